This design comes from an exercise in tuning for small area, a short achievable clock period and few clock cycles per item on the open sky130 flow, not from production work.
Where RTL was checked, it was by simulation tests only, not by an equivalence proof against the original.
The runs stand in the order in which they began. Some may have run side by side, so a run need not build on the results above it, and the first need not be the original design.
The series may have gaps, and a smaller design here may also do less where the tests do not look.
For runs 2 to 9, 16 and 17, only the layout was checked, not whether the RTL still works.

===== design/flow/run.sh =====
#!/bin/bash
# synth_recipe.tcl (not shown) runs the flow's synth.tcl, then flattens the netlist and writes it again
# the make line also repeats each setting of config.mk as NAME=value (left out here)
make -C /OpenROAD-flow-scripts/flow DESIGN_CONFIG=/design/flow/config.mk WORK_HOME=/design/flow/orfs CLKGATE_MAP_FILE= SYNTH_SCRIPT=/design/flow/synth_recipe.tcl finish

===== design/flow/config.mk =====
export PLATFORM = sky130hd
export DESIGN_NAME = par_engine
export DESIGN_NICKNAME = par_engine
export VERILOG_FILES = /design/flow/design.v
export SDC_FILE = /design/flow/constraint.sdc
export NUM_CORES = 4
export LEC_CHECK = 0
export CAP_MARGIN = 20
export CORE_MARGIN = 2
export CORE_UTILIZATION = 40
export SLEW_MARGIN = 20

===== design/flow/constraint.sdc =====
create_clock -name core_clock -period 8.0 [get_ports {clk}]
set_input_delay 1.6000 -clock core_clock [delete_from_list [all_inputs] [get_ports {clk}]]
set_output_delay 1.6000 -clock core_clock [all_outputs]
set_load 0.01 [all_outputs]

===== design/flow/design.v =====
module par_engine (
  input  wire        clk,
  input  wire        rst,
  input  wire        cmd_valid,
  output wire        cmd_ready,
  input  wire [1:0]  cmd_mode,     
  input  wire [4:0]  cmd_n,        
  input  wire [4:0]  cmd_a,        
  input  wire [4:0]  cmd_b,        
  input  wire [11:0] cmd_cols,     
  input  wire        in_valid,
  output wire        in_ready,
  input  wire [63:0] in_data,
  output reg         out_valid,
  input  wire        out_ready,
  output reg  [63:0] out_data,
  output reg         out_last
);
  localparam [1:0] M_GEN = 2'd0, M_UPD = 2'd1, M_REC = 2'd2;
  localparam [2:0] S_IDLE = 3'd0, S_SET1 = 3'd1, S_SET2 = 3'd2, S_IN = 3'd3,
                   S_CALC = 3'd4, S_OUT = 3'd5;
  function automatic [7:0] gf_mul(input [7:0] x, input [7:0] y);
    reg [7:0] acc, t;
    integer i;
    begin
      acc = 8'h00;
      t   = x;
      for (i = 0; i < 8; i = i + 1) begin
        if (y[i]) acc = acc ^ t;
        t = {t[6:0], 1'b0} ^ (t[7] ? 8'h1d : 8'h00);
      end
      gf_mul = acc;
    end
  endfunction
  function automatic [63:0] gf_mul_w(input [63:0] w, input [7:0] c);
    integer l;
    begin
      for (l = 0; l < 8; l = l + 1)
        gf_mul_w[8*l +: 8] = gf_mul(w[8*l +: 8], c);
    end
  endfunction
  localparam [255:0] EXP_TAB = {
      8'hc0, 8'h60, 8'h30, 8'h18, 8'h0c, 8'h06, 8'h03, 8'h8f,
      8'hc9, 8'hea, 8'h75, 8'hb4, 8'h5a, 8'h2d, 8'h98, 8'h4c,
      8'h26, 8'h13, 8'h87, 8'hcd, 8'he8, 8'h74, 8'h3a, 8'h1d,
      8'h80, 8'h40, 8'h20, 8'h10, 8'h08, 8'h04, 8'h02, 8'h01};
  localparam [255:0] EXPN_TAB = {
      8'h12, 8'h24, 8'h48, 8'h90, 8'h3d, 8'h7a, 8'hf4, 8'hf5,
      8'hf7, 8'hf3, 8'hfb, 8'heb, 8'hcb, 8'h8b, 8'h0b, 8'h16,
      8'h2c, 8'h58, 8'hb0, 8'h7d, 8'hfa, 8'he9, 8'hcf, 8'h83,
      8'h1b, 8'h36, 8'h6c, 8'hd8, 8'had, 8'h47, 8'h8e, 8'h01};
  localparam [2047:0] INV_TAB = {
      8'hfd, 8'h7e, 8'hff, 8'h7f, 8'h75, 8'he8, 8'hd4, 8'h42,
      8'hc9, 8'hd3, 8'h8f, 8'h03, 8'hea, 8'hb5, 8'he7, 8'he3,
      8'h6a, 8'hb2, 8'h21, 8'h6d, 8'hb4, 8'hf3, 8'h74, 8'hfa,
      8'hf1, 8'he2, 8'hb1, 8'h86, 8'hf0, 8'he6, 8'h3f, 8'h14,
      8'h91, 8'h19, 8'h0a, 8'h99, 8'h78, 8'h76, 8'h73, 8'h10,
      8'hd6, 8'hd7, 8'h43, 8'hf9, 8'hf6, 8'hc8, 8'h71, 8'h29,
      8'h3a, 8'ha8, 8'h7d, 8'h85, 8'h5a, 8'h62, 8'hf7, 8'hd2,
      8'h9e, 8'ha3, 8'hb8, 8'h65, 8'h35, 8'ha5, 8'h59, 8'h12,
      8'hb6, 8'hae, 8'h9a, 8'h95, 8'h7b, 8'h07, 8'h64, 8'hc5,
      8'haf, 8'hbf, 8'hf2, 8'heb, 8'h6b, 8'hee, 8'he5, 8'h87,
      8'hb7, 8'hbe, 8'h08, 8'h9c, 8'h3c, 8'h0d, 8'h3b, 8'hce,
      8'h05, 8'h46, 8'hc2, 8'h34, 8'hc6, 8'h9f, 8'h82, 8'h1c,
      8'ha2, 8'hc7, 8'h09, 8'hac, 8'h94, 8'hbd, 8'hdc, 8'h0b,
      8'h5c, 8'h0f, 8'hbc, 8'h9b, 8'h4f, 8'h44, 8'hdf, 8'h18,
      8'hf5, 8'h02, 8'h69, 8'h53, 8'h2d, 8'h27, 8'h31, 8'h49,
      8'hb0, 8'he4, 8'hcc, 8'h7c, 8'h1d, 8'ha1, 8'h54, 8'h1b,
      8'hfc, 8'hfe, 8'hcd, 8'h84, 8'hbb, 8'h06, 8'h77, 8'hdb,
      8'h79, 8'hda, 8'hfb, 8'he9, 8'hd9, 8'h11, 8'hd1, 8'h28,
      8'h32, 8'h2f, 8'hec, 8'h20, 8'hb3, 8'hef, 8'h8d, 8'h52,
      8'h4d, 8'h17, 8'hc4, 8'hb9, 8'h5b, 8'hca, 8'h57, 8'h24,
      8'h41, 8'h37, 8'h0e, 8'h97, 8'h63, 8'hcb, 8'hc1, 8'h13,
      8'h61, 8'h25, 8'h1a, 8'h81, 8'h8c, 8'h68, 8'h23, 8'h38,
      8'h93, 8'h45, 8'h67, 8'h16, 8'h1e, 8'h2b, 8'h88, 8'h30,
      8'h04, 8'ha6, 8'h4e, 8'h92, 8'hd5, 8'hf8, 8'h5f, 8'h36,
      8'he1, 8'h15, 8'h0c, 8'hab, 8'ha9, 8'hcf, 8'h22, 8'h50,
      8'h5e, 8'h40, 8'hc3, 8'ha4, 8'h2e, 8'h6f, 8'h89, 8'h48,
      8'h6e, 8'h33, 8'h8b, 8'h26, 8'h4a, 8'h1f, 8'hd0, 8'h70,
      8'h8a, 8'h2c, 8'h56, 8'h60, 8'h51, 8'h39, 8'hed, 8'h6c,
      8'h2a, 8'h4b, 8'h83, 8'ha0, 8'h80, 8'h55, 8'hde, 8'h90,
      8'h66, 8'h4c, 8'h3e, 8'he0, 8'h58, 8'hc0, 8'h72, 8'hd8,
      8'h96, 8'h5d, 8'haa, 8'h3d, 8'h98, 8'hdd, 8'h9d, 8'had,
      8'hba, 8'h7a, 8'ha7, 8'h47, 8'hf4, 8'h8e, 8'h01, 8'h00};
  function automatic [7:0] gf_exp(input [4:0] e);
    gf_exp = EXP_TAB[8*e +: 8];
  endfunction
  function automatic [7:0] gf_exp_neg(input [4:0] e);
    gf_exp_neg = EXPN_TAB[8*e +: 8];
  endfunction
  function automatic [7:0] gf_inv(input [7:0] x);
    gf_inv = INV_TAB[8*x +: 8];
  endfunction
  reg [2:0]  state;
  reg [1:0]  mode;
  reg [4:0]  n;
  reg [4:0]  lo, hi;          
  reg        two;             
  reg [11:0] cols_left;
  reg [4:0]  k;               
  reg [4:0]  last_k;          
  reg        out_idx;         
  reg        out_two;         
  reg [7:0]  c_glo, c_ghi, c_ginvlo, c_inv;
  reg [63:0] ps, qs, pin, qin;
  reg [63:0] res1;
  wire [7:0] exp_lo   = gf_exp(lo);
  wire [7:0] exp_hi   = gf_exp(hi);
  wire [7:0] expn_lo  = gf_exp_neg(lo);
  wire [7:0] inv_lohi = gf_inv(c_glo ^ c_ghi);
  assign cmd_ready = (state == S_IDLE);
  assign in_ready  = (state == S_IN);
  wire        in_fire = in_valid && in_ready;
  wire        k_data  = (k < n);
  wire        k_lost  = two ? (k == lo || k == hi) : (k == lo);
  wire        do_acc  = (mode == M_GEN) ||
                        (mode == M_UPD && k < 5'd2) ||
                        (mode == M_REC && k_data && !k_lost);
  wire        do_pin  = (mode == M_UPD && k == 5'd2) || (mode == M_REC && k == n);
  wire        do_qin  = (mode == M_UPD && k == 5'd3) || (mode == M_REC && k == n + 5'd1);
  wire [7:0]  in_coef = (mode == M_UPD) ? c_glo : gf_exp(k);
  wire [63:0] in_term = gf_mul_w(in_data, in_coef);
  wire [63:0] pp = ps ^ pin;           
  wire [63:0] qq = qs ^ qin;           
  wire        lo_data = (lo < n);
  wire        hi_data = (hi < n);
  wire        hi_p    = (hi == n);
  wire [63:0] dd_a = gf_mul_w(qq ^ gf_mul_w(pp, c_ghi), c_inv);
  wire [63:0] dp_a = gf_mul_w(qq, c_ginvlo);
  wire [63:0] dq_q = qs ^ gf_mul_w(pp, c_glo);
  reg  [63:0] r0, r1;
  reg         r_two;
  always @* begin
    r0    = ps;
    r1    = qs;
    r_two = 1'b1;
    case (mode)
      M_UPD: begin
        r0 = pp;
        r1 = qq;
      end
      M_REC: begin
        r_two = two;
        if (!two) begin
          r0 = lo_data ? pp : (lo == n) ? ps : qs;
        end else if (lo_data && hi_data) begin
          r0 = dd_a;
          r1 = pp ^ dd_a;
        end else if (lo_data && hi_p) begin
          r0 = dp_a;
          r1 = ps ^ dp_a;
        end else if (lo_data) begin
          r0 = pp;
          r1 = dq_q;
        end else begin
          r0 = ps;
          r1 = qs;
        end
      end
      default: ;
    endcase
  end
  always @(posedge clk) begin
    if (rst) begin
      state     <= S_IDLE;
      out_valid <= 1'b0;
      out_last  <= 1'b0;
    end else begin
      case (state)
        S_IDLE: if (cmd_valid) begin
          mode      <= cmd_mode;
          n         <= cmd_n;
          cols_left <= cmd_cols;
          if (cmd_mode == M_REC && cmd_b != 5'd31 && cmd_b < cmd_a) begin
            lo <= cmd_b;
            hi <= cmd_a;
          end else begin
            lo <= cmd_a;
            hi <= cmd_b;
          end
          two    <= (cmd_mode == M_REC) && (cmd_b != 5'd31);
          last_k <= (cmd_mode == M_GEN) ? cmd_n - 5'd1 :
                    (cmd_mode == M_UPD) ? 5'd3 : cmd_n + 5'd1;
          state  <= S_SET1;
        end
        S_SET1: begin
          c_glo    <= exp_lo;
          c_ghi    <= exp_hi;
          c_ginvlo <= expn_lo;
          state    <= S_SET2;
        end
        S_SET2: begin
          c_inv <= inv_lohi;
          k     <= 5'd0;
          ps    <= 64'd0;
          qs    <= 64'd0;
          state <= S_IN;
        end
        S_IN: if (in_fire) begin
          if (do_acc) begin
            ps <= ps ^ in_data;
            qs <= qs ^ in_term;
          end
          if (do_pin) pin <= in_data;
          if (do_qin) qin <= in_data;
          k <= k + 5'd1;
          if (k == last_k) state <= S_CALC;
        end
        S_CALC: begin
          out_valid <= 1'b1;
          out_data  <= r0;
          out_last  <= !r_two && (cols_left == 12'd1);
          res1      <= r1;
          out_two   <= r_two;
          out_idx   <= 1'b0;
          state     <= S_OUT;
        end
        S_OUT: if (out_ready) begin
          if (!out_idx && out_two) begin
            out_data <= res1;
            out_last <= (cols_left == 12'd1);
            out_idx  <= 1'b1;
          end else begin
            out_valid <= 1'b0;
            out_last  <= 1'b0;
            k         <= 5'd0;
            ps        <= 64'd0;
            qs        <= 64'd0;
            cols_left <= cols_left - 12'd1;
            state     <= (cols_left == 12'd1) ? S_IDLE : S_IN;
          end
        end
        default: state <= S_IDLE;
      endcase
    end
  end
endmodule

==> impl_metrics.csv, run 1 <==
group,metric,value,unit
cells_and_area,fillerInstances,20305,
logic_synthesis,syn_area_per_cell,7.40,um2
clock_network,clockBufferDepth,3,
logic_synthesis,ys_ff_latch,463,
routing,route.detailed.drc,0,
clock_network,clk_pin_slew,60,ps
clock_network,cts_sinks,463,
floorplan,start_util,40.2,%
logic_synthesis,synth.distinct_cells,89,
floorplan,die_width,454,um
timing,setup_tns,0,ps
cells_and_area,syn2layout_area_growth,7.50,%
logic_synthesis,async_reset_ff_share,0,%
critical_path,endpoint_kind,"flip-flop",
timing,setup_viol,0,
clock_network,cts_buffers,59,
logic_synthesis,synth_area,0.0811,mm2
routing,post_drt_wl_per_cell,27.1,um
clock_network,cts-root-buf,"clkbuf_16",
critical_path,cp_max_fo,13,
global_route,overflow,0,
critical_path,arrival,6720,ps
logic_synthesis,yosysTopAreaCell,"xnor2_1",
global_route,grt_pass1_wl,516000,um
logic_synthesis,yosys_warnings,1,
critical_path,cp.required,8460,ps
critical_path,crit_type,"reg2reg",
timing,fmax,0.160,GHz
global_route,antenna_found_initial,16,
clock_network,cts_setup_buffers,0,
floorplan,pin_count,166,
timing,slew_headroom,15.6,%
cells_and_area,final_nets,10699,
logic_synthesis,yosys-top-cells-area,"xnor2_1, edfxtp_1, nand2_1",
logic_synthesis,synth_ff_type,"edfxtp_1",
run,maxCapViolCount,0,
timing,grt_setup_unrepaired,"false",
global_route,grt_pass1_vias,73297,
clock_network,holdBufCountCts,0,
routing,via_per_inst,6.10,
logic_synthesis,synth.net_count,11128,
placed_design,dp_hpwl,255000,um
cells_and_area,drive_above_1_share,6.28,%
min_path,min_path_type,"reg2reg",
cells_and_area,postLayoutCoreUtil,43.2,%
floorplan,fp.dieH,454,um
logic_synthesis,synth_edf_count,458,
logic_synthesis,yosysMostFrequentCell,"xnor2_1",
logic_synthesis,yosysSeqAreaShare,17.1,%
routing,via_count,80832,
status,status,"finished clean",
routing,wl,359000,um
routing,first_pass_iters,10,
clock_network,post_cts_resize_count,0,
placed_design,port_buffers,165,
clock_network,htreeDepth,2,
floorplan,coreArea,0.202,mm2
logic_synthesis,syn_inst,10966,
global_route,grt_start_max_net_pins,125,
floorplan,die_area,0.206,mm2
timing,hold_violations,0,
clock_network,clock_latency,710,ps
timing,worst_clock_skew,35.1,ps
timing,worst_pin_slew,1260,ps
routing,drtIter0Drc,13075,
critical_path,startpoint_type,"flip-flop",
timing,slew_violations,0,
logic_synthesis,synth_top_cells_by_count,"xnor2_1, nand2_1, nor2_1",
routing,final_antenna_net_count,0,
placed_design,gp_congestion,0.973,
timing,finalCriticalPeriod,6260,ps
global_route,grtUsageTotal,33.4,%
logic_synthesis,synth.top_cell.area_share,24.5,%
timing,period_share,78.3,%
floorplan,rows,165,
clock_network,cts_tree,"built",
## cell families after synthesis
logic type	synth area share, %
buf+inv	5.36
flops	17.1
simple gates	18.7
fa+ha+maj	0.987
compound gates	17.2
mux	2.21
xor+xnor	38.4
## worst paths after layout
check                               from          end  slack, ps  depth (start not counted)
worst max register to register     ps[8]  out_data[8]       1740                         15
worst max-delay path               ps[8]  out_data[8]       1740                         15
worst min-delay path            out_last     out_last        470                          2
worst min register to register  out_last     out_last        470                          2
## cells in the final DEF, fill, tap and decap left out, types with 119 or more instances in the layout
cell type        Yosys  layout
clkdlybuf4s50_1      0     165
buf_4               11     297
nand3_1            204     203
nand2_1           2022    2018
a21oi_1            564     559
a22oi_1            206     206
o21ai_0            807     806
edfxtp_1           458     458
inv_1              122     119
xnor2_1           2273    2260
nor2_1            1004     998
xnor3_1            120     120
mux2i_1            136     136
xor2_1             663     652
nor3_1             137     133
## per-stage QoR
step                      hold WS [ps]  std cells  instance area [um2]  setup slack (ps)
after detailed placement           465      13147                85100              1980
after global placement             458      13147                85100              1920
after floorplan                    481      10966                81100               817
after global routing               496      13259                87200              1320
after CTS                          473      13256                87100              1960
final                              472      13262                87200              1740
## worst max-delay path: stages, from the launching register on
cell and delay (ps):
edfxtp_1 520, xor2_2 670, xnor2_1 280, xor2_1 640, nand2_1 110, xnor3_1 440
xnor2_2 770, xnor2_2 250, xor2_2 390, xor2_1 360, nor2b_1 100, xnor2_1 160
xnor2_1 880, o21ai_0 170, a21oi_1 180, o21ai_1 80
## per-layer routing
metal / part of all wire, % / wire length (um) / global-route usage, % / up-vias
met5: 0.0070 / 25 / 0 / -
met4: 6.0 / 21600 / 16.5 / 4
met3: 13 / 47200 / 8.27 / 826
met2: 40 / 146000 / 47.8 / 5367
met1: 40 / 145000 / 46.3 / 38656
li1: - / - / - / 35979
## sequential cells by signal (all words and copies together), names as in the netlist, 2 cells and up
name / count
cols_left: 12
n: 5
qs: 64
pin: 64
mode: 2
c_glo: 8
c_inv: 8
last_k: 5
state: 3
hi: 5
lo: 5
ps: 64
c_ginvlo: 8
qin: 64
res1: 64
out_data: 64
k: 5
c_ghi: 8
## cell type report
| class | count | area, um2 | area share, % |
|---|---|---|---|
| Clock inverter | 35 | 384 | 0.441 |
| Multi-Input combinational cell | 9406 | 63400 | 72.7 |
| Clock buffer | 74 | 1570 | 1.81 |
| Timing Repair Buffer | 476 | 4150 | 4.76 |
| Inverter | 131 | 492 | 0.564 |
| Sequential cell | 463 | 13900 | 15.9 |
| Antenna cell | 5 | 12.5 | 0.0144 |
| Tap cell | 2672 | 3340 | 3.83 |
Testbench counts, summed over its fixed seeds: cycles 151,506, columns 10,233.
Power of run 1 is not shown: the default activity estimate is doubtful for this run.
==> run 2, diff against run 1 <==
==> design/flow/design.v (replaced) <==
module par_engine (
  input  wire        clk,
  input  wire        rst,
  input  wire        cmd_valid,
  output wire        cmd_ready,
  input  wire [1:0]  cmd_mode,     
  input  wire [4:0]  cmd_n,        
  input  wire [4:0]  cmd_a,        
  input  wire [4:0]  cmd_b,        
  input  wire [11:0] cmd_cols,     
  input  wire        in_valid,
  output wire        in_ready,
  input  wire [63:0] in_data,
  output reg         out_valid,
  input  wire        out_ready,
  output reg  [63:0] out_data,
  output reg         out_last
);
  localparam [1:0] M_GEN = 2'd0, M_UPD = 2'd1, M_REC = 2'd2;
  localparam [1:0] S_IDLE = 2'd0, S_SET = 2'd1, S_RUN = 2'd2;
  function automatic [7:0] mul_g(input [7:0] x);        
    mul_g = {x[6:0], 1'b0} ^ (x[7] ? 8'h1d : 8'h00);
  endfunction
  function automatic [7:0] mul_ginv(input [7:0] x);     
    mul_ginv = {1'b0, x[7:1]} ^ (x[0] ? 8'h8e : 8'h00);
  endfunction
  function automatic [63:0] mul_w(input [63:0] w, input [7:0] c);
    reg [7:0] cg [0:7];
    reg [7:0] acc;
    integer i, l;
    begin
      cg[0] = c;
      for (i = 1; i < 8; i = i + 1) cg[i] = mul_g(cg[i-1]);
      for (l = 0; l < 8; l = l + 1) begin
        acc = 8'h00;
        for (i = 0; i < 8; i = i + 1)
          if (w[8*l + i]) acc = acc ^ cg[i];
        mul_w[8*l +: 8] = acc;
      end
    end
  endfunction
  function automatic [7:0] tab_t(input [4:0] d);
    case (d)
      5'd1:  tab_t = 8'hf4;  5'd2:  tab_t = 8'ha7;  5'd3:  tab_t = 8'h9d;
      5'd4:  tab_t = 8'h72;  5'd5:  tab_t = 8'hed;  5'd6:  tab_t = 8'h5f;
      5'd7:  tab_t = 8'h54;  5'd8:  tab_t = 8'ha0;  5'd9:  tab_t = 8'ha9;
      5'd10: tab_t = 8'hfb;  5'd11: tab_t = 8'h74;  5'd12: tab_t = 8'h85;
      5'd13: tab_t = 8'he4;  5'd14: tab_t = 8'hc0;  5'd15: tab_t = 8'h8a;
      5'd16: tab_t = 8'h67;  5'd17: tab_t = 8'hdc;  5'd18: tab_t = 8'h26;
      5'd19: tab_t = 8'h63;  5'd20: tab_t = 8'hf2;  5'd21: tab_t = 8'he9;
      default: tab_t = 8'h00;
    endcase
  endfunction
  reg [1:0]  state;
  reg [1:0]  mode;
  reg [4:0]  n_eff;           
  reg [4:0]  last_k;          
  reg [4:0]  lo, hi;          
  reg        c_first_r;       
  reg        c_sec_x;         
  reg        c_two;           
  reg [11:0] cols_left;
  reg [4:0]  cnt_a, cnt_b;    
  reg [7:0]  alpha, beta;
  reg [4:0]  k;
  reg [7:0]  s;               
  reg [7:0]  c_cur;           
  reg        a_cur;           
  reg        first_cur;       
  reg        last_cur;        
  reg [63:0] acc_a, acc_r;
  reg        full;            
  reg        f_first_r, f_sec_x, f_two, f_last;
  reg [63:0] sec_data;
  reg        sec_valid, sec_last;
  wire cmd_fire = cmd_valid && cmd_ready;
  wire in_fire  = in_valid && in_ready;
  wire cap      = full && !out_valid;
  assign cmd_ready = (state == S_IDLE);
  assign in_ready  = (state == S_RUN) && !(full && out_valid);
  wire [4:0] k_nx    = last_cur ? 5'd0 : k + 5'd1;
  wire [7:0] s_nx    = last_cur ? alpha : mul_g(s);
  wire       lost_nx = (mode == M_REC) && (k_nx == lo || k_nx == hi);
  wire       data_nx = (k_nx < n_eff);
  wire       p_nx    = (k_nx == n_eff);
  wire       upd     = (mode == M_UPD);
  wire [7:0] c_nx    = lost_nx ? 8'h00 :
                       data_nx ? (s_nx ^ beta) :
                       p_nx    ? (upd ? 8'h00 : beta) :
                                 (upd ? 8'h01 : alpha);
  wire        c_rec   = (cmd_mode == M_REC);
  wire        c_two_l = c_rec && (cmd_b != 5'd31);
  wire        c_swap  = c_two_l && (cmd_b < cmd_a);
  wire [4:0]  c_lo    = c_swap ? cmd_b : cmd_a;
  wire [4:0]  c_hi    = c_swap ? cmd_a : cmd_b;
  wire [4:0]  c_d     = c_hi - c_lo;
  wire        c_hi_p  = (c_hi == cmd_n);
  wire        c_hi_q  = (c_hi == cmd_n + 5'd1);
  wire        c_lo_q  = (c_lo == cmd_n + 5'd1);
  wire        c_lo_dt = (c_lo < cmd_n);
  wire        c_dd    = c_two_l && c_lo_dt && !c_hi_p && !c_hi_q;
  wire        c_dp    = c_two_l && c_lo_dt && c_hi_p;
  wire        c_dq    = c_two_l && c_lo_dt && c_hi_q;
  always @(posedge clk) begin
    if (rst) begin
      state     <= S_IDLE;
      full      <= 1'b0;
      out_valid <= 1'b0;
      out_last  <= 1'b0;
      sec_valid <= 1'b0;
    end else begin
      case (state)
        S_IDLE: if (cmd_fire) begin
          mode      <= cmd_mode;
          n_eff     <= (cmd_mode == M_UPD) ? 5'd2 : cmd_n;
          last_k    <= (cmd_mode == M_GEN) ? cmd_n - 5'd1 :
                       (cmd_mode == M_UPD) ? 5'd3 : cmd_n + 5'd1;
          lo        <= c_rec ? c_lo : 5'd31;
          hi        <= c_two_l ? c_hi : 5'd31;
          cols_left <= cmd_cols;
          c_two     <= !c_rec || c_two_l;
          c_first_r <= c_rec && (c_two_l ? (c_dd || c_dp) : c_lo_q);
          c_sec_x   <= c_dd || c_dp;
          alpha     <= (cmd_mode == M_UPD) ? 8'h00 :
                       c_dd ? tab_t(c_d) : 8'h01;
          beta      <= (cmd_mode == M_UPD || c_dq) ? 8'h01 :
                       c_dd ? tab_t(c_d) : 8'h00;
          cnt_a     <= (c_dd || c_dp) ? c_lo : 5'd0;
          cnt_b     <= (cmd_mode == M_UPD) ? cmd_a :
                       c_dq ? c_lo : c_dd ? c_d : 5'd0;
          state     <= S_SET;
        end
        S_SET: begin
          if (cnt_a != 5'd0) begin
            alpha <= mul_ginv(alpha);
            cnt_a <= cnt_a - 5'd1;
          end
          if (cnt_b != 5'd0) begin
            beta  <= mul_g(beta);
            cnt_b <= cnt_b - 5'd1;
          end
          if (cnt_a == 5'd0 && cnt_b == 5'd0) begin
            k         <= 5'd0;
            s         <= alpha;
            c_cur     <= (mode == M_REC && (lo == 5'd0 || hi == 5'd0)) ? 8'h00 :
                         (alpha ^ beta);
            a_cur     <= !(mode == M_REC && (lo == 5'd0 || hi == 5'd0));
            first_cur <= 1'b1;
            last_cur  <= 1'b0;
            state     <= S_RUN;
          end
        end
        S_RUN: if (in_fire) begin
          k         <= k_nx;
          s         <= s_nx;
          c_cur     <= c_nx;
          a_cur     <= !lost_nx && (data_nx || p_nx);
          first_cur <= last_cur;
          last_cur  <= (k_nx == last_k);
          if (last_cur) begin
            cols_left <= cols_left - 12'd1;
            if (cols_left == 12'd1) state <= S_IDLE;
          end
        end
        default: state <= S_IDLE;
      endcase
      if (in_fire) begin
        acc_a <= (first_cur ? 64'd0 : acc_a) ^ (a_cur ? in_data : 64'd0);
        acc_r <= (first_cur ? 64'd0 : acc_r) ^ mul_w(in_data, c_cur);
      end
      if (in_fire && last_cur) begin
        full      <= 1'b1;
        f_first_r <= c_first_r;
        f_sec_x   <= c_sec_x;
        f_two     <= c_two;
        f_last    <= (cols_left == 12'd1);
      end else if (cap) begin
        full      <= 1'b0;
      end
      if (cap) begin
        out_valid <= 1'b1;
        out_data  <= f_first_r ? acc_r : acc_a;
        out_last  <= f_last && !f_two;
        sec_data  <= f_sec_x ? (acc_a ^ acc_r) : acc_r;
        sec_valid <= f_two;
        sec_last  <= f_last;
      end else if (out_valid && out_ready) begin
        if (sec_valid) begin
          out_data  <= sec_data;
          out_last  <= sec_last;
          sec_valid <= 1'b0;
        end else begin
          out_valid <= 1'b0;
        end
      end
    end
  end
endmodule
==> impl_metrics.csv, run 2 <==
group,metric,value,unit
clock_network,cts_setup_buffers,0,
clock_network,htreeDepth,2,
logic_synthesis,synth_area,0.0257,mm2
global_route,overflow,0,
global_route,antenna_found_initial,4,
timing,hold_violations,0,
global_route,grt_pass1_vias,19474,
cells_and_area,seq_area,0.0106,mm2
routing,via_per_inst,5.25,
routing,drtIter0Drc,1546,
global_route,grt_pass1_wl,114000,um
cells_and_area,diodes,0,
critical_path,crit_chain,"clkdlybuf4s50_1, inv_1, ha_1, o211a_1, o31a_4, nor3_2, nand2_1, o21ai_1, ha_1, nor2b_1, o21a_1, o21a_1, o21ai_0, nand2_1, a41o_1, a21oi_2, nand2_1, o311ai_1",
timing,worst_pin_slew,1110,ps
timing,grt_setup_unrepaired,"false",
clock_network,cts_tree,"built",
timing,worst_clock_skew,27.5,ps
cells_and_area,fillerInstances,5836,
critical_path,crit_family,"compound AO/OA/AOI/OAI gates",
logic_synthesis,synth.net_count,2933,
timing,fmax,0.164,GHz
routing,final_antenna_net_count,0,
timing,setup_tns,0,ps
timing,finalCriticalPeriod,6090,ps
clock_network,cts_buffers,43,
cells_and_area,layout_commonest_cell,"nand2_1",
cells_and_area,drive_above_1_share,5.63,%
floorplan,pin_count,166,
routing,route.detailed.drc,0,
logic_synthesis,synthXorXnorAreaFrac,23.3,%
logic_synthesis,synth.distinct_cells,70,
logic_synthesis,yosys.area_share.simple,17.9,%
floorplan,coreArea,0.0632,mm2
logic_synthesis,yosys-top-cells-area,"edfxtp_1, xnor2_1, nand2_1",
critical_path,worstPathBufferInverterCount,2,
routing,post_drt_wl_per_cell,19.6,um
clock_network,post_cts_resize_count,0,
floorplan,die_area,0.0662,mm2
logic_synthesis,synth_ff_type,"edfxtp_1",
status,status,"finished clean",
cells_and_area,multi_input_area,0.0143,mm2
global_route,met1_usage,28.2,%
global_route,met2_usage,37.4,%
clock_network,clk_pin_slew,60,ps
critical_path,startpoint_type,"input pin",
placed_design,dp_hpwl,47400,um
routing,first_pass_iters,6,
clock_network,holdBufCountCts,0,
placed_design,gp_congestion,0.833,
critical_path,endpoint_kind,"flip-flop",
clock_network,cts_sinks,354,
critical_path,crit_top_cell,"nand2_1",
placed_design,port_buffers,165,
run,maxCapViolCount,0,
floorplan,die_width,257,um
logic_synthesis,yosys_warnings,2,
clock_network,cts-root-buf,"clkbuf_16",
logic_synthesis,syn_area_per_cell,9.16,um2
critical_path,crit_type,"in2reg",
critical_path,cp_max_fo,12,
cells_and_area,layout_common_cells,"nand2_1, xnor2_1, edfxtp_1, clkdlybuf4s50_1, o21ai_0",
floorplan,rows,92,
routing,via_count,19553,
timing,slew_violations,0,
logic_synthesis,synth_edf_count,348,
logic_synthesis,synth_fa_ha_area_share,1.61,%
logic_synthesis,ys_ff_latch,354,
routing,wl,73100,um
cells_and_area,syn2layout_area_growth,14.4,%
logic_synthesis,async_reset_ff_share,0,%
critical_path,cp_slowest_cell,"nor3_2",
clock_network,clockBufferDepth,3,
logic_synthesis,syn_inst,2802,
logic_synthesis,synth_top_cells_by_count,"nand2_1, xnor2_1, edfxtp_1",
floorplan,start_util,40.6,%
global_route,grt_start_max_net_pins,129,
min_path,min_path_type,"reg2reg",
logic_synthesis,synth_compound_area_share,8.26,%
cells_and_area,final_nets,2981,
clock_network,clock_latency,580,ps
logic_synthesis,synth.top_cell.area_share,40.7,%
critical_path,arrival,6460,ps
logic_synthesis,yosysSeqAreaShare,41.2,%
global_route,grtUsageTotal,21.7,%
global_route,gr-usage-met3,3.05,%
timing,period_share,76.2,%
timing,slew_headroom,25.5,%
logic_synthesis,yosysMostFrequentCell,"nand2_1",
timing,setup_viol,0,
logic_synthesis,yosysTopAreaCell,"edfxtp_1",
floorplan,fp.dieH,257,um
cells_and_area,postLayoutCoreUtil,46.5,%
critical_path,cp_slowest_stage_delay,650,ps
logic_synthesis,synth.area.mux_share,4.16,%
logic_synthesis,synth_comb_area_leader,"XOR/XNOR gates",
global_route,grt-busiest-layer,"met2",
critical_path,cp.required,8360,ps
-- run 2: worst register-to-register path: stages, from the launching register on --
cell and delay, ps:
edfxtp_1 1050, xor2_1 900, xor2_1 330, xor2_2 830
buf_4 410, nand2_1 120, xnor2_1 200, xnor2_1 150
xnor2_1 160, xnor2_1 100
-- run 2: path summary, 6_finish.rpt --
kind	cells past startpoint	endpoint	slack (ps)	startpoint
max	18	alpha[3]	1910	cmd_a[2]
min	0	f_sec_x	430	c_sec_x
max reg2reg	9	acc_r[60]	3480	c_cur[0]
min reg2reg	0	f_sec_x	430	c_sec_x
-- run 2: metal layers --
layer	wire length, um	vias up	part of all wire [%]
li1	-	9416	-
met2	35300	604	48
met5	46	-	0.063
met1	31600	9387	43
met4	2030	8	2.8
met3	4150	138	5.7
-- run 2: cell type report --
type | count | share of cell area (%)
multi-input cells | 2216 | 48.8
flip-flops and latches | 354 | 36.0
repair buffers | 202 | 6.61
clock buffers | 52 | 3.78
well taps | 846 | 3.60
clock inverters | 23 | 0.835
inverters | 33 | 0.422
-- run 2: cells by family (layout without fill, tap and decap cells) --
| family | Yosys count | in the layout |
|---|---|---|
| simple gates | 1060 | 1060 |
| xor+xnor | 681 | 681 |
| flops | 354 | 354 |
| compound gates | 339 | 339 |
| buf+inv | 232 | 310 |
| mux | 103 | 103 |
| fa+ha+maj | 33 | 33 |
-- run 2: per-stage QoR --
stage	setup WS, ps	instances	hold WS [ps]	instance area, um2
2_1_floorplan	222	2802	400	25700
3_3_place_gp	1370	3651	427	28000
3_5_place_dp	1340	3651	420	28000
4_1_cts	1910	3726	429	29400
5_1_grt	1600	3726	442	29400
6_report	1910	3726	428	29400
Power of run 2 is not shown: the default activity estimate is doubtful for this run.
==> run 3, diff against run 2 <==
==> design/flow/design.v (replaced) <==
module par_engine (
  input  wire        clk,
  input  wire        rst,
  input  wire        cmd_valid,
  output reg         cmd_ready,
  input  wire [1:0]  cmd_mode,     
  input  wire [4:0]  cmd_n,        
  input  wire [4:0]  cmd_a,        
  input  wire [4:0]  cmd_b,        
  input  wire [11:0] cmd_cols,     
  input  wire        in_valid,
  output reg         in_ready,
  input  wire [63:0] in_data,
  output reg         out_valid,
  input  wire        out_ready,
  output reg  [63:0] out_data,
  output reg         out_last
);
  localparam [1:0] M_GEN = 2'd0, M_UPD = 2'd1, M_REC = 2'd2;
  localparam [1:0] S_IDLE = 2'd0, S_DEC = 2'd1, S_SET = 2'd2, S_RUN = 2'd3;
  function automatic [7:0] mul_g(input [7:0] x);        
    mul_g = {x[6:0], 1'b0} ^ (x[7] ? 8'h1d : 8'h00);
  endfunction
  function automatic [7:0] mul_ginv(input [7:0] x);     
    mul_ginv = {1'b0, x[7:1]} ^ (x[0] ? 8'h8e : 8'h00);
  endfunction
  function automatic [63:0] mul_w(input [63:0] w, input [7:0] c);
    reg [7:0] cg [0:7];
    reg [7:0] acc;
    integer i, l;
    begin
      cg[0] = c;
      for (i = 1; i < 8; i = i + 1) cg[i] = mul_g(cg[i-1]);
      for (l = 0; l < 8; l = l + 1) begin
        acc = 8'h00;
        for (i = 0; i < 8; i = i + 1)
          if (w[8*l + i]) acc = acc ^ cg[i];
        mul_w[8*l +: 8] = acc;
      end
    end
  endfunction
  function automatic [7:0] tab_t(input [4:0] d);
    case (d)
      5'd1:  tab_t = 8'hf4;  5'd2:  tab_t = 8'ha7;  5'd3:  tab_t = 8'h9d;
      5'd4:  tab_t = 8'h72;  5'd5:  tab_t = 8'hed;  5'd6:  tab_t = 8'h5f;
      5'd7:  tab_t = 8'h54;  5'd8:  tab_t = 8'ha0;  5'd9:  tab_t = 8'ha9;
      5'd10: tab_t = 8'hfb;  5'd11: tab_t = 8'h74;  5'd12: tab_t = 8'h85;
      5'd13: tab_t = 8'he4;  5'd14: tab_t = 8'hc0;  5'd15: tab_t = 8'h8a;
      5'd16: tab_t = 8'h67;  5'd17: tab_t = 8'hdc;  5'd18: tab_t = 8'h26;
      5'd19: tab_t = 8'h63;  5'd20: tab_t = 8'hf2;  5'd21: tab_t = 8'he9;
      default: tab_t = 8'h00;
    endcase
  endfunction
  reg [1:0]  state;
  reg [1:0]  mode;
  reg        rec, upd;
  reg [4:0]  n;               
  reg [4:0]  n_eff;           
  reg [4:0]  last_k;          
  reg [4:0]  lo, hi;          
  reg [4:0]  d;               
  reg        t_load;          
  reg        c_first_r;       
  reg        c_sec_x;         
  reg        c_two;           
  reg [11:0] cols_left;
  reg [4:0]  cnt_a, cnt_b;    
  reg [7:0]  alpha, beta;
  reg [4:0]  k;
  reg [7:0]  s;               
  reg [7:0]  c_cur;           
  reg        a_cur;           
  reg        first_cur;       
  reg        last_cur;        
  reg [63:0] acc_a, acc_r;
  reg        full;            
  reg        f_first_r, f_sec_x, f_two, f_last;
  reg [63:0] sec_data;
  reg        sec_valid, sec_last;
  wire cmd_fire = cmd_valid && cmd_ready;
  wire in_fire  = in_valid && in_ready;
  wire cap      = full && !out_valid;
  wire [4:0] k_nx    = last_cur ? 5'd0 : k + 5'd1;
  wire [7:0] s_nx    = last_cur ? alpha : mul_g(s);
  wire       lost_nx = rec && (k_nx == lo || k_nx == hi);
  wire       data_nx = (k_nx < n_eff);
  wire       p_nx    = (k_nx == n_eff);
  wire [7:0] c_nx    = lost_nx ? 8'h00 :
                       data_nx ? (s_nx ^ beta) :
                       p_nx    ? (upd ? 8'h00 : beta) :
                                 (upd ? 8'h01 : alpha);
  wire        r_rec   = (mode == M_REC);
  wire        r_upd   = (mode == M_UPD);
  wire        r_two   = r_rec && (hi != 5'd31);
  wire        r_swap  = r_two && (hi < lo);
  wire [4:0]  r_lo    = r_swap ? hi : lo;
  wire [4:0]  r_hi    = r_swap ? lo : hi;
  wire [4:0]  r_d     = r_swap ? lo - hi : hi - lo;
  wire [4:0]  n1      = n + 5'd1;
  wire        a_dt    = (lo < n),  b_dt = (hi < n);
  wire        a_p     = (lo == n), b_p  = (hi == n);
  wire        a_q     = (lo == n1), b_q = (hi == n1);
  wire        r_lo_dt = r_swap ? b_dt : a_dt;
  wire        r_hi_p  = r_swap ? a_p : b_p;
  wire        r_hi_q  = r_swap ? a_q : b_q;
  wire        r_lo_q  = a_q;                  
  wire        r_dd    = r_two && r_lo_dt && !r_hi_p && !r_hi_q;
  wire        r_dp    = r_two && r_lo_dt && r_hi_p;
  wire        r_dq    = r_two && r_lo_dt && r_hi_q;
  wire [4:0]  r_cnt_a = (r_dd || r_dp) ? r_lo : 5'd0;
  wire [4:0]  r_cnt_b = r_upd ? lo : r_dq ? r_lo : r_dd ? r_d : 5'd0;
  wire        r_lost0 = r_rec && (lo == 5'd0 || (r_two && hi == 5'd0));
  wire        r_steps = r_dd || (r_cnt_a != 5'd0) || (r_cnt_b != 5'd0);
  wire        set_done = !t_load && cnt_a == 5'd0 && cnt_b == 5'd0;
  wire        run_end  = in_fire && last_cur && (cols_left == 12'd1);
  reg [1:0] state_nx;
  always @* begin
    state_nx = state;
    case (state)
      S_IDLE: if (cmd_fire) state_nx = S_DEC;
      S_DEC:  state_nx = r_steps ? S_SET : S_RUN;
      S_SET:  if (set_done) state_nx = S_RUN;
      S_RUN:  if (run_end) state_nx = S_IDLE;
      default: state_nx = S_IDLE;
    endcase
  end
  wire full_nx      = (in_fire && last_cur) ? 1'b1 : cap ? 1'b0 : full;
  wire out_valid_nx = cap ? 1'b1 :
                      (out_valid && out_ready && !sec_valid) ? 1'b0 : out_valid;
  always @(posedge clk) begin
    if (rst) begin
      state     <= S_IDLE;
      cmd_ready <= 1'b1;
      in_ready  <= 1'b0;
      full      <= 1'b0;
      out_valid <= 1'b0;
      out_last  <= 1'b0;
      sec_valid <= 1'b0;
    end else begin
      state     <= state_nx;
      cmd_ready <= (state_nx == S_IDLE);
      in_ready  <= (state_nx == S_RUN) && !(full_nx && out_valid_nx);
      full      <= full_nx;
      out_valid <= out_valid_nx;
      case (state)
        S_IDLE: if (cmd_fire) begin
          mode      <= cmd_mode;
          n         <= cmd_n;
          lo        <= cmd_a;
          hi        <= cmd_b;
          cols_left <= cmd_cols;
        end
        S_DEC: begin
          rec       <= r_rec;
          upd       <= r_upd;
          n_eff     <= r_upd ? 5'd2 : n;
          last_k    <= (mode == M_GEN) ? n - 5'd1 : r_upd ? 5'd3 : n1;
          lo        <= r_rec ? r_lo : 5'd31;
          hi        <= r_two ? r_hi : 5'd31;
          d         <= r_d;
          t_load    <= r_dd;
          c_two     <= !r_rec || r_two;
          c_first_r <= r_rec && (r_two ? (r_dd || r_dp) : r_lo_q);
          c_sec_x   <= r_dd || r_dp;
          alpha     <= r_upd ? 8'h00 : 8'h01;
          beta      <= (r_upd || r_dq) ? 8'h01 : 8'h00;
          cnt_a     <= r_cnt_a;
          cnt_b     <= r_cnt_b;
          k         <= 5'd0;
          s         <= r_upd ? 8'h00 : 8'h01;
          c_cur     <= r_lost0 ? 8'h00 : 8'h01;
          a_cur     <= !r_lost0;
          first_cur <= 1'b1;
          last_cur  <= 1'b0;
        end
        S_SET: begin
          if (t_load) begin
            alpha  <= tab_t(d);
            beta   <= tab_t(d);
            t_load <= 1'b0;
          end else begin
            if (cnt_a != 5'd0) begin
              alpha <= mul_ginv(alpha);
              cnt_a <= cnt_a - 5'd1;
            end
            if (cnt_b != 5'd0) begin
              beta  <= mul_g(beta);
              cnt_b <= cnt_b - 5'd1;
            end
          end
          s     <= alpha;
          c_cur <= (rec && (lo == 5'd0 || hi == 5'd0)) ? 8'h00 : (alpha ^ beta);
        end
        S_RUN: if (in_fire) begin
          k         <= k_nx;
          s         <= s_nx;
          c_cur     <= c_nx;
          a_cur     <= !lost_nx && (data_nx || p_nx);
          first_cur <= last_cur;
          last_cur  <= (k_nx == last_k);
          if (last_cur) cols_left <= cols_left - 12'd1;
        end
        default: ;
      endcase
      if (in_fire) begin
        acc_a <= (first_cur ? 64'd0 : acc_a) ^ (a_cur ? in_data : 64'd0);
        acc_r <= (first_cur ? 64'd0 : acc_r) ^ mul_w(in_data, c_cur);
      end
      if (in_fire && last_cur) begin
        f_first_r <= c_first_r;
        f_sec_x   <= c_sec_x;
        f_two     <= c_two;
        f_last    <= (cols_left == 12'd1);
      end
      if (cap) begin
        out_data  <= f_first_r ? acc_r : acc_a;
        out_last  <= f_last && !f_two;
        sec_data  <= f_sec_x ? (acc_a ^ acc_r) : acc_r;
        sec_valid <= f_two;
        sec_last  <= f_last;
      end else if (out_valid && out_ready && sec_valid) begin
        out_data  <= sec_data;
        out_last  <= sec_last;
        sec_valid <= 1'b0;
      end
    end
  end
endmodule
--- a/design/flow/config.mk
+++ b/design/flow/config.mk
@@ -5,7 +5,9 @@
 export SDC_FILE = /design/flow/constraint.sdc
 export NUM_CORES = 4
 export LEC_CHECK = 0
+export ABC_CLOCK_PERIOD_IN_PS = 3000
 export CAP_MARGIN = 20
 export CORE_MARGIN = 2
-export CORE_UTILIZATION = 40
+export CORE_UTILIZATION = 50
+export SETUP_SLACK_MARGIN = 4.5
 export SLEW_MARGIN = 20
==> impl_metrics.csv, run 3 <==
group,metric,value,unit
clock_network,cts_tree,"built",
critical_path,r2r_slack,4560,ps
floorplan,die_width,236,um
routing,first_pass_iters,6,
cells_and_area,drive_above_1_share,7.08,%
clock_network,cts_buffers,45,
logic_synthesis,synth_edf_count,361,
clock_network,cts-root-buf,"clkbuf_16",
routing,final_antenna_net_count,0,
timing,fmax,0.291,GHz
critical_path,cp.required,8480,ps
logic_synthesis,synth_top_cells_by_count,"nand2_1, xnor2_1, edfxtp_1",
timing,worst_clock_skew,18.2,ps
placed_design,placed_cells,3602,
clock_network,cts_sinks,377,
critical_path,crit_type,"reg2reg",
critical_path,arrival,3910,ps
timing,setup_ws,4560,ps
logic_synthesis,yosys_warnings,2,
global_route,grtUsageTotal,27.5,%
logic_synthesis,yosys-top-cells-area,"edfxtp_1, xnor2_1, nand2_1",
status,status,"finished clean",
routing,wl,77200,um
logic_synthesis,syn_inst,2919,
cells_and_area,multi_input_area,0.0151,mm2
critical_path,startpoint_type,"flip-flop",
logic_synthesis,yosysTopAreaCell,"edfxtp_1",
floorplan,pin_count,166,
timing,slew_headroom,26.7,%
logic_synthesis,synth.top_cell.area_share,40.4,%
clock_network,clockBufferDepth,3,
routing,route.detailed.drc,0,
logic_synthesis,syn_area_per_cell,9.20,um2
cells_and_area,final_nets,3139,
clock_network,clk_pin_slew,60,ps
floorplan,fp.dieH,236,um
min_path,hp-start,"c_sec_x",
logic_synthesis,yosysSeqAreaShare,41.6,%
global_route,overflow,0,
timing,grt_setup_unrepaired,"true",
logic_synthesis,synth.distinct_cells,71,
logic_synthesis,synth.net_count,3059,
run,maxCapViolCount,0,
global_route,grt_pass1_wl,120000,um
critical_path,worstReg2RegEnd,"cmd_ready",
cells_and_area,final_cell_count_no_fill,3725,
logic_synthesis,yosysMostFrequentCell,"nand2_1",
timing,finalCriticalPeriod,3440,ps
cells_and_area,layout_commonest_cell,"nand2_1",
logic_synthesis,synth_area,0.0269,mm2
logic_synthesis,synth_ff_type,"edfxtp_1",
placed_design,dp_slack,3150,ps
global_route,grt_pass1_vias,20667,
global_route,grt_start_max_net_pins,129,
global_route,antenna_found_initial,2,
routing,via_per_inst,5.58,
timing,slew_violations,0,
cells_and_area,syn2layout_area_growth,15.5,%
timing,setup_viol,0,
floorplan,rows,84,
logic_synthesis,ys_ff_latch,377,
critical_path,cp_max_fo,12,
routing,post_drt_wl_per_cell,20.7,um
cells_and_area,seq_area,0.0112,mm2
routing,via_count,20791,
placed_design,gp_congestion,0.902,
timing,period_share,43.0,%
routing,drtIter0Drc,1697,
timing,worst_pin_slew,1100,ps
placed_design,port_buffers,165,
timing,setup_tns,0,ps
placed_design,dp_hpwl,48400,um
floorplan,coreArea,0.0529,mm2
critical_path,regToRegStartpoint,"lo[3]",
clock_network,holdBufCountCts,0,
timing,hold_violations,0,
cells_and_area,layout_common_cells,"nand2_1, xnor2_1, edfxtp_1, clkdlybuf4s50_1, o21ai_0",
logic_synthesis,async_reset_ff_share,0,%
min_path,min_path_type,"reg2reg",
clock_network,htreeDepth,2,
cells_and_area,fillerInstances,4637,
floorplan,start_util,50.8,%
min_path,holdPathStages,0,
placed_design,place_area,0.0290,mm2
critical_path,endpoint_kind,"flip-flop",
clock_network,clock_latency,590,ps
min_path,hold_end,"f_sec_x",
critical_path,r2r_cells,11,
floorplan,die_area,0.0556,mm2
cells_and_area,fin_area,0.0310,mm2
## run 3: cell count changes in the layout (fill, tap and decap cells not counted), sizes merged, moves of 14 or more
cell	change
nand2b	+14
a31oi	+14
buf	+34
inv	+14
a21oi	+41
mux2i	+21
o21ai	-23
xnor2	+17
a22oi	-21
nor2	+17
## run 3: final cells by class
| type | count | area share [%] |
|---|---|---|
| multi-input cells | 2291 | 48.7 |
| flip-flops and latches | 377 | 36.0 |
| repair buffers | 236 | 7.21 |
| clock buffers | 62 | 4.07 |
| well taps | 688 | 2.77 |
| clock inverters | 21 | 0.682 |
| inverters | 48 | 0.597 |
| diodes | 2 | 0.0161 |
## run 3: cells by family (layout without fill, tap and decap cells)
group / count (synthesis) / in the layout / share of synthesized area (%)
xor gates and xnor gates: 697 / 698 / 22.8
AOI/OAI and AO/OA: 368 / 368 / 8.32
and+or+nand+nor: 1065 / 1067 / 17.1
adders and majority gates: 42 / 42 / 2.01
buffers and inverters: 254 / 367 / 3.65
muxes: 116 / 116 / 4.50
DFF: 377 / 377 / 41.6
other: 0 / 2 / 0
## run 3: worst max path at each step
stage,startpoint,to,slack (ps),cells past startpoint
floorplan,rst,acc_a[0],3810,3
detailed placement,rst,flip-flop,3150,8
global placement,rst,flip-flop,3190,8
global route,n[0],cmd_ready,4410,11
CTS,lo[4],flip-flop,4510,11
finish,lo[3],cmd_ready,4560,11
## run 3: through the flow
| stage | hold WS (ps) | util [%] |
|---|---|---|
| 3_5_place_dp | 408 | 54.8 |
| 3_3_place_gp | 403 | 54.8 |
| 4_1_cts | 422 | 58.1 |
| 5_1_grt | 443 | 58.7 |
| 6_report | 420 | 58.7 |
| 2_1_floorplan | 400 | - |
## run 3: what timing repair did
item                       CTS  global route
resized for setup           26            22
setup buffers               13            21
setup endpoints to repair  155            50
pin swaps                    4             5
cloned                       3             0
## run 3: critical path: stages, from the launching register on
cell and delay, ps:
edfxtp_1 440, inv_1 180, ha_1 340, a21o_1 270, a21oi_4 270, nand3_4 240, mux2i_1 200, a211o_1 310
a31o_2 270, a211oi_1 290, o2111ai_2 220, a211o_1 310
## run 3: routing by layer
metal	global-route usage, %	share of wire (%)	wire [um]	up-vias
met5	0	0.017	13	-
met4	8.92	2.8	2130	2
met3	4.54	6.0	4620	156
met2	46.6	48	37300	692
met1	36.0	43	33200	10075
li1	-	-	-	9866
Power of run 3 is not shown: the default activity estimate is doubtful for this run.
==> run 4, diff against run 3 <==
==> design/flow/config.mk (replaced) <==
export PLATFORM = sky130hd
export DESIGN_NAME = par_engine
export DESIGN_NICKNAME = par_engine
export VERILOG_FILES = /design/flow/design.v
export SDC_FILE = /design/flow/constraint.sdc
export NUM_CORES = 4
export LEC_CHECK = 0
export ABC_CLOCK_PERIOD_IN_PS = 2500
export CAP_MARGIN = 20
export CORE_MARGIN = 2
export CORE_UTILIZATION = 55
export SETUP_SLACK_MARGIN = 5
export SLEW_MARGIN = 20
==> impl_metrics.csv, run 4 <==
group,metric,value,unit
timing,grt_setup_unrepaired,"true",
cells_and_area,layout_commonest_cell,"nand2_1",
placed_design,gp_congestion,0.917,
clock_network,clockBufferDepth,3,
timing,finalCriticalPeriod,3250,ps
logic_synthesis,syn_area_per_cell,9.20,um2
cells_and_area,drive_above_1_share,11.3,%
routing,wl,78800,um
floorplan,coreArea,0.0479,mm2
placed_design,dp_hpwl,47600,um
logic_synthesis,synth_area,0.0269,mm2
critical_path,cp_max_fo,9,
status,status,"finished clean",
placed_design,port_buffers,165,
routing,final_antenna_net_count,0,
critical_path,crit_start,"n[0]",
timing,slew_violations,0,
critical_path,endpoint_kind,"flip-flop",
global_route,grtUsageTotal,30.5,%
timing,period_share,40.6,%
critical_path,crit_type,"reg2reg",
timing,setup_tns,0,ps
timing,hold_violations,0,
global_route,antenna_found_initial,3,
clock_network,clock_latency,590,ps
clock_network,cts_sinks,377,
run,maxCapViolCount,0,
global_route,grt_start_max_net_pins,129,
logic_synthesis,syn_inst,2919,
logic_synthesis,synth.net_count,3059,
logic_synthesis,ys_ff_latch,377,
critical_path,arrival,3720,ps
cells_and_area,layout_common_cells,"nand2_1, xnor2_1, edfxtp_1, o21ai_0, buf_4",
logic_synthesis,synth_top_cells_by_count,"nand2_1, xnor2_1, edfxtp_1",
routing,first_pass_iters,6,
routing,route.detailed.drc,0,
logic_synthesis,yosys_warnings,2,
routing,via_per_inst,5.74,
logic_synthesis,yosysMostFrequentCell,"nand2_1",
logic_synthesis,yosys-top-cells-area,"edfxtp_1, xnor2_1, nand2_1",
timing,setup_viol,0,
critical_path,startpoint_type,"flip-flop",
global_route,grt_pass1_wl,120000,um
cells_and_area,syn2layout_area_growth,19.9,%
global_route,grt_pass1_vias,21102,
timing,worst_clock_skew,21.1,ps
floorplan,die_width,225,um
min_path,hp-start,"c_sec_x",
clock_network,htreeDepth,2,
global_route,overflow,0,
floorplan,start_util,56.0,%
logic_synthesis,synth_edf_count,361,
floorplan,pin_count,166,
logic_synthesis,yosysSeqAreaShare,41.6,%
critical_path,regToRegStartpoint,"n[0]",
routing,post_drt_wl_per_cell,21.2,um
logic_synthesis,synth.top_cell.area_share,40.4,%
min_path,min_path_type,"reg2reg",
logic_synthesis,synth.distinct_cells,71,
cells_and_area,fillerInstances,3764,
critical_path,cp.required,8460,ps
clock_network,holdBufCountCts,0,
logic_synthesis,synth_ff_type,"edfxtp_1",
clock_network,cts_tree,"built",
cells_and_area,final_nets,3216,
timing,slew_headroom,27.9,%
clock_network,clk_pin_slew,60,ps
routing,via_count,21376,
clock_network,cts_buffers,44,
floorplan,rows,80,
cells_and_area,postLayoutCoreUtil,67.2,%
timing,worst_pin_slew,1070,ps
logic_synthesis,yosysTopAreaCell,"edfxtp_1",
timing,fmax,0.308,GHz
clock_network,cts-root-buf,"clkbuf_16",
routing,drtIter0Drc,1858,
floorplan,fp.dieH,225,um
logic_synthesis,async_reset_ff_share,0,%
floorplan,die_area,0.0506,mm2
run 4: cell count changes in the layout (fill, tap and decap cells not counted), moves of 9 or more:
cell,delta
clkdlybuf4s50_1,-114
dlygate4sd2_1,+88
buf_4,+52
dlymetal6s2s_1,+24
buf_12,+10
buf_6,+10
clkbuf_1,-9
ha_1,-9
ha_4,+9
o21ai_0,-9
run 4: cell type report:
cell class / instances / area [um2] / share of cell area (%)
multi-input cells: 2294 / 15600 / 48.5
flip-flops and latches: 377 / 11200 / 34.7
repair buffers: 311 / 2970 / 9.21
clock buffers: 49 / 1160 / 3.61
well taps: 615 / 769 / 2.39
clock inverters: 26 / 320 / 0.994
inverters: 48 / 198 / 0.614
diodes: 2 / 5.00 / 0.0155
run 4: final timing paths:
check / end / slack (ps) / cells past startpoint
setup / recovery: cmd_ready / 4750 / 11
hold / removal: f_sec_x / 420 / 0
setup reg to reg: cmd_ready / 4750 / 11
hold reg to reg: f_sec_x / 420 / 0
run 4: per-stage QoR:
| stage | setup WS (ps) | instance area [um2] | std cells | hold WS, ps |
|---|---|---|---|---|
| global placement | 3470 | 29000 | 3528 | 403 |
| global route | 4670 | 32200 | 3721 | 424 |
| CTS | 4800 | 31500 | 3682 | 423 |
| detailed placement | 3410 | 29000 | 3528 | 409 |
| finish | 4750 | 32200 | 3722 | 423 |
| floorplan | 3810 | 27100 | 2919 | 400 |
run 4: critical path: stages (launching register included):
cell and delay [ps]:
edfxtp_1 500, inv_2 130, ha_4 210, xor2_1 140, a311o_1 370, a2111oi_4 280
buf_4 210, and2_2 220, o21ai_2 180, a221oi_2 390, o2111ai_4 210, a211o_1 310
run 4: cell families (layout without fill, tap and decap cells):
logic type      after synthesis  after routing  share of synthesized area [%]
simple gates               1065           1067                           17.1
xor+xnor                    697            698                           22.8
flops                       377            377                           41.6
compound gates              368            369                           8.32
buf+inv                     254            434                           3.65
mux                         116            118                           4.50
fa+ha+maj                    42             42                           2.01
other cells                   0              2                              0
run 4: layer usage:
metal | track usage (%) | wire [um] | vias up
met4 | 12.8 | 3530 | 4
met2 | 53.7 | 39100 | 771
met5 | 0 | 25 | -
met1 | 37.4 | 31500 | 10376
li1 | - | - | 10009
met3 | 4.13 | 4700 | 216
run 4: timing repair:
action                                  in CTS  in global routing
pin swaps                                   30                 19
setup buffers                               75                 33
cloned                                       4                  5
resized for setup                          190                 79
endpoints found under the setup margin     455                125
endpoints found under the hold margin        0                  0
Power of run 4 is not shown: the default activity estimate is doubtful for this run.
==> run 5, diff against run 4 <==
--- a/design/flow/design.v
+++ b/design/flow/design.v
@@ -53,18 +53,16 @@
   endfunction
   reg [1:0]  state;
   reg [1:0]  mode;
-  reg        rec, upd;
   reg [4:0]  n;               
-  reg [4:0]  n_eff;           
   reg [4:0]  last_k;          
   reg [4:0]  lo, hi;          
-  reg [4:0]  d;               
+  reg        go_set;          
   reg        t_load;          
+  reg        sx;              
+  reg        bq;              
   reg        c_first_r;       
-  reg        c_sec_x;         
   reg        c_two;           
   reg [11:0] cols_left;
-  reg [4:0]  cnt_a, cnt_b;    
   reg [7:0]  alpha, beta;
   reg [4:0]  k;
   reg [7:0]  s;               
@@ -77,25 +75,24 @@
   reg        f_first_r, f_sec_x, f_two, f_last;
   reg [63:0] sec_data;
   reg        sec_valid, sec_last;
+  wire rec = (mode == M_REC);
+  wire upd = (mode == M_UPD);
   wire cmd_fire = cmd_valid && cmd_ready;
   wire in_fire  = in_valid && in_ready;
   wire cap      = full && !out_valid;
   wire [4:0] k_nx    = last_cur ? 5'd0 : k + 5'd1;
   wire [7:0] s_nx    = last_cur ? alpha : mul_g(s);
   wire       lost_nx = rec && (k_nx == lo || k_nx == hi);
-  wire       data_nx = (k_nx < n_eff);
-  wire       p_nx    = (k_nx == n_eff);
+  wire       data_nx = (k_nx < n);
+  wire       p_nx    = (k_nx == n);
   wire [7:0] c_nx    = lost_nx ? 8'h00 :
                        data_nx ? (s_nx ^ beta) :
                        p_nx    ? (upd ? 8'h00 : beta) :
                                  (upd ? 8'h01 : alpha);
-  wire        r_rec   = (mode == M_REC);
-  wire        r_upd   = (mode == M_UPD);
-  wire        r_two   = r_rec && (hi != 5'd31);
+  wire        r_two   = rec && (hi != 5'd31);
   wire        r_swap  = r_two && (hi < lo);
   wire [4:0]  r_lo    = r_swap ? hi : lo;
   wire [4:0]  r_hi    = r_swap ? lo : hi;
-  wire [4:0]  r_d     = r_swap ? lo - hi : hi - lo;
   wire [4:0]  n1      = n + 5'd1;
   wire        a_dt    = (lo < n),  b_dt = (hi < n);
   wire        a_p     = (lo == n), b_p  = (hi == n);
@@ -103,22 +100,23 @@
   wire        r_lo_dt = r_swap ? b_dt : a_dt;
   wire        r_hi_p  = r_swap ? a_p : b_p;
   wire        r_hi_q  = r_swap ? a_q : b_q;
-  wire        r_lo_q  = a_q;                  
   wire        r_dd    = r_two && r_lo_dt && !r_hi_p && !r_hi_q;
-  wire        r_dp    = r_two && r_lo_dt && r_hi_p;
+  wire        r_sx    = r_two && r_lo_dt && !r_hi_q;
   wire        r_dq    = r_two && r_lo_dt && r_hi_q;
-  wire [4:0]  r_cnt_a = (r_dd || r_dp) ? r_lo : 5'd0;
-  wire [4:0]  r_cnt_b = r_upd ? lo : r_dq ? r_lo : r_dd ? r_d : 5'd0;
-  wire        r_lost0 = r_rec && (lo == 5'd0 || (r_two && hi == 5'd0));
-  wire        r_steps = r_dd || (r_cnt_a != 5'd0) || (r_cnt_b != 5'd0);
-  wire        set_done = !t_load && cnt_a == 5'd0 && cnt_b == 5'd0;
+  wire        r_lost0 = rec && (lo == 5'd0 || (r_two && hi == 5'd0));
+  wire        k_lt_lo  = (k < lo);
+  wire        k_lt_hi  = (k < hi);
+  wire        a_step   = sx && k_lt_lo;
+  wire        b_step   = sx ? (!k_lt_lo && k_lt_hi) : (bq && k_lt_lo);
+  wire        set_done = !t_load && (sx ? (k == hi) : bq ? (k == lo) : 1'b1);
+  wire        lost0    = rec && (lo == 5'd0 || hi == 5'd0);
   wire        run_end  = in_fire && last_cur && (cols_left == 12'd1);
   reg [1:0] state_nx;
   always @* begin
     state_nx = state;
     case (state)
       S_IDLE: if (cmd_fire) state_nx = S_DEC;
-      S_DEC:  state_nx = r_steps ? S_SET : S_RUN;
+      S_DEC:  state_nx = go_set ? S_SET : S_RUN;
       S_SET:  if (set_done) state_nx = S_RUN;
       S_RUN:  if (run_end) state_nx = S_IDLE;
       default: state_nx = S_IDLE;
@@ -127,6 +125,8 @@
   wire full_nx      = (in_fire && last_cur) ? 1'b1 : cap ? 1'b0 : full;
   wire out_valid_nx = cap ? 1'b1 :
                       (out_valid && out_ready && !sec_valid) ? 1'b0 : out_valid;
+  wire run_nx       = (state == S_DEC && !go_set) || (state == S_SET && set_done) ||
+                      (state == S_RUN && !run_end);
   always @(posedge clk) begin
     if (rst) begin
       state     <= S_IDLE;
@@ -138,8 +138,8 @@
       sec_valid <= 1'b0;
     end else begin
       state     <= state_nx;
-      cmd_ready <= (state_nx == S_IDLE);
-      in_ready  <= (state_nx == S_RUN) && !(full_nx && out_valid_nx);
+      cmd_ready <= (state == S_IDLE && !cmd_fire) || run_end;
+      in_ready  <= run_nx && !(full_nx && out_valid_nx);
       full      <= full_nx;
       out_valid <= out_valid_nx;
       case (state)
@@ -149,25 +149,22 @@
           lo        <= cmd_a;
           hi        <= cmd_b;
           cols_left <= cmd_cols;
+          go_set    <= (cmd_mode == M_UPD) || (cmd_mode == M_REC && cmd_b != 5'd31);
         end
         S_DEC: begin
-          rec       <= r_rec;
-          upd       <= r_upd;
-          n_eff     <= r_upd ? 5'd2 : n;
-          last_k    <= (mode == M_GEN) ? n - 5'd1 : r_upd ? 5'd3 : n1;
-          lo        <= r_rec ? r_lo : 5'd31;
+          n         <= upd ? 5'd2 : n;
+          last_k    <= (mode == M_GEN) ? n - 5'd1 : upd ? 5'd3 : n1;
+          lo        <= (rec || upd) ? r_lo : 5'd31;
           hi        <= r_two ? r_hi : 5'd31;
-          d         <= r_d;
           t_load    <= r_dd;
-          c_two     <= !r_rec || r_two;
-          c_first_r <= r_rec && (r_two ? (r_dd || r_dp) : r_lo_q);
-          c_sec_x   <= r_dd || r_dp;
-          alpha     <= r_upd ? 8'h00 : 8'h01;
-          beta      <= (r_upd || r_dq) ? 8'h01 : 8'h00;
-          cnt_a     <= r_cnt_a;
-          cnt_b     <= r_cnt_b;
+          sx        <= r_sx;
+          bq        <= upd || r_dq;
+          c_two     <= !rec || r_two;
+          c_first_r <= rec && (r_two ? r_sx : a_q);
+          alpha     <= upd ? 8'h00 : 8'h01;
+          beta      <= (upd || r_dq) ? 8'h01 : 8'h00;
           k         <= 5'd0;
-          s         <= r_upd ? 8'h00 : 8'h01;
+          s         <= upd ? 8'h00 : 8'h01;
           c_cur     <= r_lost0 ? 8'h00 : 8'h01;
           a_cur     <= !r_lost0;
           first_cur <= 1'b1;
@@ -175,21 +172,17 @@
         end
         S_SET: begin
           if (t_load) begin
-            alpha  <= tab_t(d);
-            beta   <= tab_t(d);
+            alpha  <= tab_t(hi - lo);
+            beta   <= tab_t(hi - lo);
             t_load <= 1'b0;
           end else begin
-            if (cnt_a != 5'd0) begin
-              alpha <= mul_ginv(alpha);
-              cnt_a <= cnt_a - 5'd1;
-            end
-            if (cnt_b != 5'd0) begin
-              beta  <= mul_g(beta);
-              cnt_b <= cnt_b - 5'd1;
-            end
+            if (a_step) alpha <= mul_ginv(alpha);
+            if (b_step) beta  <= mul_g(beta);
+            k <= set_done ? 5'd0 : k + 5'd1;
           end
           s     <= alpha;
-          c_cur <= (rec && (lo == 5'd0 || hi == 5'd0)) ? 8'h00 : (alpha ^ beta);
+          c_cur <= lost0 ? 8'h00 : (alpha ^ beta);
+          a_cur <= !lost0;
         end
         S_RUN: if (in_fire) begin
           k         <= k_nx;
@@ -202,13 +195,13 @@
         end
         default: ;
       endcase
-      if (in_fire) begin
-        acc_a <= (first_cur ? 64'd0 : acc_a) ^ (a_cur ? in_data : 64'd0);
+      acc_a <= ((in_fire && first_cur) ? 64'd0 : acc_a) ^
+               ((in_fire && a_cur) ? in_data : 64'd0);
+      if (in_fire)
         acc_r <= (first_cur ? 64'd0 : acc_r) ^ mul_w(in_data, c_cur);
-      end
       if (in_fire && last_cur) begin
         f_first_r <= c_first_r;
-        f_sec_x   <= c_sec_x;
+        f_sec_x   <= sx;
         f_two     <= c_two;
         f_last    <= (cols_left == 12'd1);
       end
==> design/flow/config.mk (replaced) <==
export PLATFORM = sky130hd
export DESIGN_NAME = par_engine
export DESIGN_NICKNAME = par_engine
export VERILOG_FILES = /design/flow/design.v
export SDC_FILE = /design/flow/constraint.sdc
export NUM_CORES = 4
export LEC_CHECK = 0
export CAP_MARGIN = 20
export CORE_MARGIN = 2
export CORE_UTILIZATION = 70
export SETUP_SLACK_MARGIN = 5
export SLEW_MARGIN = 20
export TNS_END_PERCENT = 100
==> impl_metrics.csv, run 5 <==
group,metric,value,unit
timing,worst_clock_skew,19.6,ps
clock_network,cts_sinks,349,
critical_path,cp_max_fo,18,
logic_synthesis,synth.top_cell.area_share,40.2,%
cells_and_area,final_nets,3018,
timing,setup_tns,0,ps
critical_path,endpoint_kind,"flip-flop",
routing,final_antenna_net_count,0,
placed_design,port_buffers,165,
timing,fmax,0.334,GHz
timing,slew_violations,0,
min_path,hp-start,"c_two",
critical_path,crit_type,"in2reg",
floorplan,rows,69,
routing,via_per_inst,6.23,
logic_synthesis,synth_compound_area_share,7.12,%
cells_and_area,layout_common_cells,"nand2_1, xnor2_1, edfxtp_1, o21ai_0, xor2_1",
status,status,"finished clean",
global_route,grt_pass1_vias,21169,
placed_design,dp_hpwl,45500,um
critical_path,r2r_cells,8,
logic_synthesis,yosys_warnings,2,
floorplan,fp.dieH,195,um
clock_network,cts_buffers,39,
floorplan,pin_count,166,
timing,grt_setup_unrepaired,"true",
logic_synthesis,synth_comb_area_leader,"XOR/XNOR gates",
logic_synthesis,synth.area.mux_share,4.56,%
global_route,overflow,0,
timing,fin_hold_ws,420,ps
floorplan,die_area,0.0380,mm2
critical_path,regToRegStartpoint,"c_cur[5]",
logic_synthesis,yosysMostFrequentCell,"nand2_1",
logic_synthesis,synth.distinct_cells,59,
clock_network,cts_tree,"built",
timing,finalCriticalPeriod,2990,ps
floorplan,die_width,195,um
logic_synthesis,synth.net_count,2944,
logic_synthesis,async_reset_ff_share,0,%
global_route,antenna_found_initial,3,
timing,hold_violations,0,
critical_path,worstReg2RegEnd,"acc_r[27]",
global_route,grt_start_max_net_pins,84,
routing,via_count,20927,
run,maxCapViolCount,0,
global_route,grtUsageTotal,37.2,%
cells_and_area,layout_commonest_cell,"nand2_1",
critical_path,r2r_slack,5010,ps
logic_synthesis,synth_fa_ha_area_share,2.48,%
logic_synthesis,synth_area,0.0255,mm2
min_path,holdPathStages,0,
floorplan,start_util,71.3,%
routing,route.detailed.drc,0,
timing,period_share,37.4,%
logic_synthesis,yosysSeqAreaShare,40.8,%
critical_path,arrival,3070,ps
logic_synthesis,synth_ff_type,"edfxtp_1",
logic_synthesis,yosys.area_share.simple,16.8,%
routing,wl,71500,um
clock_network,holdBufCountCts,0,
cells_and_area,postLayoutCoreUtil,81.6,%
placed_design,place_area,0.0273,mm2
clock_network,clockBufferDepth,3,
timing,slew_headroom,41.9,%
floorplan,coreArea,0.0357,mm2
cells_and_area,drive_above_1_share,7.70,%
clock_network,htreeDepth,2,
clock_network,clk_pin_slew,60,ps
global_route,grt_pass1_wl,111000,um
clock_network,cts-root-buf,"clkbuf_16",
logic_synthesis,ys_ff_latch,349,
logic_synthesis,synthXorXnorAreaFrac,24.6,%
clock_network,clock_latency,550,ps
min_path,min_path_type,"reg2reg",
logic_synthesis,yosys-top-cells-area,"edfxtp_1, xnor2_1, nand2_1",
critical_path,cp.required,8070,ps
logic_synthesis,syn_area_per_cell,9.12,um2
cells_and_area,syn2layout_area_growth,14.4,%
routing,post_drt_wl_per_cell,21.3,um
timing,setup_viol,0,
logic_synthesis,synth_top_cells_by_count,"nand2_1, xnor2_1, edfxtp_1",
routing,drtIter0Drc,2282,
timing,worst_pin_slew,871,ps
logic_synthesis,yosysTopAreaCell,"edfxtp_1",
routing,first_pass_iters,12,
placed_design,gp_congestion,0.947,
cells_and_area,fin_area,0.0292,mm2
critical_path,startpoint_type,"input pin",
logic_synthesis,syn_inst,2796,
logic_synthesis,synth_edf_count,341,
min_path,hold_end,"f_two",
## run 5: cell count changes after synthesis, sizes merged, moves of 20 or more
cell | previous run | this run
nand2 | 724 | 767
xnor2 | 616 | 553
nand2b | 62 | 30
a21oi | 84 | 53
edfxtp | 361 | 341
nor2b | 97 | 50
xor2 | 81 | 147
## run 5: layout make-up
type | count | area (um2)
repair inverters | 1 | 5.00
multi-input cells | 2206 | 14700
fillers | 2229 | 6590
well taps | 461 | 577
flip-flops and latches | 349 | 10400
clock inverters | 19 | 155
clock buffers | 49 | 1060
inverters | 45 | 173
diodes | 1 | 2.50
repair buffers | 228 | 2100
## run 5: cells by family (layout without fill, tap and decap cells)
logic type | after synthesis | after routing
flops | 349 | 349
buf+inv | 245 | 342
simple gates | 1032 | 1034
other cells | 0 | 1
compound gates | 307 | 307
mux | 112 | 112
xor+xnor | 701 | 703
fa+ha+maj | 50 | 50
## run 5: how the worst max path moves through the flow
| stage | from | to | slack (ps) | depth (start not counted) |
|---|---|---|---|---|
| floorplan | rst | out_data[0] | 4620 | 3 |
| finish | rst | acc_a[35] | 5010 | 3 |
| global placement | rst | lo[0] | 3780 | 6 |
| global route | hi[0] | alpha[2] | 4960 | 11 |
| detailed placement | rst | lo[2] | 3730 | 6 |
| CTS | c_cur[6] | acc_r[43] | 4830 | 8 |
## run 5: what timing repair did
action / 4_1_cts / 5_1_grt
setup endpoints to repair: 440 / 280
setup buffers: 13 / 18
pin swaps: 8 / 8
gates resized for setup: 149 / 53
gates cloned: 5 / 0
## run 5: metrics by stage
stage	setup WS [ps]	std cells
floorplan	4620	2796
global route	4960	3359
finish	5010	3359
CTS	4830	3340
global placement	3780	3254
detailed placement	3730	3254
## run 5: critical path: stages
cell and delay [ps]:
clkdlybuf4s50_1 450, buf_4 310, clkinvlp_2 680
## run 5: metal layers
metal / up-vias / GRT usage, % / wire length [um]
li1: 9408 / - / -
met3: 316 / 6.42 / 6940
met4: 4 / 20.1 / 3960
met2: 1268 / 65.7 / 35300
met5: - / 0 / 21
met1: 9931 / 43.2 / 25300
Power of run 5 is not shown: the default activity estimate is doubtful for this run.
==> run 6, diff against run 5 <==
--- a/design/flow/config.mk
+++ b/design/flow/config.mk
@@ -7,7 +7,6 @@
 export LEC_CHECK = 0
 export CAP_MARGIN = 20
 export CORE_MARGIN = 2
-export CORE_UTILIZATION = 70
+export CORE_UTILIZATION = 55
 export SETUP_SLACK_MARGIN = 5
 export SLEW_MARGIN = 20
-export TNS_END_PERCENT = 100
==> impl_metrics.csv, run 6 <==
group,metric,value,unit
routing,via_count,19958,
critical_path,regToRegStartpoint,"k[1]",
floorplan,coreArea,0.0456,mm2
cells_and_area,layout_commonest_cell,"nand2_1",
min_path,hold_end,"f_first_r",
logic_synthesis,synth.distinct_cells,59,
logic_synthesis,yosysTopAreaCell,"edfxtp_1",
floorplan,rows,78,
clock_network,cts_tree,"built",
critical_path,arrival,3330,ps
routing,post_drt_wl_per_cell,20.8,um
placed_design,gp_congestion,0.890,
clock_network,cts-root-buf,"clkbuf_16",
routing,drtIter0Drc,1705,
critical_path,r2r_slack,5010,ps
status,status,"finished clean",
critical_path,startpoint_type,"flip-flop",
cells_and_area,syn2layout_area_growth,15.7,%
timing,setup_viol,0,
min_path,min_path_type,"reg2reg",
floorplan,die_width,219,um
cells_and_area,layout_common_cells,"nand2_1, xnor2_1, edfxtp_1, o21ai_0, xor2_1",
clock_network,cts_buffers,41,
routing,wl,73200,um
critical_path,cp.required,8340,ps
timing,hold_violations,0,
critical_path,r2r_cells,11,
global_route,grt_pass1_wl,114000,um
timing,slew_headroom,28.7,%
global_route,grt_start_max_net_pins,75,
min_path,holdPathStages,0,
floorplan,pin_count,166,
logic_synthesis,synth_top_cells_by_count,"nand2_1, xnor2_1, edfxtp_1",
routing,via_per_inst,5.68,
timing,setup_ws,5010,ps
critical_path,worstReg2RegEnd,"c_cur[0]",
timing,worst_pin_slew,1070,ps
routing,final_antenna_net_count,0,
floorplan,die_area,0.0481,mm2
placed_design,dp_slack,3150,ps
cells_and_area,final_nets,3037,
global_route,antenna_found_initial,2,
timing,slew_violations,0,
timing,finalCriticalPeriod,2990,ps
logic_synthesis,synth_ff_type,"edfxtp_1",
logic_synthesis,synth_edf_count,341,
run,maxCapViolCount,0,
logic_synthesis,async_reset_ff_share,0,%
timing,period_share,37.3,%
placed_design,dp_hpwl,46100,um
logic_synthesis,yosysSeqAreaShare,40.8,%
logic_synthesis,synth_area,0.0255,mm2
global_route,grt_pass1_vias,19797,
placed_design,port_buffers,165,
global_route,grtUsageTotal,30.8,%
routing,route.detailed.drc,0,
routing,first_pass_iters,5,
global_route,overflow,0,
timing,grt_setup_unrepaired,"true",
clock_network,holdBufCountCts,0,
logic_synthesis,syn_inst,2796,
logic_synthesis,yosys-top-cells-area,"edfxtp_1, xnor2_1, nand2_1",
clock_network,cts_sinks,349,
critical_path,endpoint_kind,"flip-flop",
logic_synthesis,ys_ff_latch,349,
timing,fmax,0.335,GHz
critical_path,cp_max_fo,5,
floorplan,start_util,55.9,%
timing,worst_clock_skew,17.1,ps
critical_path,crit_type,"reg2reg",
cells_and_area,drive_above_1_share,8.66,%
clock_network,clock_latency,570,ps
logic_synthesis,synth.top_cell.area_share,40.2,%
clock_network,clk_pin_slew,60,ps
clock_network,htreeDepth,2,
min_path,hp-start,"c_first_r",
logic_synthesis,synth.net_count,2944,
floorplan,fp.dieH,219,um
logic_synthesis,yosys_warnings,2,
timing,setup_tns,0,ps
logic_synthesis,yosysMostFrequentCell,"nand2_1",
logic_synthesis,syn_area_per_cell,9.12,um2
clock_network,clockBufferDepth,3,
[run 6: worst max path at each step]
| stage | from | endpoint | slack [ps] | cells after the start |
|---|---|---|---|---|
| 2_1_floorplan | rst | out_data[0] | 4620 | 3 |
| 3_3_place_gp | rst | acc_a[24] | 3160 | 3 |
| 3_5_place_dp | rst | acc_a[27] | 3150 | 3 |
| 4_1_cts | in_valid | k[0] | 4870 | 5 |
| 5_1_grt | hi[0] | beta[0] | 4920 | 11 |
| 6_report | k[1] | c_cur[0] | 5010 | 11 |
[run 6: cell families (layout without fill, tap and decap cells)]
logic type / Yosys count / count (layout) / synth area share, %
buffers and inverters: 245 / 357 / 3.72
AOI/OAI and AO/OA: 307 / 308 / 7.12
adders and majority gates: 50 / 50 / 2.48
and+or+nand+nor: 1032 / 1034 / 16.8
other: 0 / 2 / 0
DFF: 349 / 349 / 40.8
xor gates and xnor gates: 701 / 701 / 24.6
muxes: 112 / 112 / 4.56
[run 6: layout make-up]
cell class,instances,area [um2]
antenna,2,5.00
clock buffer,47,1090
clock inverter,18,149
fill,3817,16100
inverter,45,175
multi-input combinational,2205,14700
sequential,349,10400
tap,600,751
timing repair buffer,246,2220
timing repair inverter,1,7.51
[run 6: per-stage QoR]
stage	cells	instance area (um2)	utilization [%]	hold slack [ps]
finish	3513	29500	64.7	420
detailed placement	3391	27500	60.3	408
CTS	3489	29100	63.8	419
floorplan	2796	25600	-	400
global route	3512	29500	64.7	441
global placement	3391	27500	60.3	407
[run 6: worst max-delay path, stage by stage, from the launching register on]
cell and delay, ps:
edfxtp_1 480, buf_4 190, nand3_1 140, xor2_2 260
nor2_4 90, ha_1 320, and3_1 190, a221oi_1 270
buf_4 220, mux2i_1 200, nor2_1 60, o31ai_1 340
[run 6: metal layers]
layer | global-route usage (%) | routed length [um]
met5 | 0 | 0
met4 | 11.7 | 2570
met1 | 39.9 | 30300
met2 | 52.5 | 35500
met3 | 4.14 | 4800
[run 6: what timing repair did]
action / CTS / global route
gates resized for setup: 149 / 61
setup endpoints to repair: 541 / 257
gates cloned: 4 / 0
pin swaps: 7 / 5
setup buffers: 29 / 22
Power of run 6 is not shown: the default activity estimate is doubtful for this run.
==> run 7, diff against run 6 <==
--- a/design/flow/design.v
+++ b/design/flow/design.v
@@ -39,6 +39,43 @@
       end
     end
   endfunction
+  function automatic [7:0] gf_exp(input [4:0] e);
+    case (e)
+      5'd0: gf_exp = 8'h01;
+      5'd1: gf_exp = 8'h02;
+      5'd2: gf_exp = 8'h04;
+      5'd3: gf_exp = 8'h08;
+      5'd4: gf_exp = 8'h10;
+      5'd5: gf_exp = 8'h20;
+      5'd6: gf_exp = 8'h40;
+      5'd7: gf_exp = 8'h80;
+      5'd8: gf_exp = 8'h1d;
+      5'd9: gf_exp = 8'h3a;
+      5'd10: gf_exp = 8'h74;
+      5'd11: gf_exp = 8'he8;
+      5'd12: gf_exp = 8'hcd;
+      5'd13: gf_exp = 8'h87;
+      5'd14: gf_exp = 8'h13;
+      5'd15: gf_exp = 8'h26;
+      5'd16: gf_exp = 8'h4c;
+      5'd17: gf_exp = 8'h98;
+      5'd18: gf_exp = 8'h2d;
+      5'd19: gf_exp = 8'h5a;
+      5'd20: gf_exp = 8'hb4;
+      5'd21: gf_exp = 8'h75;
+      5'd22: gf_exp = 8'hea;
+      5'd23: gf_exp = 8'hc9;
+      5'd24: gf_exp = 8'h8f;
+      5'd25: gf_exp = 8'h03;
+      5'd26: gf_exp = 8'h06;
+      5'd27: gf_exp = 8'h0c;
+      5'd28: gf_exp = 8'h18;
+      5'd29: gf_exp = 8'h30;
+      5'd30: gf_exp = 8'h60;
+      5'd31: gf_exp = 8'hc0;
+      default: gf_exp = 8'h00;
+    endcase
+  endfunction
   function automatic [7:0] tab_t(input [4:0] d);
     case (d)
       5'd1:  tab_t = 8'hf4;  5'd2:  tab_t = 8'ha7;  5'd3:  tab_t = 8'h9d;
@@ -59,6 +96,7 @@
   reg        go_set;          
   reg        t_load;          
   reg        sx;              
+  reg        dd;              
   reg        bq;              
   reg        c_first_r;       
   reg        c_two;           
@@ -104,11 +142,7 @@
   wire        r_sx    = r_two && r_lo_dt && !r_hi_q;
   wire        r_dq    = r_two && r_lo_dt && r_hi_q;
   wire        r_lost0 = rec && (lo == 5'd0 || (r_two && hi == 5'd0));
-  wire        k_lt_lo  = (k < lo);
-  wire        k_lt_hi  = (k < hi);
-  wire        a_step   = sx && k_lt_lo;
-  wire        b_step   = sx ? (!k_lt_lo && k_lt_hi) : (bq && k_lt_lo);
-  wire        set_done = !t_load && (sx ? (k == hi) : bq ? (k == lo) : 1'b1);
+  wire        set_done = !t_load && !(sx && k != lo);
   wire        lost0    = rec && (lo == 5'd0 || hi == 5'd0);
   wire        run_end  = in_fire && last_cur && (cols_left == 12'd1);
   reg [1:0] state_nx;
@@ -156,13 +190,14 @@
           last_k    <= (mode == M_GEN) ? n - 5'd1 : upd ? 5'd3 : n1;
           lo        <= (rec || upd) ? r_lo : 5'd31;
           hi        <= r_two ? r_hi : 5'd31;
-          t_load    <= r_dd;
+          t_load    <= 1'b1;
           sx        <= r_sx;
+          dd        <= r_dd;
           bq        <= upd || r_dq;
           c_two     <= !rec || r_two;
           c_first_r <= rec && (r_two ? r_sx : a_q);
           alpha     <= upd ? 8'h00 : 8'h01;
-          beta      <= (upd || r_dq) ? 8'h01 : 8'h00;
+          beta      <= 8'h00;
           k         <= 5'd0;
           s         <= upd ? 8'h00 : 8'h01;
           c_cur     <= r_lost0 ? 8'h00 : 8'h01;
@@ -172,12 +207,12 @@
         end
         S_SET: begin
           if (t_load) begin
-            alpha  <= tab_t(hi - lo);
-            beta   <= tab_t(hi - lo);
+            if (dd) alpha <= tab_t(hi - lo);
+            if (dd) beta  <= tab_t(hi - lo) ^ 8'h01;
+            if (bq) beta  <= gf_exp(lo);
             t_load <= 1'b0;
           end else begin
-            if (a_step) alpha <= mul_ginv(alpha);
-            if (b_step) beta  <= mul_g(beta);
+            if (sx && k != lo) alpha <= mul_ginv(alpha);
             k <= set_done ? 5'd0 : k + 5'd1;
           end
           s     <= alpha;
==> impl_metrics.csv, run 7 <==
group,metric,value,unit
critical_path,cp.required,8440,ps
clock_network,cts-root-buf,"clkbuf_16",
floorplan,die_area,0.0498,mm2
logic_synthesis,yosys-top-cells-area,"edfxtp_1, xnor2_1, nand2_1",
critical_path,cp_num_cells,12,
floorplan,start_util,55.6,%
floorplan,fp.dieH,223,um
floorplan,die_width,223,um
status,status,"finished clean",
global_route,overflow,0,
critical_path,worstReg2RegEnd,"c_cur[7]",
timing,slew_violations,0,
critical_path,cp_slowest_stage_delay,350,ps
logic_synthesis,ys_ff_latch,358,
logic_synthesis,yosysMostFrequentCell,"nand2_1",
routing,route.detailed.drc,0,
global_route,grtUsageTotal,31.6,%
clock_network,clk_pin_slew,60,ps
critical_path,r2r_cells,11,
timing,setup_viol,0,
logic_synthesis,synth.distinct_cells,77,
critical_path,worstPathBufferInverterCount,4,
global_route,grt_pass1_wl,123000,um
critical_path,crit_family,"compound AO/OA/AOI/OAI gates",
cells_and_area,layout_common_cells,"nand2_1, xnor2_1, edfxtp_1, o21ai_0, xor2_1",
routing,wl,80200,um
global_route,grt_start_max_net_pins,66,
logic_synthesis,syn_area_per_cell,9.06,um2
critical_path,endpoint_kind,"flip-flop",
critical_path,crit_type,"in2reg",
critical_path,arrival,3470,ps
timing,grt_setup_unrepaired,"true",
clock_network,holdBufCountCts,0,
min_path,min_path_type,"reg2reg",
timing,hold_violations,0,
logic_synthesis,synth.top_cell.area_share,38.9,%
placed_design,dp_slack,2720,ps
cells_and_area,final_nets,3203,
logic_synthesis,yosysTopAreaCell,"edfxtp_1",
floorplan,rows,80,
logic_synthesis,synth_ff_type,"edfxtp_1",
critical_path,cp_max_fo,7,
clock_network,cts_buffers,43,
timing,setup_tns,0,ps
logic_synthesis,yosysSeqAreaShare,40.1,%
floorplan,coreArea,0.0475,mm2
cells_and_area,syn2layout_area_growth,17.6,%
routing,via_count,21766,
critical_path,crit_start,"rst",
logic_synthesis,synth_edf_count,342,
timing,fmax,0.330,GHz
clock_network,clock_latency,580,ps
placed_design,port_buffers,165,
timing,fin_hold_ws,415,ps
critical_path,crit_chain,"buf_16, nand4b_1, inv_2, a21oi_4, a31oi_4, buf_6, mux2i_4, inv_4, ha_4, o21a_1, o21ai_2, o311ai_2",
clock_network,clockBufferDepth,3,
routing,final_antenna_net_count,0,
floorplan,pin_count,166,
run,maxCapViolCount,0,
timing,setup_ws,4970,ps
global_route,antenna_found_initial,2,
critical_path,cp_slowest_cell,"mux2i_4",
cells_and_area,drive_above_1_share,11.9,%
routing,post_drt_wl_per_cell,21.7,um
routing,first_pass_iters,6,
clock_network,cts_tree,"built",
routing,via_per_inst,5.88,
logic_synthesis,synth.net_count,3062,
routing,drtIter0Drc,1931,
global_route,grt_pass1_vias,21325,
timing,worst_pin_slew,1030,ps
cells_and_area,seq_area,0.0106,mm2
logic_synthesis,async_reset_ff_share,0,%
cells_and_area,layout_commonest_cell,"nand2_1",
placed_design,gp_congestion,0.910,
critical_path,regToRegStartpoint,"k[0]",
cells_and_area,multi_input_area,0.0155,mm2
clock_network,cts_sinks,358,
clock_network,htreeDepth,2,
logic_synthesis,synth_area,0.0264,mm2
logic_synthesis,yosys_warnings,2,
critical_path,r2r_slack,5020,ps
cells_and_area,fillerInstances,3880,
timing,slew_headroom,31.1,%
timing,finalCriticalPeriod,3030,ps
logic_synthesis,syn_inst,2916,
logic_synthesis,synth_top_cells_by_count,"nand2_1, xnor2_1, edfxtp_1",
placed_design,dp_hpwl,49300,um
timing,period_share,37.9,%
timing,worst_clock_skew,23.6,ps
critical_path,startpoint_type,"input pin",
[run 7: cell count changes after synthesis, moves of 13 or more]
cell / before / now
nor2b_1: 50 / 33
xnor2_1: 552 / 480
a22oi_1: 31 / 77
a21oi_1: 53 / 86
nand2b_1: 30 / 60
nor2_1: 92 / 124
o22ai_1: 15 / 2
nand2_1: 767 / 702
o21ai_0: 139 / 213
[run 7: how the worst min path moves through the flow]
stage               cells after the start         to       from
finish                                  0  f_first_r  c_first_r
global route                            0  f_first_r  c_first_r
CTS                                     0  f_first_r  c_first_r
detailed placement                      0  f_first_r  c_first_r
global placement                        0  f_first_r  c_first_r
floorplan                               0  f_first_r  c_first_r
[run 7: metal layers]
metal	vias to the layer above	track usage, %	wire [um]
met3	185	5.37	6350
met1	10487	40.4	31900
li1	10114	-	-
met5	-	0	13
met2	978	53.6	39200
met4	2	12.4	2770
[run 7: what timing repair did]
| action | CTS | global route |
|---|---|---|
| setup endpoints to repair | 507 | 121 |
| pin swaps | 15 | 21 |
| setup buffers | 46 | 62 |
| gates cloned | 2 | 4 |
| resized for setup | 189 | 105 |
[run 7: worst reg2reg max path, cell delays in order, from the launching register on]
cell and delay (ps):
edfxtp_1 450, ha_4 330, inv_1 80, nor2_2 130, ha_1 260, a21o_1 210, a21oi_2 270, o21ai_4 110
buf_4 150, or3_1 460, nor3b_1 260, a221o_1 140
[run 7: logic make-up (layout without fill, tap and decap cells)]
group | after synthesis | after routing | share of synthesized area (%)
simple gates | 1014 | 1015 | 16.2
xor+xnor | 640 | 641 | 21.8
compound gates | 482 | 483 | 11.2
flops | 358 | 358 | 40.1
buf+inv | 261 | 427 | 3.92
mux | 113 | 114 | 4.47
fa+ha+maj | 48 | 48 | 2.30
other cells | 0 | 1 | 0
[run 7: cell type report]
type,count,share of cell area (%)
tap,615,2.48
clock inverter,22,0.701
antenna,1,0.00805
multi-input combinational,2301,49.7
sequential,358,34.1
inverter,46,0.572
timing repair buffer,307,8.80
clock buffer,52,3.60
[run 7: per-stage QoR]
stage	utilization, %	cells	instance area, um2
finish	65.3	3702	31100
global route	65.3	3701	31100
global placement	59.7	3513	28400
detailed placement	59.7	3513	28400
CTS	63.7	3635	30300
floorplan	-	2916	26600
Power of run 7 is not shown: the default activity estimate is doubtful for this run.
==> run 8, diff against run 7 <==
==> design/flow/flow/run.sh (new file) <==
#!/bin/bash
set -euo pipefail
bash standard.sh SETUP_SLACK_MARGIN=5.4 \
  "BUFFER_PORTS_ARGS=-buffer_cell sky130_fd_sc_hd__buf_1" finish > make.log 2>&1
==> design/flow/standard.sh (new file) <==
#!/bin/bash
# synth_recipe.tcl (not shown) runs the flow's synth.tcl, then flattens the netlist and writes it again
# the make line also repeats each setting of config.mk as NAME=value (left out here)
make -C /OpenROAD-flow-scripts/flow DESIGN_CONFIG=/design/flow/config.mk WORK_HOME=/design/flow/orfs CLKGATE_MAP_FILE= SYNTH_SCRIPT=/design/flow/synth_recipe.tcl "${@:-finish}"
--- a/design/flow/config.mk
+++ b/design/flow/config.mk
@@ -8,5 +8,4 @@
 export CAP_MARGIN = 20
 export CORE_MARGIN = 2
 export CORE_UTILIZATION = 55
-export SETUP_SLACK_MARGIN = 5
 export SLEW_MARGIN = 20
removed: design/flow/run.sh
==> impl_metrics.csv, run 8 <==
group,metric,value,unit
routing,via_count,22677,
routing,post_drt_wl_per_cell,23.4,um
timing,fmax,0.319,GHz
clock_network,htreeDepth,2,
clock_network,cts_tree,"built",
cells_and_area,diodes,0,
placed_design,gp_congestion,0.891,
critical_path,crit_start,"rst",
critical_path,crit_chain,"buf_6, buf_8, nand4b_1, inv_2, a21oi_4, a31oi_4, buf_6, mux2i_4, inv_4, ha_4, o21a_1, a22o_1, a22oi_2",
critical_path,arrival,3650,ps
cells_and_area,syn2layout_area_growth,24.8,%
clock_network,cts_buffers,42,
logic_synthesis,ys_ff_latch,358,
cells_and_area,final_nets,3284,
critical_path,crit_family,"compound AO/OA/AOI/OAI gates",
routing,final_antenna_net_count,0,
logic_synthesis,syn_inst,2916,
floorplan,coreArea,0.0475,mm2
routing,first_pass_iters,9,
global_route,grtUsageTotal,33.4,%
clock_network,cts_sinks,358,
logic_synthesis,yosysMostFrequentCell,"nand2_1",
clock_network,clock_latency,590,ps
timing,hold_violations,0,
global_route,antenna_found_initial,4,
global_route,grt_start_max_net_pins,71,
logic_synthesis,synth_edf_count,342,
min_path,hp-start,"c_first_r",
critical_path,regToRegStartpoint,"mode[0]",
routing,wl,88700,um
critical_path,cp_slowest_cell,"mux2i_4",
logic_synthesis,yosys_warnings,2,
routing,route.detailed.drc,0,
critical_path,cp.required,8510,ps
logic_synthesis,yosys-top-cells-area,"edfxtp_1, xnor2_1, nand2_1",
cells_and_area,fillerInstances,3577,
critical_path,startpoint_type,"input pin",
cells_and_area,postLayoutCoreUtil,69.3,%
logic_synthesis,synth_top_cells_by_count,"nand2_1, xnor2_1, edfxtp_1",
global_route,overflow,0,
logic_synthesis,yosysTopAreaCell,"edfxtp_1",
timing,setup_tns,0,ps
logic_synthesis,synth.net_count,3062,
min_path,min_path_type,"reg2reg",
floorplan,die_width,223,um
floorplan,pin_count,166,
logic_synthesis,synth.distinct_cells,77,
clock_network,clockBufferDepth,3,
floorplan,die_area,0.0498,mm2
timing,fin_hold_ws,431,ps
timing,worst_pin_slew,878,ps
floorplan,rows,80,
cells_and_area,layout_commonest_cell,"nand2_1",
critical_path,crit_top_cell,"buf_6",
logic_synthesis,yosysSeqAreaShare,40.1,%
logic_synthesis,synth_area,0.0264,mm2
status,status,"finished clean",
routing,via_per_inst,5.99,
clock_network,cts-root-buf,"clkbuf_16",
logic_synthesis,synth.top_cell.area_share,38.9,%
floorplan,fp.dieH,223,um
cells_and_area,drive_above_1_share,23.5,%
critical_path,cp_max_fo,6,
cells_and_area,final_cell_count_no_fill,3786,
run,maxCapViolCount,0,
critical_path,crit_type,"in2reg",
floorplan,start_util,55.6,%
critical_path,cp_slowest_stage_delay,320,ps
timing,setup_viol,0,
timing,slew_headroom,41.5,%
timing,finalCriticalPeriod,3140,ps
timing,worst_clock_skew,20.9,ps
cells_and_area,layout_common_cells,"nand2_1, xnor2_1, edfxtp_1, o21ai_0, buf_4",
routing,drtIter0Drc,2362,
placed_design,dp_hpwl,50500,um
logic_synthesis,syn_area_per_cell,9.06,um2
logic_synthesis,async_reset_ff_share,0,%
critical_path,worstPathBufferInverterCount,5,
timing,period_share,39.2,%
timing,grt_setup_unrepaired,"true",
placed_design,placed_cells,3516,
logic_synthesis,synth_ff_type,"edfxtp_1",
clock_network,clk_pin_slew,60,ps
global_route,grt_pass1_wl,128000,um
critical_path,endpoint_kind,"flip-flop",
global_route,grt_pass1_vias,21658,
timing,slew_violations,0,
placed_design,port_buffers,165,
clock_network,holdBufCountCts,0,
## run 8: cell counts after synthesis
No cell type changed its count.
## run 8: area by class of cell
| type | count | area (um2) | share of cell area [%] |
|---|---|---|---|
| timing repair buffer | 386 | 3180 | 9.66 |
| clock inverter | 23 | 324 | 0.983 |
| multi-input combinational | 2304 | 16700 | 50.8 |
| inverter | 46 | 183 | 0.554 |
| clock buffer | 54 | 1160 | 3.52 |
| tap | 615 | 769 | 2.33 |
| sequential | 358 | 10600 | 32.2 |
## run 8: routing by layer
layer,share of wire [%],vias up,global-route usage [%]
met5,0.026,-,0
met4,5.3,4,15.1
met2,48,1147,56.8
li1,-,10300,-
met3,8.4,313,5.36
met1,39,10913,42.0
## run 8: kinds of logic (layout without fill, tap and decap cells)
family	after synthesis	after routing	share of synthesized area, %
AOI/OAI and AO/OA	482	482	11.2
xor gates and xnor gates	640	641	21.8
adders and majority gates	48	48	2.30
buffers and inverters	261	509	3.92
DFF	358	358	40.1
muxes	113	114	4.47
and+or+nand+nor	1014	1019	16.2
## run 8: final timing paths
kind | end | slack, ps | cells past startpoint
worst min register to register | f_first_r | 430 | 0
worst min-delay path | f_first_r | 430 | 0
worst max-delay path | flip-flop | 4860 | 13
worst max register to register | flip-flop | 5000 | 13
## run 8: metrics by stage
step                      setup slack, ps  instance area (um2)
after floorplan                      4290                28200
after global placement               3250                28100
after detailed placement             3490                28100
after CTS                            4880                31700
after global routing                 4780                33000
final                                4860                33000
## run 8: what timing repair did
item | CTS | global route
pin swaps | 61 | 79
cloned | 9 | 9
hold endpoints to repair | 0 | 0
gates resized for setup | 235 | 219
setup endpoints to repair | 356 | 250
setup buffers | 118 | 57
Power of run 8 is not shown: the default activity estimate is doubtful for this run.
==> run 9, diff against run 8 <==
--- a/design/flow/design.v
+++ b/design/flow/design.v
@@ -104,10 +104,12 @@
   reg [7:0]  alpha, beta;
   reg [4:0]  k;
   reg [7:0]  s;               
-  reg [7:0]  c_cur;           
-  reg        a_cur;           
-  reg        first_cur;       
-  reg        last_cur;        
+  reg [63:0] w1;              
+  reg        v1;              
+  reg [7:0]  c1;              
+  reg        a1;              
+  reg        first1;          
+  reg        last1;           
   reg [63:0] acc_a, acc_r;
   reg        full;            
   reg        f_first_r, f_sec_x, f_two, f_last;
@@ -118,15 +120,14 @@
   wire cmd_fire = cmd_valid && cmd_ready;
   wire in_fire  = in_valid && in_ready;
   wire cap      = full && !out_valid;
-  wire [4:0] k_nx    = last_cur ? 5'd0 : k + 5'd1;
-  wire [7:0] s_nx    = last_cur ? alpha : mul_g(s);
-  wire       lost_nx = rec && (k_nx == lo || k_nx == hi);
-  wire       data_nx = (k_nx < n);
-  wire       p_nx    = (k_nx == n);
-  wire [7:0] c_nx    = lost_nx ? 8'h00 :
-                       data_nx ? (s_nx ^ beta) :
-                       p_nx    ? (upd ? 8'h00 : beta) :
-                                 (upd ? 8'h01 : alpha);
+  wire       w_lost  = rec && (k == lo || k == hi);
+  wire       w_data  = (k < n);
+  wire       w_p     = (k == n);
+  wire       w_last  = (k == last_k);
+  wire [7:0] w_c     = w_lost ? 8'h00 :
+                       w_data ? (s ^ beta) :
+                       w_p    ? (upd ? 8'h00 : beta) :
+                                (upd ? 8'h01 : alpha);
   wire        r_two   = rec && (hi != 5'd31);
   wire        r_swap  = r_two && (hi < lo);
   wire [4:0]  r_lo    = r_swap ? hi : lo;
@@ -141,10 +142,8 @@
   wire        r_dd    = r_two && r_lo_dt && !r_hi_p && !r_hi_q;
   wire        r_sx    = r_two && r_lo_dt && !r_hi_q;
   wire        r_dq    = r_two && r_lo_dt && r_hi_q;
-  wire        r_lost0 = rec && (lo == 5'd0 || (r_two && hi == 5'd0));
   wire        set_done = !t_load && !(sx && k != lo);
-  wire        lost0    = rec && (lo == 5'd0 || hi == 5'd0);
-  wire        run_end  = in_fire && last_cur && (cols_left == 12'd1);
+  wire        run_end  = in_fire && w_last && (cols_left == 12'd1);
   reg [1:0] state_nx;
   always @* begin
     state_nx = state;
@@ -156,16 +155,24 @@
       default: state_nx = S_IDLE;
     endcase
   end
-  wire full_nx      = (in_fire && last_cur) ? 1'b1 : cap ? 1'b0 : full;
+  wire full_nx      = (v1 && last1) ? 1'b1 : cap ? 1'b0 : full;
   wire out_valid_nx = cap ? 1'b1 :
                       (out_valid && out_ready && !sec_valid) ? 1'b0 : out_valid;
   wire run_nx       = (state == S_DEC && !go_set) || (state == S_SET && set_done) ||
                       (state == S_RUN && !run_end);
   always @(posedge clk) begin
+    w1     <= in_data;
+    c1     <= w_c;
+    a1     <= !w_lost && (w_data || w_p);
+    first1 <= (k == 5'd0);
+    last1  <= w_last;
+  end
+  always @(posedge clk) begin
     if (rst) begin
       state     <= S_IDLE;
       cmd_ready <= 1'b1;
       in_ready  <= 1'b0;
+      v1        <= 1'b0;
       full      <= 1'b0;
       out_valid <= 1'b0;
       out_last  <= 1'b0;
@@ -173,7 +180,8 @@
     end else begin
       state     <= state_nx;
       cmd_ready <= (state == S_IDLE && !cmd_fire) || run_end;
-      in_ready  <= run_nx && !(full_nx && out_valid_nx);
+      in_ready  <= run_nx && !((full_nx || (in_fire && w_last)) && out_valid_nx);
+      v1        <= in_fire;
       full      <= full_nx;
       out_valid <= out_valid_nx;
       case (state)
@@ -200,10 +208,6 @@
           beta      <= 8'h00;
           k         <= 5'd0;
           s         <= upd ? 8'h00 : 8'h01;
-          c_cur     <= r_lost0 ? 8'h00 : 8'h01;
-          a_cur     <= !r_lost0;
-          first_cur <= 1'b1;
-          last_cur  <= 1'b0;
         end
         S_SET: begin
           if (t_load) begin
@@ -216,25 +220,19 @@
             k <= set_done ? 5'd0 : k + 5'd1;
           end
           s     <= alpha;
-          c_cur <= lost0 ? 8'h00 : (alpha ^ beta);
-          a_cur <= !lost0;
         end
         S_RUN: if (in_fire) begin
-          k         <= k_nx;
-          s         <= s_nx;
-          c_cur     <= c_nx;
-          a_cur     <= !lost_nx && (data_nx || p_nx);
-          first_cur <= last_cur;
-          last_cur  <= (k_nx == last_k);
-          if (last_cur) cols_left <= cols_left - 12'd1;
+          k         <= w_last ? 5'd0 : k + 5'd1;
+          s         <= w_last ? alpha : mul_g(s);
+          if (w_last) cols_left <= cols_left - 12'd1;
         end
         default: ;
       endcase
-      acc_a <= ((in_fire && first_cur) ? 64'd0 : acc_a) ^
-               ((in_fire && a_cur) ? in_data : 64'd0);
-      if (in_fire)
-        acc_r <= (first_cur ? 64'd0 : acc_r) ^ mul_w(in_data, c_cur);
-      if (in_fire && last_cur) begin
+      if (v1) begin
+        acc_a <= (first1 ? 64'd0 : acc_a) ^ (a1 ? w1 : 64'd0);
+        acc_r <= (first1 ? 64'd0 : acc_r) ^ mul_w(w1, c1);
+      end
+      if (in_fire && w_last) begin
         f_first_r <= c_first_r;
         f_sec_x   <= sx;
         f_two     <= c_two;
==> design/flow/flow/run.sh (replaced) <==
#!/bin/bash
set -euo pipefail
rm -rf scripts_abc
cp -r "$FLOW_HOME/scripts" scripts_abc
cp flow/abc_map_area.script scripts_abc/abc_speed.script
bash standard.sh SCRIPTS_DIR="$PWD/scripts_abc" SETUP_SLACK_MARGIN=5.4 \
  "BUFFER_PORTS_ARGS=-buffer_cell sky130_fd_sc_hd__buf_1" finish > make.log 2>&1
==> design/flow/flow/abc_map_area.script (new file) <==
strash
dch
map -a
topo
==> impl_metrics.csv, run 9 <==
group,metric,value,unit
status,status,"finished clean",
routing,drt-met1-wl,30200,um
floorplan,die_width,218,um
critical_path,startpoint_type,"input pin",
logic_synthesis,synth_ff_type,"edfxtp_1",
routing,met2WireLength,37300,um
clock_network,cts_sinks,423,
run,maxCapViolCount,0,
clock_network,clk_pin_slew,60,ps
critical_path,endpoint_kind,"flip-flop",
logic_synthesis,yosysSeqAreaShare,46.6,%
routing,post_drt_wl_per_cell,20.0,um
timing,setup_ws,5060,ps
clock_network,cts_tree,"built",
cells_and_area,final_nets,3345,
logic_synthesis,syn_inst,2833,
floorplan,rows,78,
logic_synthesis,ys_ff_latch,423,
timing,setup_tns,0,ps
timing,hold_violations,0,
critical_path,cp_slowest_stage_delay,230,ps
clock_network,clockBufferDepth,3,
timing,grt_setup_unrepaired,"true",
routing,first_pass_iters,7,
clock_network,clock_latency,600,ps
logic_synthesis,synth.net_count,2980,
min_path,min_path_type,"reg2reg",
critical_path,r2r_slack,5100,ps
timing,slew_headroom,37.6,%
logic_synthesis,yosys_warnings,2,
routing,final_antenna_net_count,0,
timing,fmax,0.340,GHz
floorplan,pin_count,166,
timing,worst_clock_skew,22.3,ps
logic_synthesis,synth_area,0.0253,mm2
timing,period_share,36.8,%
logic_synthesis,synth.distinct_cells,35,
logic_synthesis,synth.top_cell.area_share,39.3,%
clock_network,htreeDepth,2,
logic_synthesis,async_reset_ff_share,0,%
critical_path,cp.required,8470,ps
routing,route.detailed.drc,0,
placed_design,port_buffers,165,
routing,wl_met3,5420,um
routing,drtIter0Drc,1835,
routing,via_count,21398,
placed_design,dp_slack,3820,ps
critical_path,crit_chain,"buf_6, buf_12, a21oi_4, o21ai_4, a31oi_4, buf_12, buf_6, o21ai_4, buf_4, ha_2, nand2_2, o311ai_1, a32o_1",
global_route,grt_pass1_wl,117000,um
routing,top_layer_used,"met5",
floorplan,start_util,55.7,%
cells_and_area,layout_commonest_cell,"nand2_1",
placed_design,place_area,0.0273,mm2
logic_synthesis,synth_top_cells_by_count,"nand2_1, xor2_1, edfxtp_1",
clock_network,cts_buffers,46,
logic_synthesis,synth_edf_count,331,
floorplan,fp.dieH,218,um
global_route,grt_start_max_net_pins,79,
global_route,grtUsageTotal,31.8,%
timing,slew_violations,0,
floorplan,coreArea,0.0454,mm2
critical_path,cp_max_fo,8,
timing,setup_viol,0,
logic_synthesis,yosysTopAreaCell,"edfxtp_1",
critical_path,cp_slowest_cell,"a32o_1",
cells_and_area,drive_above_1_share,14.9,%
routing,via_per_inst,5.58,
logic_synthesis,syn_area_per_cell,8.93,um2
cells_and_area,syn2layout_area_growth,22.0,%
timing,worst_pin_slew,936,ps
cells_and_area,layout_common_cells,"nand2_1, xor2_1, edfxtp_1, nor2_1, xnor2_1",
logic_synthesis,yosysMostFrequentCell,"nand2_1",
placed_design,dp_hpwl,46000,um
logic_synthesis,yosys-top-cells-area,"edfxtp_1, xor2_1, nand2_1",
clock_network,holdBufCountCts,0,
critical_path,arrival,3410,ps
cells_and_area,fin_area,0.0309,mm2
routing,wl,76500,um
critical_path,crit_type,"in2reg",
global_route,antenna_found_initial,1,
clock_network,cts-root-buf,"clkbuf_16",
global_route,grt_pass1_vias,20898,
timing,finalCriticalPeriod,2940,ps
floorplan,die_area,0.0477,mm2
global_route,overflow,0,
placed_design,gp_congestion,0.897,
## run 9: through the flow
stage                     std cells  hold slack (ps)  util [%]
final                          3834              451      68.0
after global routing           3833              452      68.0
after CTS                      3793              454      66.4
after detailed placement       3612              441      60.2
after global placement         3612              436      60.2
after floorplan                2833              400         -
## run 9: worst max-delay path: cells and delay by family
kind / cells / cell delay [ps]
and+or+nand+nor: 1 / 90
AOI/OAI and AO/OA: 6 / 870
adders and majority gates: 1 / 210
buffers and inverters: 5 / 660
## run 9: cell families after synthesis
group,Yosys count,synth area share (%)
xor+xnor,668,23.1
simple gates,1173,17.7
fa+ha+maj,49,2.45
compound gates,347,7.55
buf+inv,173,2.57
flops,423,46.6
## run 9: timing repair
| item | in CTS | in global routing |
|---|---|---|
| setup buffers | 93 | 39 |
| pin swaps | 41 | 30 |
| setup endpoints to repair | 416 | 323 |
| resized for setup | 116 | 142 |
| cloned | 5 | 1 |
## run 9: layer usage
metal,track usage [%],vias to the layer above
li1,-,10026
met1,39.2,10265
met2,54.5,879
met3,5.19,226
met4,14.7,2
met5,0,-
## run 9: final cells by class
cell class              instances  area, um2
diodes                          1       2.50
flip-flops and latches        423      11800
repair buffers                312       2110
clock inverters                24        248
multi-input cells            2242      13900
inverters                     173        769
well taps                     600        751
fillers                      3668      14500
clock buffers                  59       1290
## run 9: path summary, 6_finish.rpt
path              startpoint         to  cells past startpoint
setup / recovery         rst  flip-flop                     13
hold reg to reg    c_first_r  f_first_r                      0
setup reg to reg       lo[1]  flip-flop                     19
hold / removal     c_first_r  f_first_r                      0
Power of run 9 is not shown: the default activity estimate is doubtful for this run.
==> run 10, diff against run 9 <==
--- a/design/flow/design.v
+++ b/design/flow/design.v
@@ -94,13 +94,17 @@
   reg [4:0]  last_k;          
   reg [4:0]  lo, hi;          
   reg        go_set;          
-  reg        t_load;          
+  reg [1:0]  set_ph;          
+  reg        pa_dt, pa_p, pa_q;   
+  reg        pb_dt, pb_p, pb_q;   
+  reg        p_swap;          
   reg        sx;              
   reg        dd;              
   reg        bq;              
   reg        c_first_r;       
   reg        c_two;           
   reg [11:0] cols_left;
+  reg        col_last;        
   reg [7:0]  alpha, beta;
   reg [4:0]  k;
   reg [7:0]  s;               
@@ -128,22 +132,18 @@
                        w_data ? (s ^ beta) :
                        w_p    ? (upd ? 8'h00 : beta) :
                                 (upd ? 8'h01 : alpha);
-  wire        r_two   = rec && (hi != 5'd31);
-  wire        r_swap  = r_two && (hi < lo);
+  wire        r_two   = rec && go_set;
+  wire        r_swap  = r_two && p_swap;
   wire [4:0]  r_lo    = r_swap ? hi : lo;
   wire [4:0]  r_hi    = r_swap ? lo : hi;
-  wire [4:0]  n1      = n + 5'd1;
-  wire        a_dt    = (lo < n),  b_dt = (hi < n);
-  wire        a_p     = (lo == n), b_p  = (hi == n);
-  wire        a_q     = (lo == n1), b_q = (hi == n1);
-  wire        r_lo_dt = r_swap ? b_dt : a_dt;
-  wire        r_hi_p  = r_swap ? a_p : b_p;
-  wire        r_hi_q  = r_swap ? a_q : b_q;
+  wire        r_lo_dt = r_swap ? pb_dt : pa_dt;
+  wire        r_hi_p  = r_swap ? pa_p : pb_p;
+  wire        r_hi_q  = r_swap ? pa_q : pb_q;
   wire        r_dd    = r_two && r_lo_dt && !r_hi_p && !r_hi_q;
   wire        r_sx    = r_two && r_lo_dt && !r_hi_q;
   wire        r_dq    = r_two && r_lo_dt && r_hi_q;
-  wire        set_done = !t_load && !(sx && k != lo);
-  wire        run_end  = in_fire && w_last && (cols_left == 12'd1);
+  wire        set_done = (set_ph == 2'd0) && !(sx && k != lo);
+  wire        run_end  = in_fire && w_last && col_last;
   reg [1:0] state_nx;
   always @* begin
     state_nx = state;
@@ -191,30 +191,43 @@
           lo        <= cmd_a;
           hi        <= cmd_b;
           cols_left <= cmd_cols;
+          col_last  <= (cmd_cols == 12'd1);
           go_set    <= (cmd_mode == M_UPD) || (cmd_mode == M_REC && cmd_b != 5'd31);
+          last_k    <= (cmd_mode == M_GEN) ? cmd_n - 5'd1 :
+                       (cmd_mode == M_UPD) ? 5'd3 : cmd_n + 5'd1;
+          pa_dt     <= (cmd_a < cmd_n);
+          pa_p      <= (cmd_a == cmd_n);
+          pa_q      <= (cmd_a == cmd_n + 5'd1);
+          pb_dt     <= (cmd_b < cmd_n);
+          pb_p      <= (cmd_b == cmd_n);
+          pb_q      <= (cmd_b == cmd_n + 5'd1);
+          p_swap    <= (cmd_b < cmd_a);
         end
         S_DEC: begin
           n         <= upd ? 5'd2 : n;
-          last_k    <= (mode == M_GEN) ? n - 5'd1 : upd ? 5'd3 : n1;
           lo        <= (rec || upd) ? r_lo : 5'd31;
           hi        <= r_two ? r_hi : 5'd31;
-          t_load    <= 1'b1;
+          set_ph    <= 2'd2;
           sx        <= r_sx;
           dd        <= r_dd;
           bq        <= upd || r_dq;
           c_two     <= !rec || r_two;
-          c_first_r <= rec && (r_two ? r_sx : a_q);
+          c_first_r <= rec && (r_two ? r_sx : pa_q);
           alpha     <= upd ? 8'h00 : 8'h01;
           beta      <= 8'h00;
           k         <= 5'd0;
           s         <= upd ? 8'h00 : 8'h01;
         end
         S_SET: begin
-          if (t_load) begin
-            if (dd) alpha <= tab_t(hi - lo);
-            if (dd) beta  <= tab_t(hi - lo) ^ 8'h01;
+          if (set_ph == 2'd2) begin
+            k      <= hi - lo;
+            set_ph <= 2'd1;
+          end else if (set_ph == 2'd1) begin
+            if (dd) alpha <= tab_t(k);
+            if (dd) beta  <= tab_t(k) ^ 8'h01;
             if (bq) beta  <= gf_exp(lo);
-            t_load <= 1'b0;
+            k      <= 5'd0;
+            set_ph <= 2'd0;
           end else begin
             if (sx && k != lo) alpha <= mul_ginv(alpha);
             k <= set_done ? 5'd0 : k + 5'd1;
@@ -224,7 +237,10 @@
         S_RUN: if (in_fire) begin
           k         <= w_last ? 5'd0 : k + 5'd1;
           s         <= w_last ? alpha : mul_g(s);
-          if (w_last) cols_left <= cols_left - 12'd1;
+          if (w_last) begin
+            cols_left <= cols_left - 12'd1;
+            col_last  <= (cols_left == 12'd2);
+          end
         end
         default: ;
       endcase
@@ -236,7 +252,7 @@
         f_first_r <= c_first_r;
         f_sec_x   <= sx;
         f_two     <= c_two;
-        f_last    <= (cols_left == 12'd1);
+        f_last    <= col_last;
       end
       if (cap) begin
         out_data  <= f_first_r ? acc_r : acc_a;
==> design/flow/run.sh (new file) <==
#!/bin/bash
# synth_recipe.tcl (not shown) runs the flow's synth.tcl, then flattens the netlist and writes it again
# the make line also repeats each setting of config.mk as NAME=value (left out here)
make -C /OpenROAD-flow-scripts/flow DESIGN_CONFIG=/design/flow/config.mk WORK_HOME=/design/flow/orfs CLKGATE_MAP_FILE= SYNTH_SCRIPT=/design/flow/synth_recipe.tcl finish
--- a/design/flow/config.mk
+++ b/design/flow/config.mk
@@ -8,4 +8,5 @@
 export CAP_MARGIN = 20
 export CORE_MARGIN = 2
 export CORE_UTILIZATION = 55
+export SETUP_SLACK_MARGIN = 5
 export SLEW_MARGIN = 20
removed: design/flow/flow/run.sh
removed: design/flow/flow/abc_map_area.script
removed: design/flow/standard.sh
==> impl_metrics.csv, run 10 <==
group,metric,value,unit
critical_path,cp_slowest_stage_delay,350,ps
routing,wl,76600,um
floorplan,die_area,0.0527,mm2
critical_path,cp_slowest_cell,"a311oi_4",
routing,route.detailed.drc,0,
logic_synthesis,synth.net_count,3128,
logic_synthesis,synthXorXnorAreaFrac,21.7,%
clock_network,cts-root-buf,"clkbuf_16",
critical_path,startpoint_type,"input pin",
logic_synthesis,synth_ff_type,"edfxtp_1",
timing,setup_ws,5010,ps
floorplan,start_util,55.8,%
critical_path,r2r_slack,5100,ps
floorplan,die_width,230,um
cells_and_area,syn2layout_area_growth,18.7,%
timing,slew_headroom,28.7,%
logic_synthesis,syn_area_per_cell,9.39,um2
logic_synthesis,synth_fa_ha_area_share,2.13,%
logic_synthesis,yosys-top-cells-area,"edfxtp_1, xnor2_1, nand2_1",
cells_and_area,layout_commonest_cell,"nand2_1",
run,maxCapViolCount,0,
clock_network,cts_tree,"built",
global_route,antenna_found_initial,0,
global_route,grt-busiest-layer,"met2",
min_path,hp-start,"c_first_r",
timing,setup_tns,0,ps
logic_synthesis,yosysTopAreaCell,"edfxtp_1",
cells_and_area,final_nets,3270,
min_path,min_path_type,"reg2reg",
clock_network,clock_latency,610,ps
logic_synthesis,synth_area,0.0280,mm2
critical_path,r2r_cells,11,
global_route,overflow,0,
routing,final_antenna_net_count,0,
routing,via_count,21349,
timing,hold_violations,0,
logic_synthesis,synth.area.mux_share,4.43,%
routing,drtIter0Drc,1415,
critical_path,crit_top_cell,"buf_6",
placed_design,gp_congestion,0.864,
global_route,gr-usage-met3,3.52,%
timing,grt_setup_unrepaired,"true",
clock_network,clockBufferDepth,3,
clock_network,cts_buffers,50,
critical_path,endpoint_kind,"flip-flop",
timing,setup_viol,0,
global_route,grt_start_max_net_pins,129,
cells_and_area,diodes,0,
timing,period_share,37.4,%
logic_synthesis,synth.top_cell.area_share,36.5,%
clock_network,clk_pin_slew,60,ps
critical_path,crit_chain,"buf_6, buf_12, buf_6, a21o_4, buf_6, nand2_2, o211ai_1, a311oi_4, buf_4, clkbuf_16, o31ai_4, a311oi_1",
floorplan,pin_count,166,
logic_synthesis,synth_comb_area_leader,"XOR/XNOR gates",
timing,worst_pin_slew,1070,ps
logic_synthesis,synth_edf_count,340,
critical_path,crit_type,"in2reg",
cells_and_area,postLayoutCoreUtil,66.3,%
timing,finalCriticalPeriod,2990,ps
logic_synthesis,yosysSeqAreaShare,43.6,%
logic_synthesis,ys_ff_latch,440,
critical_path,cp.required,8500,ps
critical_path,regToRegStartpoint,"k[2]",
placed_design,port_buffers,165,
logic_synthesis,yosysMostFrequentCell,"nand2_1",
global_route,met2_usage,50.5,%
placed_design,dp_slack,2960,ps
logic_synthesis,synth_compound_area_share,8.15,%
placed_design,dp_hpwl,48100,um
global_route,grtUsageTotal,28.9,%
floorplan,fp.dieH,230,um
logic_synthesis,yosys.area_share.simple,16.5,%
status,status,"finished clean",
floorplan,rows,82,
global_route,grt_pass1_wl,120000,um
global_route,grt_pass1_vias,21210,
critical_path,arrival,3490,ps
clock_network,cts_sinks,440,
routing,post_drt_wl_per_cell,20.0,um
routing,via_per_inst,5.56,
timing,worst_clock_skew,39.6,ps
global_route,met1_usage,36.5,%
logic_synthesis,yosys_warnings,2,
clock_network,htreeDepth,2,
floorplan,coreArea,0.0502,mm2
timing,slew_violations,0,
critical_path,crit_start,"rst",
cells_and_area,drive_above_1_share,10.5,%
timing,fmax,0.334,GHz
logic_synthesis,syn_inst,2983,
cells_and_area,layout_common_cells,"nand2_1, xnor2_1, edfxtp_1, o21ai_0, nor2_1",
logic_synthesis,async_reset_ff_share,0,%
logic_synthesis,synth_top_cells_by_count,"nand2_1, xnor2_1, edfxtp_1",
logic_synthesis,synth.distinct_cells,72,
timing,fin_hold_ws,423,ps
routing,first_pass_iters,5,
critical_path,cp_max_fo,6,
## run 10: stage by stage
stage / instance area, um2 / std cells
after floorplan: 28200 / 2983
after global placement: 30200 / 3642
after detailed placement: 30200 / 3642
after CTS: 32700 / 3799
after global routing: 33200 / 3838
final: 33200 / 3838
## run 10: worst min path at each step
stage / end / cells past startpoint
4_1_cts: f_first_r / 0
5_1_grt: f_first_r / 0
6_report: f_first_r / 0
2_1_floorplan: f_first_r / 0
3_3_place_gp: f_first_r / 0
3_5_place_dp: f_first_r / 0
## run 10: area by class of cell
cell class                 count  area, um2
clock buffer                  75       1470
tap                          672        841
multi-input combinational   2291      15500
clock inverter                18        188
inverter                      50        203
sequential                   440      12200
fill                        3971      16900
timing repair buffer         292       2810
## run 10: timing repair
item	CTS	global route
setup buffers	63	38
hold buffers	0	0
resized for setup	149	40
cloned	1	1
endpoints found under the setup margin	213	63
pin swaps	22	17
## run 10: worst max-delay path: cells and delay by family
kind            cells  cell delay [ps]
compound gates      5             1040
simple gates        1               50
buf+inv             6              790
## run 10: per-layer routing
layer  vias to the layer above  part of all wire [%]
li1                      10182                     -
met2                       705                    50
met1                     10285                    41
met5                         -                     0
met3                       177                   5.1
met4                         0                   3.7
## run 10: kinds of logic (layout without fill, tap and decap cells)
| kind of cell | count (synthesis) | count (layout) |
|---|---|---|
| AOI/OAI and AO/OA | 371 | 371 |
| xor gates and xnor gates | 678 | 679 |
| adders and majority gates | 47 | 47 |
| buffers and inverters | 253 | 435 |
| DFF | 440 | 440 |
| muxes | 121 | 121 |
| and+or+nand+nor | 1073 | 1073 |
Testbench counts for the RTL of run 10, summed over its fixed seeds: cycles 121,430, columns 10,233.
Power of run 10 is not shown: the default activity estimate is doubtful for this run.
==> run 11, diff against run 10 <==
--- a/design/flow/design.v
+++ b/design/flow/design.v
@@ -39,54 +39,21 @@
       end
     end
   endfunction
+  localparam [255:0] EXP_TAB = {
+      8'hc0, 8'h60, 8'h30, 8'h18, 8'h0c, 8'h06, 8'h03, 8'h8f,
+      8'hc9, 8'hea, 8'h75, 8'hb4, 8'h5a, 8'h2d, 8'h98, 8'h4c,
+      8'h26, 8'h13, 8'h87, 8'hcd, 8'he8, 8'h74, 8'h3a, 8'h1d,
+      8'h80, 8'h40, 8'h20, 8'h10, 8'h08, 8'h04, 8'h02, 8'h01};
+  localparam [255:0] T_TAB = {
+      8'h59, 8'h57, 8'h89, 8'hde, 8'haa, 8'hba, 8'h8e, 8'h02,
+      8'hd2, 8'hb4, 8'he9, 8'hf2, 8'h63, 8'h26, 8'hdc, 8'h67,
+      8'h8a, 8'hc0, 8'he4, 8'h85, 8'h74, 8'hfb, 8'ha9, 8'ha0,
+      8'h54, 8'h5f, 8'hed, 8'h72, 8'h9d, 8'ha7, 8'hf4, 8'h00};
   function automatic [7:0] gf_exp(input [4:0] e);
-    case (e)
-      5'd0: gf_exp = 8'h01;
-      5'd1: gf_exp = 8'h02;
-      5'd2: gf_exp = 8'h04;
-      5'd3: gf_exp = 8'h08;
-      5'd4: gf_exp = 8'h10;
-      5'd5: gf_exp = 8'h20;
-      5'd6: gf_exp = 8'h40;
-      5'd7: gf_exp = 8'h80;
-      5'd8: gf_exp = 8'h1d;
-      5'd9: gf_exp = 8'h3a;
-      5'd10: gf_exp = 8'h74;
-      5'd11: gf_exp = 8'he8;
-      5'd12: gf_exp = 8'hcd;
-      5'd13: gf_exp = 8'h87;
-      5'd14: gf_exp = 8'h13;
-      5'd15: gf_exp = 8'h26;
-      5'd16: gf_exp = 8'h4c;
-      5'd17: gf_exp = 8'h98;
-      5'd18: gf_exp = 8'h2d;
-      5'd19: gf_exp = 8'h5a;
-      5'd20: gf_exp = 8'hb4;
-      5'd21: gf_exp = 8'h75;
-      5'd22: gf_exp = 8'hea;
-      5'd23: gf_exp = 8'hc9;
-      5'd24: gf_exp = 8'h8f;
-      5'd25: gf_exp = 8'h03;
-      5'd26: gf_exp = 8'h06;
-      5'd27: gf_exp = 8'h0c;
-      5'd28: gf_exp = 8'h18;
-      5'd29: gf_exp = 8'h30;
-      5'd30: gf_exp = 8'h60;
-      5'd31: gf_exp = 8'hc0;
-      default: gf_exp = 8'h00;
-    endcase
+    gf_exp = EXP_TAB[8*e +: 8];
   endfunction
   function automatic [7:0] tab_t(input [4:0] d);
-    case (d)
-      5'd1:  tab_t = 8'hf4;  5'd2:  tab_t = 8'ha7;  5'd3:  tab_t = 8'h9d;
-      5'd4:  tab_t = 8'h72;  5'd5:  tab_t = 8'hed;  5'd6:  tab_t = 8'h5f;
-      5'd7:  tab_t = 8'h54;  5'd8:  tab_t = 8'ha0;  5'd9:  tab_t = 8'ha9;
-      5'd10: tab_t = 8'hfb;  5'd11: tab_t = 8'h74;  5'd12: tab_t = 8'h85;
-      5'd13: tab_t = 8'he4;  5'd14: tab_t = 8'hc0;  5'd15: tab_t = 8'h8a;
-      5'd16: tab_t = 8'h67;  5'd17: tab_t = 8'hdc;  5'd18: tab_t = 8'h26;
-      5'd19: tab_t = 8'h63;  5'd20: tab_t = 8'hf2;  5'd21: tab_t = 8'he9;
-      default: tab_t = 8'h00;
-    endcase
+    tab_t = T_TAB[8*d +: 8];
   endfunction
   reg [1:0]  state;
   reg [1:0]  mode;
@@ -162,10 +129,20 @@
                       (state == S_RUN && !run_end);
   always @(posedge clk) begin
     w1     <= in_data;
-    c1     <= w_c;
-    a1     <= !w_lost && (w_data || w_p);
-    first1 <= (k == 5'd0);
+    c1     <= in_fire ? w_c : 8'h00;
+    a1     <= in_fire && !w_lost && (w_data || w_p);
+    first1 <= in_fire && (k == 5'd0);
     last1  <= w_last;
+  end
+  always @(posedge clk) begin
+    acc_a <= (first1 ? 64'd0 : acc_a) ^ (a1 ? w1 : 64'd0);
+    acc_r <= (first1 ? 64'd0 : acc_r) ^ mul_w(w1, c1);
+    if (cap) begin
+      out_data <= f_first_r ? acc_r : acc_a;
+      sec_data <= f_sec_x ? (acc_a ^ acc_r) : acc_r;
+    end else if (out_valid && out_ready && sec_valid) begin
+      out_data <= sec_data;
+    end
   end
   always @(posedge clk) begin
     if (rst) begin
@@ -244,10 +221,6 @@
         end
         default: ;
       endcase
-      if (v1) begin
-        acc_a <= (first1 ? 64'd0 : acc_a) ^ (a1 ? w1 : 64'd0);
-        acc_r <= (first1 ? 64'd0 : acc_r) ^ mul_w(w1, c1);
-      end
       if (in_fire && w_last) begin
         f_first_r <= c_first_r;
         f_sec_x   <= sx;
@@ -255,13 +228,10 @@
         f_last    <= col_last;
       end
       if (cap) begin
-        out_data  <= f_first_r ? acc_r : acc_a;
         out_last  <= f_last && !f_two;
-        sec_data  <= f_sec_x ? (acc_a ^ acc_r) : acc_r;
         sec_valid <= f_two;
         sec_last  <= f_last;
       end else if (out_valid && out_ready && sec_valid) begin
-        out_data  <= sec_data;
         out_last  <= sec_last;
         sec_valid <= 1'b0;
       end
==> impl_metrics.csv, run 11 <==
group,metric,value,unit
critical_path,startpoint_type,"flip-flop",
cells_and_area,multi_input_area,0.0145,mm2
logic_synthesis,synth_comb_area_leader,"XOR/XNOR gates",
floorplan,rows,79,
cells_and_area,layout_common_cells,"nand2_1, xnor2_1, edfxtp_1, dfxtp_1, o21ai_0",
critical_path,cp_max_fo,16,
logic_synthesis,synth_compound_area_share,6.63,%
logic_synthesis,syn_area_per_cell,8.91,um2
placed_design,dp_hpwl,44700,um
floorplan,fp.dieH,221,um
logic_synthesis,ys_ff_latch,424,
logic_synthesis,synth.distinct_cells,59,
min_path,holdPathStages,0,
timing,hold_violations,0,
cells_and_area,seq_area,0.0106,mm2
logic_synthesis,yosys_warnings,2,
min_path,hp-start,"f_last",
clock_network,clk_pin_slew,60,ps
routing,route.detailed.drc,0,
critical_path,regToRegStartpoint,"k[0]",
min_path,min_path_type,"reg2reg",
global_route,grt_start_max_net_pins,88,
global_route,grt_pass1_wl,108000,um
timing,slew_violations,0,
timing,finalCriticalPeriod,2930,ps
global_route,grtUsageTotal,28.8,%
floorplan,coreArea,0.0465,mm2
logic_synthesis,synth.net_count,3037,
logic_synthesis,synth.top_cell.area_share,24.7,%
critical_path,r2r_cells,6,
clock_network,clockBufferDepth,3,
global_route,grt_pass1_vias,19305,
run,maxCapViolCount,0,
clock_network,cts_buffers,48,
clock_network,clock_latency,610,ps
floorplan,die_area,0.0486,mm2
placed_design,port_buffers,165,
logic_synthesis,yosysMostFrequentCell,"nand2_1",
global_route,antenna_found_initial,0,
timing,period_share,36.6,%
timing,slew_headroom,28.0,%
floorplan,start_util,55.5,%
cells_and_area,drive_above_1_share,5.65,%
clock_network,cts_tree,"built",
timing,setup_viol,0,
status,status,"finished clean",
routing,via_count,19608,
floorplan,die_width,221,um
clock_network,cts-root-buf,"clkbuf_16",
logic_synthesis,yosysTopAreaCell,"edfxtp_1",
logic_synthesis,synthXorXnorAreaFrac,24.1,%
logic_synthesis,synth_edf_count,212,
timing,setup_tns,0,ps
timing,worst_pin_slew,1070,ps
logic_synthesis,async_reset_ff_share,0,%
logic_synthesis,yosys-top-cells-area,"edfxtp_1, xnor2_1, dfxtp_1",
critical_path,crit_type,"reg2reg",
logic_synthesis,synth_top_cells_by_count,"nand2_1, xnor2_1, dfxtp_1, edfxtp_1, clkbuf_1",
clock_network,cts_sinks,424,
critical_path,endpoint_kind,"flip-flop",
logic_synthesis,syn_inst,2893,
cells_and_area,syn2layout_area_growth,14.4,%
routing,wl,69800,um
global_route,overflow,0,
critical_path,worstReg2RegEnd,"k[0]",
logic_synthesis,yosysSeqAreaShare,41.2,%
timing,worst_clock_skew,21.1,ps
routing,via_per_inst,5.47,
cells_and_area,diodes,0,
placed_design,gp_congestion,0.880,
logic_synthesis,synth_fa_ha_area_share,2.26,%
critical_path,cp.required,8320,ps
logic_synthesis,synth_area,0.0258,mm2
critical_path,arrival,3250,ps
floorplan,pin_count,166,
cells_and_area,layout_commonest_cell,"nand2_1",
min_path,hold_end,"sec_last",
timing,grt_setup_unrepaired,"true",
logic_synthesis,synth.area.mux_share,4.56,%
clock_network,htreeDepth,2,
cells_and_area,fillerInstances,3935,
routing,first_pass_iters,5,
routing,final_antenna_net_count,0,
routing,post_drt_wl_per_cell,19.5,um
logic_synthesis,yosys.area_share.simple,17.5,%
routing,drtIter0Drc,1400,
timing,fmax,0.341,GHz
critical_path,r2r_slack,5070,ps
logic_synthesis,synth_ff_type,"edfxtp_1",
cells_and_area,final_nets,3081,
-- run 11: through the flow --
| step | hold WS, ps | instances | setup WS [ps] | util (%) | area [um2] |
|---|---|---|---|---|---|
| finish | 457 | 3583 | 5070 | 63.5 | 29500 |
| global route | 483 | 3583 | 4990 | 63.5 | 29500 |
| CTS | 459 | 3579 | 4900 | 63.3 | 29400 |
| detailed placement | 442 | 3487 | 4150 | 59.7 | 27700 |
| global placement | 424 | 3487 | 4020 | 59.6 | 27700 |
| floorplan | 400 | 2893 | 5090 | - | 25800 |
-- run 11: how the worst max path moves through the flow --
| stage | to | depth (start not counted) | slack (ps) | start |
|---|---|---|---|---|
| 6_report | k[0] | 6 | 5070 | k[0] |
| 3_3_place_gp | cols_left[6] | 3 | 4020 | rst |
| 2_1_floorplan | out_data[0] | 2 | 5090 | out_ready |
| 5_1_grt | lo[0] | 5 | 4990 | cmd_valid |
| 3_5_place_dp | hi[1] | 4 | 4150 | rst |
| 4_1_cts | acc_r[59] | 7 | 4900 | c1[5] |
-- run 11: cell families (layout without fill, tap and decap cells) --
kind of cell,Yosys count,in the layout
AO/OA/AOI/OAI,288,288
XOR/XNOR,710,711
adder cells (fa/ha/maj),46,46
buffers and inverters,252,334
flip-flops,424,424
multiplexers,112,112
AND/OR/NAND/NOR,1061,1061
-- run 11: area by class of cell --
class,instances,area share (%)
Sequential cell,424,36.0
Inverter,49,0.632
Clock inverter,24,0.848
Timing Repair Buffer,196,6.19
Tap cell,607,2.57
Multi-Input combinational cell,2218,49.1
Clock buffer,65,4.64
-- run 11: repair_timing --
action,in CTS,in global routing
hold buffers,0,0
endpoints found under the hold margin,0,0
cloned,1,0
pin swaps,1,3
setup buffers,2,4
resized for setup,89,12
endpoints found under the setup margin,211,51
-- run 11: worst max-delay path: stages, from the launching register on --
cell      delay [ps]
edfxtp_1         620
xor2_1           250
nor3_1           580
nand2_2          400
a32o_1           330
a21oi_1          320
o22ai_1          150
-- run 11: layer usage --
layer	GRT usage (%)	share of wire [%]	vias up
met3	4.92	6.1	146
met5	0	0	-
li1	-	-	9430
met1	36.5	42	9407
met4	10.1	3.3	0
met2	49.5	48	625
Testbench counts for the RTL of run 11, summed over its fixed seeds: cycles 121,430, columns 10,233.
Power of run 11 is not shown: the default activity estimate is doubtful for this run.
==> run 12, diff against run 11 <==
==> design/flow/flow/run.sh (new file) <==
#!/bin/bash
# Layout: the standard ORFS flow (standard.sh) with three changes:
#  - synthesis maps with an area-oriented ABC script (flow/abc_map_area.script,
#    used in place of ORFS's abc_speed.script; the rest of synthesis, and so
#    the registers, are unchanged),
#  - setup repair aimed at 5 ns of slack (a 3 ns period),
#  - the smallest buffer cell for the port buffers.
# make's output goes to make.log in this folder; ORFS keeps its per-step logs
# under orfs/logs.
set -euo pipefail
rm -rf scripts_abc
cp -r "$FLOW_HOME/scripts" scripts_abc
cp flow/abc_map_area.script scripts_abc/abc_speed.script
bash standard.sh SCRIPTS_DIR="$PWD/scripts_abc" SETUP_SLACK_MARGIN=5 \
  "BUFFER_PORTS_ARGS=-buffer_cell sky130_fd_sc_hd__buf_1" finish > make.log 2>&1
==> design/flow/flow/abc_map_area.script (new file) <==
strash
dch
map -a
topo
==> design/flow/standard.sh (new file) <==
#!/bin/bash
# synth_recipe.tcl (not shown) runs the flow's synth.tcl, then flattens the netlist and writes it again
# the make line also repeats each setting of config.mk as NAME=value (left out here)
make -C /OpenROAD-flow-scripts/flow DESIGN_CONFIG=/design/flow/config.mk WORK_HOME=/design/flow/orfs CLKGATE_MAP_FILE= SYNTH_SCRIPT=/design/flow/synth_recipe.tcl "${@:-finish}"
--- a/design/flow/config.mk
+++ b/design/flow/config.mk
@@ -8,5 +8,4 @@
 export CAP_MARGIN = 20
 export CORE_MARGIN = 2
 export CORE_UTILIZATION = 55
-export SETUP_SLACK_MARGIN = 5
 export SLEW_MARGIN = 20
removed: design/flow/run.sh
==> impl_metrics.csv, run 12 <==
group,metric,value,unit
timing,finalCriticalPeriod,2890,ps
logic_synthesis,synth_ff_type,"edfxtp_1",
cells_and_area,drive_above_1_share,5.68,%
logic_synthesis,ys_ff_latch,424,
routing,post_drt_wl_per_cell,19.3,um
timing,setup_tns,0,ps
routing,route.detailed.drc,0,
routing,via_per_inst,5.46,
min_path,hold_end,"f_first_r",
critical_path,cp_max_fo,16,
clock_network,htreeDepth,2,
global_route,grt_start_max_net_pins,74,
timing,slew_violations,0,
critical_path,crit_type,"reg2reg",
clock_network,cts_sinks,424,
logic_synthesis,yosys-top-cells-area,"edfxtp_1, dfxtp_1, xor2_1",
critical_path,r2r_slack,5110,ps
timing,worst_clock_skew,16.2,ps
timing,worst_pin_slew,1000,ps
global_route,grt_pass1_wl,110000,um
timing,slew_headroom,32.5,%
min_path,hp-start,"c_first_r",
cells_and_area,diodes,0,
floorplan,rows,76,
logic_synthesis,yosysTopAreaCell,"edfxtp_1",
logic_synthesis,yosysSeqAreaShare,43.8,%
critical_path,r2r_cells,7,
clock_network,cts-root-buf,"clkbuf_16",
global_route,overflow,0,
placed_design,port_buffers,165,
cells_and_area,fillerInstances,3771,
min_path,holdPathStages,0,
logic_synthesis,yosysMostFrequentCell,"nand2_1",
timing,hold_violations,0,
logic_synthesis,async_reset_ff_share,0,%
placed_design,dp_hpwl,48900,um
timing,period_share,36.1,%
timing,grt_setup_unrepaired,"true",
critical_path,endpoint_kind,"flip-flop",
logic_synthesis,synth_top_cells_by_count,"nand2_1, xor2_1, nor2_1",
timing,fmax,0.346,GHz
routing,drtIter0Drc,1531,
clock_network,clockBufferDepth,3,
routing,via_count,20300,
timing,setup_viol,0,
clock_network,clk_pin_slew,60,ps
cells_and_area,seq_area,0.0106,mm2
floorplan,start_util,56.0,%
cells_and_area,syn2layout_area_growth,14.9,%
logic_synthesis,syn_inst,2845,
clock_network,holdBufCountCts,0,
logic_synthesis,synth.top_cell.area_share,26.3,%
run,maxCapViolCount,0,
logic_synthesis,synth_area,0.0242,mm2
logic_synthesis,synth_edf_count,212,
critical_path,worstReg2RegEnd,"c1[7]",
global_route,antenna_found_initial,2,
min_path,min_path_type,"reg2reg",
routing,first_pass_iters,6,
clock_network,clock_latency,590,ps
floorplan,fp.dieH,214,um
global_route,grt_pass1_vias,19639,
floorplan,die_area,0.0457,mm2
floorplan,pin_count,166,
cells_and_area,layout_common_cells,"nand2_1, xor2_1, nor2_1, xnor2_1, edfxtp_1",
cells_and_area,layout_commonest_cell,"nand2_1",
clock_network,cts_buffers,46,
critical_path,regToRegStartpoint,"k[4]",
critical_path,arrival,3350,ps
routing,final_antenna_net_count,0,
placed_design,gp_congestion,0.966,
cells_and_area,final_nets,3241,
routing,wl,71800,um
critical_path,cp.required,8460,ps
floorplan,coreArea,0.0433,mm2
logic_synthesis,syn_area_per_cell,8.51,um2
placed_design,dp_slack,3780,ps
global_route,grtUsageTotal,31.3,%
floorplan,die_width,214,um
logic_synthesis,yosys_warnings,2,
status,status,"finished clean",
clock_network,cts_tree,"built",
timing,setup_ws,5110,ps
logic_synthesis,synth.distinct_cells,35,
cells_and_area,multi_input_area,0.0132,mm2
logic_synthesis,synth.net_count,2989,
critical_path,startpoint_type,"flip-flop",
run 12: worst max-delay path by stage:
stage / from / to / slack (ps) / cells after the start
detailed placement: c1[7] / acc_r[36] / 3780 / 9
global route: c1[6] / acc_r[31] / 4970 / 9
finish: k[4] / c1[7] / 5110 / 7
global placement: c1[7] / acc_r[60] / 3990 / 9
CTS: state[0] / k[2] / 5000 / 8
floorplan: full / sec_last / 3820 / 4
run 12: routing by layer:
layer | GRT usage [%] | part of all wire, %
met5 | 0 | 0.036
met4 | 12.3 | 3.8
met3 | 3.43 | 5.7
met2 | 55.3 | 49
met1 | 39.4 | 41
run 12: critical path, cell delays in order (launching register included):
cell      delay [ps]
edfxtp_1         810
ha_1             380
a21oi_1          140
o31ai_1           90
nor2_1           660
nor2_1           350
a21oi_1          280
nor2_1            60
run 12: cells by family (layout without fill, tap and decap cells):
group           Yosys count  count (layout)  synth area share (%)
simple gates           1194            1195                  18.9
xor+xnor                675             675                  24.4
compound gates          342             342                  7.89
fa+ha+maj                46              46                  2.41
buf+inv                 164             453                  2.54
flops                   424             424                  43.8
run 12: stage by stage:
stage | area (um2) | instances | utilization (%) | hold slack (ps)
final | 27800 | 3720 | 64.3 | 428
after global routing | 27800 | 3720 | 64.3 | 444
after CTS | 27700 | 3709 | 63.9 | 427
after detailed placement | 25800 | 3611 | 59.6 | 411
after global placement | 25800 | 3611 | 59.5 | 403
after floorplan | 24300 | 2845 | - | 400
run 12: repair_timing:
item | in CTS | in global routing
gates resized for setup | 40 | 18
setup endpoints to repair | 105 | 55
gates cloned | 1 | 0
pin swaps | 2 | 1
setup buffers | 11 | 11
run 12: area by class of cell:
cell class / instances / share of cell area, %
clock inverter: 18 / 0.634
clock buffer: 68 / 5.06
multi-input combinational: 2258 / 47.5
inverter: 164 / 2.39
timing repair buffer: 203 / 3.51
sequential: 424 / 38.2
tap: 585 / 2.63
Power of run 12 is not shown: the default activity estimate is doubtful for this run.
==> run 13, diff against run 12 <==
==> design/flow/flow/run.sh (replaced) <==
#!/bin/bash
# Layout: the standard ORFS flow (standard.sh) with three changes:
#  - synthesis maps with an area-oriented ABC script (flow/abc_map_area.script,
#    used in place of ORFS's abc_speed.script; the rest of synthesis, and so
#    the registers, are unchanged),
#  - setup repair aimed at 4.7 ns of slack (a 3.3 ns period),
#  - the smallest buffer cell for the port buffers.
# make's output goes to make.log in this folder; ORFS keeps its per-step logs
# under orfs/logs.
set -euo pipefail
rm -rf scripts_abc
cp -r "$FLOW_HOME/scripts" scripts_abc
cp flow/abc_map_area.script scripts_abc/abc_speed.script
bash standard.sh SCRIPTS_DIR="$PWD/scripts_abc" SETUP_SLACK_MARGIN=4.7 \
  "BUFFER_PORTS_ARGS=-buffer_cell sky130_fd_sc_hd__buf_1" finish > make.log 2>&1
==> impl_metrics.csv, run 13 <==
group,metric,value,unit
clock_network,clockBufferDepth,3,
logic_synthesis,yosysTopAreaCell,"edfxtp_1",
global_route,grt_start_max_net_pins,84,
logic_synthesis,syn_inst,2845,
cells_and_area,syn2layout_area_growth,13.6,%
floorplan,die_width,214,um
logic_synthesis,synth_area,0.0242,mm2
critical_path,endpoint_kind,"flip-flop",
logic_synthesis,synth.top_cell.area_share,26.3,%
clock_network,cts_buffers,46,
critical_path,cp.required,8500,ps
cells_and_area,layout_commonest_cell,"nand2_1",
logic_synthesis,synth_top_cells_by_count,"nand2_1, xor2_1, nor2_1",
floorplan,fp.dieH,214,um
timing,period_share,40.4,%
logic_synthesis,syn_area_per_cell,8.51,um2
timing,worst_pin_slew,970,ps
min_path,min_path_type,"reg2reg",
global_route,overflow,0,
timing,slew_headroom,34.7,%
status,status,"finished clean",
global_route,antenna_found_initial,2,
routing,first_pass_iters,6,
timing,slew_violations,0,
min_path,hp-start,"c_two",
logic_synthesis,ys_ff_latch,424,
clock_network,clock_latency,590,ps
critical_path,cp_slowest_stage_delay,740,ps
clock_network,cts-root-buf,"clkbuf_16",
routing,route.detailed.drc,0,
logic_synthesis,synth_edf_count,212,
logic_synthesis,yosysMostFrequentCell,"nand2_1",
cells_and_area,final_nets,3231,
logic_synthesis,async_reset_ff_share,0,%
placed_design,port_buffers,165,
routing,final_antenna_net_count,0,
timing,hold_violations,0,
logic_synthesis,yosysSeqAreaShare,43.8,%
routing,via_count,20089,
logic_synthesis,synth.distinct_cells,35,
logic_synthesis,synth.net_count,2989,
floorplan,start_util,56.0,%
timing,worst_clock_skew,20.5,ps
placed_design,gp_congestion,0.936,
timing,grt_setup_unrepaired,"true",
critical_path,crit_chain,"clkinv_2, a22oi_1, o221ai_1, nor2_1, nand3_1, nand2_1, clkinv_1, a211oi_1, o21ai_0, a31oi_1",
clock_network,cts_sinks,424,
timing,setup_tns,0,ps
routing,post_drt_wl_per_cell,18.7,um
global_route,grtUsageTotal,30.6,%
critical_path,crit_start,"k[2]",
critical_path,cp_slowest_cell,"edfxtp_1",
routing,wl,69300,um
global_route,met2_usage,53.0,%
floorplan,pin_count,166,
run,maxCapViolCount,0,
critical_path,regToRegStartpoint,"k[2]",
timing,setup_viol,0,
clock_network,htreeDepth,2,
floorplan,coreArea,0.0433,mm2
clock_network,holdBufCountCts,0,
logic_synthesis,yosys_warnings,2,
routing,via_per_inst,5.41,
clock_network,clk_pin_slew,60,ps
clock_network,cts_tree,"built",
placed_design,place_area,0.0258,mm2
global_route,grt_pass1_wl,108000,um
global_route,gr-usage-met3,4.55,%
critical_path,crit_type,"reg2reg",
cells_and_area,drive_above_1_share,4.64,%
global_route,grt-busiest-layer,"met2",
global_route,grt_pass1_vias,19646,
critical_path,startpoint_type,"flip-flop",
cells_and_area,layout_common_cells,"nand2_1, xor2_1, nor2_1, xnor2_1, edfxtp_1",
timing,finalCriticalPeriod,3240,ps
cells_and_area,fin_area,0.0275,mm2
floorplan,die_area,0.0457,mm2
critical_path,arrival,3740,ps
critical_path,cp_max_fo,18,
logic_synthesis,synth_ff_type,"edfxtp_1",
routing,drtIter0Drc,1612,
logic_synthesis,yosys-top-cells-area,"edfxtp_1, dfxtp_1, xor2_1",
placed_design,dp_hpwl,48400,um
global_route,met1_usage,38.5,%
floorplan,rows,76,
timing,fmax,0.309,GHz
==> run 13: cell counts after synthesis <==
Identical to the previous run, type by type.
==> run 13: cell type report <==
class / count / area, um2
Fill cell: 3835 / 15800
Multi-Input combinational cell: 2257 / 13100
Sequential cell: 424 / 10600
Clock buffer: 68 / 1340
Timing Repair Buffer: 194 / 860
Tap cell: 585 / 732
Inverter: 164 / 641
Clock inverter: 18 / 170
Antenna cell: 1 / 2.50
==> run 13: metrics by stage <==
step / util [%] / setup slack, ps / std cells / hold WS, ps
2_1_floorplan: - / 3820 / 2845 / 400
3_3_place_gp: 59.6 / 3920 / 3618 / 403
3_5_place_dp: 59.6 / 3750 / 3618 / 407
4_1_cts: 63.3 / 4700 / 3706 / 421
5_1_grt: 63.6 / 4630 / 3710 / 426
6_report: 63.6 / 4760 / 3711 / 421
==> run 13: kinds of logic (layout without fill, tap and decap cells) <==
group / after synthesis / in the layout / share of synthesized area [%]
simple gates: 1194 / 1194 / 18.9
xor+xnor: 675 / 675 / 24.4
flops: 424 / 424 / 43.8
compound gates: 342 / 342 / 7.89
buf+inv: 164 / 444 / 2.54
fa+ha+maj: 46 / 46 / 2.41
other cells: 0 / 1 / 0
==> run 13: critical path: cells and delay by family, from the launching register on <==
kind | cells | cell delay, ps
flip-flops | 1 | 740
AND/OR/NAND/NOR | 3 | 740
buffers and inverters | 2 | 510
AO/OA/AOI/OAI | 5 | 1160
==> run 13: final timing paths <==
path / endpoint / slack (ps) / depth (start not counted)
max: state[0] / 4760 / 10
min: f_two / 420 / 0
max reg2reg: state[0] / 4760 / 10
min reg2reg: f_two / 420 / 0
==> run 13: per-layer routing <==
metal / part of all wire, % / up-vias
met5: 0.019 / -
met4: 3.7 / 2
met3: 5.5 / 170
met2: 49 / 656
met1: 42 / 9516
li1: - / 9745
==> run 13: timing repair <==
| item | 4_1_cts | 5_1_grt |
|---|---|---|
| setup endpoints to repair | 73 | 31 |
| pin swaps | 1 | 0 |
| resized for setup | 24 | 15 |
| setup buffers | 2 | 4 |
Power of run 13 is not shown: the default activity estimate is doubtful for this run.
==> run 14, diff against run 13 <==
==> design/flow/flow/run.sh (replaced) <==
#!/bin/bash
# Layout: the standard ORFS flow (standard.sh) with three changes:
#  - synthesis maps with an area-oriented ABC script (flow/abc_map_area.script,
#    used in place of ORFS's abc_speed.script; the rest of synthesis, and so
#    the registers, are unchanged),
#  - setup repair aimed at 5 ns of slack (a 3 ns period),
#  - the smallest buffer cell for the port buffers.
# make's output goes to make.log in this folder; ORFS keeps its per-step logs
# under orfs/logs.
set -euo pipefail
rm -rf scripts_abc
cp -r "$FLOW_HOME/scripts" scripts_abc
cp flow/abc_map_area.script scripts_abc/abc_speed.script
bash standard.sh SCRIPTS_DIR="$PWD/scripts_abc" SETUP_SLACK_MARGIN=5 \
  "BUFFER_PORTS_ARGS=-buffer_cell sky130_fd_sc_hd__buf_1" finish > make.log 2>&1
--- a/design/flow/config.mk
+++ b/design/flow/config.mk
@@ -8,4 +8,6 @@
 export CAP_MARGIN = 20
 export CORE_MARGIN = 2
 export CORE_UTILIZATION = 55
+export CTS_CLUSTER_DIAMETER = 100
+export CTS_CLUSTER_SIZE = 30
 export SLEW_MARGIN = 20
==> impl_metrics.csv, run 14 <==
group,metric,value,unit
status,status,"finished clean",
min_path,min_path_type,"reg2reg",
floorplan,die_area,0.0457,mm2
logic_synthesis,synth_edf_count,212,
floorplan,start_util,56.0,%
run,maxCapViolCount,0,
clock_network,clock_latency,570,ps
logic_synthesis,synth.top_cell.area_share,26.3,%
cells_and_area,final_nets,3217,
floorplan,coreArea,0.0433,mm2
timing,setup_tns,0,ps
floorplan,rows,76,
routing,drtIter0Drc,1731,
timing,worst_clock_skew,28.3,ps
timing,fmax,0.352,GHz
timing,grt_setup_unrepaired,"true",
timing,period_share,35.6,%
clock_network,cts_buffers,18,
critical_path,r2r_cells,12,
logic_synthesis,syn_area_per_cell,8.51,um2
cells_and_area,layout_common_cells,"nand2_1, xor2_1, nor2_1, xnor2_1, edfxtp_1",
floorplan,die_width,214,um
critical_path,startpoint_type,"flip-flop",
critical_path,cp_slowest_stage_delay,470,ps
clock_network,clk_pin_slew,120,ps
timing,fin_hold_ws,438,ps
global_route,antenna_found_initial,2,
logic_synthesis,syn_inst,2845,
routing,final_antenna_net_count,0,
logic_synthesis,async_reset_ff_share,0,%
timing,slew_headroom,29.1,%
clock_network,cts_sinks,424,
logic_synthesis,yosysTopAreaCell,"edfxtp_1",
critical_path,crit_chain,"nor2_1, or2_2, nand2_1, nand2_8, inv_4, nand2_1, nand2_4, clkinv_4, nand2_1, xor2_1, xor2_1, xor2_1",
clock_network,clockBufferDepth,3,
logic_synthesis,yosysMostFrequentCell,"nand2_1",
critical_path,crit_type,"reg2reg",
cells_and_area,drive_above_1_share,4.12,%
global_route,grtUsageTotal,30.9,%
clock_network,cts_tree,"built",
logic_synthesis,synth_top_cells_by_count,"nand2_1, xor2_1, nor2_1",
critical_path,cp_slowest_cell,"dfxtp_2",
routing,first_pass_iters,7,
cells_and_area,layout_commonest_cell,"nand2_1",
global_route,grt_pass1_wl,109000,um
logic_synthesis,synth.distinct_cells,35,
critical_path,r2r_slack,5160,ps
timing,worst_pin_slew,1050,ps
critical_path,cp.required,8490,ps
logic_synthesis,ys_ff_latch,424,
critical_path,arrival,3340,ps
logic_synthesis,synth_area,0.0242,mm2
timing,slew_violations,0,
logic_synthesis,yosys_warnings,2,
critical_path,worstPathBufferInverterCount,2,
routing,route.detailed.drc,0,
cells_and_area,diodes,0,
logic_synthesis,yosys-top-cells-area,"edfxtp_1, dfxtp_1, xor2_1",
logic_synthesis,synth_ff_type,"edfxtp_1",
timing,hold_violations,0,
routing,via_per_inst,5.50,
global_route,grt_start_max_net_pins,74,
critical_path,cp_max_fo,11,
critical_path,worstReg2RegEnd,"acc_r[60]",
routing,via_count,20203,
floorplan,pin_count,166,
placed_design,port_buffers,165,
global_route,overflow,0,
clock_network,cts-root-buf,"clkbuf_16",
floorplan,fp.dieH,214,um
critical_path,crit_family,"simple AND/OR/NAND/NOR gates",
placed_design,gp_congestion,0.966,
critical_path,regToRegStartpoint,"c1[2]",
global_route,grt_pass1_vias,19275,
cells_and_area,syn2layout_area_growth,10.9,%
routing,post_drt_wl_per_cell,19.5,um
logic_synthesis,yosysSeqAreaShare,43.8,%
critical_path,endpoint_kind,"flip-flop",
routing,wl,71600,um
clock_network,htreeDepth,1,
critical_path,crit_start,"c1[2]",
timing,setup_viol,0,
timing,finalCriticalPeriod,2840,ps
critical_path,cp-endpoint,"acc_r[60]",
critical_path,cp_num_cells,12,
placed_design,dp_hpwl,48900,um
logic_synthesis,synth.net_count,2989,
==> run 14: layout make-up <==
cell class                 instances  area [um2]
sequential                       424       10600
multi-input combinational       2259       13300
clock inverter                     2        28.8
timing repair buffer             206        1010
tap                              585         732
fill                            3872       16400
clock buffer                      30         517
inverter                         164         659
==> run 14: logic make-up (layout without fill, tap and decap cells) <==
| logic type | after synthesis | count (layout) | share of synthesized area, % |
|---|---|---|---|
| AND/OR/NAND/NOR | 1194 | 1196 | 18.9 |
| XOR/XNOR | 675 | 675 | 24.4 |
| flip-flops | 424 | 424 | 43.8 |
| AO/OA/AOI/OAI | 342 | 342 | 7.89 |
| buffers and inverters | 164 | 402 | 2.54 |
| adder cells (fa/ha/maj) | 46 | 46 | 2.41 |
==> run 14: stage by stage <==
step / util, % / setup WS (ps) / area, um2 / cells
global placement: 59.5 / 3990 / 25800 / 3611
finish: 62.0 / 5160 / 26800 / 3670
floorplan: - / 3820 / 24300 / 2845
detailed placement: 59.6 / 3780 / 25800 / 3611
global route: 62.0 / 4960 / 26800 / 3670
CTS: 61.6 / 4990 / 26600 / 3655
==> run 14: per-layer routing <==
metal	part of all wire (%)	wire (um)	track usage (%)
met1	42	29800	39.6
met2	49	35200	54.8
met3	5.7	4060	2.90
met4	3.5	2470	10.3
met5	0.038	27	0
==> run 14: worst min path at each step <==
stage	slack, ps	depth (start not counted)	from	end
6_report	440	0	c_first_r	f_first_r
5_1_grt	450	0	c_first_r	f_first_r
4_1_cts	440	0	c_first_r	f_first_r
3_5_place_dp	410	0	c_first_r	f_first_r
3_3_place_gp	400	0	c_first_r	f_first_r
2_1_floorplan	400	0	c_first_r	f_first_r
==> run 14: repair_timing <==
action,CTS,global route
setup endpoints to repair,97,51
gates cloned,1,1
gates resized for setup,42,16
pin swaps,2,1
setup buffers,11,14
hold buffers,0,0
==> run 14: worst register-to-register path: stages, from the launching register on <==
cell      delay (ps)
dfxtp_2          470
nor2_1            60
or2_2            420
nand2_1          370
nand2_8          190
inv_4            180
nand2_1          110
nand2_4          170
clkinv_4         160
nand2_1          120
xor2_1           190
xor2_1           190
xor2_1           150
Power of run 14 is not shown: the default activity estimate is doubtful for this run.
==> run 15, diff against run 14 <==
==> design/flow/flow/run.sh (replaced) <==
#!/bin/bash
# Layout: the standard ORFS flow (standard.sh) with three changes:
#  - synthesis maps with an area-oriented ABC script (flow/abc_map_area.script,
#    used in place of ORFS's abc_speed.script; the rest of synthesis, and so
#    the registers, are unchanged),
#  - setup repair aimed at 5.4 ns of slack (a 2.6 ns period),
#  - the smallest buffer cell for the port buffers.
# make's output goes to make.log in this folder; ORFS keeps its per-step logs
# under orfs/logs.
set -euo pipefail
rm -rf scripts_abc
cp -r "$FLOW_HOME/scripts" scripts_abc
cp flow/abc_map_area.script scripts_abc/abc_speed.script
bash standard.sh SCRIPTS_DIR="$PWD/scripts_abc" SETUP_SLACK_MARGIN=5.4 \
  "BUFFER_PORTS_ARGS=-buffer_cell sky130_fd_sc_hd__buf_1" finish > make.log 2>&1
--- a/design/flow/config.mk
+++ b/design/flow/config.mk
@@ -9,5 +9,5 @@
 export CORE_MARGIN = 2
 export CORE_UTILIZATION = 55
 export CTS_CLUSTER_DIAMETER = 100
-export CTS_CLUSTER_SIZE = 30
+export CTS_CLUSTER_SIZE = 20
 export SLEW_MARGIN = 20
==> impl_metrics.csv, run 15 <==
group,metric,value,unit
min_path,min_path_type,"reg2reg",
logic_synthesis,synth.net_count,2989,
logic_synthesis,syn_inst,2845,
logic_synthesis,synth_edf_count,212,
status,status,"finished clean",
logic_synthesis,ys_ff_latch,424,
routing,final_antenna_net_count,0,
placed_design,port_buffers,165,
logic_synthesis,synth_ff_type,"edfxtp_1",
timing,slew_headroom,40.1,%
clock_network,cts_sinks,424,
timing,hold_violations,0,
logic_synthesis,yosysSeqAreaShare,43.8,%
placed_design,dp_hpwl,47200,um
critical_path,r2r_cells,10,
floorplan,die_width,214,um
timing,worst_clock_skew,35.1,ps
critical_path,crit_type,"reg2out",
routing,route.detailed.drc,0,
critical_path,r2r_slack,5490,ps
floorplan,start_util,56.0,%
logic_synthesis,async_reset_ff_share,0,%
routing,first_pass_iters,5,
min_path,hp-start,"c_two",
logic_synthesis,synth.distinct_cells,35,
critical_path,crit_family,"flip-flops",
logic_synthesis,synth.area.mux_share,0,%
logic_synthesis,yosys_warnings,2,
logic_synthesis,yosysTopAreaCell,"edfxtp_1",
cells_and_area,syn2layout_area_growth,15.5,%
timing,fmax,0.356,GHz
critical_path,cp_max_fo,1,
critical_path,regToRegStartpoint,"k[2]",
run,maxCapViolCount,0,
logic_synthesis,synthXorXnorAreaFrac,24.4,%
cells_and_area,seq_area,0.0107,mm2
clock_network,clockBufferDepth,3,
critical_path,cp.required,6400,ps
clock_network,clk_pin_slew,90,ps
clock_network,htreeDepth,1,
critical_path,worstPathBufferInverterCount,1,
global_route,grtUsageTotal,31.9,%
timing,grt_setup_unrepaired,"true",
logic_synthesis,synth_comb_area_leader,"XOR/XNOR gates",
logic_synthesis,syn_area_per_cell,8.51,um2
logic_synthesis,synth.top_cell.area_share,26.3,%
critical_path,cp_slowest_cell,"edfxtp_1",
critical_path,startpoint_type,"flip-flop",
timing,slew_violations,0,
logic_synthesis,yosys-top-cells-area,"edfxtp_1, dfxtp_1, xor2_1",
cells_and_area,layout_commonest_cell,"nand2_1",
logic_synthesis,synth_area,0.0242,mm2
cells_and_area,fillerInstances,3808,
cells_and_area,layout_common_cells,"nand2_1, xor2_1, nor2_1, xnor2_1, edfxtp_1",
critical_path,worstReg2RegEnd,"state[0]",
logic_synthesis,yosys.area_share.simple,18.9,%
routing,wl,73700,um
global_route,overflow,0,
floorplan,coreArea,0.0433,mm2
clock_network,cts-root-buf,"clkbuf_16",
timing,setup_viol,0,
timing,setup_tns,0,ps
routing,post_drt_wl_per_cell,19.8,um
routing,drtIter0Drc,1714,
clock_network,clock_latency,600,ps
logic_synthesis,synth_fa_ha_area_share,2.41,%
logic_synthesis,synth_top_cells_by_count,"nand2_1, xor2_1, nor2_1",
global_route,grt_start_max_net_pins,75,
floorplan,fp.dieH,214,um
min_path,hold_end,"f_two",
logic_synthesis,synth_compound_area_share,7.89,%
floorplan,pin_count,166,
critical_path,arrival,1210,ps
critical_path,cp_slowest_stage_delay,460,ps
clock_network,cts_tree,"built",
routing,via_per_inst,5.52,
routing,via_count,20591,
placed_design,gp_congestion,0.940,
global_route,grt_pass1_wl,112000,um
timing,period_share,35.2,%
clock_network,cts_buffers,25,
critical_path,crit_chain,"clkbuf_2",
timing,finalCriticalPeriod,2810,ps
min_path,holdPathStages,0,
critical_path,endpoint_kind,"output port",
global_route,grt_pass1_vias,19675,
clock_network,holdBufCountCts,0,
floorplan,die_area,0.0457,mm2
floorplan,rows,76,
logic_synthesis,yosysMostFrequentCell,"nand2_1",
global_route,antenna_found_initial,4,
cells_and_area,final_nets,3265,
cells_and_area,multi_input_area,0.0136,mm2
timing,worst_pin_slew,898,ps
cells_and_area,drive_above_1_share,9.52,%
==> run 15: cell counts after synthesis <==
No cell type changed its count.
==> run 15: timing repair <==
item / 4_1_cts / 5_1_grt
hold endpoints to repair: 0 / 0
pin swaps: 6 / 10
cloned: 6 / 2
endpoints found under the setup margin: 331 / 210
setup buffers: 34 / 32
gates resized for setup: 88 / 85
==> run 15: per-layer routing <==
metal  vias up  track usage [%]  part of all wire (%)
met5         -                0                 0.035
met4         4             13.6                   4.8
met3       211             3.73                   7.1
met2       867             54.4                    48
met1      9714             41.1                    40
li1       9795                -                     -
==> run 15: logic make-up after synthesis <==
logic type / after synthesis
simple gates: 1194
xor+xnor: 675
flops: 424
compound gates: 342
buf+inv: 164
fa+ha+maj: 46
==> run 15: area by class of cell <==
| class | instances | area share [%] |
|---|---|---|
| Multi-Input combinational cell | 2262 | 48.7 |
| Timing Repair Buffer | 243 | 5.46 |
| Clock buffer | 44 | 2.49 |
| Sequential cell | 424 | 38.1 |
| Clock inverter | 2 | 0.0895 |
| Antenna cell | 2 | 0.0179 |
| Inverter | 164 | 2.47 |
| Timing Repair inverter | 1 | 0.0313 |
| Tap cell | 585 | 2.62 |
==> run 15: how the worst max path moves through the flow <==
| stage | start | to | slack [ps] | cells past startpoint |
|---|---|---|---|---|
| floorplan | full | sec_last | 3820 | 4 |
| global placement | c1[4] | acc_r[11] | 4230 | 8 |
| detailed placement | c1[4] | acc_r[36] | 4430 | 13 |
| CTS | out_data[1] | out_data[1] | 5160 | 1 |
| global route | out_data[1] | out_data[1] | 5160 | 1 |
| finish | out_data[1] | out_data[1] | 5190 | 1 |
==> run 15: through the flow <==
| stage | util (%) | hold slack (ps) | worst slack (ps) | area [um2] | std cells |
|---|---|---|---|---|---|
| after floorplan | - | 400 | 3820 | 24600 | 2845 |
| after global placement | 60.1 | 422 | 4230 | 26000 | 3605 |
| after detailed placement | 60.1 | 423 | 4430 | 26000 | 3605 |
| after CTS | 63.5 | 452 | 5160 | 27500 | 3691 |
| after global routing | 64.6 | 453 | 5160 | 28000 | 3725 |
| final | 64.6 | 451 | 5190 | 28000 | 3727 |
Power of run 15 is not shown: the default activity estimate is doubtful for this run.
==> run 16, diff against run 15 <==
--- a/design/flow/design.v
+++ b/design/flow/design.v
@@ -75,12 +75,10 @@
   reg [7:0]  alpha, beta;
   reg [4:0]  k;
   reg [7:0]  s;               
-  reg [63:0] w1;              
-  reg        v1;              
-  reg [7:0]  c1;              
-  reg        a1;              
-  reg        first1;          
-  reg        last1;           
+  reg [7:0]  c_cur;           
+  reg        a_cur;           
+  reg        first_cur;       
+  reg        last_cur;        
   reg [63:0] acc_a, acc_r;
   reg        full;            
   reg        f_first_r, f_sec_x, f_two, f_last;
@@ -91,14 +89,15 @@
   wire cmd_fire = cmd_valid && cmd_ready;
   wire in_fire  = in_valid && in_ready;
   wire cap      = full && !out_valid;
-  wire       w_lost  = rec && (k == lo || k == hi);
-  wire       w_data  = (k < n);
-  wire       w_p     = (k == n);
-  wire       w_last  = (k == last_k);
-  wire [7:0] w_c     = w_lost ? 8'h00 :
-                       w_data ? (s ^ beta) :
-                       w_p    ? (upd ? 8'h00 : beta) :
-                                (upd ? 8'h01 : alpha);
+  wire [4:0] k_nx    = last_cur ? 5'd0 : k + 5'd1;
+  wire [7:0] s_nx    = last_cur ? alpha : mul_g(s);
+  wire       lost_nx = rec && (k_nx == lo || k_nx == hi);
+  wire       data_nx = (k_nx < n);
+  wire       p_nx    = (k_nx == n);
+  wire [7:0] c_nx    = lost_nx ? 8'h00 :
+                       data_nx ? (s_nx ^ beta) :
+                       p_nx    ? (upd ? 8'h00 : beta) :
+                                 (upd ? 8'h01 : alpha);
   wire        r_two   = rec && go_set;
   wire        r_swap  = r_two && p_swap;
   wire [4:0]  r_lo    = r_swap ? hi : lo;
@@ -109,8 +108,10 @@
   wire        r_dd    = r_two && r_lo_dt && !r_hi_p && !r_hi_q;
   wire        r_sx    = r_two && r_lo_dt && !r_hi_q;
   wire        r_dq    = r_two && r_lo_dt && r_hi_q;
+  wire        r_lost0 = rec && (lo == 5'd0 || (r_two && hi == 5'd0));
   wire        set_done = (set_ph == 2'd0) && !(sx && k != lo);
-  wire        run_end  = in_fire && w_last && col_last;
+  wire        lost0    = rec && (lo == 5'd0 || hi == 5'd0);
+  wire        run_end  = in_fire && last_cur && col_last;
   reg [1:0] state_nx;
   always @* begin
     state_nx = state;
@@ -122,21 +123,16 @@
       default: state_nx = S_IDLE;
     endcase
   end
-  wire full_nx      = (v1 && last1) ? 1'b1 : cap ? 1'b0 : full;
+  wire full_nx      = (in_fire && last_cur) ? 1'b1 : cap ? 1'b0 : full;
   wire out_valid_nx = cap ? 1'b1 :
                       (out_valid && out_ready && !sec_valid) ? 1'b0 : out_valid;
   wire run_nx       = (state == S_DEC && !go_set) || (state == S_SET && set_done) ||
                       (state == S_RUN && !run_end);
   always @(posedge clk) begin
-    w1     <= in_data;
-    c1     <= in_fire ? w_c : 8'h00;
-    a1     <= in_fire && !w_lost && (w_data || w_p);
-    first1 <= in_fire && (k == 5'd0);
-    last1  <= w_last;
-  end
-  always @(posedge clk) begin
-    acc_a <= (first1 ? 64'd0 : acc_a) ^ (a1 ? w1 : 64'd0);
-    acc_r <= (first1 ? 64'd0 : acc_r) ^ mul_w(w1, c1);
+    acc_a <= ((in_fire && first_cur) ? 64'd0 : acc_a) ^
+             ((in_fire && a_cur) ? in_data : 64'd0);
+    acc_r <= ((in_fire && first_cur) ? 64'd0 : acc_r) ^
+             (in_fire ? mul_w(in_data, c_cur) : 64'd0);
     if (cap) begin
       out_data <= f_first_r ? acc_r : acc_a;
       sec_data <= f_sec_x ? (acc_a ^ acc_r) : acc_r;
@@ -149,7 +145,6 @@
       state     <= S_IDLE;
       cmd_ready <= 1'b1;
       in_ready  <= 1'b0;
-      v1        <= 1'b0;
       full      <= 1'b0;
       out_valid <= 1'b0;
       out_last  <= 1'b0;
@@ -157,8 +152,7 @@
     end else begin
       state     <= state_nx;
       cmd_ready <= (state == S_IDLE && !cmd_fire) || run_end;
-      in_ready  <= run_nx && !((full_nx || (in_fire && w_last)) && out_valid_nx);
-      v1        <= in_fire;
+      in_ready  <= run_nx && !(full_nx && out_valid_nx);
       full      <= full_nx;
       out_valid <= out_valid_nx;
       case (state)
@@ -194,6 +188,10 @@
           beta      <= 8'h00;
           k         <= 5'd0;
           s         <= upd ? 8'h00 : 8'h01;
+          c_cur     <= r_lost0 ? 8'h00 : 8'h01;
+          a_cur     <= !r_lost0;
+          first_cur <= 1'b1;
+          last_cur  <= 1'b0;
         end
         S_SET: begin
           if (set_ph == 2'd2) begin
@@ -210,18 +208,24 @@
             k <= set_done ? 5'd0 : k + 5'd1;
           end
           s     <= alpha;
+          c_cur <= lost0 ? 8'h00 : (alpha ^ beta);
+          a_cur <= !lost0;
         end
         S_RUN: if (in_fire) begin
-          k         <= w_last ? 5'd0 : k + 5'd1;
-          s         <= w_last ? alpha : mul_g(s);
-          if (w_last) begin
+          k         <= k_nx;
+          s         <= s_nx;
+          c_cur     <= c_nx;
+          a_cur     <= !lost_nx && (data_nx || p_nx);
+          first_cur <= last_cur;
+          last_cur  <= (k_nx == last_k);
+          if (last_cur) begin
             cols_left <= cols_left - 12'd1;
             col_last  <= (cols_left == 12'd2);
           end
         end
         default: ;
       endcase
-      if (in_fire && w_last) begin
+      if (in_fire && last_cur) begin
         f_first_r <= c_first_r;
         f_sec_x   <= sx;
         f_two     <= c_two;
==> design/flow/flow/run.sh (replaced) <==
#!/bin/bash
# Layout: the standard ORFS flow (standard.sh) with three changes:
#  - synthesis maps with an area-oriented ABC script (flow/abc_map_area.script,
#    used in place of ORFS's abc_speed.script; the rest of synthesis, and so
#    the registers, are unchanged),
#  - setup repair aimed at 5 ns of slack (a 3 ns period),
#  - the smallest buffer cell for the port buffers.
# make's output goes to make.log in this folder; ORFS keeps its per-step logs
# under orfs/logs.
set -euo pipefail
rm -rf scripts_abc
cp -r "$FLOW_HOME/scripts" scripts_abc
cp flow/abc_map_area.script scripts_abc/abc_speed.script
bash standard.sh SCRIPTS_DIR="$PWD/scripts_abc" SETUP_SLACK_MARGIN=5 \
  "BUFFER_PORTS_ARGS=-buffer_cell sky130_fd_sc_hd__buf_1" finish > make.log 2>&1
==> impl_metrics.csv, run 16 <==
group,metric,value,unit
critical_path,arrival,3470,ps
logic_synthesis,synth.distinct_cells,36,
floorplan,coreArea,0.0422,mm2
critical_path,cp.required,8460,ps
routing,via_count,21715,
timing,fmax,0.332,GHz
clock_network,clockBufferDepth,3,
critical_path,crit_family,"XOR/XNOR gates",
cells_and_area,drive_above_1_share,8.50,%
critical_path,startpoint_type,"flip-flop",
global_route,grt_pass1_vias,20635,
routing,via_per_inst,5.77,
cells_and_area,syn2layout_area_growth,15.5,%
logic_synthesis,synth_area,0.0237,mm2
routing,wl,77100,um
clock_network,clock_latency,570,ps
run,maxCapViolCount,0,
global_route,antenna_found_initial,5,
logic_synthesis,async_reset_ff_share,0,%
routing,final_antenna_net_count,0,
clock_network,clk_pin_slew,100,ps
status,status,"finished clean",
timing,slew_headroom,33.4,%
cells_and_area,layout_common_cells,"nand2_1, xor2_1, nor2_1, xnor2_1, edfxtp_1",
critical_path,regToRegStartpoint,"c_cur[6]",
critical_path,cp_slowest_stage_delay,500,ps
critical_path,crit_top_cell,"xor2_1",
floorplan,die_area,0.0447,mm2
clock_network,cts_buffers,21,
cells_and_area,layout_commonest_cell,"nand2_1",
logic_synthesis,yosysSeqAreaShare,39.8,%
global_route,grtUsageTotal,32.6,%
placed_design,dp_hpwl,48100,um
routing,top_layer_used,"met5",
timing,setup_viol,0,
critical_path,crit_type,"reg2reg",
timing,grt_setup_unrepaired,"true",
routing,met2WireLength,37500,um
routing,wl_met3,6160,um
clock_network,htreeDepth,1,
logic_synthesis,syn_area_per_cell,8.09,um2
routing,route.detailed.drc,0,
logic_synthesis,yosysMostFrequentCell,"nand2_1",
floorplan,pin_count,166,
timing,hold_violations,0,
critical_path,crit_chain,"buf_12, or2_2, nand2_4, xor2_2, clkinv_1, nor2_1, xor2_1, xor2_1, nand3b_1, nand3_1, xor2_1",
floorplan,start_util,56.0,%
global_route,grt_start_max_net_pins,129,
timing,worst_clock_skew,20.9,ps
logic_synthesis,synth.top_cell.area_share,28.3,%
cells_and_area,final_nets,3351,
clock_network,cts_tree,"built",
floorplan,rows,75,
timing,setup_tns,0,ps
routing,post_drt_wl_per_cell,20.5,um
logic_synthesis,syn_inst,2925,
placed_design,place_area,0.0256,mm2
min_path,min_path_type,"reg2reg",
timing,finalCriticalPeriod,3010,ps
critical_path,worstPathBufferInverterCount,2,
floorplan,fp.dieH,211,um
routing,drtIter0Drc,2125,
clock_network,cts-root-buf,"clkbuf_16",
logic_synthesis,yosysTopAreaCell,"edfxtp_1",
timing,slew_violations,0,
cells_and_area,postLayoutCoreUtil,64.7,%
placed_design,gp_congestion,0.903,
logic_synthesis,yosys_warnings,2,
critical_path,cp_slowest_cell,"xor2_2",
global_route,overflow,0,
logic_synthesis,yosys-top-cells-area,"edfxtp_1, xor2_1, nand2_1",
placed_design,placed_cells,3644,
cells_and_area,fillerInstances,3759,
logic_synthesis,ys_ff_latch,359,
critical_path,crit_start,"c_cur[6]",
logic_synthesis,synth_ff_type,"edfxtp_1",
placed_design,port_buffers,165,
routing,drt-met1-wl,29400,um
critical_path,endpoint_kind,"flip-flop",
logic_synthesis,synth_top_cells_by_count,"nand2_1, xor2_1, nor2_1",
floorplan,die_width,211,um
cells_and_area,fin_area,0.0273,mm2
routing,first_pass_iters,5,
global_route,grt_pass1_wl,114000,um
critical_path,cp_max_fo,38,
min_path,hp-start,"c_first_r",
timing,worst_pin_slew,994,ps
timing,period_share,37.6,%
clock_network,cts_sinks,359,
cells_and_area,final_cell_count_no_fill,3762,
logic_synthesis,synth_edf_count,223,
logic_synthesis,synth.net_count,3069,
==> run 16: cell types whose count changed in the layout (fill, tap and decap cells not counted), sizes merged, moves of 35 or more <==
cell	delta
o21ai	+65
buf	+37
clkbuf	-35
nor2	+51
dfxtp	-76
nand2	-38
==> run 16: final timing paths <==
check | endpoint | slack (ps) | depth (start not counted)
setup / recovery | acc_r[2] | 4990 | 11
hold / removal | f_first_r | 430 | 0
setup reg to reg | acc_r[2] | 4990 | 11
hold reg to reg | f_first_r | 430 | 0
==> run 16: kinds of logic after synthesis <==
kind of cell / count (synthesis) / share of synthesized area [%]
AO/OA/AOI/OAI: 453 / 10.8
XOR/XNOR: 636 / 23.5
adder cells (fa/ha/maj): 46 / 2.46
buffers and inverters: 196 / 3.11
flip-flops: 359 / 39.8
AND/OR/NAND/NOR: 1235 / 20.3
==> run 16: through the flow <==
stage	hold WS [ps]	setup WS, ps
floorplan	400	3850
global placement	406	3950
detailed placement	405	3840
CTS	424	4970
global route	429	4850
finish	425	4990
==> run 16: layout make-up <==
| cell class | count | area [um2] | share of cell area (%) |
|---|---|---|---|
| clock inverter | 1 | 8.76 | 0.0320 |
| inverter | 196 | 858 | 3.14 |
| multi-input combinational | 2380 | 14300 | 52.3 |
| timing repair buffer | 249 | 1490 | 5.44 |
| clock buffer | 37 | 586 | 2.14 |
| tap | 539 | 674 | 2.47 |
| antenna | 1 | 2.50 | 0.00916 |
| sequential | 359 | 9420 | 34.5 |
==> run 16: what timing repair did <==
action,in CTS,in global routing
cloned,4,11
hold buffers,0,0
setup buffers,28,35
resized for setup,49,73
setup endpoints to repair,115,162
pin swaps,11,22
==> run 16: layer usage <==
metal / track usage (%) / up-vias
met3: 4.64 / 266
li1: - / 10188
met4: 15.2 / 6
met2: 57.4 / 982
met5: 0 / -
met1: 39.3 / 10273
Power of run 16 is not shown: the default activity estimate is doubtful for this run.
==> run 17, diff against run 16 <==
==> design/flow/flow/run.sh (replaced) <==
#!/bin/bash
# Layout: the standard ORFS flow (standard.sh) with three changes:
#  - synthesis maps with an area-oriented ABC script (flow/abc_map_area.script,
#    used in place of ORFS's abc_speed.script; the rest of synthesis, and so
#    the registers, are unchanged),
#  - setup repair aimed at 5.4 ns of slack (a 2.6 ns period),
#  - the smallest buffer cell for the port buffers.
# make's output goes to make.log in this folder; ORFS keeps its per-step logs
# under orfs/logs.
set -euo pipefail
rm -rf scripts_abc
cp -r "$FLOW_HOME/scripts" scripts_abc
cp flow/abc_map_area.script scripts_abc/abc_speed.script
bash standard.sh SCRIPTS_DIR="$PWD/scripts_abc" SETUP_SLACK_MARGIN=5.4 \
  "BUFFER_PORTS_ARGS=-buffer_cell sky130_fd_sc_hd__buf_1" finish > make.log 2>&1
==> impl_metrics.csv, run 17 <==
group,metric,value,unit
timing,period_share,40.5,%
cells_and_area,drive_above_1_share,22.8,%
logic_synthesis,synth_top_cells_by_count,"nand2_1, xor2_1, nor2_1",
global_route,antenna_found_initial,2,
placed_design,gp_congestion,0.900,
logic_synthesis,synth.net_count,3069,
logic_synthesis,async_reset_ff_share,0,%
floorplan,die_area,0.0447,mm2
logic_synthesis,synth_edf_count,223,
cells_and_area,layout_common_cells,"nand2_1, xor2_1, nor2_1, edfxtp_1, xnor2_1",
timing,worst_pin_slew,810,ps
placed_design,port_buffers,165,
cells_and_area,final_nets,3457,
routing,first_pass_iters,9,
logic_synthesis,yosys-top-cells-area,"edfxtp_1, xor2_1, nand2_1",
min_path,min_path_type,"reg2reg",
status,status,"finished clean",
cells_and_area,postLayoutCoreUtil,73.1,%
floorplan,die_width,211,um
clock_network,clock_latency,560,ps
cells_and_area,fin_area,0.0309,mm2
global_route,grt_pass1_wl,127000,um
run,maxCapViolCount,0,
critical_path,crit_type,"in2reg",
logic_synthesis,synth_ff_type,"edfxtp_1",
cells_and_area,fillerInstances,3162,
placed_design,dp_hpwl,48400,um
routing,final_antenna_net_count,0,
critical_path,cp_slowest_cell,"xor2_2",
logic_synthesis,yosys_warnings,2,
routing,post_drt_wl_per_cell,23.1,um
floorplan,rows,75,
timing,finalCriticalPeriod,3240,ps
logic_synthesis,yosysTopAreaCell,"edfxtp_1",
routing,via_per_inst,6.06,
timing,setup_viol,0,
critical_path,cp_max_fo,7,
floorplan,coreArea,0.0422,mm2
routing,wl,89300,um
timing,fmax,0.309,GHz
timing,fin_hold_ws,428,ps
cells_and_area,syn2layout_area_growth,30.5,%
logic_synthesis,synth.distinct_cells,36,
logic_synthesis,yosysMostFrequentCell,"nand2_1",
global_route,overflow,0,
timing,slew_violations,0,
clock_network,clk_pin_slew,90,ps
logic_synthesis,yosysSeqAreaShare,39.8,%
floorplan,pin_count,166,
clock_network,cts-root-buf,"clkbuf_16",
global_route,grtUsageTotal,37.0,%
timing,worst_clock_skew,14.2,ps
floorplan,fp.dieH,211,um
critical_path,cp_slowest_stage_delay,450,ps
critical_path,crit_top_cell,"xor2_2",
clock_network,htreeDepth,1,
logic_synthesis,synth_area,0.0237,mm2
routing,route.detailed.drc,0,
cells_and_area,diodes,0,
clock_network,clockBufferDepth,3,
timing,grt_setup_unrepaired,"true",
logic_synthesis,syn_inst,2925,
clock_network,cts_buffers,21,
logic_synthesis,ys_ff_latch,359,
cells_and_area,layout_commonest_cell,"nand2_1",
timing,setup_tns,0,ps
critical_path,cp.required,8450,ps
logic_synthesis,syn_area_per_cell,8.09,um2
timing,slew_headroom,46.0,%
clock_network,cts_tree,"built",
routing,drtIter0Drc,2618,
timing,hold_violations,0,
logic_synthesis,synth.top_cell.area_share,28.3,%
critical_path,endpoint_kind,"flip-flop",
floorplan,start_util,56.0,%
clock_network,cts_sinks,359,
critical_path,crit_chain,"buf_12, inv_8, nor2_4, xor2_2, xnor2_2, xor2_2, xor2_2, nand3b_1, nand3_2, xor2_1",
critical_path,arrival,3690,ps
placed_design,place_area,0.0259,mm2
global_route,grt_start_max_net_pins,70,
critical_path,startpoint_type,"input pin",
routing,via_count,23422,
global_route,grt_pass1_vias,22104,
[run 17: cell counts after synthesis]
Identical to the previous run, type by type.
[run 17: repair_timing]
action                                  in CTS  in global routing
pin swaps                                  178                183
gates cloned                                28                  3
setup buffers                               98                 54
resized for setup                          420                291
hold buffers                                 0                  0
endpoints found under the setup margin     356                224
[run 17: through the flow]
step           instances  worst slack [ps]
3_5_place_dp        3645              3990
5_1_grt             3866              4780
4_1_cts             3808              5250
3_3_place_gp        3645              4120
2_1_floorplan       2925              3850
6_report            3866              4760
[run 17: cells by family after synthesis]
| group | share of synthesized area, % |
|---|---|
| and+or+nand+nor | 20.3 |
| xor gates and xnor gates | 23.5 |
| AOI/OAI and AO/OA | 10.8 |
| DFF | 39.8 |
| buffers and inverters | 3.11 |
| adders and majority gates | 2.46 |
[run 17: final cells by class]
cell class / count / area, um2 / share of cell area (%)
Tap cell: 539 / 674 / 2.18
Sequential cell: 359 / 9430 / 30.5
Multi-Input combinational cell: 2391 / 16100 / 52.3
Clock buffer: 37 / 586 / 1.90
Timing Repair inverter: 3 / 30.0 / 0.0972
Inverter: 196 / 997 / 3.23
Timing Repair Buffer: 341 / 3030 / 9.80
[run 17: final timing paths]
kind / start / end / slack [ps] / cells after the start
hold / removal: c_two / f_two / 430 / 0
setup reg to reg: c_cur[7] / acc_r[42] / 4830 / 13
hold reg to reg: c_two / f_two / 430 / 0
setup / recovery: in_data[42] / acc_r[42] / 4760 / 10
[run 17: routing by layer]
layer | track usage [%] | share of wire [%] | vias up | wire [um]
met5 | 0 | 0.015 | - | 13
met1 | 44.6 | 36 | 11042 | 31800
li1 | - | - | 10425 | -
met2 | 63.1 | 47 | 1475 | 41800
met3 | 6.42 | 11 | 478 | 9550
met4 | 19.5 | 6.9 | 2 | 6120
[run 17: worst max-delay path: cells and delay by family]
family,cells,cell delay [ps]
buffers and inverters,2,150
and+or+nand+nor,3,330
xor gates and xnor gates,5,1600
Power of run 17 is not shown: the default activity estimate is doubtful for this run.
==> run 18, diff against run 17 <==
==> design/flow/design.v: back to that of run 11 <==
==> design/flow/flow/run.sh (replaced) <==
#!/bin/bash
# Layout: the standard ORFS flow (standard.sh) with three changes:
#  - synthesis maps with an area-oriented ABC script (flow/abc_map_area.script,
#    used in place of ORFS's abc_speed.script; the rest of synthesis, and so
#    the registers, are unchanged),
#  - setup repair aimed at 5 ns of slack (a 3 ns period),
#  - the smallest buffer cell for the port buffers.
# make's output goes to make.log in this folder; ORFS keeps its per-step logs
# under orfs/logs.
set -euo pipefail
rm -rf scripts_abc
cp -r "$FLOW_HOME/scripts" scripts_abc
cp flow/abc_map_area.script scripts_abc/abc_speed.script
bash standard.sh SCRIPTS_DIR="$PWD/scripts_abc" SETUP_SLACK_MARGIN=5 \
  "BUFFER_PORTS_ARGS=-buffer_cell sky130_fd_sc_hd__buf_1" finish > make.log 2>&1
==> impl_metrics.csv, run 18 <==
group,metric,value,unit
status,status,"finished clean",
cells_and_area,layout_commonest_cell,"nand2_1",
timing,period_share,35.6,%
routing,final_antenna_net_count,0,
logic_synthesis,syn_inst,2845,
timing,grt_setup_unrepaired,"false",
global_route,grtUsageTotal,31.0,%
timing,finalCriticalPeriod,2850,ps
logic_synthesis,async_reset_ff_share,0,%
cells_and_area,final_nets,3223,
critical_path,crit_type,"reg2reg",
floorplan,die_width,214,um
global_route,overflow,0,
critical_path,cp_slowest_stage_delay,680,ps
placed_design,port_buffers,165,
routing,route.detailed.drc,0,
critical_path,arrival,3320,ps
cells_and_area,seq_area,0.0106,mm2
cells_and_area,fillerInstances,3829,
timing,slew_violations,0,
logic_synthesis,yosys-top-cells-area,"edfxtp_1, dfxtp_1, xor2_1",
floorplan,fp.dieH,214,um
routing,via_per_inst,5.50,
placed_design,gp_congestion,0.966,
timing,setup_tns,0,ps
critical_path,startpoint_type,"flip-flop",
critical_path,cp_slowest_cell,"edfxtp_1",
routing,first_pass_iters,5,
floorplan,die_area,0.0457,mm2
routing,wl,71600,um
cells_and_area,diodes,0,
clock_network,clockBufferDepth,3,
global_route,grt_start_max_net_pins,74,
logic_synthesis,synth.net_count,2989,
placed_design,dp_hpwl,48900,um
logic_synthesis,yosysMostFrequentCell,"nand2_1",
critical_path,crit_chain,"clkinv_1, a22oi_1, o221ai_1, nor2_2, nand3_1, nand2_1, clkinv_1, a211oi_2, o21ai_0, a31oi_1",
placed_design,dp_slack,3780,ps
logic_synthesis,synth_edf_count,212,
cells_and_area,drive_above_1_share,4.29,%
clock_network,cts_buffers,25,
min_path,min_path_type,"reg2reg",
clock_network,clk_pin_slew,90,ps
timing,setup_viol,0,
clock_network,cts-root-buf,"clkbuf_16",
floorplan,start_util,56.0,%
timing,slew_headroom,30.5,%
logic_synthesis,yosysSeqAreaShare,43.8,%
floorplan,rows,76,
global_route,grt_pass1_wl,110000,um
cells_and_area,syn2layout_area_growth,11.5,%
clock_network,cts_tree,"built",
run,maxCapViolCount,0,
logic_synthesis,yosys_warnings,2,
critical_path,crit_top_cell,"clkinv_1",
logic_synthesis,ys_ff_latch,424,
clock_network,cts_sinks,424,
critical_path,cp_max_fo,11,
floorplan,pin_count,166,
critical_path,cp.required,8470,ps
cells_and_area,final_cell_count_no_fill,3682,
logic_synthesis,synth_ff_type,"edfxtp_1",
floorplan,coreArea,0.0433,mm2
timing,fmax,0.351,GHz
logic_synthesis,yosysTopAreaCell,"edfxtp_1",
cells_and_area,layout_common_cells,"nand2_1, xor2_1, nor2_1, xnor2_1, edfxtp_1",
clock_network,clock_latency,590,ps
clock_network,holdBufCountCts,0,
routing,via_count,20233,
logic_synthesis,synth.top_cell.area_share,26.3,%
timing,worst_pin_slew,1030,ps
timing,hold_violations,0,
placed_design,placed_cells,3611,
logic_synthesis,synth.distinct_cells,35,
global_route,antenna_found_initial,2,
logic_synthesis,synth_area,0.0242,mm2
cells_and_area,multi_input_area,0.0133,mm2
timing,setup_ws,5150,ps
timing,worst_clock_skew,35.1,ps
routing,post_drt_wl_per_cell,19.5,um
logic_synthesis,syn_area_per_cell,8.51,um2
routing,drtIter0Drc,1684,
clock_network,htreeDepth,1,
critical_path,endpoint_kind,"flip-flop",
global_route,grt_pass1_vias,19406,
logic_synthesis,synth_top_cells_by_count,"nand2_1, xor2_1, nor2_1",
==> run 18: worst max-delay path, delay by kind of cell, from the launching register on <==
kind	cells	cell delay (ps)
compound gates	5	970
flops	1	680
simple gates	3	590
buf+inv	2	510
==> run 18: final cells by class <==
class | count | area share [%]
Timing Repair Buffer | 205 | 3.72
Sequential cell | 424 | 39.4
Tap cell | 585 | 2.71
Clock inverter | 1 | 0.0603
Multi-Input combinational cell | 2259 | 49.1
Inverter | 164 | 2.44
Clock buffer | 44 | 2.58
==> run 18: path summary, 6_finish.rpt <==
path	depth (start not counted)	slack, ps	endpoint	from
worst max-delay path	10	5150	state[0]	k[1]
worst max register to register	10	5150	state[0]	k[1]
worst min register to register	0	430	f_first_r	c_first_r
worst min-delay path	0	430	f_first_r	c_first_r
==> run 18: metal layers <==
metal / global-route usage, % / vias to the layer above / routed length (um)
met1: 39.4 / 9637 / 29900
met4: 10.5 / 4 / 2750
met2: 55.0 / 736 / 35000
met3: 3.41 / 162 / 3920
li1: - / 9694 / -
met5: 0 / - / 30
==> run 18: what timing repair did <==
item / in CTS / in global routing
setup buffers: 11 / 13
pin swaps: 2 / 1
endpoints found under the setup margin: 97 / 39
resized for setup: 43 / 16
cloned: 1 / 1
==> run 18: cell families (layout without fill, tap and decap cells) <==
group	Yosys count	count (layout)	synth area share [%]
adder cells (fa/ha/maj)	46	46	2.41
AND/OR/NAND/NOR	1194	1196	18.9
AO/OA/AOI/OAI	342	342	7.89
buffers and inverters	164	414	2.54
XOR/XNOR	675	675	24.4
flip-flops	424	424	43.8
==> run 18: stage by stage <==
| step | utilization (%) | hold WS (ps) | instance area [um2] |
|---|---|---|---|
| after floorplan | - | 400 | 24300 |
| after global placement | 59.5 | 403 | 25800 |
| after detailed placement | 59.6 | 411 | 25800 |
| after CTS | 62.0 | 431 | 26800 |
| after global routing | 62.4 | 444 | 27000 |
| final | 62.4 | 431 | 27000 |
Testbench counts for the RTL of run 18, summed over its fixed seeds: cycles 121,430, columns 10,233.
Power of run 18 is not shown: the default activity estimate is doubtful for this run.
==> run 19, diff against run 18 <==
--- a/design/flow/config.mk
+++ b/design/flow/config.mk
@@ -7,7 +7,7 @@
 export LEC_CHECK = 0
 export CAP_MARGIN = 20
 export CORE_MARGIN = 2
-export CORE_UTILIZATION = 55
+export CORE_UTILIZATION = 65
 export CTS_CLUSTER_DIAMETER = 100
 export CTS_CLUSTER_SIZE = 20
 export SLEW_MARGIN = 20
==> impl_metrics.csv, run 19 <==
group,metric,value,unit
routing,wl,69400,um
cells_and_area,syn2layout_area_growth,10.5,%
cells_and_area,diodes,0,
placed_design,port_buffers,165,
timing,finalCriticalPeriod,2890,ps
critical_path,arrival,3220,ps
timing,worst_pin_slew,1010,ps
floorplan,die_width,197,um
status,status,"finished clean",
logic_synthesis,synth_top_cells_by_count,"nand2_1, xor2_1, nor2_1",
routing,via_per_inst,5.78,
routing,first_pass_iters,5,
critical_path,crit_type,"in2reg",
floorplan,fp.dieH,197,um
logic_synthesis,synth_area,0.0242,mm2
cells_and_area,fillerInstances,2883,
global_route,grt_pass1_wl,108000,um
global_route,grtUsageTotal,35.4,%
cells_and_area,drive_above_1_share,4.17,%
critical_path,crit_chain,"buf_1, clkinv_1, nand3_1, a211oi_1, buf_4",
placed_design,gp_congestion,0.984,
logic_synthesis,async_reset_ff_share,0,%
logic_synthesis,yosys_warnings,2,
critical_path,cp_slowest_cell,"buf_1",
logic_synthesis,ys_ff_latch,424,
placed_design,dp_slack,3960,ps
floorplan,coreArea,0.0366,mm2
timing,slew_headroom,31.8,%
logic_synthesis,yosysTopAreaCell,"edfxtp_1",
routing,via_count,20579,
logic_synthesis,yosys-top-cells-area,"edfxtp_1, dfxtp_1, xor2_1",
timing,slew_violations,0,
clock_network,cts-root-buf,"clkbuf_16",
logic_synthesis,synth_edf_count,212,
clock_network,clk_pin_slew,90,ps
logic_synthesis,synth.net_count,2989,
placed_design,dp_hpwl,47800,um
timing,setup_tns,0,ps
global_route,grt_start_max_net_pins,80,
global_route,overflow,0,
floorplan,start_util,66.1,%
timing,period_share,36.2,%
clock_network,htreeDepth,1,
cells_and_area,layout_common_cells,"nand2_1, xor2_1, nor2_1, xnor2_1, edfxtp_1",
global_route,grt_pass1_vias,20037,
logic_synthesis,yosysMostFrequentCell,"nand2_1",
critical_path,cp_max_fo,13,
critical_path,startpoint_type,"input pin",
cells_and_area,layout_commonest_cell,"nand2_1",
logic_synthesis,syn_inst,2845,
floorplan,die_area,0.0388,mm2
timing,hold_violations,0,
critical_path,cp.required,8330,ps
logic_synthesis,synth.top_cell.area_share,26.3,%
floorplan,pin_count,166,
timing,setup_viol,0,
routing,post_drt_wl_per_cell,19.5,um
clock_network,cts_tree,"built",
timing,worst_clock_skew,31.3,ps
clock_network,cts_buffers,25,
routing,drtIter0Drc,1788,
routing,route.detailed.drc,0,
logic_synthesis,synth_ff_type,"edfxtp_1",
logic_synthesis,yosysSeqAreaShare,43.8,%
timing,grt_setup_unrepaired,"true",
logic_synthesis,synth.distinct_cells,35,
critical_path,cp_slowest_stage_delay,690,ps
routing,final_antenna_net_count,0,
run,maxCapViolCount,0,
clock_network,clockBufferDepth,3,
critical_path,endpoint_kind,"flip-flop",
timing,setup_ws,5110,ps
logic_synthesis,syn_area_per_cell,8.51,um2
clock_network,clock_latency,580,ps
timing,fmax,0.346,GHz
min_path,min_path_type,"reg2reg",
global_route,antenna_found_initial,2,
cells_and_area,final_nets,3221,
floorplan,rows,70,
clock_network,cts_sinks,424,
run 19: worst paths after layout:
path | start | slack, ps | cells past startpoint | end
max | rst | 5110 | 5 | alpha[2]
min | c_first_r | 440 | 0 | f_first_r
max reg2reg | state[0] | 5150 | 8 | k[2]
min reg2reg | c_first_r | 440 | 0 | f_first_r
run 19: kinds of logic (layout without fill, tap and decap cells):
logic type / after synthesis / count (layout) / synth area share, %
DFF: 424 / 424 / 43.8
xor gates and xnor gates: 675 / 675 / 24.4
buffers and inverters: 164 / 413 / 2.54
adders and majority gates: 46 / 46 / 2.41
and+or+nand+nor: 1194 / 1195 / 18.9
AOI/OAI and AO/OA: 342 / 342 / 7.89
run 19: cell type report:
class | count | area [um2] | share of cell area [%]
Inverter | 164 | 647 | 2.42
Clock buffer | 44 | 697 | 2.61
Multi-Input combinational cell | 2258 | 13200 | 49.4
Clock inverter | 1 | 16.3 | 0.0608
Tap cell | 468 | 586 | 2.19
Sequential cell | 424 | 10600 | 39.7
Timing Repair Buffer | 204 | 956 | 3.57
run 19: metrics by stage:
step	instance area, um2	cells	util [%]	hold WS (ps)
3_5_place_dp	25600	3493	69.9	408
4_1_cts	26600	3550	72.6	436
6_report	26800	3563	73.1	438
5_1_grt	26800	3563	73.1	451
3_3_place_gp	25600	3493	69.9	404
2_1_floorplan	24300	2845	-	400
run 19: metal layers:
layer | vias up | track usage, % | routed length [um]
li1 | 9697 | - | -
met1 | 9658 | 44.4 | 26900
met2 | 982 | 60.8 | 33300
met3 | 238 | 5.61 | 5800
met4 | 4 | 15.5 | 3400
met5 | - | 0 | 22
run 19: timing repair:
| action | in CTS | in global routing |
|---|---|---|
| endpoints found under the setup margin | 89 | 51 |
| gates resized for setup | 33 | 18 |
| hold buffers | 0 | 0 |
| pin swaps | 2 | 1 |
| cloned | 1 | 0 |
| setup buffers | 11 | 13 |
run 19: critical path, delay by kind of cell:
family	cells	cell delay, ps
AND/OR/NAND/NOR	1	210
AO/OA/AOI/OAI	1	60
buffers and inverters	3	1340
Power of run 19 is not shown: the default activity estimate is doubtful for this run.
==> run 20, diff against run 19 <==
--- a/design/flow/design.v
+++ b/design/flow/design.v
@@ -57,7 +57,6 @@
   endfunction
   reg [1:0]  state;
   reg [1:0]  mode;
-  reg [4:0]  n;               
   reg [4:0]  last_k;          
   reg [4:0]  lo, hi;          
   reg        go_set;          
@@ -92,8 +91,9 @@
   wire in_fire  = in_valid && in_ready;
   wire cap      = full && !out_valid;
   wire       w_lost  = rec && (k == lo || k == hi);
-  wire       w_data  = (k < n);
-  wire       w_p     = (k == n);
+  wire [4:0] k1      = k + 5'd1;
+  wire       w_data  = (mode == M_GEN) || (k1 < last_k);
+  wire       w_p     = (mode != M_GEN) && (k1 == last_k);
   wire       w_last  = (k == last_k);
   wire [7:0] w_c     = w_lost ? 8'h00 :
                        w_data ? (s ^ beta) :
@@ -109,7 +109,7 @@
   wire        r_dd    = r_two && r_lo_dt && !r_hi_p && !r_hi_q;
   wire        r_sx    = r_two && r_lo_dt && !r_hi_q;
   wire        r_dq    = r_two && r_lo_dt && r_hi_q;
-  wire        set_done = (set_ph == 2'd0) && !(sx && k != lo);
+  wire        set_done = (set_ph == 2'd2) ? !sx : (set_ph == 2'd0) && !(sx && k != lo);
   wire        run_end  = in_fire && w_last && col_last;
   reg [1:0] state_nx;
   always @* begin
@@ -164,7 +164,6 @@
       case (state)
         S_IDLE: if (cmd_fire) begin
           mode      <= cmd_mode;
-          n         <= cmd_n;
           lo        <= cmd_a;
           hi        <= cmd_b;
           cols_left <= cmd_cols;
@@ -181,7 +180,6 @@
           p_swap    <= (cmd_b < cmd_a);
         end
         S_DEC: begin
-          n         <= upd ? 5'd2 : n;
           lo        <= (rec || upd) ? r_lo : 5'd31;
           hi        <= r_two ? r_hi : 5'd31;
           set_ph    <= 2'd2;
@@ -197,22 +195,22 @@
         end
         S_SET: begin
           if (set_ph == 2'd2) begin
-            k      <= hi - lo;
-            set_ph <= 2'd1;
+            if (bq) beta <= gf_exp(lo);
+            if (dd) k    <= hi - lo;
+            set_ph <= dd ? 2'd1 : 2'd0;
           end else if (set_ph == 2'd1) begin
-            if (dd) alpha <= tab_t(k);
-            if (dd) beta  <= tab_t(k) ^ 8'h01;
-            if (bq) beta  <= gf_exp(lo);
+            alpha  <= tab_t(k);
+            beta   <= tab_t(k) ^ 8'h01;
             k      <= 5'd0;
             set_ph <= 2'd0;
           end else begin
             if (sx && k != lo) alpha <= mul_ginv(alpha);
-            k <= set_done ? 5'd0 : k + 5'd1;
+            k <= set_done ? 5'd0 : k1;
           end
           s     <= alpha;
         end
         S_RUN: if (in_fire) begin
-          k         <= w_last ? 5'd0 : k + 5'd1;
+          k         <= w_last ? 5'd0 : k1;
           s         <= w_last ? alpha : mul_g(s);
           if (w_last) begin
             cols_left <= cols_left - 12'd1;
==> design/flow/flow/run.sh (replaced) <==
#!/bin/bash
# Layout: the standard ORFS flow (standard.sh) with three changes:
#  - synthesis maps with an area-oriented ABC script (flow/abc_map_area.script,
#    used in place of ORFS's abc_speed.script; the rest of synthesis, and so
#    the registers, are unchanged),
#  - setup repair aimed at 5.4 ns of slack (a 2.6 ns period),
#  - the smallest buffer cell for the port buffers.
# make's output goes to make.log in this folder; ORFS keeps its per-step logs
# under orfs/logs.
set -euo pipefail
rm -rf scripts_abc
cp -r "$FLOW_HOME/scripts" scripts_abc
cp flow/abc_map_area.script scripts_abc/abc_speed.script
bash standard.sh SCRIPTS_DIR="$PWD/scripts_abc" SETUP_SLACK_MARGIN=5.4 \
  "BUFFER_PORTS_ARGS=-buffer_cell sky130_fd_sc_hd__buf_1" finish > make.log 2>&1
--- a/design/flow/config.mk
+++ b/design/flow/config.mk
@@ -7,7 +7,7 @@
 export LEC_CHECK = 0
 export CAP_MARGIN = 20
 export CORE_MARGIN = 2
-export CORE_UTILIZATION = 65
+export CORE_UTILIZATION = 55
 export CTS_CLUSTER_DIAMETER = 100
 export CTS_CLUSTER_SIZE = 20
 export SLEW_MARGIN = 20
==> impl_metrics.csv, run 20 <==
group,metric,value,unit
status,status,"finished clean",
floorplan,coreArea,0.0431,mm2
clock_network,htreeDepth,1,
floorplan,die_area,0.0454,mm2
routing,drtIter0Drc,1693,
timing,setup_ws,5230,ps
clock_network,cts_buffers,25,
cells_and_area,diodes,0,
critical_path,cp_max_fo,1,
routing,via_count,20157,
run,maxCapViolCount,0,
critical_path,cp_slowest_cell,"edfxtp_1",
critical_path,startpoint_type,"flip-flop",
clock_network,clockBufferDepth,3,
routing,wl,72200,um
logic_synthesis,yosysSeqAreaShare,43.5,%
logic_synthesis,synth_top_cells_by_count,"nand2_1, xor2_1, nor2_1",
placed_design,port_buffers,165,
floorplan,start_util,55.8,%
timing,setup_viol,0,
global_route,grt_pass1_vias,19660,
timing,setup_tns,0,ps
min_path,holdPathStages,0,
critical_path,cp_slowest_stage_delay,430,ps
placed_design,gp_congestion,0.902,
floorplan,die_width,213,um
clock_network,cts_sinks,419,
global_route,grtUsageTotal,31.7,%
logic_synthesis,synth.area.mux_share,0,%
timing,finalCriticalPeriod,2770,ps
global_route,antenna_found_initial,2,
logic_synthesis,synth.top_cell.area_share,25.9,%
logic_synthesis,synth_ff_type,"dfxtp_1",
clock_network,cts_tree,"built",
min_path,min_path_type,"reg2reg",
logic_synthesis,synthXorXnorAreaFrac,25.1,%
critical_path,r2r_slack,5500,ps
cells_and_area,layout_commonest_cell,"nand2_1",
global_route,overflow,0,
logic_synthesis,synth_comb_area_leader,"XOR/XNOR gates",
timing,slew_violations,0,
logic_synthesis,syn_area_per_cell,8.54,um2
routing,via_per_inst,5.45,
cells_and_area,layout_common_cells,"nand2_1, xor2_1, nor2_1, xnor2_1, edfxtp_1",
critical_path,crit_chain,"clkbuf_2",
logic_synthesis,async_reset_ff_share,0,%
logic_synthesis,yosys-top-cells-area,"edfxtp_1, dfxtp_1, xor2_1",
critical_path,cp.required,6400,ps
timing,hold_violations,0,
logic_synthesis,synth_compound_area_share,7.64,%
timing,grt_setup_unrepaired,"true",
logic_synthesis,synth.net_count,2961,
critical_path,r2r_cells,12,
floorplan,pin_count,166,
floorplan,rows,76,
routing,route.detailed.drc,0,
critical_path,crit_family,"flip-flops",
timing,worst_pin_slew,930,ps
logic_synthesis,synth_fa_ha_area_share,2.53,%
critical_path,arrival,1170,ps
timing,slew_headroom,38.0,%
logic_synthesis,synth_edf_count,207,
global_route,grt_pass1_wl,111000,um
clock_network,clock_latency,590,ps
cells_and_area,syn2layout_area_growth,15.2,%
timing,period_share,34.6,%
clock_network,cts-root-buf,"clkbuf_16",
logic_synthesis,syn_inst,2815,
placed_design,dp_slack,4250,ps
cells_and_area,final_nets,3241,
routing,final_antenna_net_count,0,
critical_path,worstPathBufferInverterCount,1,
logic_synthesis,synth.distinct_cells,37,
timing,fmax,0.361,GHz
global_route,grt_start_max_net_pins,131,
logic_synthesis,yosysTopAreaCell,"edfxtp_1",
timing,fin_hold_ws,425,ps
critical_path,crit_type,"reg2out",
floorplan,fp.dieH,213,um
critical_path,cp_num_cells,1,
routing,first_pass_iters,7,
timing,worst_clock_skew,38.8,ps
placed_design,dp_hpwl,47300,um
routing,post_drt_wl_per_cell,19.5,um
cells_and_area,drive_above_1_share,9.19,%
logic_synthesis,ys_ff_latch,419,
logic_synthesis,yosys_warnings,2,
logic_synthesis,yosys.area_share.simple,18.6,%
clock_network,clk_pin_slew,80,ps
logic_synthesis,synth_area,0.0240,mm2
critical_path,endpoint_kind,"output port",
logic_synthesis,yosysMostFrequentCell,"nand2_1",
==> run 20: worst paths after layout <==
path                      from            to
setup / recovery  out_data[48]  out_data[48]
hold / removal       c_first_r     f_first_r
setup reg to reg         c1[7]     acc_r[36]
hold reg to reg      c_first_r     f_first_r
==> run 20: timing repair <==
item | in CTS | in global routing
setup buffers | 45 | 27
gates cloned | 4 | 2
hold buffers | 0 | 0
pin swaps | 9 | 8
gates resized for setup | 70 | 98
endpoints found under the setup margin | 238 | 199
==> run 20: cells by family (layout without fill, tap and decap cells) <==
group / count (synthesis) / after routing
xor gates and xnor gates: 689 / 689
adders and majority gates: 48 / 48
AOI/OAI and AO/OA: 324 / 324
DFF: 419 / 419
and+or+nand+nor: 1170 / 1174
buffers and inverters: 165 / 459
==> run 20: cell type report <==
type	instances	area, um2
Inverter	165	689
Fill cell	3764	15400
Multi-Input combinational cell	2235	13500
Timing Repair inverter	1	8.76
Sequential cell	419	10500
Tap cell	585	732
Clock buffer	43	693
Clock inverter	2	22.5
Timing Repair Buffer	248	1510
==> run 20: metrics by stage <==
step                      cells  cell area (um2)  util [%]
after floorplan            2815            24300         -
after global placement     3575            25800      59.8
after detailed placement   3575            25800      59.8
after CTS                  3669            27200      63.1
after global routing       3698            27700      64.3
final                      3698            27700      64.3
==> run 20: per-layer routing <==
layer,GRT usage [%],up-vias,routed length (um)
met5,0,-,25
li1,-,9678,-
met3,4.46,200,4930
met1,40.7,9512,29500
met4,12.1,4,2980
met2,54.0,763,34800
Testbench counts for the RTL of run 20, summed over its fixed seeds: cycles 121,288, columns 10,233.
Power of run 20 is not shown: the default activity estimate is doubtful for this run.
==> run 21, diff against run 20 <==
==> design/flow/flow/run.sh (replaced) <==
#!/bin/bash
# Layout: the standard ORFS flow (standard.sh) with three changes:
#  - synthesis maps with an area-oriented ABC script (flow/abc_map_area.script,
#    used in place of ORFS's abc_speed.script; the rest of synthesis, and so
#    the registers, are unchanged),
#  - setup repair aimed at 5 ns of slack (a 3 ns period),
#  - the smallest buffer cell for the port buffers.
# make's output goes to make.log in this folder; ORFS keeps its per-step logs
# under orfs/logs.
set -euo pipefail
rm -rf scripts_abc
cp -r "$FLOW_HOME/scripts" scripts_abc
cp flow/abc_map_area.script scripts_abc/abc_speed.script
bash standard.sh SCRIPTS_DIR="$PWD/scripts_abc" SETUP_SLACK_MARGIN=5 \
  "BUFFER_PORTS_ARGS=-buffer_cell sky130_fd_sc_hd__buf_1" finish > make.log 2>&1
==> impl_metrics.csv, run 21 <==
group,metric,value,unit
status,status,"finished clean",
logic_synthesis,yosys-top-cells-area,"edfxtp_1, dfxtp_1, xor2_1",
cells_and_area,layout_commonest_cell,"nand2_1",
routing,wl,69000,um
logic_synthesis,synth_top_cells_by_count,"nand2_1, xor2_1, nor2_1",
min_path,min_path_type,"reg2reg",
floorplan,start_util,55.8,%
logic_synthesis,synth_ff_type,"dfxtp_1",
routing,via_count,19775,
logic_synthesis,syn_area_per_cell,8.54,um2
critical_path,cp-endpoint,"k[2]",
timing,fmax,0.343,GHz
clock_network,cts_sinks,419,
logic_synthesis,synth_edf_count,207,
cells_and_area,syn2layout_area_growth,11.6,%
timing,grt_setup_unrepaired,"false",
timing,worst_clock_skew,25.5,ps
placed_design,place_area,0.0256,mm2
placed_design,port_buffers,165,
timing,period_share,36.5,%
critical_path,worstReg2RegEnd,"acc_r[12]",
timing,slew_headroom,36.5,%
critical_path,cp_max_fo,11,
global_route,antenna_found_initial,1,
logic_synthesis,async_reset_ff_share,0,%
logic_synthesis,yosys_warnings,2,
logic_synthesis,synth.top_cell.area_share,25.9,%
clock_network,htreeDepth,1,
floorplan,pin_count,166,
timing,finalCriticalPeriod,2920,ps
routing,wl_met3,3740,um
run,maxCapViolCount,0,
routing,route.detailed.drc,0,
timing,worst_pin_slew,952,ps
logic_synthesis,synth_area,0.0240,mm2
cells_and_area,final_nets,3195,
global_route,overflow,0,
floorplan,rows,76,
clock_network,clock_latency,580,ps
critical_path,crit_type,"in2reg",
clock_network,holdBufCountCts,0,
floorplan,fp.dieH,213,um
global_route,grt_pass1_vias,19183,
routing,post_drt_wl_per_cell,18.9,um
critical_path,crit_start,"rst",
cells_and_area,drive_above_1_share,3.98,%
min_path,holdPathStages,0,
cells_and_area,layout_common_cells,"nand2_1, xor2_1, nor2_1, xnor2_1, edfxtp_1",
cells_and_area,postLayoutCoreUtil,62.3,%
floorplan,coreArea,0.0431,mm2
routing,drtIter0Drc,1685,
critical_path,regToRegStartpoint,"c1[7]",
logic_synthesis,syn_inst,2815,
clock_network,cts-root-buf,"clkbuf_16",
routing,final_antenna_net_count,0,
routing,drt-met1-wl,29400,um
logic_synthesis,yosysMostFrequentCell,"nand2_1",
floorplan,die_area,0.0454,mm2
clock_network,cts_buffers,24,
routing,top_layer_used,"met5",
clock_network,cts_tree,"built",
routing,first_pass_iters,6,
timing,hold_violations,0,
routing,via_per_inst,5.42,
critical_path,endpoint_kind,"flip-flop",
global_route,grt_start_max_net_pins,70,
logic_synthesis,ys_ff_latch,419,
cells_and_area,diodes,0,
timing,setup_viol,0,
placed_design,dp_hpwl,47400,um
critical_path,r2r_slack,5090,ps
logic_synthesis,synth.net_count,2961,
logic_synthesis,yosysTopAreaCell,"edfxtp_1",
global_route,grt_pass1_wl,108000,um
timing,slew_violations,0,
critical_path,arrival,3200,ps
clock_network,clockBufferDepth,3,
floorplan,die_width,213,um
placed_design,gp_congestion,0.932,
critical_path,startpoint_type,"input pin",
placed_design,placed_cells,3581,
logic_synthesis,yosysSeqAreaShare,43.5,%
cells_and_area,fin_area,0.0268,mm2
cells_and_area,final_cell_count_no_fill,3651,
critical_path,cp.required,8280,ps
timing,setup_tns,0,ps
logic_synthesis,synth.distinct_cells,37,
clock_network,clk_pin_slew,90,ps
routing,met2WireLength,33800,um
critical_path,r2r_cells,11,
global_route,grtUsageTotal,30.4,%
run 21: cell counts after synthesis:
Identical to the previous run, type by type.
run 21: how the worst min path moves through the flow:
| stage | from | end | slack [ps] |
|---|---|---|---|
| after floorplan | c_first_r | f_first_r | 400 |
| after global placement | c_two | f_two | 410 |
| after detailed placement | c_first_r | f_first_r | 410 |
| after CTS | c_first_r | f_first_r | 410 |
| after global routing | c_first_r | f_first_r | 420 |
| final | c_first_r | f_first_r | 420 |
run 21: worst max-delay path, cell delays in order:
cell and delay, ps:
clkbuf_2 220, clkinv_1 160, a21oi_1 130, nor2_1 700
o21a_1 370
run 21: metrics by stage:
stage          setup WS [ps]  hold slack (ps)
3_5_place_dp            3770              408
4_1_cts                 4910              411
5_1_grt                 5000              424
6_report                5080              417
2_1_floorplan           3820              400
3_3_place_gp            3760              406
run 21: kinds of logic after synthesis:
logic type | Yosys count | synth area share (%)
compound gates | 324 | 7.64
fa+ha+maj | 48 | 2.53
flops | 419 | 43.5
simple gates | 1170 | 18.6
xor+xnor | 689 | 25.1
buf+inv | 165 | 2.58
run 21: metal layers:
metal  up-vias  GRT usage (%)
met1      9494           39.7
met4         2           9.31
met3       111           3.12
met5         -              0
li1       9564              -
met2       604           53.0
run 21: area by class of cell:
class                      instances  area [um2]
clock buffer                      43         697
fill                            3855       16300
inverter                         165         642
multi-input combinational       2231       13200
sequential                       419       10500
tap                              585         732
timing repair buffer             208        1050
run 21: timing repair:
action | CTS | global route
gates resized for setup | 38 | 16
pin swaps | 3 | 2
endpoints found under the setup margin | 95 | 63
setup buffers | 10 | 17
Power of run 21 is not shown: the default activity estimate is doubtful for this run.
==> run 22, diff against run 21 <==
==> design/flow/flow/run.sh (replaced) <==
#!/bin/bash
# Layout: the standard ORFS flow (standard.sh) with three changes:
#  - synthesis maps with an area-oriented ABC script (flow/abc_map_area.script,
#    used in place of ORFS's abc_speed.script; the rest of synthesis, and so
#    the registers, are unchanged),
#  - setup repair aimed at 6.0 ns of slack,
#  - the smallest buffer cell for the port buffers.
# make's output goes to make.log in this folder; ORFS keeps its per-step logs
# under orfs/logs.
set -euo pipefail
rm -rf scripts_abc
cp -r "$FLOW_HOME/scripts" scripts_abc
cp flow/abc_map_area.script scripts_abc/abc_speed.script
bash standard.sh SCRIPTS_DIR="$PWD/scripts_abc" SETUP_SLACK_MARGIN=6.0 \
  "BUFFER_PORTS_ARGS=-buffer_cell sky130_fd_sc_hd__buf_1" finish > make.log 2>&1
==> impl_metrics.csv, run 22 <==
group,metric,value,unit
critical_path,r2r_slack,5190,ps
critical_path,arrival,1230,ps
critical_path,crit_family,"flip-flops",
logic_synthesis,yosysMostFrequentCell,"nand2_1",
logic_synthesis,yosysSeqAreaShare,43.5,%
clock_network,clock_latency,620,ps
min_path,min_path_type,"reg2reg",
routing,via_count,23392,
logic_synthesis,ys_ff_latch,419,
min_path,holdPathStages,0,
floorplan,start_util,55.8,%
timing,slew_headroom,38.5,%
min_path,hp-start,"c_first_r",
logic_synthesis,yosysTopAreaCell,"edfxtp_1",
logic_synthesis,syn_area_per_cell,8.54,um2
critical_path,endpoint_kind,"output port",
clock_network,cts_tree,"built",
routing,post_drt_wl_per_cell,24.3,um
timing,setup_viol,0,
critical_path,r2r_cells,14,
logic_synthesis,synth_ff_type,"dfxtp_1",
cells_and_area,diodes,0,
global_route,grtUsageTotal,37.4,%
logic_synthesis,yosys-top-cells-area,"edfxtp_1, dfxtp_1, xor2_1",
critical_path,startpoint_type,"flip-flop",
critical_path,regToRegStartpoint,"c1[7]",
global_route,antenna_found_initial,3,
floorplan,rows,76,
routing,final_antenna_net_count,0,
global_route,grt_pass1_wl,128000,um
timing,period_share,35.3,%
clock_network,cts_buffers,24,
critical_path,cp_max_fo,1,
logic_synthesis,synth.net_count,2961,
timing,fmax,0.354,GHz
clock_network,clk_pin_slew,90,ps
routing,route.detailed.drc,0,
logic_synthesis,yosys_warnings,2,
cells_and_area,drive_above_1_share,27.1,%
placed_design,port_buffers,165,
status,status,"finished clean",
critical_path,crit_type,"reg2out",
cells_and_area,layout_commonest_cell,"nand2_1",
logic_synthesis,synth_top_cells_by_count,"nand2_1, xor2_1, nor2_1",
floorplan,pin_count,166,
timing,worst_pin_slew,921,ps
timing,grt_setup_unrepaired,"true",
floorplan,die_width,213,um
routing,wl,95200,um
run,maxCapViolCount,0,
timing,setup_tns,0,ps
floorplan,die_area,0.0454,mm2
cells_and_area,layout_common_cells,"nand2_1, xor2_1, nor2_1, xnor2_1, edfxtp_1",
logic_synthesis,syn_inst,2815,
routing,drtIter0Drc,3058,
logic_synthesis,synth.distinct_cells,37,
critical_path,worstPathBufferInverterCount,1,
critical_path,worstReg2RegEnd,"acc_r[19]",
floorplan,fp.dieH,213,um
placed_design,gp_congestion,0.935,
min_path,hold_end,"f_first_r",
critical_path,cp.required,6400,ps
timing,slew_violations,0,
floorplan,coreArea,0.0431,mm2
placed_design,dp_hpwl,46300,um
clock_network,htreeDepth,1,
critical_path,cp_slowest_cell,"edfxtp_1",
routing,first_pass_iters,11,
logic_synthesis,synth.top_cell.area_share,25.9,%
clock_network,clockBufferDepth,3,
global_route,grt_pass1_vias,21771,
logic_synthesis,synth_area,0.0240,mm2
timing,worst_clock_skew,35.0,ps
critical_path,crit_chain,"clkbuf_2",
routing,via_per_inst,5.97,
clock_network,holdBufCountCts,0,
logic_synthesis,async_reset_ff_share,0,%
logic_synthesis,synth_edf_count,207,
critical_path,cp_slowest_stage_delay,460,ps
cells_and_area,final_nets,3461,
timing,hold_violations,0,
timing,finalCriticalPeriod,2830,ps
cells_and_area,syn2layout_area_growth,39.9,%
clock_network,cts-root-buf,"clkbuf_16",
clock_network,cts_sinks,419,
global_route,overflow,0,
global_route,grt_start_max_net_pins,90,
-- run 22: cell types whose count changed in the layout (fill, tap and decap cells not counted), moves of 47 or more --
cell      previous run  this run
buf_1              164        81
buf_12               5        52
buf_4               32       139
buf_6                4        87
clkbuf_2             1        60
clkinv_1           154       101
nand2_1            829       703
nand2_2              0        49
nand2_4              4        71
nor2_1             279       209
-- run 22: cell families (layout without fill, tap and decap cells) --
group                      count (synthesis)  count (layout)  share of synthesized area, %
buffers and inverters                    165             667                          2.58
DFF                                      419             419                          43.5
adders and majority gates                 48              48                          2.53
AOI/OAI and AO/OA                        324             324                          7.64
xor gates and xnor gates                 689             689                          25.1
and+or+nand+nor                         1170            1186                          18.6
-- run 22: area by class of cell --
type / count / area, um2
timing repair buffer: 452 / 4270
multi-input combinational: 2247 / 16300
sequential: 419 / 10500
clock buffer: 44 / 698
timing repair inverter: 6 / 131
tap: 585 / 732
inverter: 165 / 977
fill: 2774 / 9460
-- run 22: how the worst max path moves through the flow --
stage / from / to / slack (ps) / depth (start not counted)
global route: out_data[2] / out_data[2] / 5170 / 1
finish: out_data[2] / out_data[2] / 5170 / 1
CTS: out_data[2] / out_data[2] / 5200 / 1
floorplan: full / sec_last / 3820 / 4
detailed placement: c1[7] / acc_r[12] / 4460 / 10
global placement: c1[7] / acc_r[20] / 4480 / 10
-- run 22: stage by stage --
| step | util [%] | hold WS, ps | worst slack (ps) | std cells | cell area [um2] |
|---|---|---|---|---|---|
| floorplan | - | 400 | 3820 | 2815 | 25200 |
| global placement | 61.9 | 402 | 4480 | 3575 | 26700 |
| detailed placement | 61.9 | 407 | 4460 | 3575 | 26700 |
| CTS | 72.9 | 427 | 5200 | 3839 | 31400 |
| global route | 78.0 | 432 | 5170 | 3918 | 33600 |
| finish | 78.0 | 425 | 5170 | 3918 | 33600 |
-- run 22: metal layers --
| metal | GRT usage [%] | wire, um | vias up |
|---|---|---|---|
| li1 | - | - | 10095 |
| met1 | 44.6 | 32700 | 11056 |
| met2 | 61.2 | 43300 | 1621 |
| met3 | 8.91 | 11100 | 616 |
| met4 | 22.6 | 8120 | 4 |
| met5 | 0 | 26 | - |
-- run 22: repair_timing --
action,CTS,global route
pin swaps,204,218
setup buffers,192,77
resized for setup,427,371
cloned,28,2
endpoints found under the setup margin,434,322
Power of run 22 is not shown: the default activity estimate is doubtful for this run.
==> run 23, diff against run 22 <==
==> design/flow/flow/run.sh (replaced) <==
#!/bin/bash
# Layout: the standard ORFS flow (standard.sh) with three changes:
#  - synthesis maps with an area-oriented ABC script (flow/abc_map_area.script,
#    used in place of ORFS's abc_speed.script; the rest of synthesis, and so
#    the registers, are unchanged),
#  - setup repair aimed at 5.7 ns of slack,
#  - the smallest buffer cell for the port buffers.
# make's output goes to make.log in this folder; ORFS keeps its per-step logs
# under orfs/logs.
set -euo pipefail
rm -rf scripts_abc
cp -r "$FLOW_HOME/scripts" scripts_abc
cp flow/abc_map_area.script scripts_abc/abc_speed.script
bash standard.sh SCRIPTS_DIR="$PWD/scripts_abc" SETUP_SLACK_MARGIN=5.7 \
  "BUFFER_PORTS_ARGS=-buffer_cell sky130_fd_sc_hd__buf_1" finish > make.log 2>&1
==> impl_metrics.csv, run 23 <==
group,metric,value,unit
logic_synthesis,ys_ff_latch,419,
cells_and_area,seq_area,0.0105,mm2
cells_and_area,fillerInstances,3415,
critical_path,cp.required,6400,ps
logic_synthesis,synth.net_count,2961,
critical_path,arrival,1200,ps
critical_path,cp_max_fo,1,
critical_path,crit_chain,"clkbuf_2",
floorplan,die_area,0.0454,mm2
routing,post_drt_wl_per_cell,20.2,um
logic_synthesis,yosysMostFrequentCell,"nand2_1",
timing,period_share,35.0,%
clock_network,clock_latency,580,ps
critical_path,endpoint_kind,"output port",
logic_synthesis,synth_edf_count,207,
routing,route.detailed.drc,0,
clock_network,cts_sinks,419,
placed_design,place_area,0.0262,mm2
min_path,min_path_type,"reg2reg",
cells_and_area,final_nets,3314,
critical_path,worstPathBufferInverterCount,1,
critical_path,cp_slowest_cell,"edfxtp_1",
logic_synthesis,synth_ff_type,"dfxtp_1",
routing,final_antenna_net_count,0,
global_route,grt_start_max_net_pins,69,
clock_network,htreeDepth,1,
cells_and_area,layout_commonest_cell,"nand2_1",
global_route,grt_pass1_vias,20046,
logic_synthesis,synth.area.mux_share,0,%
clock_network,cts-root-buf,"clkbuf_16",
placed_design,port_buffers,165,
logic_synthesis,async_reset_ff_share,0,%
logic_synthesis,synth.distinct_cells,37,
timing,slew_headroom,38.1,%
cells_and_area,syn2layout_area_growth,23.7,%
logic_synthesis,synth_fa_ha_area_share,2.53,%
logic_synthesis,synthXorXnorAreaFrac,25.1,%
timing,hold_violations,0,
critical_path,startpoint_type,"flip-flop",
clock_network,clockBufferDepth,3,
cells_and_area,drive_above_1_share,16.1,%
placed_design,gp_congestion,0.945,
logic_synthesis,yosys-top-cells-area,"edfxtp_1, dfxtp_1, xor2_1",
status,status,"finished clean",
critical_path,crit_family,"flip-flops",
timing,worst_pin_slew,928,ps
cells_and_area,fin_area,0.0297,mm2
clock_network,clk_pin_slew,80,ps
floorplan,start_util,55.8,%
logic_synthesis,yosys_warnings,2,
logic_synthesis,synth_compound_area_share,7.64,%
logic_synthesis,synth_comb_area_leader,"XOR/XNOR gates",
floorplan,pin_count,166,
critical_path,cp_slowest_stage_delay,460,ps
clock_network,holdBufCountCts,0,
floorplan,die_width,213,um
logic_synthesis,yosys.area_share.simple,18.6,%
routing,via_per_inst,5.60,
cells_and_area,multi_input_area,0.0146,mm2
placed_design,dp_hpwl,46300,um
routing,first_pass_iters,6,
logic_synthesis,syn_inst,2815,
logic_synthesis,synth_top_cells_by_count,"nand2_1, xor2_1, nor2_1",
timing,grt_setup_unrepaired,"true",
timing,finalCriticalPeriod,2800,ps
timing,worst_clock_skew,24.2,ps
global_route,overflow,0,
global_route,antenna_found_initial,3,
floorplan,rows,76,
logic_synthesis,synth_area,0.0240,mm2
logic_synthesis,syn_area_per_cell,8.54,um2
clock_network,cts_tree,"built",
timing,setup_tns,0,ps
cells_and_area,layout_common_cells,"nand2_1, xor2_1, nor2_1, xnor2_1, edfxtp_1",
global_route,grt_pass1_wl,113000,um
floorplan,coreArea,0.0431,mm2
critical_path,crit_type,"reg2out",
routing,via_count,21128,
logic_synthesis,yosysTopAreaCell,"edfxtp_1",
floorplan,fp.dieH,213,um
timing,slew_violations,0,
routing,wl,76400,um
timing,setup_viol,0,
logic_synthesis,synth.top_cell.area_share,25.9,%
logic_synthesis,yosysSeqAreaShare,43.5,%
timing,fmax,0.357,GHz
run,maxCapViolCount,0,
routing,drtIter0Drc,2086,
clock_network,cts_buffers,24,
global_route,grtUsageTotal,32.1,%
## run 23: cell counts after synthesis
Identical to the previous run, type by type.
## run 23: routing by layer
layer | GRT usage (%) | routed length, um | up-vias | share of wire (%)
met5 | 0 | 15 | - | 0.020
li1 | - | - | 9813 | -
met1 | 39.8 | 29500 | 9993 | 39
met3 | 3.87 | 5660 | 294 | 7.4
met4 | 13.5 | 4200 | 2 | 5.5
met2 | 56.6 | 37000 | 1026 | 48
## run 23: worst register-to-register path, cell delays in order (launching register included)
cell and delay [ps]:
edfxtp_1 390, buf_6 150, ha_4 190, nand3_4 120, xnor2_4 240, ha_4 240
nand4_1 110, buf_4 120, clkinv_1 60, nand2_2 120, nor2_4 50, buf_12 150
o21ai_0 330, a31oi_4 120, nor2_1 110
## run 23: timing repair
item	in CTS	in global routing
setup endpoints to repair	326	190
resized for setup	167	213
pin swaps	58	88
setup buffers	108	32
cloned	10	2
## run 23: cell families (layout without fill, tap and decap cells)
family,Yosys count,in the layout
AOI/OAI and AO/OA,324,324
xor gates and xnor gates,689,689
adders and majority gates,48,48
buffers and inverters,165,528
DFF,419,419
other,0,2
and+or+nand+nor,1170,1178
## run 23: area by class of cell
class                           count  area share, %
Clock buffer                       43           2.33
Tap cell                          585           2.46
Timing Repair Buffer              318           8.02
Multi-Input combinational cell   2239           48.9
Antenna cell                        2         0.0168
Timing Repair inverter              1         0.0547
Clock inverter                      1         0.0126
Sequential cell                   419           35.3
Inverter                          165           2.84
## run 23: final timing paths
kind,start,to,slack [ps],cells past startpoint
hold reg to reg,c_first_r,f_first_r,440,0
setup / recovery,out_data[52],out_data[52],5200,1
setup reg to reg,k[0],c1[4],5450,14
hold / removal,c_first_r,f_first_r,440,0
## run 23: stage by stage
stage | worst slack (ps) | std cells | hold WS [ps] | utilization (%)
3_3_place_gp | 4610 | 3575 | 402 | 60.9
3_5_place_dp | 4550 | 3575 | 422 | 60.9
5_1_grt | 5190 | 3771 | 448 | 69.0
6_report | 5200 | 3773 | 439 | 69.0
4_1_cts | 5190 | 3737 | 442 | 66.6
2_1_floorplan | 3820 | 2815 | 400 | -
Power of run 23 is not shown: the default activity estimate is doubtful for this run.

==> what the ideal ports hide <==
Ports are ideal in the flow. The routed layouts listed here were re-timed in OpenROAD. Step 1 assumes that a clkbuf_16 drives the clock port and a buf_2 every other input. Step 2, shift: input delay + t, output delay - t, t = (earliest + latest rising clock arrival at the registers) / 2. This alone moves slack from input paths to output paths. a / b / c = no drivers / after step 1 / after step 2; a / b = the first two.
| run | t, ns | setup WS [ns] | clock arrival spread, ns | worst slew at a driven data input, ns |
|---|---|---|---|---|
| run 1 | 0.778 | 1.739 / 1.739 / 1.739 | 0.042 / 0.041 | 0.19 |
| run 2 | 0.631 | 1.906 / 1.944 / 1.314 | 0.029 / 0.029 | 0.11 |
| run 3 | 0.641 | 4.564 / 4.564 / 4.129 | 0.022 / 0.021 | 0.12 |
| run 4 | 0.637 | 4.748 / 4.748 / 4.311 | 0.024 / 0.024 | 0.12 |
| run 5 | 0.597 | 5.006 / 5.008 / 4.445 | 0.025 / 0.025 | 0.08 |
| run 6 | 0.621 | 5.013 / 5.013 / 4.466 | 0.019 / 0.019 | 0.11 |
| run 7 | 0.630 | 4.966 / 4.971 / 4.341 | 0.025 / 0.024 | 0.12 |
| run 8 | 0.637 | 4.862 / 4.883 / 4.246 | 0.025 / 0.025 | 0.10 |
| run 9 | 0.645 | 5.056 / 5.081 / 4.435 | 0.023 / 0.023 | 0.07 |
| run 10 | 0.649 | 5.010 / 5.036 / 4.387 | 0.040 / 0.039 | 0.07 |
| run 11 | 0.654 | 5.071 / 5.045 / 4.476 | 0.024 / 0.024 | 0.04 |
| run 12 | 0.641 | 5.110 / 5.110 / 4.621 | 0.016 / 0.016 | 0.08 |
| run 13 | 0.641 | 4.765 / 4.765 / 4.527 | 0.021 / 0.021 | 0.08 |
| run 14 | 0.620 | 5.156 / 5.106 / 4.634 | 0.032 / 0.032 | 0.07 |
| run 15 | 0.639 | 5.187 / 5.129 / 4.878 | 0.040 / 0.041 | 0.09 |
| run 16 | 0.621 | 4.989 / 4.989 / 4.447 | 0.023 / 0.023 | 0.09 |
| run 17 | 0.613 | 4.759 / 4.745 / 4.132 | 0.016 / 0.015 | 0.12 |
| run 18 | 0.627 | 5.153 / 5.120 / 4.607 | 0.035 / 0.035 | 0.08 |
| run 19 | 0.621 | 5.107 / 5.138 / 4.517 | 0.032 / 0.032 | 0.07 |
| run 20 | 0.627 | 5.234 / 5.175 / 4.906 | 0.041 / 0.041 | 0.06 |
| run 21 | 0.635 | 5.083 / 5.080 / 4.492 | 0.027 / 0.027 | 0.06 |
| run 22 | 0.663 | 5.174 / 5.113 / 4.994 | 0.039 / 0.040 | 0.08 |
| run 23 | 0.631 | 5.201 / 5.141 / 5.028 | 0.028 / 0.028 | 0.08 |
After both steps setup and hold are still met in every run listed. The setup slack of run 17, which loses most, moves by -0.014 ns with the drivers and by -0.627 ns with both steps.
